This design comes from an exercise in tuning for small area on the open sky130 flow, not from production work.
Function was checked by simulation only, so behaviour that the tests miss may differ from the original.
Runs are listed by start time; runs that overlapped did not see each other's results, and the first one shown may already differ from the original design.
Not every run is shown, and edits may drop behaviour that the tests do not exercise.
No activity file was given, so power comes from the tool's default toggle rates. The clock port is modelled as an ideal driver; clocking choices that lean on that would not hold on a real chip.

File: design/flow/run.sh
#!/bin/bash
# synth_recipe.tcl (not shown) runs the flow's synth.tcl, then flattens the netlist and writes it again
# the make line also repeats each setting of config.mk as NAME=value (left out here)
make -C /OpenROAD-flow-scripts/flow DESIGN_CONFIG=/design/flow/config.mk WORK_HOME=/design/flow/orfs CLKGATE_MAP_FILE= SYNTH_SCRIPT=/design/flow/synth_recipe.tcl finish
File: design/flow/config.mk
export PLATFORM = sky130hd
export DESIGN_NAME = fb_speed
export DESIGN_NICKNAME = fb_speed
export VERILOG_FILES = /design/flow/design.v
export SDC_FILE = /design/flow/constraint.sdc
export NUM_CORES = 4
export LEC_CHECK = 0
export CAP_MARGIN = 20
export CORE_MARGIN = 2
export CORE_UTILIZATION = 40
export SLEW_MARGIN = 20
export SYNTH_MEMORY_MAX_BITS = 16384
File: design/flow/constraint.sdc
create_clock -name core_clock -period 20.0 [get_ports {clk}]
set_input_delay 4.0000 -clock core_clock [delete_from_list [all_inputs] [get_ports {clk}]]
set_output_delay 4.0000 -clock core_clock [all_outputs]
set_load 0.01 [all_outputs]
File: design/flow/design.v
module fb_speed (
    input  wire        clk,
    input  wire        rst,             
    input  wire        edge_valid,
    input  wire [35:0] edge_t,          
    input  wire [35:0] edge_p,          
    input  wire        edge_neg,        
    input  wire        edge_new_run,    
    input  wire        ring_clear,      
    input  wire        rel_valid,
    output wire        rel_ready,
    input  wire [35:0] rel_s,           
    input  wire [3:0]  cfg_match,       
    input  wire [35:0] cfg_win,         
    input  wire [35:0] cfg_tmax,        
    output reg         done,
    output wire [35:0] speed,
    output reg         speed_valid,
    output reg         standstill,
    output wire [35:0] span
);
    localparam [35:0] K0N = ~36'd1953125;
    reg  [2:0]  ph;
    wire [2:0]  pp = ~ph;               
    always @(posedge clk) begin
        if (rst) ph <= 3'd0;
        else     ph <= ph + 3'd1;
    end
    wire        new_e = edge_valid && !ring_clear;
    reg  [5:0]  aptr;                   
    reg  [35:0] T, P;                   
    reg         t_pend, p_pend;
    wire [5:0]  slot_t = aptr + 6'd1;
    wire [5:0]  slot_p = aptr + 6'd2;
    wire        wr_p   = p_pend && (slot_p[2:0] == pp);
    wire        wr_t   = t_pend && (slot_t[2:0] == pp);
    wire [35:0] wd     = wr_p ? P : T;
    wire [2:0]  wl     = wr_p ? slot_p[5:3] : slot_t[5:3];
    wire        wen    = wr_p || wr_t;
    wire [35:0] T_nx   = new_e ? edge_t : T;
    always @(posedge clk) begin
        if (new_e) T <= edge_t;
        if (new_e && t_pend && !wr_t) P <= T;
    end
    always @(posedge clk) begin
        if (rst) begin
            aptr   <= 6'd0;
            t_pend <= 1'b0;
            p_pend <= 1'b0;
        end else begin
            if (new_e) aptr <= aptr - 6'd1;
            t_pend <= new_e || (t_pend && !wr_t);
            p_pend <= (new_e && t_pend && !wr_t) || (p_pend && !wr_p);
        end
    end
    wire [35:0] port [0:7];
    genvar gl;
    generate
        for (gl = 0; gl < 8; gl = gl + 1) begin : g_loop
            reg [8*36-1:0] lv;
            always @(posedge clk)
                lv <= {lv[7*36-1:0], (wen && wl == gl) ? wd : lv[8*36-1:7*36]};
            assign port[gl] = lv[8*36-1:7*36];
        end
    endgenerate
    reg  [6:0]  run_len;                
    reg         last_neg;
    reg         stand_flag;
    wire        stand_now;              
    localparam [3:0] S_IDLE = 4'd0, S_CHK = 4'd1, S_SCAN = 4'd2, S_D1I = 4'd3,
                     S_DIV1 = 4'd4, S_MI = 4'd5, S_MUL = 4'd6, S_ROT = 4'd7,
                     S_DIV2 = 4'd8, S_FIN = 4'd9;
    reg  [3:0]  state;
    assign rel_ready = (state == S_IDLE);
    wire        chk = (state == S_CHK);
    wire        e_rs = edge_new_run || (run_len == 7'd0) || (edge_neg != last_neg) ||
                       stand_flag || (chk && stand_now);
    wire [6:0]  run_nx = ring_clear ? 7'd0 :
                         !edge_valid ? run_len :
                         e_rs ? 7'd1 :
                         (run_len == 7'd64) ? 7'd64 : run_len + 7'd1;
    always @(posedge clk) begin
        if (rst) begin
            run_len    <= 7'd0;
            last_neg   <= 1'b0;
            stand_flag <= 1'b0;
        end else begin
            run_len <= run_nx;
            if (ring_clear)    last_neg <= 1'b0;
            else if (edge_valid) last_neg <= edge_neg;
            if (ring_clear)    stand_flag <= 1'b0;
            else if (edge_valid) stand_flag <= 1'b0;
            else if (chk && stand_now) stand_flag <= 1'b1;
        end
    end
    reg  [35:0] K, Q, R, S;
    reg         ux;
    reg  [6:0]  n_rel;
    reg  [5:0]  a_sel, o, sc;
    reg  [2:0]  m_ph;
    reg         cw_ok, cx_ok, neg, dz, dsel_s, ovf;
    assign speed = K;
    assign span  = S;
    wire scan = (state == S_SCAN);
    wire mul  = (state == S_MUL);
    wire fin  = (state == S_FIN);
    wire div2 = (state == S_DIV2);
    wire [35:0] bv = scan ? port[sc[5:3]] :
                     mul  ? K0N :
                     fin  ? 36'hF_FFFF_FFFF :
                     (div2 && dsel_s) ? S : R;
    wire        cin = scan || chk || fin || (div2 && dsel_s);
    wire [37:0] sum = {1'b0, ux, K} + {1'b0, 1'b1, ~bv} + {37'd0, cin};
    wire        cy  = sum[37];          
    wire [35:0] df  = sum[35:0];
    wire [35:0] thr   = cfg_tmax ^ {36{chk}};
    wire        c_win = (df <= cfg_win);
    wire        c_thr = (df <= thr);
    assign stand_now = (n_rel == 7'd0) || ((|df) && c_thr);
    wire [3:0]  mp     = (cfg_match >= 4'd1 && cfg_match <= 4'd8) ? cfg_match : 4'd1;
    wire [2:0]  mp1    = mp[2:0] - 3'd1;
    wire        al     = (sc[2:0] == pp);
    wire        inr    = ({1'b0, o} < n_rel);
    wire        mt     = (m_ph == 3'd0);
    wire        e_win  = inr && mt && c_win;
    wire        e_tm   = inr && mt && c_thr;
    wire        upd    = !cw_ok && (e_win || e_tm || (o == 6'd1 && !cx_ok));
    reg  [2:0]  m_init;
    always @(*) begin
        case (cfg_match)
            4'd2: m_init = 3'd1;
            4'd4: m_init = 3'd3;
            4'd5: m_init = 3'd3;
            4'd6: m_init = 3'd3;
            4'd8: m_init = 3'd7;
            default: m_init = 3'd0;
        endcase
    end
    wire        fin_first = fin && (o == 6'd36);
    wire        fin_last  = fin && (o == 6'd1);
    wire        sat       = ovf || (&Q);
    wire        inj       = Q[35] ^ neg;
    wire        rnd       = Q[34] ^ neg;
    wire        q_mul     = a_sel[5];
    wire        rot       = (state == S_ROT);
    wire        take      = mul ? q_mul : fin ? (fin_last && inj && rnd) : rot ? 1'b0 : cy;
    wire [35:0] sel       = take ? df : K;
    wire        kin       = (state == S_DIV2) ? (o >= 6'd21 ? Q[35] : 1'b0) :
                            fin_first ? neg :
                            fin_last  ? (inj ^ rnd) :
                            fin       ? inj : Q[35];
    wire        ge        = dz || (|Q[35:6]) || (Q[5:0] >= a_sel);
    always @(posedge clk) begin
        if (rst) begin
            state       <= S_IDLE;
            done        <= 1'b0;
            speed_valid <= 1'b0;
            standstill  <= 1'b0;
        end else begin
            done <= 1'b0;
            case (state)
                S_IDLE: begin
                    if (rel_valid) begin
                        K     <= T_nx;
                        ux    <= 1'b0;
                        R     <= rel_s;
                        S     <= 36'd0;
                        n_rel <= run_nx;
                        sc    <= new_e ? aptr - 6'd1 : aptr;
                        neg   <= new_e ? edge_neg : last_neg;
                        state <= S_CHK;
                    end
                end
                S_CHK: begin
                    R      <= ~df;                
                    dz     <= ~(|df);
                    o      <= 6'd63;
                    m_ph   <= m_init;
                    cw_ok  <= 1'b0;
                    cx_ok  <= 1'b0;
                    if (stand_now || n_rel == 7'd1) begin
                        standstill  <= stand_now;
                        speed_valid <= 1'b0;
                        neg         <= 1'b0;
                        Q           <= 36'd0;
                        ovf         <= 1'b0;
                        o           <= 6'd36;
                        state       <= S_FIN;
                    end else begin
                        standstill  <= 1'b0;
                        speed_valid <= 1'b1;
                        state       <= S_SCAN;
                    end
                end
                S_SCAN: begin
                    if (al) begin
                        if (upd) begin
                            S     <= df;
                            a_sel <= o;
                        end
                        if (e_win) cw_ok <= 1'b1;
                        if (e_tm)  cx_ok <= 1'b1;
                        m_ph <= mt ? mp1 : m_ph - 3'd1;
                        o    <= o - 6'd1;
                        sc   <= sc - 6'd1;
                        if (o == 6'd1) state <= S_D1I;
                    end
                end
                S_D1I: begin
                    Q  <= S;
                    K  <= 36'd0;
                    ux <= 1'b0;
                    o  <= 6'd37;
                    state <= dz ? S_MI : S_DIV1;
                end
                S_MI: begin
                    dsel_s <= ge;
                    if (!ge) a_sel <= 6'd1;
                    K  <= 36'd0;
                    ux <= 1'b0;
                    Q  <= 36'd0;
                    o  <= 6'd6;
                    state <= S_MUL;
                end
                S_DIV1, S_MUL, S_ROT, S_DIV2, S_FIN: begin
                    {ux, K} <= {sel, kin};
                    if (rot)            Q <= {Q[34:0], K[35]};
                    else if (fin_first) Q <= sat ? 36'hF_FFFF_FFFE : Q;
                    else if (!mul)      Q <= {Q[34:0], cy};
                    if (mul) a_sel <= {a_sel[4:0], 1'b0};
                    if (div2 && o <= 6'd20 && Q[35]) ovf <= 1'b1;
                    o <= o - 6'd1;
                    if (o == 6'd1) begin
                        case (state)
                            S_DIV1: state <= S_MI;
                            S_MUL:  begin state <= S_ROT;  o <= 6'd36; end
                            S_ROT:  begin state <= S_DIV2; o <= 6'd56; ovf <= 1'b0; end
                            S_DIV2: begin state <= S_FIN;  o <= 6'd36; end
                            default: begin state <= S_IDLE; done <= 1'b1; end
                        endcase
                    end
                end
                default: state <= S_IDLE;
            endcase
        end
    end
endmodule
==> qor.yml, run 1 <==
clock_network:
  numCtsBuffers: 216
  cts_max_level: 4
  clk_latency_ns: 0.84
  clk_pin_slew_worst_paths_ns: 0.07
  cts_max_path_buffers: 3
  cts_root_buffer: "clkbuf_16"
  cts_sinks: 2582
  cts_tree: "done"
  ctsResizeCount: 0
  cts-hold-fix-buffers: 0
  cts_setup_buffers: 0
floorplan:
  rows: 153
  pin_count: 267
  die-area_um2: 178000
  dieHeight_um: 422
  die_w_um: 422
  start_util: 0.403
  core_um2: 174000
critical_path:
  crit_path_end_kind: "register"
  ff2ff_path_depth: 26
  startpoint_type: "register"
  crit_required_ns: 20.46
  crit_type: "reg -> reg"
  cp_data_arrival_time_ns: 10.01
  crit_path_max_fanout: 36
synth:
  ys.flop_type: "dfxtp_1"
  yosysWarningCount: 1
  syn_nets: 5605
  seq_area_frac_synth: 0.769
  synth-edff-count: 215
  synth_area_leaders: "dfxtp_1, edfxtp_1, nand2_1"
  synth_top_area_share: 0.677
  synth.most_common_cell: "dfxtp_1"
  syn_area_um2: 70000
  synthArstFlopShare: 0
  ys_ff_latch: 2582
  postSynthCellCount: 5279
  synth_area_per_cell_um2: 13.3
  synth.largest_area_cell: "dfxtp_1"
  synth_cell_types: 94
  synth_common_cells: "dfxtp_1, nand2_1, o21ai_0, nor2_1, a21oi_1"
grt:
  grt_pass1_vias: 38500
  grt_usage: 0.183
  antenna_found_initial: 3
  grt_pass1_wl_um: 245000
  overflow: 0
  grt_max_degree: 79
timing:
  max_slew_margin: 0.226
  maxSlewViolCount: 0
  finalCriticalPeriod_ns: 9.55
  timing.final.crit_share: 0.477
  rsz0062_at_grt: "false"
  holdWs_ns: 0.292
  setup_tns_ns: 0
  tightestPinTransition_ns: 1.15
  hold_viol_final: 0
  skew_ns: 0.0546
  fmax_mhz: 105
  setup-violations-final: 0
pwr:
  peakVddDrop_uv: 80.3
  p_leak_nw: 32.7
  p_per_area_nw_per_um2: 160
route:
  ant_nets: 0
  wl_per_cell_um: 20.4
  wl_um: 165000
  vias_per_cell: 4.81
  first_pass_iters: 8
  drc: 0
  vias: 39000
  first_iter_violations: 3208
placed_design:
  io_buffers: 230
  gp_congestion: 0.934
  post-place-cells: 7704
  detailed_place_hpwl_um: 109000
cells_and_area:
  multi_input_area_um2: 15200
  postLayoutCoreUtil: 0.478
  regArea_um2: 53800
  drive_gt1_frac: 0.0972
  area_delta_synth_final_pct: 18.5
  fin_nets: 5923
  layout.cells.non_filler: 8106
  fillCellCount: 15200
run:
  cap_violations: 0
worst_hold_path:
  hold_depth: 0
  hold_class: "reg -> reg"
outcome:
  status: "no timing/DRC/antenna violations"
==> critical path, stage by stage (launching register included) <==
cell and delay, ns:
edfxtp_1 0.81, buf_4 0.50, buf_4 0.62, or3_1 0.50, o21ai_0 0.26, o22ai_1 0.23, fa_1 0.24, inv_1 0.07
fa_1 0.42, a211o_1 0.34, a21o_1 0.35, a32oi_1 0.45, nand2_1 0.09, a21oi_1 0.19, xor2_1 0.59, inv_1 0.32
ha_1 0.38, a21o_1 0.16, a21oi_1 0.16, o21ai_0 0.17, a21oi_1 0.16, nor2_1 0.05, o21a_1 0.31, o21ai_1 0.79
nor2_1 0.15, a2111oi_2 0.31, buf_4 0.48
==> cell families (layout without fill, tap and decap cells) <==
group / after synthesis / in the layout / synth area share
AO/OA/AOI/OAI: 885 / 885 / 0.0781
XOR/XNOR: 81 / 81 / 0.0101
adder cells (fa/ha/maj): 135 / 135 / 0.0243
buffers and inverters: 292 / 793 / 0.0163
flip-flops: 2582 / 2582 / 0.769
multiplexers: 154 / 154 / 0.0303
other: 0 / 1 / 0
AND/OR/NAND/NOR: 1150 / 1150 / 0.0720
==> where the power goes <==
part           switching, mW  total [mW]  internal [mW]
Clock                   1.84        4.51           2.66
Combinational           2.05        3.13           1.09
Sequential             0.166        5.64           5.47
Total                   4.06        13.3           9.22
==> layer usage <==
metal  GRT usage  wire length [um]  vias up
met5           0                11        -
met4      0.0916              8450        2
met3      0.0349              9390      378
met2       0.290             75300     1194
met1       0.238             72200    18800
li1            -                 -    18700
==> sequential cells by signal, indices dropped and copies added, names as in the netlist, 3 cells and up <==
name,count
o,6
m_ph,3
run_len,7
Q,36
P,36
a_sel,6
g_loop.lv,2304
aptr,6
K,36
T,36
state,4
n_rel,7
R,36
sc,6
ph,3
S,36
==> path summary, 6_finish.rpt <==
| path | start | to | slack, ns |
|---|---|---|---|
| max reg2reg | sc[4] | Q[1] | 10.45 |
| min | g_loop[0].lv[245] | g_loop[0].lv[281] | 0.29 |
| max | sc[4] | Q[1] | 10.45 |
| min reg2reg | g_loop[0].lv[245] | g_loop[0].lv[281] | 0.29 |
==> cell type report <==
type                    count  area share
clock inverters            92      0.0175
well taps                2325      0.0350
inverters                  95     0.00430
repair buffers            297      0.0338
clock buffers             309      0.0776
flip-flops and latches   2582       0.649
multi-input cells        2405       0.183
diodes                      1   0.0000301
==> cell usage in the layout (no fill, tap or decap), types with 17 or more instances in the layout <==
cell / instances
clkdlybuf4s50_1: 230
clkbuf_1: 38
nand2_1: 566
clkbuf_8: 43
xor2_1: 21
nor2b_1: 26
and2_1: 30
mux4_2: 44
xnor2_1: 60
nor2_1: 276
o21ai_0: 311
a21oi_1: 268
a31oi_1: 18
buf_4: 67
ha_1: 133
nand3_1: 33
mux2_2: 22
edfxtp_1: 215
inv_1: 92
clkinv_2: 35
o211ai_1: 19
a221oi_1: 20
nor3_1: 49
nand4_1: 42
a32o_1: 17
clkbuf_16: 228
a222oi_1: 21
bufinv_16: 32
mux2i_1: 87
a21o_1: 54
nand2b_1: 17
a22oi_1: 23
nor4_1: 22
dfxtp_1: 2367
==> per-stage QoR <==
stage	area, um2	worst slack, ns	total power [mW]
final	83000	10.45	13.3
after global routing	83000	9.88	13.8
after CTS	83000	10.39	13.3
after detailed placement	75100	10.43	8.81
after global placement	75100	10.48	8.75
after floorplan	70000	9.63	7.58
==> inputs of run 2 (changes only) <==
--- a/design/flow/config.mk
+++ b/design/flow/config.mk
@@ -6,7 +6,9 @@
 export NUM_CORES = 4
 export LEC_CHECK = 0
+export ABC_AREA = 1
 export CAP_MARGIN = 20
 export CORE_MARGIN = 2
-export CORE_UTILIZATION = 40
+export CORE_UTILIZATION = 60
+export CTS_BUF_LIST = sky130_fd_sc_hd__clkbuf_8
 export SLEW_MARGIN = 20
 export SYNTH_MEMORY_MAX_BITS = 16384
==> run 2 against run 1 <==
  * Clock skew rose by 0.022 ns
  * Total power is 8.3% higher
  * Synthesized area is 0.26% higher
  * Global-route usage up 11 points
  * Critical endpoint is now Q[17]
  * Critical path depth up 3
  * Worst setup slack improved by 0.84 ns
  * Clock power down 7.5%
  * Synthesized cell count increased by 12%
  * Sequential power up 4%
  * Combinational power is about 40% higher
  * Wire length rose by 7.2%
  * Non-clock buffer count down 10
==> qor.yml, run 2 <==
outcome:
  status: "no timing/DRC/antenna violations"
grt:
  grt_pass1_vias: 42200  # +9.5%
  antenna_found_initial: 7  # +4
  overflow: 0  # unchanged
  grt_pass1_wl_um: 261000  # +6.5%
  grt_usage: 0.296  # +0.113
  grt_max_degree: 75  # -5.1%
synth:
  postSynthCellCount: 5895  # +12%
  synth-edff-count: 215  # unchanged
  synth.most_common_cell: "dfxtp_1"
  seq_area_frac_synth: 0.767  # -0.00201
  ys_ff_latch: 2582  # unchanged
  synthArstFlopShare: 0  # unchanged
  synth_area_per_cell_um2: 11.9  # -10%
  synth_cell_types: 66  # -30%
  synth.largest_area_cell: "dfxtp_1"
  synth_area_leaders: "dfxtp_1, edfxtp_1, nand2_1"
  syn_nets: 6221  # +11%
  ys.flop_type: "dfxtp_1"
  synth_top_area_share: 0.675  # -0.00177
  synth_common_cells: "dfxtp_1, nand2_1, inv_1, o21ai_0, nor2_1"
  syn_area_um2: 70200  # +0.26%
  yosysWarningCount: 1  # unchanged
clock_network:
  cts-hold-fix-buffers: 0  # unchanged
  clk_latency_ns: 1.01  # +0.17 ns
  clk_pin_slew_worst_paths_ns: 0.07  # about the same
  cts_setup_buffers: 0  # unchanged
  ctsResizeCount: 0  # unchanged
  cts_sinks: 2582  # unchanged
  cts_max_level: 5  # +1
  numCtsBuffers: 380  # +76%
  cts_max_path_buffers: 4  # +1
  cts_tree: "done"
  cts_root_buffer: "clkbuf_8"
critical_path:
  slowest_stage: "buf_4"
  crit_required_ns: 20.59  # +0.13 ns
  crit_path_max_fanout: 36  # unchanged
  crit_type: "reg -> reg"
  r2r-end: "Q[17]"
  crit_path_end_kind: "register"
  cp_data_arrival_time_ns: 9.29  # -0.72 ns
  reg2reg_slack_ns: 11.30  # +0.84 ns
  ff2ff_path_depth: 29  # +12%
  startpoint_type: "register"
  setup.worst_path.end: "Q[17]"
  reg2reg_from: "sc[5]"
  cpMostUsedCell: "nand2_1"
  max_stage_delay_ns: 0.59  # -0.22 ns
  startpoint: "sc[5]"
pwr:
  p_per_area_nw_per_um2: 175  # +9.7%
  peakVddDrop_uv: 99.1  # +23%
  p_leak_nw: 35.5  # +8.7%
cells_and_area:
  drive_gt1_frac: 0.100  # +0.00278
  regMostFlops: "g_loop.lv"
  final_cell_mix: "dfxtp_1, nand2_1, inv_1"
  largest_register_ffs: 2304  # unchanged
  fin_nets: 6728  # +14%
  area_delta_synth_final_pct: 16.8
  layout_commonest_cell: "dfxtp_1"
  layout.cells.non_filler: 8206  # +1.2%
  fillCellCount: 8294  # -46%
route:
  wl_um: 177000  # +7.2%
  drc: 0  # unchanged
  first_iter_violations: 4012  # +25%
  ant_nets: 0  # unchanged
  first_pass_iters: 5  # -3
  vias: 42400  # +8.7%
  vias_per_cell: 5.17  # +7.4%
  wl_per_cell_um: 21.6  # +5.9%
floorplan:
  die-area_um2: 120000  # -33%
  die_w_um: 346  # -18%
  dieHeight_um: 346  # -18%
  start_util: 0.605  # +0.202
  pin_count: 267  # unchanged
  core_um2: 116000  # -33%
  rows: 125  # -18%
worst_hold_path:
  hold_class: "reg -> reg"
timing:
  max_slew_margin: 0.250  # +0.0236
  skew_ns: 0.0765  # +0.0219 ns
  worst_slack_ns: 11.30  # +0.843 ns
  setup_tns_ns: 0  # unchanged
  hold_viol_final: 0  # unchanged
  maxSlewViolCount: 0  # unchanged
  timing.final.crit_share: 0.435  # -0.0421
  finalCriticalPeriod_ns: 8.70  # -0.843 ns
  holdWs_ns: 0.265  # -0.0275 ns
  setup-violations-final: 0  # unchanged
  rsz0062_at_grt: "false"
  tightestPinTransition_ns: 1.12  # -0.0233 ns
  fmax_mhz: 115  # +9.7%
placed_design:
  dp_slack_ns: 11.55  # +1.12 ns
  io_buffers: 230  # unchanged
  gp_congestion: 1.02  # +8.7%
  detailed_place_hpwl_um: 120000  # +9.7%
  post-place-cells: 7544  # -2.1%
run:
  cap_violations: 0  # unchanged
## run 2: cell types whose count changed after synthesis, moves of 38 or more
| cell | change |
|---|---|
| o22ai_1 | +46 |
| mux4_2 | -44 |
| a21o_1 | -51 |
| nand2_1 | +393 |
| nand3_1 | +38 |
| mux2i_1 | -86 |
| o21ai_1 | +63 |
| inv_1 | +436 |
| clkbuf_1 | -69 |
## run 2: through the flow
step,util,instance area (um2),power (mW)
final,0.707,82000,14.4
after global routing,0.707,82000,15.0
after CTS,0.707,82000,14.3
after detailed placement,0.640,74300,10.2
after global placement,0.640,74300,10.1
after floorplan,-,70200,8.20
## run 2: area by class of cell
| class | count | area, um2 | share of cell area |
|---|---|---|---|
| flip-flops and latches | 2582 | 53800 | 0.657 |
| multi-input cells | 2608 | 13800 | 0.168 |
| clock buffers | 480 | 6610 | 0.0806 |
| repair buffers | 287 | 2750 | 0.0335 |
| inverters | 543 | 2040 | 0.0249 |
| well taps | 1524 | 1910 | 0.0233 |
| clock inverters | 179 | 1080 | 0.0132 |
| diodes | 3 | 7.51 | 0.0000915 |
## run 2: kinds of logic (layout without fill, tap and decap cells)
group	count (synthesis)	after routing	synth area share
compound gates	910	910	0.0732
mux	2	2	0.000285
other cells	0	3	0
xor+xnor	70	70	0.00921
flops	2582	2582	0.767
simple gates	1491	1491	0.0869
buf+inv	705	1489	0.0392
fa+ha+maj	135	135	0.0243
## run 2: how the worst min path moves through the flow
stage	from	slack [ns]	depth (start not counted)	end
2_1_floorplan	g_loop[0].lv[64]	0.31	0	g_loop[0].lv[100]
3_3_place_gp	g_loop[6].lv[205]	0.31	0	g_loop[6].lv[241]
3_5_place_dp	g_loop[4].lv[225]	0.31	0	g_loop[4].lv[261]
4_1_cts	g_loop[6].lv[201]	0.27	0	g_loop[6].lv[237]
5_1_grt	g_loop[3].lv[49]	0.27	0	g_loop[3].lv[85]
6_report	g_loop[1].lv[245]	0.26	0	g_loop[1].lv[281]
## run 2: where the power goes
part / switching, mW / leakage [nW] / internal, mW
Combinational: 3.15 / 9.93 / 1.24
Clock: 1.86 / 4.42 / 2.30
Sequential: 0.234 / 21.2 / 5.60
Total: 5.24 / 35.5 / 9.14
## run 2: critical path, delay by kind of cell (launching register included)
family	cells	cell delay (ns)
compound gates	6	1.79
fa+ha+maj	2	0.81
buf+inv	6	2.38
flops	1	0.56
simple gates	15	2.68
## run 2: per-layer routing
metal	vias to the layer above	track usage	wire length (um)
li1	20100	-	-
met1	20200	0.410	78900
met2	1685	0.444	77100
met3	435	0.0683	13700
met4	4	0.132	7390
met5	-	0	27
==> inputs of run 3 (changes only) <==
--- a/design/flow/config.mk
+++ b/design/flow/config.mk
@@ -10,5 +10,5 @@
 export CORE_MARGIN = 2
 export CORE_UTILIZATION = 60
-export CTS_BUF_LIST = sky130_fd_sc_hd__clkbuf_8
+export CTS_BUF_LIST = sky130_fd_sc_hd__clkbuf_4
 export SLEW_MARGIN = 20
 export SYNTH_MEMORY_MAX_BITS = 16384
==> run 3 against run 2 <==
  * Non-clock buffer count unchanged
  * Sequential share of layout area is 0.082 points higher
  * Critical path depth grew 4
  * Count of clock-buffer cells in the layout up 450
  * Worst hold slack got worse by 0.020 ns
  * Global-route usage up 0.14 points
  * Utilization fell by 0.088 points
  * Register-to-register slack got worse by 0.02 ns
  * Synthesized cell count unchanged
  * Die area is the same
  * Final cell count up 4.6%
  * Combinational power about the same
==> qor.yml, run 3 <==
critical_path:
  crit_type: "reg -> reg"
  startpoint_type: "register"
  crit_path_end_kind: "register"
  crit_required_ns: 20.84  # +0.25 ns
  worst-path-buf-inv: 7  # +1
  max_stage_delay_ns: 0.55  # -0.04 ns
  cp_data_arrival_time_ns: 9.56  # +0.27 ns
  cpMostUsedCell: "nand2_1"
  slowest_stage: "o21ai_0"
  cp_top_family: "simple AND/OR/NAND/NOR gates"
  crit_path_max_fanout: 36  # unchanged
route:
  wl_per_cell_um: 20.7  # -4.1%
  first_iter_violations: 3796  # -5.4%
  wl_um: 178000  # +0.23%
  first_pass_iters: 6  # +1
  vias_per_cell: 5.09  # -1.5%
  ant_nets: 0  # unchanged
  vias: 43700  # +3.0%
  drc: 0  # unchanged
synth:
  ys_ff_latch: 2582  # unchanged
  yosysWarningCount: 1  # unchanged
  synth_cell_types: 66  # unchanged
  synthArstFlopShare: 0  # unchanged
  synth_common_cells: "dfxtp_1, nand2_1, inv_1, o21ai_0, nor2_1"
  synth_top_area_share: 0.675  # unchanged
  synth.largest_area_cell: "dfxtp_1"
  postSynthCellCount: 5895  # unchanged
  synth_area_leaders: "dfxtp_1, edfxtp_1, nand2_1"
  synth_area_per_cell_um2: 11.9  # unchanged
  synth-edff-count: 215  # unchanged
  syn_area_um2: 70200  # unchanged
  synth.most_common_cell: "dfxtp_1"
  seq_area_frac_synth: 0.767  # unchanged
  ys.flop_type: "dfxtp_1"
  syn_nets: 6221  # unchanged
floorplan:
  pin_count: 267  # unchanged
  rows: 125  # unchanged
  die_w_um: 346  # unchanged
  core_um2: 116000  # unchanged
  die-area_um2: 120000  # unchanged
  dieHeight_um: 346  # unchanged
  start_util: 0.605  # unchanged
pwr:
  peakVddDrop_uv: 98.0  # -1.1%
  power_frac_seq: 0.408  # +0.002
  swShare: 0.368  # +0.00395
  combPwrFrac: 0.307  # +0.002
  p_per_area_nw_per_um2: 175  # -0.47%
  pwr-share-clk: 0.285  # -0.005
  internal_power_mw: 9.03  # -1.2%
  p_sw_mw: 5.27  # +0.48%
  p_leak_nw: 35.7  # +0.43%
grt:
  grt_pass1_vias: 43900  # +4.2%
  overflow: 0  # unchanged
  grt_max_degree: 75  # unchanged
  grt_pass1_wl_um: 263000  # +0.65%
  grt_usage: 0.297  # +0.00141
  antenna_found_initial: 8  # +1
timing:
  skew_ns: 0.111  # +0.0343 ns
  fmax_mhz: 115  # -0.18%
  finalCriticalPeriod_ns: 8.72  # +0.0161 ns
  tightestPinTransition_ns: 1.13  # +0.00200 ns
  max_slew_margin: 0.249  # -0.00134
  maxSlewViolCount: 0  # unchanged
  setup-violations-final: 0  # unchanged
  hold_viol_final: 0  # unchanged
  rsz0062_at_grt: "false"
  setup_tns_ns: 0  # unchanged
  timing.final.crit_share: 0.436  # +0.000805
clock_network:
  clk_latency_ns: 1.27  # +0.26 ns
  cts-hold-fix-buffers: 0  # unchanged
  clk_pin_slew_worst_paths_ns: 0.07  # about the same
  ctsResizeCount: 0  # unchanged
  cts_setup_buffers: 0  # unchanged
  cts_max_level: 6  # +1
  cts_max_path_buffers: 4  # unchanged
  cts_root_buffer: "clkbuf_4"
  cts_tree: "done"
  cts_sinks: 2582  # unchanged
  numCtsBuffers: 600  # +58%
run:
  cap_violations: 0  # unchanged
placed_design:
  gp_congestion: 1.02  # unchanged
  detailed_place_hpwl_um: 120000  # unchanged
  io_buffers: 230  # unchanged
cells_and_area:
  fillCellCount: 8550  # +3.1%
  largest_register_ffs: 2304  # unchanged
  fin_nets: 6948  # +3.3%
  layout_commonest_cell: "dfxtp_1"
  postLayoutCoreUtil: 0.706  # -0.000884
  regMostFlops: "g_loop.lv"
  final_cell_mix: "dfxtp_1, nand2_1, clkbuf_4"
  drive_gt1_frac: 0.155  # +0.0551
  area_delta_synth_final_pct: 16.7
worst_hold_path:
  hold_class: "reg -> reg"
outcome:
  status: "no timing/DRC/antenna violations"
run 3: worst register-to-register path: cells and delay by family, from the launching register on:
family | cells | cell delay (ns)
and+or+nand+nor | 17 | 2.43
buffers and inverters | 7 | 2.19
AOI/OAI and AO/OA | 6 | 1.99
adders and majority gates | 3 | 1.20
DFF | 1 | 0.50
run 3: path summary, 6_finish.rpt:
kind,cells after the start,startpoint,slack (ns),endpoint
max,33,sc[3],11.28,Q[24]
min,0,g_loop[5].lv[35],0.25,g_loop[5].lv[71]
max reg2reg,33,sc[3],11.28,Q[24]
min reg2reg,0,g_loop[5].lv[35],0.25,g_loop[5].lv[71]
run 3: final cells by class:
type,instances,area (um2),share of cell area
clock inverter,98,592,0.00723
antenna,8,20.0,0.000244
sequential,2582,53800,0.657
multi-input combinational,2608,13800,0.168
clock buffer,930,6980,0.0852
timing repair buffer,287,2750,0.0336
tap,1524,1910,0.0233
inverter,543,2040,0.0249
run 3: power by group through the flow:
| stage | combinational [mW] | clock, mW | sequential, mW |
|---|---|---|---|
| after floorplan | 2.35 | 0 | 5.84 |
| after global placement | 4.19 | 0 | 5.93 |
| after detailed placement | 4.25 | 0 | 5.93 |
| after CTS | 4.27 | 4.18 | 5.82 |
| after global routing | 4.68 | 4.46 | 5.84 |
| final | 4.39 | 4.08 | 5.83 |
run 3: per-stage QoR:
stage          setup WS [ns]  hold slack, ns  area (um2)  total power, mW  std cells
6_report               11.28           0.245       81900             14.3       8580
5_1_grt                10.89           0.259       81900             15.0       8579
4_1_cts                11.46           0.243       81900             14.3       8572
3_5_place_dp           11.55           0.312       74300             10.2       7544
3_3_place_gp           11.26           0.310       74300             10.1       7543
2_1_floorplan          11.36           0.310       70200             8.20       5895
run 3: metal layers:
metal	track usage	vias to the layer above	share of wire
met5	0	-	0.00015
met4	0.143	4	0.042
met3	0.0764	445	0.079
met2	0.442	1769	0.43
met1	0.406	20600	0.44
li1	-	20900	-
run 3: kinds of logic after synthesis:
| group | count (synthesis) | synth area share |
|---|---|---|
| DFF | 2582 | 0.767 |
| and+or+nand+nor | 1491 | 0.0869 |
| AOI/OAI and AO/OA | 910 | 0.0732 |
| buffers and inverters | 705 | 0.0392 |
| adders and majority gates | 135 | 0.0243 |
| xor gates and xnor gates | 70 | 0.00921 |
| muxes | 2 | 0.000285 |
==> inputs of run 4 (changes only) <==
--- a/design/flow/design.v
+++ b/design/flow/design.v
@@ -99,5 +99,5 @@
     reg  [5:0]  a_sel, o, sc;
     reg  [2:0]  m_ph;
-    reg         cw_ok, cx_ok, neg, dz, dsel_s, ovf;
+    reg         cw_ok, cx_ok, neg, dsel_s, ovf, satf;
     assign speed = K;
     assign span  = S;
@@ -106,16 +106,36 @@
     wire fin  = (state == S_FIN);
     wire div2 = (state == S_DIV2);
+    wire rot  = (state == S_ROT);
     wire [35:0] bv = scan ? port[sc[5:3]] :
-                     mul  ? K0N :
+                     chk  ? T :
+                     mul  ? ~(36'd1953125 - 36'd1) :
                      fin  ? 36'hF_FFFF_FFFF :
                      (div2 && dsel_s) ? S : R;
-    wire        cin = scan || chk || fin || (div2 && dsel_s);
-    wire [37:0] sum = {1'b0, ux, K} + {1'b0, 1'b1, ~bv} + {37'd0, cin};
-    wire        cy  = sum[37];          
-    wire [35:0] df  = sum[35:0];
-    wire [35:0] thr   = cfg_tmax ^ {36{chk}};
-    wire        c_win = (df <= cfg_win);
-    wire        c_thr = (df <= thr);
-    assign stand_now = (n_rel == 7'd0) || ((|df) && c_thr);
+    wire [36:0] aa = {ux, K};
+    wire [36:0] nb = {1'b1, ~bv};
+    wire [37:0] cc;
+    wire [36:0] ss;
+    assign cc[0] = 1'b1;
+    genvar gi;
+    generate
+        for (gi = 0; gi < 37; gi = gi + 1) begin : g_add
+            assign ss[gi]   = aa[gi] ^ nb[gi] ^ cc[gi];
+            assign cc[gi+1] = (aa[gi] & nb[gi]) | (aa[gi] & cc[gi]) | (nb[gi] & cc[gi]);
+        end
+    endgenerate
+    wire        cy = cc[37];            
+    wire [35:0] df = ss[35:0];
+    wire [36:0] cw, ct;
+    assign cw[0] = 1'b1;
+    assign ct[0] = 1'b1;
+    generate
+        for (gi = 0; gi < 36; gi = gi + 1) begin : g_cmp
+            assign cw[gi+1] = (cfg_win[gi] & ~df[gi]) | (cfg_win[gi] & cw[gi]) | (~df[gi] & cw[gi]);
+            assign ct[gi+1] = (cfg_tmax[gi] & ~df[gi]) | (cfg_tmax[gi] & ct[gi]) | (~df[gi] & ct[gi]);
+        end
+    endgenerate
+    wire        c_win = cw[36];
+    wire        c_thr = ct[36];
+    assign stand_now = (n_rel == 7'd0) || !c_thr;
     wire [3:0]  mp     = (cfg_match >= 4'd1 && cfg_match <= 4'd8) ? cfg_match : 4'd1;
     wire [2:0]  mp1    = mp[2:0] - 3'd1;
@@ -137,18 +157,20 @@
         endcase
     end
+    wire        d1i       = (state == S_D1I);
+    wire        mi        = (state == S_MI);
     wire        fin_first = fin && (o == 6'd36);
     wire        fin_last  = fin && (o == 6'd1);
-    wire        sat       = ovf || (&Q);
-    wire        inj       = Q[35] ^ neg;
-    wire        rnd       = Q[34] ^ neg;
-    wire        q_mul     = a_sel[5];
-    wire        rot       = (state == S_ROT);
-    wire        take      = mul ? q_mul : fin ? (fin_last && inj && rnd) : rot ? 1'b0 : cy;
-    wire [35:0] sel       = take ? df : K;
-    wire        kin       = (state == S_DIV2) ? (o >= 6'd21 ? Q[35] : 1'b0) :
+    wire        inj       = (Q[35] | satf) ^ neg;
+    wire        rnd       = (Q[34] & !satf) ^ neg;
+    wire        take      = mul ? a_sel[5] : fin ? (fin_last && inj && rnd) :
+                            (rot || d1i || mi) ? 1'b0 : cy;
+    wire        keep      = !(d1i || mi);
+    wire [35:0] sel       = take ? df : (keep ? K : 36'd0);
+    wire        kin       = div2 ? (o >= 6'd21 ? Q[35] : 1'b0) :
                             fin_first ? neg :
                             fin_last  ? (inj ^ rnd) :
-                            fin       ? inj : Q[35];
-    wire        ge        = dz || (|Q[35:6]) || (Q[5:0] >= a_sel);
+                            fin       ? inj :
+                            (rot || d1i || mi || mul) ? 1'b0 : Q[35];
+    wire        ge        = (|Q[35:6]) || (Q[5:0] >= a_sel);
     always @(posedge clk) begin
         if (rst) begin
@@ -162,7 +184,6 @@
                 S_IDLE: begin
                     if (rel_valid) begin
-                        K     <= T_nx;
+                        K     <= rel_s;
                         ux    <= 1'b0;
-                        R     <= rel_s;
                         S     <= 36'd0;
                         n_rel <= run_nx;
@@ -173,6 +194,6 @@
                 end
                 S_CHK: begin
-                    R      <= ~df;                
-                    dz     <= ~(|df);
+                    K      <= T;                  
+                    R      <= df;                 
                     o      <= 6'd63;
                     m_ph   <= m_init;
@@ -183,6 +204,6 @@
                         speed_valid <= 1'b0;
                         neg         <= 1'b0;
+                        satf        <= 1'b0;
                         Q           <= 36'd0;
-                        ovf         <= 1'b0;
                         o           <= 6'd36;
                         state       <= S_FIN;
@@ -207,39 +228,31 @@
                     end
                 end
-                S_D1I: begin
-                    Q  <= S;
-                    K  <= 36'd0;
-                    ux <= 1'b0;
-                    o  <= 6'd37;
-                    state <= dz ? S_MI : S_DIV1;
-                end
-                S_MI: begin
-                    dsel_s <= ge;
-                    if (!ge) a_sel <= 6'd1;
-                    K  <= 36'd0;
-                    ux <= 1'b0;
-                    Q  <= 36'd0;
-                    o  <= 6'd6;
-                    state <= S_MUL;
-                end
-                S_DIV1, S_MUL, S_ROT, S_DIV2, S_FIN: begin
+                default: begin
                     {ux, K} <= {sel, kin};
-                    if (rot)            Q <= {Q[34:0], K[35]};
-                    else if (fin_first) Q <= sat ? 36'hF_FFFF_FFFE : Q;
-                    else if (!mul)      Q <= {Q[34:0], cy};
+                    if (d1i)                Q <= S;
+                    else if (rot)           Q <= {Q[34:0], K[35]};
+                    else if (div2 || (state == S_DIV1) || (fin && !fin_first))
+                                            Q <= {Q[34:0], cy};
                     if (mul) a_sel <= {a_sel[4:0], 1'b0};
+                    if (mi) begin
+                        dsel_s <= ge;
+                        if (!ge) a_sel <= 6'd1;
+                    end
                     if (div2 && o <= 6'd20 && Q[35]) ovf <= 1'b1;
                     o <= o - 6'd1;
-                    if (o == 6'd1) begin
-                        case (state)
-                            S_DIV1: state <= S_MI;
-                            S_MUL:  begin state <= S_ROT;  o <= 6'd36; end
-                            S_ROT:  begin state <= S_DIV2; o <= 6'd56; ovf <= 1'b0; end
-                            S_DIV2: begin state <= S_FIN;  o <= 6'd36; end
-                            default: begin state <= S_IDLE; done <= 1'b1; end
-                        endcase
-                    end
-                end
-                default: state <= S_IDLE;
+                    case (state)
+                        S_D1I:  begin state <= S_DIV1; o <= 6'd37; end
+                        S_MI:   begin state <= S_MUL;  o <= 6'd6;  end
+                        default: if (o == 6'd1) begin
+                            case (state)
+                                S_DIV1: state <= S_MI;
+                                S_MUL:  begin state <= S_ROT;  o <= 6'd36; end
+                                S_ROT:  begin state <= S_DIV2; o <= 6'd56; ovf <= 1'b0; end
+                                S_DIV2: begin state <= S_FIN;  o <= 6'd36; satf <= ovf || Q[35] || (&{Q[34:0], cy}); end
+                                default: begin state <= S_IDLE; done <= 1'b1; end
+                            endcase
+                        end
+                    endcase
+                end
             endcase
         end
--- a/design/flow/config.mk
+++ b/design/flow/config.mk
@@ -6,9 +6,9 @@
 export NUM_CORES = 4
 export LEC_CHECK = 0
-export ABC_AREA = 1
 export CAP_MARGIN = 20
 export CORE_MARGIN = 2
 export CORE_UTILIZATION = 60
-export CTS_BUF_LIST = sky130_fd_sc_hd__clkbuf_4
+export CTS_CLUSTER_DIAMETER = 80
+export CTS_CLUSTER_SIZE = 25
 export SLEW_MARGIN = 20
 export SYNTH_MEMORY_MAX_BITS = 16384
==> run 4 against run 3 <==
  * Sequential share of layout area up 7.0 points
  * Total power down 21%
  * Sequential power about the same
  * Maximum frequency down 54%
  * Utilization down 3.3 points
  * Sequential cell count unchanged
  * Synthesized area down 4.7%
  * Cell area down 9.1%
  * Critical path depth up 20
  * Die area down 4.6%
  * Largest power group unchanged
  * Highest routed layer is now met4
==> qor.yml, run 4 <==
outcome:
  status: "no timing/DRC/antenna violations"
clock_network:
  cts_sinks: 2582  # unchanged
  cts_tree: "done"
  cts_max_level: 3  # -3
  numCtsBuffers: 115  # -81%
  cts_root_buffer: "clkbuf_16"
  cts-hold-fix-buffers: 0  # unchanged
  cts_max_path_buffers: 3  # -1
  clk_latency_ns: 0.75  # -0.52 ns
  clk_pin_slew_worst_paths_ns: 0.10  # +0.03 ns
grt:
  grt_pass1_vias: 33600  # -24%
  grt_pass1_wl_um: 214000  # -19%
  antenna_found_initial: 3  # -5
  overflow: 0  # unchanged
  grt_usage: 0.255  # -0.0424
  grt_max_degree: 73  # -2.7%
route:
  wl_um: 146000  # -18%
  vias: 34700  # -21%
  drc: 0  # unchanged
  first_pass_iters: 6  # unchanged
  first_iter_violations: 3139  # -17%
  ant_nets: 0  # unchanged
  wl_per_cell_um: 22.1  # +6.6%
  vias_per_cell: 5.25  # +3.1%
cells_and_area:
  layout.cells.non_filler: 6603  # -23%
  fin_nets: 5331  # -23%
  postLayoutCoreUtil: 0.673  # -0.0329
  final_cell_mix: "dfxtp_1, nand2_1, nor2_1"
  regMostFlops: "g_loop.lv"
  largest_register_ffs: 2304  # unchanged
  layout_commonest_cell: "dfxtp_1"
  fillCellCount: 8055  # -5.8%
  drive_gt1_frac: 0.0550  # -0.100
  area_delta_synth_final_pct: 11.2
timing:
  setup-violations-final: 0  # unchanged
  fmax_mhz: 52.3  # -54%
  maxSlewViolCount: 0  # unchanged
  tightestPinTransition_ns: 1.14  # +0.0141 ns
  timing.final.crit_share: 0.956  # +0.520
  max_slew_margin: 0.218  # -0.0311
  rsz0062_at_grt: "false"
  hold_viol_final: 0  # unchanged
  holdWs_ns: 0.307  # +0.0621 ns
  setup_tns_ns: 0  # unchanged
  skew_ns: 0.0341  # -0.0767 ns
  finalCriticalPeriod_ns: 19.12  # +10.40 ns
synth:
  synth_top_area_share: 0.697  # +0.0222
  synth_area_leaders: "dfxtp_1, edfxtp_1, nand2_1"
  ys_ff_latch: 2582  # unchanged
  syn_nets: 5077  # -18%
  ys.flop_type: "dfxtp_1"
  postSynthCellCount: 4826  # -18%
  synth_cell_types: 79  # +20%
  yosysWarningCount: 1  # unchanged
  synthArstFlopShare: 0  # unchanged
  synth-edff-count: 251  # +17%
  synth.most_common_cell: "dfxtp_1"
  syn_area_um2: 66900  # -4.7%
  seq_area_frac_synth: 0.810  # +0.0429
  synth.largest_area_cell: "dfxtp_1"
  synth_common_cells: "dfxtp_1, nand2_1, nor2_1, a21oi_1, o21ai_0"
  synth_area_per_cell_um2: 13.9  # +16%
floorplan:
  die_w_um: 338  # -2.3%
  die-area_um2: 114000  # -4.6%
  pin_count: 267  # unchanged
  start_util: 0.605  # about the same
  core_um2: 111000  # -4.6%
  dieHeight_um: 338  # -2.3%
  rows: 122  # -2.4%
critical_path:
  startpoint_type: "register"
  crit_path_end_kind: "register"
  crit_required_ns: 20.43  # -0.41 ns
  reg2reg_slack_ns: 0.88  # -10.40 ns
  r2r-end: "Q[30]"
  cp_data_arrival_time_ns: 19.56  # +10.00 ns
  crit_type: "reg -> reg"
  slowest_stage: "fa_1"
  ff2ff_path_depth: 53  # +61%
  crit_path_max_fanout: 36  # unchanged
  max_stage_delay_ns: 0.64  # +0.09 ns
  cpMostUsedCell: "fa_1"
  reg2reg_from: "sc[3]"
placed_design:
  gp_congestion: 0.966  # -5.0%
  io_buffers: 230  # unchanged
  post-place-cells: 6448  # -15%
  detailed_place_hpwl_um: 97500  # -19%
worst_hold_path:
  hold_depth: 0  # unchanged
  min_to: "g_loop[7].lv[184]"
  worstHoldStart: "g_loop[7].lv[148]"
  hold_class: "reg -> reg"
pwr:
  power.total_mw: 11.3  # -21%
  peakVddDrop_uv: 114  # +17%
  p_per_area_nw_per_um2: 152  # -13%
  p_leak_nw: 28.5  # -20%
run:
  cap_violations: 0  # unchanged
[run 4: cell count changes in the layout (fill, tap and decap cells not counted), moves of 37 or more]
cell,change
clkbuf_4,-930
nand2_1,-534
inv_1,-445
clkbuf_16,+117
ha_1,-108
o21ai_0,-82
mux2i_1,+77
o21ai_1,-66
clkinv_1,-63
nor2b_1,+40
o22ai_1,-37
[run 4: final cells by class]
| type | instances | area, um2 | share of cell area |
|---|---|---|---|
| flip-flops and latches | 2582 | 54200 | 0.728 |
| multi-input cells | 1978 | 11900 | 0.159 |
| clock buffers | 138 | 3010 | 0.0404 |
| repair buffers | 314 | 2980 | 0.0400 |
| well taps | 1488 | 1860 | 0.0250 |
| inverters | 89 | 334 | 0.00449 |
| clock inverters | 12 | 214 | 0.00287 |
| diodes | 2 | 5.00 | 0.0000672 |
[run 4: repair_timing]
| action | 4_1_cts | 5_1_grt |
|---|---|---|
| resized for setup | 0 | 6 |
| setup buffers | 0 | 1 |
| endpoints found under the setup margin | 0 | 80 |
[run 4: critical path: cells and delay by family, from the launching register on]
| family | cells | cell delay (ns) |
|---|---|---|
| buf+inv | 5 | 0.89 |
| fa+ha+maj | 34 | 14.69 |
| simple gates | 5 | 0.86 |
| compound gates | 9 | 1.94 |
| flops | 1 | 0.40 |
[run 4: per-stage QoR]
step / worst slack, ns / instance area, um2
after floorplan: 0.259 / 66900
after global placement: 0.832 / 71200
after detailed placement: 0.726 / 71200
after CTS: 0.606 / 74400
after global routing: 0.0496 / 74500
final: 0.876 / 74500
[run 4: worst max-delay path by stage]
stage               endpoint   from  slack [ns]  depth (start not counted)
floorplan               Q[0]  sc[5]        0.26                         51
global placement       Q[30]  sc[3]        0.83                         51
detailed placement     Q[29]  sc[3]        0.73                         51
CTS                    S[10]  sc[3]        0.61                         50
global route           Q[10]  sc[3]        0.05                         53
finish                 Q[30]  sc[3]        0.88                         53
[run 4: kinds of logic after synthesis]
family                   after synthesis  synth area share
AND/OR/NAND/NOR                      978            0.0627
multiplexers                         108            0.0200
buffers and inverters                266            0.0156
flip-flops                          2582             0.810
AO/OA/AOI/OAI                        784            0.0702
XOR/XNOR                              31           0.00406
adder cells (fa/ha/maj)               77            0.0177
[run 4: report_power, final]
part | total [mW] | internal (mW) | switching [mW]
Combinational | 2.88 | 1.07 | 1.81
Clock | 2.58 | 1.09 | 1.49
Sequential | 5.82 | 5.60 | 0.223
[run 4: layer usage]
layer | up-vias | GRT usage | wire length (um)
met3 | 307 | 0.0398 | 8000
met1 | 16700 | 0.357 | 65800
met4 | 0 | 0.0955 | 5590
li1 | 16600 | - | -
met5 | - | 0 | 0
met2 | 1047 | 0.403 | 66300
==> inputs of run 5 (changes only) <==
==> design/flow/flow/run.sh (new file) <==
#!/bin/bash
# Standard layout with two changes: the port buffers are the smallest
# buffer cell, and clock tree synthesis clusters more sinks per leaf buffer
# and adds no dummy loads.
bash standard.sh \
  "BUFFER_PORTS_ARGS=-buffer_cell sky130_fd_sc_hd__buf_1" \
  "CTS_ARGS=-sink_clustering_enable -repair_clock_nets -dont_use_dummy_load -sink_clustering_size 45 -sink_clustering_max_diameter 50 " \
  finish > standard.log 2>&1
==> design/flow/standard.sh (new file) <==
#!/bin/bash
# synth_recipe.tcl (not shown) runs the flow's synth.tcl, then flattens the netlist and writes it again
# the make line also repeats each setting of config.mk as NAME=value (left out here)
make -C /OpenROAD-flow-scripts/flow DESIGN_CONFIG=/design/flow/config.mk WORK_HOME=/design/flow/orfs CLKGATE_MAP_FILE= SYNTH_SCRIPT=/design/flow/synth_recipe.tcl "${@:-finish}"
--- a/design/flow/config.mk
+++ b/design/flow/config.mk
@@ -9,6 +9,4 @@
 export CORE_MARGIN = 2
 export CORE_UTILIZATION = 60
-export CTS_CLUSTER_DIAMETER = 80
-export CTS_CLUSTER_SIZE = 25
 export SLEW_MARGIN = 20
 export SYNTH_MEMORY_MAX_BITS = 16384
removed: design/flow/run.sh
==> run 5 against run 4 <==
  * Worst hold slack worse by 0.025 ns
  * Largest cell class unchanged
  * Clock skew rose by 0.062 ns
  * Wire length is 0.78% lower
  * Sequential power about the same
  * Sequential cell count unchanged
  * Synthesized cell count unchanged
  * Count of clock-buffer cells in the layout up 10
==> qor.yml, run 5 <==
synth:
  synth-edff-count: 251  # unchanged
  ys_ff_latch: 2582  # unchanged
  synth_area_leaders: "dfxtp_1, edfxtp_1, nand2_1"
  synth_top_area_share: 0.697  # unchanged
  seq_area_frac_synth: 0.810  # unchanged
  synth.largest_area_cell: "dfxtp_1"
  yosysWarningCount: 1  # unchanged
  syn_area_um2: 66900  # unchanged
  ys.flop_type: "dfxtp_1"
  postSynthCellCount: 4826  # unchanged
  synth_area_per_cell_um2: 13.9  # unchanged
  synth_cell_types: 79  # unchanged
  synth.most_common_cell: "dfxtp_1"
  synthArstFlopShare: 0  # unchanged
  synth_common_cells: "dfxtp_1, nand2_1, nor2_1, a21oi_1, o21ai_0"
  syn_nets: 5077  # unchanged
cells_and_area:
  layout_commonest_cell: "dfxtp_1"
  fin_nets: 5370  # +0.73%
  drive_gt1_frac: 0.0610  # +0.00602
  multi_input_area_um2: 11900  # about the same
  area_delta_synth_final_pct: 9.97
  regMostFlops: "g_loop.lv"
  final_cell_mix: "dfxtp_1, nand2_1, nor2_1"
  fillCellCount: 8159  # +1.3%
  largest_register_ffs: 2304  # unchanged
  regArea_um2: 54200  # about the same
timing:
  maxSlewViolCount: 0  # unchanged
  setup_tns_ns: 0  # unchanged
  rsz0062_at_grt: "false"
  finalCriticalPeriod_ns: 19.11  # -0.0133 ns
  setup-violations-final: 0  # unchanged
  fmax_mhz: 52.3  # about the same
  skew_ns: 0.0958  # +0.0617 ns
  max_slew_margin: 0.263  # +0.0451
  hold_viol_final: 0  # unchanged
  tightestPinTransition_ns: 1.11  # -0.0350 ns
  worst_slack_ns: 0.890  # +0.0133 ns
  timing.final.crit_share: 0.956  # about the same
grt:
  grt_max_degree: 73  # unchanged
  grt_pass1_wl_um: 211000  # -1.6%
  grt_pass1_vias: 33100  # -1.4%
  grt_util_met1: 0.359  # +0.00230
  overflow: 0  # unchanged
  grt_use_met2: 0.384  # -0.0187
  antenna_found_initial: 6  # +3
  met3_usage: 0.0416  # +0.00183
  grt_busiest_layer: "met2"
  grt_usage: 0.252  # -0.00289
route:
  first_pass_iters: 6  # unchanged
  drc: 0  # unchanged
  first_iter_violations: 2920  # -7.0%
  vias_per_cell: 5.22  # -0.49%
  wl_per_cell_um: 21.9  # -0.85%
  wl_um: 145000  # -0.78%
  ant_nets: 0  # unchanged
  vias: 34500  # -0.42%
clock_network:
  cts_max_level: 4  # +1
  cts-hold-fix-buffers: 0  # unchanged
  numCtsBuffers: 148  # +29%
  clk_latency_ns: 0.78  # +0.03 ns
  cts_tree: "done"
  cts_max_path_buffers: 3  # unchanged
  cts_sinks: 2582  # unchanged
  cts_root_buffer: "clkbuf_16"
  clk_pin_slew_worst_paths_ns: 0.11  # about the same
placed_design:
  detailed_place_hpwl_um: 96200  # -1.4%
  dp_slack_ns: 0.669  # -0.0569 ns
  io_buffers: 230  # unchanged
  gp_congestion: 0.915  # -5.3%
critical_path:
  cp_data_arrival_time_ns: 19.50  # -0.06 ns
  ff2ff_path_depth: 52  # -1.9%
  max_stage_delay_ns: 0.61  # -0.03 ns
  crit_path_max_fanout: 18  # -50%
  slowest_stage: "fa_1"
  crit_path_end_kind: "register"
  cpMostUsedCell: "fa_1"
  startpoint_type: "register"
  crit_type: "reg -> reg"
  reg2reg_slack_ns: 0.89  # about the same
  crit_required_ns: 20.39  # -0.04 ns
floorplan:
  die_w_um: 338  # unchanged
  pin_count: 267  # unchanged
  die-area_um2: 114000  # unchanged
  rows: 122  # unchanged
  core_um2: 111000  # unchanged
  dieHeight_um: 338  # unchanged
  start_util: 0.605  # unchanged
outcome:
  status: "no timing/DRC/antenna violations"
worst_hold_path:
  hold_depth: 0  # unchanged
  hold_class: "reg -> reg"
pwr:
  power.total_mw: 11.4  # +0.96%
  peakVddDrop_uv: 115  # +0.44%
  p_leak_nw: 28.2  # -1.1%
  p_per_area_nw_per_um2: 155  # +2.1%
run:
  cap_violations: 0  # unchanged
## run 5: worst max-delay path, delay by kind of cell (launching register included)
family | cells | cell delay [ns]
buffers and inverters | 5 | 0.80
flip-flops | 1 | 0.48
adder cells (fa/ha/maj) | 34 | 14.65
AND/OR/NAND/NOR | 5 | 0.91
AO/OA/AOI/OAI | 8 | 1.88
## run 5: area by class of cell
| class | instances | share of cell area |
|---|---|---|
| Sequential cell | 2582 | 0.736 |
| Multi-Input combinational cell | 1978 | 0.161 |
| Clock buffer | 148 | 0.0503 |
| Tap cell | 1488 | 0.0253 |
| Timing Repair Buffer | 320 | 0.0221 |
| Inverter | 89 | 0.00459 |
| Antenna cell | 3 | 0.000102 |
## run 5: metrics by stage
| stage | utilization | instances | hold WS, ns | area (um2) |
|---|---|---|---|---|
| global placement | 0.630 | 6453 | 0.309 | 69800 |
| global route | 0.665 | 6607 | 0.277 | 73600 |
| detailed placement | 0.631 | 6453 | 0.312 | 69800 |
| floorplan | - | 4826 | 0.310 | 66900 |
| finish | 0.665 | 6608 | 0.282 | 73600 |
| CTS | 0.664 | 6601 | 0.282 | 73500 |
## run 5: routing by layer
layer	up-vias	wire length, um	part of all wire
met5	-	13	0.000090
met4	2	5580	0.039
met3	294	7150	0.049
met2	910	64300	0.44
met1	16600	67500	0.47
li1	16700	-	-
## run 5: final timing paths
path                startpoint                end
max                      sc[4]               Q[0]
min          g_loop[6].lv[126]  g_loop[6].lv[162]
max reg2reg              sc[4]               Q[0]
min reg2reg  g_loop[6].lv[126]  g_loop[6].lv[162]
## run 5: where the power goes
part           total, mW  internal, mW  switching (mW)
Clock               2.81          1.31            1.49
Sequential          5.82          5.60           0.219
Combinational       2.77         0.975            1.79
## run 5: cell families after synthesis
family / share of synthesized area
mux: 0.0200
fa+ha+maj: 0.0177
xor+xnor: 0.00406
buf+inv: 0.0156
flops: 0.810
simple gates: 0.0627
compound gates: 0.0702
## run 5: timing repair
item | CTS | global route
hold endpoints to repair | 0 | 0
setup buffers | 0 | 1
gates resized for setup | 0 | 7
endpoints found under the setup margin | 0 | 80
==> inputs of run 6 (changes only) <==
==> design/flow/flow/run.sh (replaced) <==
#!/bin/bash
# Standard layout with two changes: the port buffers are the smallest
# buffer cell, and clock tree synthesis clusters more sinks per leaf buffer
# and adds no dummy loads.
bash standard.sh \
  "BUFFER_PORTS_ARGS=-buffer_cell sky130_fd_sc_hd__buf_1" \
  "CTS_ARGS=-sink_clustering_enable -repair_clock_nets -dont_use_dummy_load -sink_clustering_size 40 -sink_clustering_max_diameter 60 " \
  finish > standard.log 2>&1
==> run 6 against run 5 <==
  * Via count is 0.41% higher
  * Worst setup slack worse by 0.0075 ns
  * Largest cell class unchanged
  * Die area stayed put
  * Clock skew is 0.0047 ns lower
  * Wire length is 0.15% lower
  * Sequential share of layout area is 0.30 points higher
  * Non-clock buffer count stayed put
  * Largest power group unchanged
  * Global-route usage hardly changed
  * Sequential cell count stayed put
  * Highest routed layer is now met4
  * First-iteration DRC count is 4.1% lower
  * Utilization is 0.27 points lower
==> qor.yml, run 6 <==
outcome:
  status: "no timing/DRC/antenna violations"
pwr:
  p_leak_nw: 28.1  # -0.52%
  power.total_mw: 11.3  # -1.1%
  peakVddDrop_uv: 112  # -2.6%
  p_per_area_nw_per_um2: 154  # -0.65%
synth:
  synth_area_leaders: "dfxtp_1, edfxtp_1, nand2_1"
  seq_area_frac_synth: 0.810  # unchanged
  synth_cell_types: 79  # unchanged
  synth_common_cells: "dfxtp_1, nand2_1, nor2_1, a21oi_1, o21ai_0"
  yosysWarningCount: 1  # unchanged
  syn_area_um2: 66900  # unchanged
  synth.most_common_cell: "dfxtp_1"
  synth_area_per_cell_um2: 13.9  # unchanged
  ys.flop_type: "dfxtp_1"
  synth.largest_area_cell: "dfxtp_1"
  synth_top_area_share: 0.697  # unchanged
  syn_nets: 5077  # unchanged
  synth-edff-count: 251  # unchanged
  postSynthCellCount: 4826  # unchanged
  ys_ff_latch: 2582  # unchanged
  synthArstFlopShare: 0  # unchanged
route:
  drc: 0  # unchanged
  vias_per_cell: 5.26  # +0.61%
  wl_um: 144000  # -0.15%
  vias: 34700  # +0.41%
  first_pass_iters: 6  # unchanged
  first_iter_violations: 2800  # -4.1%
  wl_per_cell_um: 21.9  # about the same
  ant_nets: 0  # unchanged
placed_design:
  io_buffers: 230  # unchanged
  detailed_place_hpwl_um: 96200  # unchanged
  gp_congestion: 0.915  # unchanged
  dpl_cell_area_um2: 69800  # unchanged
critical_path:
  cpMostUsedCell: "fa_1"
  cp_data_arrival_time_ns: 19.54  # +0.04 ns
  crit_required_ns: 20.42  # +0.03 ns
  startpoint_type: "register"
  slowest_stage: "fa_1"
  crit_type: "reg -> reg"
  worst-path-buf-inv: 5  # unchanged
  max_stage_delay_ns: 0.60  # about the same
  cp_top_family: "adder cells"
  crit_path_end_kind: "register"
  crit_path_max_fanout: 18  # unchanged
timing:
  fmax_mhz: 52.3  # about the same
  setup-violations-final: 0  # unchanged
  tightestPinTransition_ns: 1.11  # -0.000751 ns
  rsz0062_at_grt: "false"
  timing.final.crit_share: 0.956  # about the same
  max_slew_margin: 0.263  # +0.000500
  hold_viol_final: 0  # unchanged
  finalCriticalPeriod_ns: 19.12  # +0.00749 ns
  holdWs_ns: 0.290  # +0.00766 ns
  maxSlewViolCount: 0  # unchanged
  skew_ns: 0.0911  # -0.00465 ns
  setup_tns_ns: 0  # unchanged
grt:
  grt_usage: 0.252  # +0.000322
  antenna_found_initial: 5  # -1
  grt_max_degree: 73  # unchanged
  grt_pass1_vias: 33200  # +0.26%
  grt_pass1_wl_um: 211000  # +0.20%
  overflow: 0  # unchanged
clock_network:
  clk_pin_slew_worst_paths_ns: 0.09  # -0.02 ns
  cts_max_path_buffers: 3  # unchanged
  clk_latency_ns: 0.78  # about the same
  cts_sinks: 2582  # unchanged
  cts_tree: "done"
  cts_root_buffer: "clkbuf_16"
  cts_max_level: 4  # unchanged
  cts-hold-fix-buffers: 0  # unchanged
  numCtsBuffers: 136  # -8.1%
cells_and_area:
  regMostFlops: "g_loop.lv"
  drive_gt1_frac: 0.0588  # -0.00221
  postLayoutCellArea_um2: 73300  # -0.41%
  largest_register_ffs: 2304  # unchanged
  fin_nets: 5358  # -0.22%
  area_delta_synth_final_pct: 9.52
  layout_commonest_cell: "dfxtp_1"
  final_cell_mix: "dfxtp_1, nand2_1, nor2_1"
floorplan:
  rows: 122  # unchanged
  die-area_um2: 114000  # unchanged
  die_w_um: 338  # unchanged
  start_util: 0.605  # unchanged
  pin_count: 267  # unchanged
  core_um2: 111000  # unchanged
  dieHeight_um: 338  # unchanged
worst_hold_path:
  hold_class: "reg -> reg"
run:
  cap_violations: 0  # unchanged
## run 6: cell type report
class / count / area (um2)
diodes: 2 / 5.00
clock buffers: 136 / 3400
fillers: 8168 / 37400
inverters: 89 / 338
multi-input cells: 1978 / 11900
flip-flops and latches: 2582 / 54200
well taps: 1488 / 1860
repair buffers: 320 / 1630
## run 6: cells by family after synthesis
family | synth area share
AO/OA/AOI/OAI | 0.0702
XOR/XNOR | 0.00406
adder cells (fa/ha/maj) | 0.0177
buffers and inverters | 0.0156
flip-flops | 0.810
multiplexers | 0.0200
AND/OR/NAND/NOR | 0.0627
## run 6: metal layers
layer  global-route usage  vias up  routed length, um
met5                    0        -                  0
met4                0.105        0               5970
met3               0.0434      298               7670
met2                0.384     1004              63900
met1                0.359    16700              66800
li1                     -    16600                  -
## run 6: worst paths after layout
| kind | from | to | slack [ns] | cells past startpoint |
|---|---|---|---|---|
| setup / recovery | sc[4] | Q[1] | 0.88 | 52 |
| hold reg to reg | g_loop[5].lv[0] | g_loop[5].lv[36] | 0.29 | 0 |
| hold / removal | g_loop[5].lv[0] | g_loop[5].lv[36] | 0.29 | 0 |
| setup reg to reg | sc[4] | Q[1] | 0.88 | 52 |
## run 6: metrics by stage
step / instances / setup WS [ns] / utilization
finish: 6595 / 0.882 / 0.662
floorplan: 4826 / 0.259 / -
global placement: 6453 / 0.852 / 0.630
CTS: 6589 / 0.543 / 0.661
detailed placement: 6453 / 0.669 / 0.631
global route: 6595 / 0.0180 / 0.662
## run 6: repair_timing
action,CTS,global route
gates resized for setup,0,7
endpoints found under the hold margin,0,0
endpoints found under the setup margin,0,80
setup buffers,0,1
## run 6: power by group
group	total, mW	internal, mW	switching [mW]	leakage, nW
sequential	5.82	5.60	0.220	21.1
combinational	2.77	0.974	1.79	5.27
clock	2.69	1.21	1.47	1.68
==> inputs of run 7 (changes only) <==
==> design/flow/flow/run.sh (replaced) <==
#!/bin/bash
# Standard layout with two changes: the port buffers are the smallest
# buffer cell, and clock tree synthesis clusters more sinks per leaf buffer
# and adds no dummy loads.
bash standard.sh \
  "BUFFER_PORTS_ARGS=-buffer_cell sky130_fd_sc_hd__buf_1" \
  "CTS_ARGS=-sink_clustering_enable -repair_clock_nets -dont_use_dummy_load -sink_clustering_size 30 -sink_clustering_max_diameter 70" \
  finish > standard.log 2>&1
==> run 7 against run 6 <==
  * Utilization shrank 0.65 points
  * Still clean
  * Critical path type unchanged
  * Largest power group unchanged
  * Highest routed layer unchanged
  * Via count shrank 1.1%
  * Sequential share of layout area grew 0.74 points
==> qor.yml, run 7 <==
outcome:
  status: "no timing/DRC/antenna violations"
cells_and_area:
  postLayoutCoreUtil: 0.656  # -0.00653
  fin_nets: 5329  # -0.54%
  final_cell_mix: "dfxtp_1, nand2_1, nor2_1"
  layout_commonest_cell: "dfxtp_1"
  regMostFlops: "g_loop.lv"
  largest_register_ffs: 2304  # unchanged
  area_delta_synth_final_pct: 8.44
  drive_gt1_frac: 0.0534  # -0.00538
  postLayoutCellArea_um2: 72600  # -0.99%
critical_path:
  startpoint_type: "register"
  reg2reg_from: "sc[4]"
  startpoint: "sc[4]"
  crit_path_max_fanout: 18  # unchanged
  max_stage_delay_ns: 0.61  # about the same
  crit_type: "reg -> reg"
  slowest_stage: "fa_1"
  cp_data_arrival_time_ns: 19.45  # -0.09 ns
  cpMostUsedCell: "fa_1"
  reg2reg_slack_ns: 0.92  # +0.04 ns
  r2r-end: "Q[10]"
  worst-path-buf-inv: 5  # unchanged
  cp_top_family: "adder cells"
  crit_required_ns: 20.37  # -0.05 ns
  ff2ff_path_depth: 52  # unchanged
  crit_cells: 52  # unchanged
  setup.worst_path.end: "Q[10]"
  crit_path_end_kind: "register"
pwr:
  power_frac_seq: 0.531  # +0.015
  p_sw_mw: 3.43  # -1.7%
  p_leak_nw: 27.7  # -1.3%
  swShare: 0.313  # +0.00344
  internal_power_mw: 7.53  # -3.3%
  pwr-share-clk: 0.217  # -0.021
  combPwrFrac: 0.252  # +0.007
  peakVddDrop_uv: 110  # -2.1%
  p_per_area_nw_per_um2: 151  # -1.8%
placed_design:
  detailed_place_hpwl_um: 96200  # unchanged
  io_buffers: 230  # unchanged
  dpl_cell_area_um2: 69800  # unchanged
  gp_congestion: 0.915  # unchanged
synth:
  synth.largest_area_cell: "dfxtp_1"
  syn_nets: 5077  # unchanged
  synth_area_per_cell_um2: 13.9  # unchanged
  synth_cell_types: 79  # unchanged
  ys.flop_type: "dfxtp_1"
  synth_common_cells: "dfxtp_1, nand2_1, nor2_1, a21oi_1, o21ai_0"
  ys_ff_latch: 2582  # unchanged
  synth_top_area_share: 0.697  # unchanged
  syn_area_um2: 66900  # unchanged
  seq_area_frac_synth: 0.810  # unchanged
  yosysWarningCount: 1  # unchanged
  synth_area_leaders: "dfxtp_1, edfxtp_1, nand2_1"
  synthArstFlopShare: 0  # unchanged
  synth.most_common_cell: "dfxtp_1"
  synth-edff-count: 251  # unchanged
  postSynthCellCount: 4826  # unchanged
timing:
  rsz0062_at_grt: "false"
  hold_viol_final: 0  # unchanged
  tightestPinTransition_ns: 1.10  # -0.00138 ns
  skew_ns: 0.0853  # -0.00582 ns
  setup_tns_ns: 0  # unchanged
  timing.final.crit_share: 0.954  # -0.00211
  fmax_mhz: 52.4  # +0.22%
  setup-violations-final: 0  # unchanged
  maxSlewViolCount: 0  # unchanged
  max_slew_margin: 0.264  # +0.000922
  finalCriticalPeriod_ns: 19.08  # -0.0422 ns
worst_hold_path:
  hold_class: "reg -> reg"
route:
  drc: 0  # unchanged
  first_pass_iters: 6  # unchanged
  vias: 34300  # -1.1%
  first_iter_violations: 2993  # +6.9%
  wl_um: 143000  # -0.76%
  ant_nets: 0  # unchanged
  wl_per_cell_um: 21.8  # -0.34%
  vias_per_cell: 5.22  # -0.65%
grt:
  antenna_found_initial: 7  # +2
  grt_pass1_wl_um: 209000  # -0.92%
  grt_max_degree: 73  # unchanged
  overflow: 0  # unchanged
  grt_usage: 0.249  # -0.00329
  grt_pass1_vias: 32600  # -2.0%
floorplan:
  dieHeight_um: 338  # unchanged
  start_util: 0.605  # unchanged
  pin_count: 267  # unchanged
  rows: 122  # unchanged
  die_w_um: 338  # unchanged
  die-area_um2: 114000  # unchanged
  core_um2: 111000  # unchanged
clock_network:
  cts-hold-fix-buffers: 0  # unchanged
  numCtsBuffers: 107  # -21%
  cts_root_buffer: "clkbuf_16"
  clk_latency_ns: 0.72  # -0.06 ns
  cts_tree: "done"
  clk_pin_slew_worst_paths_ns: 0.10  # about the same
  cts_sinks: 2582  # unchanged
  cts_max_path_buffers: 3  # unchanged
  cts_max_level: 3  # -1
run:
  cap_violations: 0  # unchanged
==> run 7: cell counts after synthesis <==
No cell type changed its count.
==> run 7: cell families (layout without fill, tap and decap cells) <==
kind of cell    Yosys count  in the layout  synth area share
fa+ha+maj                77             77            0.0177
flops                  2582           2582             0.810
xor+xnor                 31             31           0.00406
simple gates            978            978            0.0627
compound gates          784            784            0.0702
buf+inv                 266            516            0.0156
mux                     108            108            0.0200
other cells               0              3                 0
==> run 7: worst min-delay path by stage <==
stage	cells after the start	startpoint	end
after global placement	0	g_loop[5].lv[180]	g_loop[5].lv[216]
after CTS	0	g_loop[5].lv[36]	g_loop[5].lv[72]
after floorplan	0	g_loop[0].lv[64]	g_loop[0].lv[100]
after global routing	0	g_loop[6].lv[1]	g_loop[6].lv[37]
after detailed placement	0	g_loop[3].lv[218]	g_loop[3].lv[254]
final	0	g_loop[5].lv[36]	g_loop[5].lv[72]
==> run 7: layout make-up <==
| class | instances | area [um2] |
|---|---|---|
| Inverter | 89 | 338 |
| Timing Repair Buffer | 320 | 1630 |
| Antenna cell | 3 | 7.51 |
| Sequential cell | 2582 | 54200 |
| Fill cell | 8283 | 38100 |
| Multi-Input combinational cell | 1978 | 11900 |
| Clock buffer | 107 | 2680 |
| Tap cell | 1488 | 1860 |
==> run 7: power by group through the flow <==
stage,Clock (mW),Sequential (mW),Combinational [mW]
CTS,2.44,5.82,2.70
finish,2.38,5.82,2.76
global route,2.62,5.84,3.00
global placement,0,5.93,2.67
floorplan,0,5.85,1.72
detailed placement,0,5.93,2.69
==> run 7: through the flow <==
step                      cells  setup WS (ns)  power [mW]  hold slack, ns
after global routing       6566         0.0385        11.5           0.281
after floorplan            4826          0.259        7.57           0.310
after detailed placement   6453          0.669        8.62           0.312
after CTS                  6560          0.558        11.0           0.279
final                      6567          0.924        11.0           0.281
after global placement     6453          0.852        8.60           0.309
==> run 7: what timing repair did <==
item	4_1_cts	5_1_grt
setup buffers	0	1
endpoints found under the setup margin	0	80
gates resized for setup	0	7
==> run 7: routing by layer <==
metal,wire length (um),part of all wire,global-route usage
met1,67100,0.47,0.361
met2,63400,0.44,0.381
met3,7120,0.050,0.0382
met4,5620,0.039,0.0906
met5,0,0,0
==> inputs of run 8 (changes only) <==
--- a/design/flow/design.v
+++ b/design/flow/design.v
@@ -99,5 +99,5 @@
     reg  [5:0]  a_sel, o, sc;
     reg  [2:0]  m_ph;
-    reg         cw_ok, cx_ok, neg, dsel_s, ovf, satf;
+    reg         cw_ok, cx_ok, neg, dsel_s, ovf, satf, zf, dly;
     assign speed = K;
     assign span  = S;
@@ -107,9 +107,12 @@
     wire div2 = (state == S_DIV2);
     wire rot  = (state == S_ROT);
-    wire [35:0] bv = scan ? port[sc[5:3]] :
-                     chk  ? T :
-                     mul  ? ~(36'd1953125 - 36'd1) :
-                     fin  ? 36'hF_FFFF_FFFF :
-                     (div2 && dsel_s) ? S : R;
+    wire        s_s   = div2 && dsel_s;
+    wire        s_r   = !(scan || chk || mul || fin || s_s);
+    wire [35:0] bport = ({36{scan && sc[5:3] == 3'd0}} & port[0]) | ({36{scan && sc[5:3] == 3'd1}} & port[1]) |
+                        ({36{scan && sc[5:3] == 3'd2}} & port[2]) | ({36{scan && sc[5:3] == 3'd3}} & port[3]) |
+                        ({36{scan && sc[5:3] == 3'd4}} & port[4]) | ({36{scan && sc[5:3] == 3'd5}} & port[5]) |
+                        ({36{scan && sc[5:3] == 3'd6}} & port[6]) | ({36{scan && sc[5:3] == 3'd7}} & port[7]);
+    wire [35:0] bv    = bport | ({36{chk}} & T) | ({36{s_r}} & R) | ({36{s_s}} & S) |
+                        ({36{mul}} & ~(36'd1953125 - 36'd1)) | {36{fin}};
     wire [36:0] aa = {ux, K};
     wire [36:0] nb = {1'b1, ~bv};
@@ -161,10 +164,10 @@
     wire        fin_first = fin && (o == 6'd36);
     wire        fin_last  = fin && (o == 6'd1);
-    wire        inj       = (Q[35] | satf) ^ neg;
-    wire        rnd       = (Q[34] & !satf) ^ neg;
+    wire        inj       = ((dly | satf) & !zf) ^ neg;
+    wire        rnd       = (Q[35] & !satf & !zf) ^ neg;
     wire        take      = mul ? a_sel[5] : fin ? (fin_last && inj && rnd) :
                             (rot || d1i || mi) ? 1'b0 : cy;
     wire        keep      = !(d1i || mi);
-    wire [35:0] sel       = take ? df : (keep ? K : 36'd0);
+    wire [35:0] sel       = ({36{take}} & df) | ({36{keep && !take}} & K);
     wire        kin       = div2 ? (o >= 6'd21 ? Q[35] : 1'b0) :
                             fin_first ? neg :
@@ -173,4 +176,15 @@
                             (rot || d1i || mi || mul) ? 1'b0 : Q[35];
     wire        ge        = (|Q[35:6]) || (Q[5:0] >= a_sel);
+    wire        k_rel = (state == S_IDLE) && rel_valid;
+    wire        k_sh  = !(state == S_IDLE || chk || scan);
+    always @(posedge clk) begin
+        if (k_rel || chk || k_sh)
+            K <= ({36{k_rel}} & rel_s) | ({36{chk}} & T) | ({36{k_sh}} & {sel[34:0], kin});
+        ux <= k_sh && sel[35];
+    end
+    always @(posedge clk) begin
+        Q   <= d1i ? S : {Q[34:0], rot ? K[35] : cy};
+        dly <= Q[35];
+    end
     always @(posedge clk) begin
         if (rst) begin
@@ -184,6 +198,4 @@
                 S_IDLE: begin
                     if (rel_valid) begin
-                        K     <= rel_s;
-                        ux    <= 1'b0;
                         S     <= 36'd0;
                         n_rel <= run_nx;
@@ -194,5 +206,4 @@
                 end
                 S_CHK: begin
-                    K      <= T;                  
                     R      <= df;                 
                     o      <= 6'd63;
@@ -204,6 +215,5 @@
                         speed_valid <= 1'b0;
                         neg         <= 1'b0;
-                        satf        <= 1'b0;
-                        Q           <= 36'd0;
+                        zf          <= 1'b1;
                         o           <= 6'd36;
                         state       <= S_FIN;
@@ -211,4 +221,5 @@
                         standstill  <= 1'b0;
                         speed_valid <= 1'b1;
+                        zf          <= 1'b0;
                         state       <= S_SCAN;
                     end
@@ -229,9 +240,4 @@
                 end
                 default: begin
-                    {ux, K} <= {sel, kin};
-                    if (d1i)                Q <= S;
-                    else if (rot)           Q <= {Q[34:0], K[35]};
-                    else if (div2 || (state == S_DIV1) || (fin && !fin_first))
-                                            Q <= {Q[34:0], cy};
                     if (mul) a_sel <= {a_sel[4:0], 1'b0};
                     if (mi) begin
==> design/flow/flow/run.sh (replaced) <==
#!/bin/bash
# Standard layout with two changes: the port buffers are the smallest
# buffer cell, and clock tree synthesis clusters more sinks per leaf buffer
# and adds no dummy loads.
bash standard.sh \
  "BUFFER_PORTS_ARGS=-buffer_cell sky130_fd_sc_hd__buf_1" \
  "CTS_ARGS=-sink_clustering_enable -repair_clock_nets -dont_use_dummy_load -sink_clustering_size 36 -sink_clustering_max_diameter 60" \
  finish > standard.log 2>&1
--- a/design/flow/config.mk
+++ b/design/flow/config.mk
@@ -8,5 +8,5 @@
 export CAP_MARGIN = 20
 export CORE_MARGIN = 2
-export CORE_UTILIZATION = 60
+export CORE_UTILIZATION = 70
 export SLEW_MARGIN = 20
 export SYNTH_MEMORY_MAX_BITS = 16384
==> run 8 against run 7 <==
  * Still clean
  * Combinational power about the same
  * Sequential cell count is 2 higher
  * Utilization increased by 11 points
  * Count of clock-buffer cells in the layout increased by 10
  * Largest power group unchanged
==> qor.yml, run 8 <==
grt:
  antenna_found_initial: 13  # +6
  overflow: 0  # unchanged
  grt_pass1_wl_um: 213000  # +1.7%
  grt_usage: 0.308  # +0.0591
  grt_max_degree: 73  # unchanged
  grt_pass1_vias: 32700  # +0.37%
timing:
  skew_ns: 0.0898  # +0.00453 ns
  hold_viol_final: 0  # unchanged
  setup-violations-final: 0  # unchanged
  fmax_mhz: 51.6  # -1.5%
  rsz0062_at_grt: "false"
  maxSlewViolCount: 0  # unchanged
  timing.final.crit_share: 0.968  # +0.0146
  max_slew_margin: 0.208  # -0.0565
  setup_tns_ns: 0  # unchanged
  tightestPinTransition_ns: 1.19  # +0.0848 ns
  finalCriticalPeriod_ns: 19.37  # +0.292 ns
worst_hold_path:
  min_to: "g_loop[6].lv[206]"
  hold_depth: 0  # unchanged
  worstHoldStart: "g_loop[6].lv[170]"
  hold_class: "reg -> reg"
placed_design:
  gp_congestion: 0.923  # +0.93%
  io_buffers: 230  # unchanged
  post-place-cells: 5934  # -8.0%
  detailed_place_hpwl_um: 94400  # -1.9%
synth:
  synthArstFlopShare: 0  # unchanged
  ys_ff_latch: 2584  # +0.077%
  postSynthCellCount: 4561  # -5.5%
  synth_top_area_share: 0.723  # +0.0261
  synth-edff-count: 215  # -14%
  syn_area_um2: 65600  # -2.0%
  synth_cell_types: 74  # -6.3%
  seq_area_frac_synth: 0.822  # +0.0120
  synth.largest_area_cell: "dfxtp_1"
  synth_common_cells: "dfxtp_1, nor2_1, a21oi_1, edfxtp_1, nand2_1"
  syn_nets: 4812  # -5.2%
  synth_area_leaders: "dfxtp_1, edfxtp_1, nor2_1"
  yosysWarningCount: 1  # unchanged
  synth.most_common_cell: "dfxtp_1"
  ys.flop_type: "dfxtp_1"
  synth_area_per_cell_um2: 14.4  # +3.7%
pwr:
  internal_power_mw: 7.54  # +0.16%
  power_frac_seq: 0.524  # -0.007
  pwr-share-clk: 0.225  # +0.008
  p_leak_nw: 27.2  # -2.0%
  p_per_area_nw_per_um2: 155  # +2.7%
  swShare: 0.315  # +0.00264
  peakVddDrop_uv: 170  # +55%
  p_sw_mw: 3.47  # +1.4%
  combPwrFrac: 0.251  # about the same
floorplan:
  start_util: 0.705  # +0.0999
  rows: 112  # -8.2%
  die-area_um2: 96100  # -16%
  pin_count: 267  # unchanged
  core_um2: 93000  # -16%
  die_w_um: 310  # -8.3%
  dieHeight_um: 310  # -8.3%
clock_network:
  cts_sinks: 2584  # +0.077%
  numCtsBuffers: 117  # +9.3%
  cts_max_level: 3  # unchanged
  clk_pin_slew_worst_paths_ns: 0.12  # +0.02 ns
  cts_max_path_buffers: 3  # unchanged
  clk_latency_ns: 0.75  # +0.03 ns
  cts_root_buffer: "clkbuf_16"
  cts_tree: "done"
cells_and_area:
  layout_commonest_cell: "dfxtp_1"
  regMostFlops: "g_loop.lv"
  fin_nets: 5054  # -5.2%
  largest_register_ffs: 2304  # unchanged
  final_cell_mix: "dfxtp_1, nor2_1, buf_1"
  layout.cells.non_filler: 6059  # -7.7%
  area_delta_synth_final_pct: 8.36  # about the same
  fillCellCount: 5790  # -30%
  drive_gt1_frac: 0.0608  # +0.00743
route:
  wl_um: 149000  # +4.0%
  first_iter_violations: 3419  # +14%
  ant_nets: 0  # unchanged
  vias_per_cell: 5.64  # +8.1%
  drc: 0  # unchanged
  wl_per_cell_um: 24.6  # +13%
  first_pass_iters: 7  # +1
  vias: 34200  # -0.28%
critical_path:
  r2r-end: "S[30]"
  crit_path_end_kind: "register"
  ff2ff_path_depth: 50  # -3.8%
  slowest_stage: "fa_2"
  startpoint_type: "register"
  reg2reg_slack_ns: 0.63  # -0.29 ns
  reg2reg_from: "state[1]"
  cp_data_arrival_time_ns: 19.81  # +0.36 ns
  crit_path_max_fanout: 13  # -5
  max_stage_delay_ns: 0.53  # -0.08 ns
  cpMostUsedCell: "fa_1"
  crit_type: "reg -> reg"
  crit_required_ns: 20.44  # +0.07 ns
outcome:
  status: "no timing/DRC/antenna violations"
run:
  cap_violations: 0  # unchanged
-- run 8: cell count changes in the layout (fill, tap and decap cells not counted), moves of 37 or more --
cell      previous run  this run
a22oi_1             19       108
a221oi_1            22        69
a21oi_1            276       216
o21ai_0            261       182
dfxtp_1           2330      2367
nand2_1            429       197
-- run 8: worst max path at each step --
stage              from        to  slack (ns)  cells after the start
6_report       state[1]     S[30]        0.63                     50
5_1_grt        state[1]     S[30]        0.04                     53
4_1_cts        state[1]  a_sel[5]       0.008                     51
3_5_place_dp   state[1]     S[14]        0.12                     51
3_3_place_gp   state[1]     S[14]        0.27                     52
2_1_floorplan  state[1]      S[0]        0.38                     54
-- run 8: kinds of logic after synthesis --
| logic type | after synthesis | share of synthesized area |
|---|---|---|
| flip-flops | 2584 | 0.822 |
| AO/OA/AOI/OAI | 785 | 0.0769 |
| AND/OR/NAND/NOR | 723 | 0.0491 |
| buffers and inverters | 287 | 0.0177 |
| multiplexers | 79 | 0.0127 |
| adder cells (fa/ha/maj) | 67 | 0.0165 |
| XOR/XNOR | 36 | 0.00532 |
-- run 8: area by class of cell --
class | instances | area (um2) | area share
diodes | 4 | 10.0 | 0.000141
clock buffers | 117 | 2930 | 0.0412
inverters | 105 | 394 | 0.00555
multi-input cells | 1690 | 10800 | 0.151
flip-flops and latches | 2584 | 53900 | 0.758
well taps | 1254 | 1570 | 0.0221
repair buffers | 305 | 1510 | 0.0212
-- run 8: critical path, delay by kind of cell (launching register included) --
kind                       cells  cell delay, ns
DFF                            1            0.37
adders and majority gates     35           15.56
and+or+nand+nor                7            1.16
buffers and inverters          3            0.54
AOI/OAI and AO/OA              5            1.45
-- run 8: routing by layer --
| metal | GRT usage | vias up | share of wire |
|---|---|---|---|
| li1 | - | 15800 | - |
| met1 | 0.461 | 16600 | 0.45 |
| met2 | 0.450 | 1435 | 0.43 |
| met3 | 0.0667 | 299 | 0.089 |
| met4 | 0.102 | 20 | 0.034 |
| met5 | 0 | - | 0.00081 |
-- run 8: power by group through the flow --
stage               clock network [mW]  logic [mW]  registers (mW)
detailed placement                   0        2.61            5.89
CTS                               2.51        2.65            5.77
floorplan                            0        1.61            5.80
global placement                     0        2.56            5.88
finish                            2.48        2.76            5.77
global route                      2.68        2.94            5.80
-- run 8: through the flow --
| stage | hold slack (ns) | setup WS (ns) | util | cell area, um2 | power (mW) |
|---|---|---|---|---|---|
| floorplan | 0.310 | 0.375 | - | 65600 | 7.42 |
| global placement | 0.310 | 0.265 | 0.731 | 68000 | 8.44 |
| detailed placement | 0.312 | 0.115 | 0.731 | 68000 | 8.49 |
| CTS | 0.270 | 0.00810 | 0.762 | 70900 | 10.9 |
| global route | 0.267 | 0.0431 | 0.764 | 71100 | 11.4 |
| finish | 0.265 | 0.632 | 0.764 | 71100 | 11.0 |
-- run 8: repair_timing --
item	4_1_cts	5_1_grt
resized for setup	1	14
hold buffers	0	0
cloned	0	1
pin swaps	0	3
setup endpoints to repair	32	99
setup buffers	0	2
==> inputs of run 9 (changes only) <==
==> design/flow/flow/run.sh (replaced) <==
#!/bin/bash
# Standard layout with two changes: the port buffers are the smallest
# buffer cell, and clock tree synthesis clusters more sinks per leaf buffer
# and adds no dummy loads.
bash standard.sh \
  "BUFFER_PORTS_ARGS=-buffer_cell sky130_fd_sc_hd__buf_1" \
  "CTS_ARGS=-sink_clustering_enable -repair_clock_nets -dont_use_dummy_load -sink_clustering_size 34 -sink_clustering_max_diameter 80" \
  finish > standard.log 2>&1
--- a/design/flow/config.mk
+++ b/design/flow/config.mk
@@ -8,5 +8,5 @@
 export CAP_MARGIN = 20
 export CORE_MARGIN = 2
-export CORE_UTILIZATION = 70
+export CORE_UTILIZATION = 60
 export SLEW_MARGIN = 20
 export SYNTH_MEMORY_MAX_BITS = 16384
==> run 9 against run 8 <==
  * Non-clock buffer count increased by 3
  * Via count shrank 2.1%
  * Count of clock-buffer cells in the layout down 29
  * Total power fell by 2.0%
  * Largest power group unchanged
  * Clock power decreased by 11%
  * Worst setup slack lost 0.043 ns
  * Final cell count increased by 2.2%
  * Register-to-register slack worse by 0.04 ns
==> qor.yml, run 9 <==
synth:
  ys_ff_latch: 2584  # unchanged
  synth_top_area_share: 0.723  # unchanged
  postSynthCellCount: 4561  # unchanged
  seq_area_frac_synth: 0.822  # unchanged
  syn_area_um2: 65600  # unchanged
  synth_common_cells: "dfxtp_1, nor2_1, a21oi_1, edfxtp_1, nand2_1"
  ys.flop_type: "dfxtp_1"
  synthArstFlopShare: 0  # unchanged
  synth.most_common_cell: "dfxtp_1"
  synth.largest_area_cell: "dfxtp_1"
  synth_area_per_cell_um2: 14.4  # unchanged
  synth_area_leaders: "dfxtp_1, edfxtp_1, nor2_1"
  synth_cell_types: 74  # unchanged
  syn_nets: 4812  # unchanged
  synth-edff-count: 215  # unchanged
  yosysWarningCount: 1  # unchanged
pwr:
  power.total_mw: 10.8  # -2.0%
  p_per_area_nw_per_um2: 153  # -1.2%
  p_leak_nw: 26.8  # -1.3%
  peakVddDrop_uv: 177  # +4.4%
floorplan:
  pin_count: 267  # unchanged
  core_um2: 109000  # +17%
  start_util: 0.603  # -0.101
  die_w_um: 335  # +7.9%
  rows: 121  # +8.0%
  die-area_um2: 112000  # +16%
  dieHeight_um: 335  # +7.9%
critical_path:
  slowest_stage: "fa_1"
  cp_data_arrival_time_ns: 19.77  # -0.04 ns
  max_stage_delay_ns: 0.57  # +0.04 ns
  crit_path_end_kind: "register"
  crit_required_ns: 20.36  # -0.08 ns
  startpoint_type: "register"
  crit_type: "reg -> reg"
  cpMostUsedCell: "fa_1"
  crit_path_max_fanout: 15  # +2
grt:
  overflow: 0  # unchanged
  grt_usage: 0.268  # -0.0398
  grt_max_degree: 73  # unchanged
  antenna_found_initial: 13  # unchanged
  grt_pass1_wl_um: 214000  # +0.94%
  grt_pass1_vias: 31000  # -5.0%
timing:
  setup-violations-final: 0  # unchanged
  tightestPinTransition_ns: 1.19  # +0.00275 ns
  rsz0062_at_grt: "false"
  max_slew_margin: 0.206  # -0.00183
  maxSlewViolCount: 0  # unchanged
  skew_ns: 0.0912  # +0.00136 ns
  hold_viol_final: 0  # unchanged
  timing.final.crit_share: 0.971  # +0.00216
  finalCriticalPeriod_ns: 19.41  # +0.0431 ns
  fmax_mhz: 51.5  # -0.22%
clock_network:
  cts_root_buffer: "clkbuf_16"
  cts_max_level: 3  # unchanged
  clk_pin_slew_worst_paths_ns: 0.11  # about the same
  clk_latency_ns: 0.71  # -0.04 ns
  cts_tree: "done"
  cts_max_path_buffers: 3  # unchanged
  cts_sinks: 2584  # unchanged
  numCtsBuffers: 88  # -25%
placed_design:
  dpl_cell_area_um2: 68200  # +0.39%
  gp_congestion: 0.893  # -3.3%
  detailed_place_hpwl_um: 99000  # +4.8%
  post-place-cells: 6101  # +2.8%
  io_buffers: 230  # unchanged
outcome:
  status: "no timing/DRC/antenna violations"
cells_and_area:
  layout.cells.non_filler: 6190  # +2.2%
  largest_register_ffs: 2304  # unchanged
  fillCellCount: 8081  # +40%
  postLayoutCellArea_um2: 70500  # -0.79%
  final_cell_mix: "dfxtp_1, nor2_1, buf_1"
  regMostFlops: "g_loop.lv"
  area_delta_synth_final_pct: 7.51
  fin_nets: 5028  # -0.51%
  postLayoutCoreUtil: 0.649  # -0.115
  drive_gt1_frac: 0.0557  # -0.00511
  layout_commonest_cell: "dfxtp_1"
route:
  wl_um: 152000  # +1.9%
  vias_per_cell: 5.41  # -4.2%
  ant_nets: 0  # unchanged
  vias: 33500  # -2.1%
  first_iter_violations: 3103  # -9.2%
  first_pass_iters: 7  # unchanged
  wl_per_cell_um: 24.5  # -0.27%
  drc: 0  # unchanged
worst_hold_path:
  hold_class: "reg -> reg"
run:
  cap_violations: 0  # unchanged
## run 9: final cells by class
cell class | count | area, um2 | area share
Antenna cell | 1 | 2.50 | 0.0000355
Clock buffer | 88 | 2200 | 0.0312
Inverter | 105 | 394 | 0.00559
Multi-Input combinational cell | 1690 | 10800 | 0.153
Sequential cell | 2584 | 53900 | 0.764
Tap cell | 1414 | 1770 | 0.0251
Timing Repair Buffer | 308 | 1490 | 0.0211
## run 9: power by group
group	total (mW)	switching (mW)	leakage, nW	internal (mW)
registers	5.77	0.196	21.1	5.57
logic	2.83	1.88	4.59	0.948
clock network	2.20	1.40	1.08	0.800
total	10.8	3.48	26.8	7.32
## run 9: layer usage
metal  GRT usage  up-vias  wire length [um]
met5           0        -                62
met4      0.0683       10              4140
met3      0.0507      225             11000
met2       0.396     1131             64100
met1       0.408    16300             72400
li1            -    15800                 -
## run 9: logic make-up after synthesis
family                     after synthesis  synth area share
AOI/OAI and AO/OA                      785            0.0769
xor gates and xnor gates                36           0.00532
adders and majority gates               67            0.0165
buffers and inverters                  287            0.0177
DFF                                   2584             0.822
muxes                                   79            0.0127
and+or+nand+nor                        723            0.0491
## run 9: what timing repair did
item / 4_1_cts / 5_1_grt
hold buffers: 0 / 0
endpoints found under the setup margin: 49 / 75
hold endpoints to repair: 0 / 0
resized for setup: 2 / 14
setup buffers: 0 / 0
pin swaps: 0 / 2
## run 9: worst max-delay path, delay by kind of cell, from the launching register on
| kind | cells | cell delay, ns |
|---|---|---|
| flops | 1 | 0.36 |
| simple gates | 8 | 1.27 |
| buf+inv | 4 | 0.79 |
| compound gates | 6 | 1.39 |
| fa+ha+maj | 35 | 15.31 |
## run 9: through the flow
step                      TNS (ns)  worst slack [ns]  hold WS (ns)
after floorplan                  0             0.375         0.310
after global placement      -0.891           -0.0380         0.309
after detailed placement     -4.96            -0.138         0.312
after CTS                        0            0.0153         0.277
after global routing             0            0.0213         0.280
final                            0             0.589         0.280
## run 9: path summary, 6_finish.rpt
kind | start | end | cells after the start | slack [ns]
worst max-delay path | state[3] | S[0] | 53 | 0.59
worst min-delay path | g_loop[6].lv[219] | g_loop[6].lv[255] | 0 | 0.28
worst max register to register | state[3] | S[0] | 53 | 0.59
worst min register to register | g_loop[6].lv[219] | g_loop[6].lv[255] | 0 | 0.28
==> inputs of run 10 (changes only) <==
==> design/flow/flow/run.sh (replaced) <==
#!/bin/bash
# Standard layout with two changes: the port buffers are the smallest
# buffer cell, and clock tree synthesis clusters more sinks per leaf buffer
# and adds no dummy loads.
bash standard.sh \
  "BUFFER_PORTS_ARGS=-buffer_cell sky130_fd_sc_hd__buf_1" \
  "CTS_ARGS=-sink_clustering_enable -repair_clock_nets -dont_use_dummy_load -sink_clustering_size 32 -sink_clustering_max_diameter 80" \
  finish > standard.log 2>&1
--- a/design/flow/config.mk
+++ b/design/flow/config.mk
@@ -6,7 +6,7 @@
 export NUM_CORES = 4
 export LEC_CHECK = 0
-export CAP_MARGIN = 20
+export CAP_MARGIN = 5
 export CORE_MARGIN = 2
 export CORE_UTILIZATION = 60
-export SLEW_MARGIN = 20
+export SLEW_MARGIN = 5
 export SYNTH_MEMORY_MAX_BITS = 16384
==> run 10 against run 9 <==
  * Still clean
  * Cell area increased by 0.23%
  * Die area stayed put
  * Sequential power barely moved
  * Combinational power about the same
  * Via count is essentially flat
  * Global-route usage is 0.12 points higher
  * Critical path type unchanged
  * Critical endpoint unchanged
  * Largest cell class unchanged
==> qor.yml, run 10 <==
synth:
  ys_ff_latch: 2584  # unchanged
  synth_top_area_share: 0.723  # unchanged
  yosysWarningCount: 1  # unchanged
  postSynthCellCount: 4561  # unchanged
  ys.flop_type: "dfxtp_1"
  syn_area_um2: 65600  # unchanged
  synth.most_common_cell: "dfxtp_1"
  synth_cell_types: 74  # unchanged
  synth_common_cells: "dfxtp_1, nor2_1, a21oi_1, edfxtp_1, nand2_1"
  seq_area_frac_synth: 0.822  # unchanged
  synth_area_leaders: "dfxtp_1, edfxtp_1, nor2_1"
  synth_area_per_cell_um2: 14.4  # unchanged
  syn_nets: 4812  # unchanged
  synthArstFlopShare: 0  # unchanged
  synth.largest_area_cell: "dfxtp_1"
  synth-edff-count: 215  # unchanged
clock_network:
  cts_max_path_buffers: 3  # unchanged
  cts_root_buffer: "clkbuf_16"
  cts_tree: "done"
  cts_sinks: 2584  # unchanged
  clk_pin_slew_worst_paths_ns: 0.11  # about the same
  clk_latency_ns: 0.72  # about the same
  numCtsBuffers: 92  # +4.5%
  cts_max_level: 3  # unchanged
pwr:
  p_leak_nw: 26.9  # +0.26%
  power_frac_seq: 0.532  # -0.002
  internal_power_mw: 7.36  # +0.53%
  p_sw_mw: 3.48  # about the same
  swShare: 0.321  # -0.00110
  p_per_area_nw_per_um2: 153  # +0.14%
  peakVddDrop_uv: 169  # -4.5%
  pwr-share-clk: 0.207  # +0.003
  combPwrFrac: 0.261  # about the same
critical_path:
  cp_top_family: "adder cells"
  r2r-end: "S[0]"
  startpoint_type: "register"
  ff2ff_path_depth: 54  # +1.9%
  reg2reg_slack_ns: 0.68  # +0.09 ns
  crit_path_end_kind: "register"
  cpMostUsedCell: "fa_1"
  worst-path-buf-inv: 3  # -1
  slowest_stage: "fa_1"
  max_stage_delay_ns: 0.57  # about the same
  reg2reg_from: "state[2]"
  crit_path_max_fanout: 15  # unchanged
  crit_type: "reg -> reg"
  cp_data_arrival_time_ns: 19.69  # -0.08 ns
  crit_required_ns: 20.38  # +0.02 ns
grt:
  antenna_found_initial: 12  # -1
  overflow: 0  # unchanged
  grt_max_degree: 73  # unchanged
  grt_busiest_layer: "met1"
  grt_pass1_vias: 31100  # +0.36%
  grt_usage: 0.269  # +0.00119
  grt_use_met2: 0.398  # +0.00185
  grt_util_met1: 0.409  # +0.00159
  met3_usage: 0.0502  # -0.000520
  grt_pass1_wl_um: 215000  # +0.32%
floorplan:
  rows: 121  # unchanged
  pin_count: 267  # unchanged
  core_um2: 109000  # unchanged
  die-area_um2: 112000  # unchanged
  die_w_um: 335  # unchanged
  start_util: 0.603  # unchanged
  dieHeight_um: 335  # unchanged
route:
  vias_per_cell: 5.40  # -0.17%
  wl_per_cell_um: 24.6  # +0.26%
  drc: 0  # unchanged
  wl_um: 152000  # +0.38%
  first_iter_violations: 3192  # +2.9%
  first_pass_iters: 5  # -2
  ant_nets: 0  # unchanged
  vias: 33400  # -0.057%
worst_hold_path:
  hold_depth: 0  # unchanged
  worstHoldStart: "g_loop[2].lv[62]"
  hold_class: "reg -> reg"
  min_to: "g_loop[2].lv[98]"
placed_design:
  io_buffers: 230  # unchanged
  gp_congestion: 0.893  # unchanged
  detailed_place_hpwl_um: 99000  # unchanged
  dp_slack_ns: -0.138  # unchanged
timing:
  setup_tns_ns: 0  # unchanged
  timing.final.crit_share: 0.966  # -0.00469
  fmax_mhz: 51.8  # +0.49%
  max_slew_margin: 0.212  # +0.00588
  tightestPinTransition_ns: 1.18  # -0.00882 ns
  setup-violations-final: 0  # unchanged
  worst_slack_ns: 0.683  # +0.0938 ns
  hold_viol_final: 0  # unchanged
  rsz0062_at_grt: "false"
  maxSlewViolCount: 0  # unchanged
  holdWs_ns: 0.272  # -0.00829 ns
  skew_ns: 0.0682  # -0.0230 ns
  finalCriticalPeriod_ns: 19.32  # -0.0938 ns
cells_and_area:
  fin_nets: 5034  # +0.12%
  layout_commonest_cell: "dfxtp_1"
  multi_input_area_um2: 10800  # about the same
  regMostFlops: "g_loop.lv"
  drive_gt1_frac: 0.0573  # +0.00160
  fillCellCount: 8071  # -0.12%
  area_delta_synth_final_pct: 7.75
  postLayoutCoreUtil: 0.650  # +0.00146
  largest_register_ffs: 2304  # unchanged
  final_cell_mix: "dfxtp_1, nor2_1, buf_1"
  regArea_um2: 53900  # about the same
outcome:
  status: "no timing/DRC/antenna violations"
run:
  cap_violations: 0  # unchanged
==> run 10: cell counts after synthesis <==
Identical to the previous run, type by type.
==> run 10: final cells by class <==
cell class | instances | area share
multi-input combinational | 1690 | 0.152
timing repair buffer | 310 | 0.0217
antenna | 2 | 0.0000708
sequential | 2584 | 0.763
clock buffer | 92 | 0.0326
inverter | 105 | 0.00558
tap | 1414 | 0.0250
==> run 10: what timing repair did <==
action | CTS | global route
gates cloned | 0 | 1
hold endpoints to repair | 0 | 0
setup buffers | 0 | 1
pin swaps | 0 | 2
hold buffers | 0 | 0
endpoints found under the setup margin | 49 | 87
resized for setup | 3 | 17
==> run 10: power by group through the flow <==
stage,logic [mW],clock network (mW),registers (mW)
final,2.83,2.24,5.77
after global routing,3.03,2.47,5.79
after CTS,2.75,2.29,5.77
after detailed placement,2.73,0,5.88
after global placement,2.71,0,5.88
after floorplan,1.61,0,5.80
==> run 10: cells by family (layout without fill, tap and decap cells) <==
kind of cell	after synthesis	in the layout	share of synthesized area
fa+ha+maj	67	67	0.0165
xor+xnor	36	36	0.00532
compound gates	785	785	0.0769
other cells	0	2	0
mux	79	79	0.0127
flops	2584	2584	0.822
buf+inv	287	507	0.0177
simple gates	723	723	0.0491
==> run 10: per-stage QoR <==
| stage | instance area (um2) | power [mW] | cells |
|---|---|---|---|
| 3_3_place_gp | 68200 | 8.59 | 6101 |
| 2_1_floorplan | 65600 | 7.42 | 4561 |
| 3_5_place_dp | 68200 | 8.61 | 6101 |
| 4_1_cts | 70600 | 10.8 | 6193 |
| 6_report | 70700 | 10.8 | 6197 |
| 5_1_grt | 70700 | 11.3 | 6196 |
==> run 10: worst max-delay path by stage <==
stage / from / endpoint / slack [ns] / cells after the start
after floorplan: state[1] / S[0] / 0.38 / 54
after global placement: state[2] / S[15] / -0.04 / 53
after detailed placement: state[2] / S[18] / -0.14 / 53
after CTS: state[1] / S[32] / 0.04 / 53
after global routing: state[2] / S[0] / 0.04 / 54
final: state[2] / S[0] / 0.68 / 54
==> run 10: routing by layer <==
layer	part of all wire	up-vias
li1	-	15800
met1	0.47	16400
met2	0.42	1089
met3	0.075	216
met4	0.027	10
met5	0.00037	-
==> inputs of run 11 (changes only) <==
--- a/design/flow/config.mk
+++ b/design/flow/config.mk
@@ -6,7 +6,7 @@
 export NUM_CORES = 4
 export LEC_CHECK = 0
-export CAP_MARGIN = 5
+export CAP_MARGIN = 20
 export CORE_MARGIN = 2
 export CORE_UTILIZATION = 60
-export SLEW_MARGIN = 5
+export SLEW_MARGIN = 20
 export SYNTH_MEMORY_MAX_BITS = 16384
==> run 11 against run 10 <==
  * Cell area about the same
  * Final cell count is the same
  * Sequential share of layout area hardly changed
  * First-iteration DRC count rose by 1.2%
  * Utilization barely moved
  * Worst hold slack is essentially flat
  * Clock skew hardly changed
  * Maximum frequency shrank 0.18%
  * Largest cell class unchanged
==> qor.yml, run 11 <==
pwr:
  combPwrFrac: 0.261  # about the same
  peakVddDrop_uv: 168  # -0.51%
  swShare: 0.321  # about the same
  p_leak_nw: 26.9  # about the same
  p_sw_mw: 3.49  # +0.16%
  pwr-share-clk: 0.207  # about the same
  power_frac_seq: 0.532  # about the same
  p_per_area_nw_per_um2: 153  # about the same
  power.total_mw: 10.8  # about the same
  internal_power_mw: 7.36  # about the same
cells_and_area:
  layout_commonest_cell: "dfxtp_1"
  final_cell_mix: "dfxtp_1, nor2_1, buf_1"
  largest_register_ffs: 2304  # unchanged
  fin_nets: 5034  # unchanged
  drive_gt1_frac: 0.0575  # +0.000209
  area_delta_synth_final_pct: 7.76  # about the same
  regMostFlops: "g_loop.lv"
  postLayoutCellArea_um2: 70700  # about the same
synth:
  seq_area_frac_synth: 0.822  # unchanged
  syn_nets: 4812  # unchanged
  syn_area_um2: 65600  # unchanged
  synthArstFlopShare: 0  # unchanged
  synth_area_per_cell_um2: 14.4  # unchanged
  synth.most_common_cell: "dfxtp_1"
  synth_top_area_share: 0.723  # unchanged
  yosysWarningCount: 1  # unchanged
  ys.flop_type: "dfxtp_1"
  synth_cell_types: 74  # unchanged
  synth_common_cells: "dfxtp_1, nor2_1, a21oi_1, edfxtp_1, nand2_1"
  ys_ff_latch: 2584  # unchanged
  synth_area_leaders: "dfxtp_1, edfxtp_1, nor2_1"
  synth-edff-count: 215  # unchanged
  postSynthCellCount: 4561  # unchanged
  synth.largest_area_cell: "dfxtp_1"
floorplan:
  dieHeight_um: 335  # unchanged
  pin_count: 267  # unchanged
  rows: 121  # unchanged
  start_util: 0.603  # unchanged
  die-area_um2: 112000  # unchanged
  die_w_um: 335  # unchanged
  core_um2: 109000  # unchanged
route:
  first_pass_iters: 6  # +1
  wl_per_cell_um: 24.6  # about the same
  wl_um: 152000  # about the same
  ant_nets: 0  # unchanged
  drc: 0  # unchanged
  first_iter_violations: 3231  # +1.2%
  vias_per_cell: 5.42  # +0.42%
  vias: 33600  # +0.42%
timing:
  setup-violations-final: 0  # unchanged
  holdWs_ns: 0.272  # -0.00000100 ns
  max_slew_margin: 0.208  # -0.00349
  finalCriticalPeriod_ns: 19.35  # +0.0356 ns
  fmax_mhz: 51.7  # -0.18%
  hold_viol_final: 0  # unchanged
  setup_tns_ns: 0  # unchanged
  timing.final.crit_share: 0.968  # +0.00178
  rsz0062_at_grt: "false"
  skew_ns: 0.0680  # -0.000265 ns
  tightestPinTransition_ns: 1.19  # +0.00524 ns
  worst_slack_ns: 0.647  # -0.0356 ns
  maxSlewViolCount: 0  # unchanged
grt:
  grt_pass1_wl_um: 215000  # unchanged
  grt_pass1_vias: 31100  # unchanged
  grt_max_degree: 73  # unchanged
  overflow: 0  # unchanged
  grt_usage: 0.269  # unchanged
  antenna_found_initial: 12  # unchanged
outcome:
  status: "no timing/DRC/antenna violations"
clock_network:
  cts_max_path_buffers: 3  # unchanged
  clk_latency_ns: 0.72  # about the same
  cts-hold-fix-buffers: 0  # unchanged
  cts_max_level: 3  # unchanged
  cts_sinks: 2584  # unchanged
  cts_root_buffer: "clkbuf_16"
  clk_pin_slew_worst_paths_ns: 0.11  # about the same
  cts_tree: "done"
  numCtsBuffers: 92  # unchanged
critical_path:
  crit_type: "reg -> reg"
  cp_data_arrival_time_ns: 19.78  # +0.09 ns
  max_stage_delay_ns: 0.58  # about the same
  crit_required_ns: 20.43  # +0.05 ns
  startpoint_type: "register"
  slowest_stage: "fa_1"
  cpMostUsedCell: "fa_1"
  crit_path_max_fanout: 15  # unchanged
  crit_path_end_kind: "register"
  reg2reg_slack_ns: 0.65  # -0.04 ns
placed_design:
  gp_congestion: 0.893  # unchanged
  dpl_cell_area_um2: 68200  # unchanged
  dp_slack_ns: -0.138  # unchanged
  detailed_place_hpwl_um: 99000  # unchanged
  io_buffers: 230  # unchanged
worst_hold_path:
  hold_class: "reg -> reg"
run:
  cap_violations: 0  # unchanged
run 11: cell count changes in the layout (fill, tap and decap cells not counted):
cell,delta
nor3_2,+1
nor3_1,-1
run 11: timing repair:
item | CTS | global route
cloned | 0 | 1
setup endpoints to repair | 49 | 87
pin swaps | 0 | 2
setup buffers | 0 | 1
gates resized for setup | 3 | 17
run 11: cell families after synthesis:
family | count (synthesis) | synth area share
flip-flops | 2584 | 0.822
AO/OA/AOI/OAI | 785 | 0.0769
AND/OR/NAND/NOR | 723 | 0.0491
buffers and inverters | 287 | 0.0177
multiplexers | 79 | 0.0127
adder cells (fa/ha/maj) | 67 | 0.0165
XOR/XNOR | 36 | 0.00532
run 11: cell type report:
type	instances	area, um2
multi-input combinational	1690	10800
inverter	105	394
fill	8069	38000
clock buffer	92	2300
sequential	2584	53900
antenna	2	5.00
timing repair buffer	310	1540
tap	1414	1770
run 11: path summary, 6_finish.rpt:
path	from	endpoint	cells after the start
max	state[3]	S[0]	52
min	g_loop[2].lv[62]	g_loop[2].lv[98]	0
max reg2reg	state[3]	S[0]	52
min reg2reg	g_loop[2].lv[62]	g_loop[2].lv[98]	0
run 11: power groups by stage:
stage	Combinational, mW	Sequential, mW	Clock (mW)
after floorplan	1.61	5.80	0
after global placement	2.71	5.88	0
after detailed placement	2.73	5.88	0
after CTS	2.75	5.77	2.29
after global routing	3.03	5.79	2.47
final	2.83	5.77	2.25
run 11: layer usage:
metal  wire length (um)  vias up  GRT usage
li1                   -    15800          -
met1              72000    16500      0.409
met2              64600     1115      0.398
met3              11600      213     0.0502
met4               4030       10     0.0701
met5                 57        -          0
run 11: per-stage QoR:
stage,cells,util
5_1_grt,6196,0.650
2_1_floorplan,4561,-
6_report,6197,0.650
3_5_place_dp,6101,0.628
4_1_cts,6193,0.649
3_3_place_gp,6101,0.628
run 11: critical path, delay by kind of cell, from the launching register on:
family | cells | cell delay, ns
compound gates | 5 | 1.44
fa+ha+maj | 36 | 15.68
buf+inv | 4 | 0.66
simple gates | 7 | 0.92
flops | 1 | 0.38
==> inputs of run 12 (changes only) <==
==> design/flow/flow/run.sh (replaced) <==
#!/bin/bash
# Standard layout with two changes: the port buffers are the smallest
# buffer cell, and clock tree synthesis clusters more sinks per leaf buffer
# and adds no dummy loads.
bash standard.sh \
  "BUFFER_PORTS_ARGS=-buffer_cell sky130_fd_sc_hd__buf_1" \
  "CTS_ARGS=-sink_clustering_enable -repair_clock_nets -dont_use_dummy_load -sink_clustering_size 32 -sink_clustering_max_diameter 80 -buf_list {sky130_fd_sc_hd__clkbuf_8 sky130_fd_sc_hd__clkbuf_16}" \
  finish > standard.log 2>&1
==> run 12 against run 11 <==
  * Still clean
  * Combinational power hardly changed
  * Register-to-register slack hardly changed
  * Maximum frequency stayed put
  * Synthesized cell count stayed put
  * Synthesized area stayed put
  * Global-route usage stayed put
  * Critical path type unchanged
  * Largest cell class unchanged
  * Highest routed layer unchanged
==> qor.yml, run 12 <==
floorplan:
  pin_count: 267  # unchanged
  start_util: 0.603  # unchanged
  die-area_um2: 112000  # unchanged
  rows: 121  # unchanged
  core_um2: 109000  # unchanged
  dieHeight_um: 335  # unchanged
  die_w_um: 335  # unchanged
synth:
  ys.flop_type: "dfxtp_1"
  synth-edff-count: 215  # unchanged
  synth_area_leaders: "dfxtp_1, edfxtp_1, nor2_1"
  synth_common_cells: "dfxtp_1, nor2_1, a21oi_1, edfxtp_1, nand2_1"
  synth.most_common_cell: "dfxtp_1"
  synth_cell_types: 74  # unchanged
  syn_nets: 4812  # unchanged
  yosysWarningCount: 1  # unchanged
  synth.largest_area_cell: "dfxtp_1"
  postSynthCellCount: 4561  # unchanged
  seq_area_frac_synth: 0.822  # unchanged
  synth_area_per_cell_um2: 14.4  # unchanged
  synth_top_area_share: 0.723  # unchanged
  ys_ff_latch: 2584  # unchanged
  synthArstFlopShare: 0  # unchanged
  syn_area_um2: 65600  # unchanged
route:
  wl_um: 152000  # unchanged
  vias_per_cell: 5.42  # unchanged
  ant_nets: 0  # unchanged
  vias: 33600  # unchanged
  first_iter_violations: 3231  # unchanged
  wl_per_cell_um: 24.6  # unchanged
  first_pass_iters: 6  # unchanged
  drc: 0  # unchanged
clock_network:
  cts_sinks: 2584  # unchanged
  clk_latency_ns: 0.72  # about the same
  cts_max_path_buffers: 3  # unchanged
  numCtsBuffers: 92  # unchanged
  clk_pin_slew_worst_paths_ns: 0.11  # about the same
  cts_root_buffer: "clkbuf_16"
  cts_max_level: 3  # unchanged
  cts_tree: "done"
pwr:
  p_leak_nw: 26.9  # unchanged
  power.total_mw: 10.8  # unchanged
  peakVddDrop_uv: 168  # unchanged
  p_per_area_nw_per_um2: 153  # unchanged
critical_path:
  crit_path_max_fanout: 15  # unchanged
  crit_required_ns: 20.43  # about the same
  crit_path_end_kind: "register"
  startpoint_type: "register"
  max_stage_delay_ns: 0.58  # about the same
  cpMostUsedCell: "fa_1"
  crit_type: "reg -> reg"
  cp_data_arrival_time_ns: 19.78  # about the same
  slowest_stage: "fa_1"
timing:
  tightestPinTransition_ns: 1.19  # unchanged
  skew_ns: 0.0680  # unchanged
  rsz0062_at_grt: "false"
  finalCriticalPeriod_ns: 19.35  # unchanged
  holdWs_ns: 0.272  # unchanged
  setup_tns_ns: 0  # unchanged
  fmax_mhz: 51.7  # unchanged
  maxSlewViolCount: 0  # unchanged
  hold_viol_final: 0  # unchanged
  setup-violations-final: 0  # unchanged
  max_slew_margin: 0.208  # unchanged
  timing.final.crit_share: 0.968  # unchanged
cells_and_area:
  drive_gt1_frac: 0.0575  # unchanged
  postLayoutCellArea_um2: 70700  # unchanged
  largest_register_ffs: 2304  # unchanged
  fin_nets: 5034  # unchanged
  final_cell_mix: "dfxtp_1, nor2_1, buf_1"
  area_delta_synth_final_pct: 7.76  # unchanged
  layout_commonest_cell: "dfxtp_1"
  regArea_um2: 53900  # unchanged
  fillCellCount: 8069  # unchanged
  regMostFlops: "g_loop.lv"
  multi_input_area_um2: 10800  # unchanged
grt:
  grt_pass1_wl_um: 215000  # unchanged
  overflow: 0  # unchanged
  antenna_found_initial: 12  # unchanged
  grt_max_degree: 73  # unchanged
  grt_pass1_vias: 31100  # unchanged
  grt_usage: 0.269  # unchanged
placed_design:
  gp_congestion: 0.893  # unchanged
  detailed_place_hpwl_um: 99000  # unchanged
  io_buffers: 230  # unchanged
  dpl_cell_area_um2: 68200  # unchanged
worst_hold_path:
  hold_class: "reg -> reg"
run:
  cap_violations: 0  # unchanged
outcome:
  status: "no timing/DRC/antenna violations"
[run 12: what timing repair did]
item / CTS / global route
resized for setup: 3 / 17
pin swaps: 0 / 2
setup endpoints to repair: 49 / 87
cloned: 0 / 1
hold buffers: 0 / 0
setup buffers: 0 / 1
[run 12: path summary, 6_finish.rpt]
check              startpoint          endpoint  slack, ns  depth (start not counted)
max                  state[3]              S[0]       0.65                         52
min          g_loop[2].lv[62]  g_loop[2].lv[98]       0.27                          0
max reg2reg          state[3]              S[0]       0.65                         52
min reg2reg  g_loop[2].lv[62]  g_loop[2].lv[98]       0.27                          0
[run 12: cell families after synthesis]
logic type                 synth area share
DFF                                   0.822
xor gates and xnor gates            0.00532
AOI/OAI and AO/OA                    0.0769
muxes                                0.0127
and+or+nand+nor                      0.0491
adders and majority gates            0.0165
buffers and inverters                0.0177
[run 12: power by group]
| group | leakage (nW) | total, mW | switching [mW] | internal [mW] |
|---|---|---|---|---|
| registers | 21.1 | 5.77 | 0.197 | 5.57 |
| logic | 4.61 | 2.83 | 1.88 | 0.955 |
| clock network | 1.13 | 2.25 | 1.41 | 0.833 |
[run 12: stage by stage]
step	util	setup slack (ns)	cells
5_1_grt	0.650	0.0395	6196
6_report	0.650	0.647	6197
2_1_floorplan	-	0.375	4561
3_3_place_gp	0.628	-0.0380	6101
4_1_cts	0.649	0.0418	6193
3_5_place_dp	0.628	-0.138	6101
[run 12: metal layers]
metal | part of all wire | GRT usage | vias up
met2 | 0.42 | 0.398 | 1115
met3 | 0.076 | 0.0502 | 213
met4 | 0.026 | 0.0701 | 10
met1 | 0.47 | 0.409 | 16500
met5 | 0.00037 | 0 | -
li1 | - | - | 15800
[run 12: layout make-up]
| type | count | area share |
|---|---|---|
| sequential | 2584 | 0.763 |
| inverter | 105 | 0.00558 |
| tap | 1414 | 0.0250 |
| multi-input combinational | 1690 | 0.152 |
| antenna | 2 | 0.0000708 |
| timing repair buffer | 310 | 0.0217 |
| clock buffer | 92 | 0.0326 |
[run 12: worst max-delay path, delay by kind of cell (launching register included)]
family | cells | cell delay [ns]
and+or+nand+nor | 7 | 0.92
adders and majority gates | 36 | 15.68
AOI/OAI and AO/OA | 5 | 1.44
DFF | 1 | 0.38
buffers and inverters | 4 | 0.66
==> inputs of run 13 (changes only) <==
==> design/flow/flow/run.sh (replaced) <==
#!/bin/bash
# Standard layout with two changes: the port buffers are the smallest
# buffer cell, and clock tree synthesis clusters more sinks per leaf buffer
# and adds no dummy loads.
bash standard.sh \
  "BUFFER_PORTS_ARGS=-buffer_cell sky130_fd_sc_hd__buf_1" \
  "CTS_ARGS=-sink_clustering_enable -repair_clock_nets -dont_use_dummy_load -sink_clustering_size 34 -sink_clustering_max_diameter 70" \
  finish > standard.log 2>&1
==> run 13 against run 12 <==
  * Largest power group unchanged
  * Critical endpoint is now S[13]
  * Sequential power about the same
  * Global-route usage about the same
  * Combinational power about the same
  * Largest cell class unchanged
==> qor.yml, run 13 <==
placed_design:
  io_buffers: 230  # unchanged
  dpl_cell_area_um2: 68200  # unchanged
  post-place-cells: 6101  # unchanged
  detailed_place_hpwl_um: 99000  # unchanged
  dp_slack_ns: -0.138  # unchanged
  gp_congestion: 0.893  # unchanged
clock_network:
  clk_pin_slew_worst_paths_ns: 0.11  # about the same
  cts_root_buffer: "clkbuf_16"
  cts_sinks: 2584  # unchanged
  cts_max_path_buffers: 3  # unchanged
  numCtsBuffers: 105  # +14%
  cts-hold-fix-buffers: 0  # unchanged
  clk_latency_ns: 0.74  # +0.02 ns
  cts_max_level: 3  # unchanged
  cts_tree: "done"
cells_and_area:
  area_delta_synth_final_pct: 8.26
  postLayoutCellArea_um2: 71000  # +0.46%
  largest_register_ffs: 2304  # unchanged
  layout.cells.non_filler: 6212  # +0.24%
  layout_commonest_cell: "dfxtp_1"
  fin_nets: 5047  # +0.26%
  drive_gt1_frac: 0.0597  # +0.00214
  regMostFlops: "g_loop.lv"
  fillCellCount: 8059  # -0.12%
  final_cell_mix: "dfxtp_1, nor2_1, buf_1"
floorplan:
  pin_count: 267  # unchanged
  die-area_um2: 112000  # unchanged
  die_w_um: 335  # unchanged
  core_um2: 109000  # unchanged
  start_util: 0.603  # unchanged
  dieHeight_um: 335  # unchanged
  rows: 121  # unchanged
grt:
  grt_pass1_vias: 31300  # +0.61%
  antenna_found_initial: 13  # +1
  grt_usage: 0.269  # about the same
  grt_pass1_wl_um: 215000  # about the same
  grt_max_degree: 73  # unchanged
  overflow: 0  # unchanged
synth:
  yosysWarningCount: 1  # unchanged
  synth_common_cells: "dfxtp_1, nor2_1, a21oi_1, edfxtp_1, nand2_1"
  syn_area_um2: 65600  # unchanged
  syn_nets: 4812  # unchanged
  synth_area_leaders: "dfxtp_1, edfxtp_1, nor2_1"
  synth_cell_types: 74  # unchanged
  ys.flop_type: "dfxtp_1"
  ys_ff_latch: 2584  # unchanged
  synth_area_per_cell_um2: 14.4  # unchanged
  synth.most_common_cell: "dfxtp_1"
  synth-edff-count: 215  # unchanged
  postSynthCellCount: 4561  # unchanged
  synth.largest_area_cell: "dfxtp_1"
  synth_top_area_share: 0.723  # unchanged
  seq_area_frac_synth: 0.822  # unchanged
  synthArstFlopShare: 0  # unchanged
timing:
  skew_ns: 0.112  # +0.0439 ns
  tightestPinTransition_ns: 1.24  # +0.0543 ns
  finalCriticalPeriod_ns: 19.36  # +0.00514 ns
  worst_slack_ns: 0.642  # -0.00514 ns
  fmax_mhz: 51.7  # about the same
  holdWs_ns: 0.257  # -0.0148 ns
  setup_tns_ns: 0  # unchanged
  max_slew_margin: 0.163  # -0.0450
  setup-violations-final: 0  # unchanged
  hold_viol_final: 0  # unchanged
  rsz0062_at_grt: "false"
  timing.final.crit_share: 0.968  # about the same
  maxSlewViolCount: 0  # unchanged
pwr:
  p_per_area_nw_per_um2: 154  # +0.54%
  peakVddDrop_uv: 169  # +0.49%
  p_leak_nw: 27.0  # +0.60%
critical_path:
  cpMostUsedCell: "fa_1"
  slowest_stage: "fa_1"
  crit_path_end_kind: "register"
  max_stage_delay_ns: 0.58  # about the same
  crit_type: "reg -> reg"
  startpoint_type: "register"
  crit_required_ns: 20.45  # +0.02 ns
  reg2reg_slack_ns: 0.64  # about the same
  crit_path_max_fanout: 15  # unchanged
  cp_data_arrival_time_ns: 19.81  # +0.03 ns
route:
  ant_nets: 0  # unchanged
  wl_um: 152000  # -0.14%
  vias: 33400  # -0.40%
  wl_per_cell_um: 24.5  # -0.38%
  first_iter_violations: 3088  # -4.4%
  drc: 0  # unchanged
  first_pass_iters: 6  # unchanged
  vias_per_cell: 5.38  # -0.64%
outcome:
  status: "no timing/DRC/antenna violations"
worst_hold_path:
  hold_class: "reg -> reg"
run:
  cap_violations: 0  # unchanged
run 13: cell counts after synthesis:
Identical to the previous run, type by type.
run 13: critical path, delay by kind of cell, from the launching register on:
family	cells	cell delay [ns]
compound gates	5	1.44
fa+ha+maj	36	15.71
buf+inv	4	0.64
flops	1	0.39
simple gates	7	0.87
run 13: kinds of logic after synthesis:
kind of cell | after synthesis | synth area share
xor+xnor | 36 | 0.00532
fa+ha+maj | 67 | 0.0165
compound gates | 785 | 0.0769
simple gates | 723 | 0.0491
mux | 79 | 0.0127
flops | 2584 | 0.822
buf+inv | 287 | 0.0177
run 13: worst paths after layout:
check	start	to	cells after the start
max	state[3]	S[13]	52
min	g_loop[2].lv[62]	g_loop[2].lv[98]	0
max reg2reg	state[3]	S[13]	52
min reg2reg	g_loop[2].lv[62]	g_loop[2].lv[98]	0
run 13: per-stage QoR:
step | power [mW] | util
after floorplan | 7.42 | -
after global placement | 8.59 | 0.628
after detailed placement | 8.61 | 0.628
after CTS | 10.9 | 0.652
after global routing | 11.4 | 0.653
final | 11.0 | 0.653
run 13: final cells by class:
cell class / count / area, um2 / share of cell area
Inverter: 105 / 394 / 0.00555
Antenna cell: 4 / 10.0 / 0.000141
Tap cell: 1414 / 1770 / 0.0249
Clock buffer: 105 / 2630 / 0.0370
Multi-Input combinational cell: 1690 / 10800 / 0.152
Timing Repair Buffer: 310 / 1540 / 0.0217
Sequential cell: 2584 / 53900 / 0.759
run 13: repair_timing:
action                                  CTS  global route
endpoints found under the setup margin   48            84
cloned                                    0             1
pin swaps                                 0             2
hold endpoints to repair                  0             0
setup buffers                             0             1
gates resized for setup                   4            16
run 13: report_power, final:
group / switching (mW) / internal (mW)
clock: 1.43 / 0.941
combinational: 1.86 / 0.952
sequential: 0.195 / 5.57
run 13: per-layer routing:
metal	GRT usage	share of wire
met1	0.408	0.48
met2	0.395	0.42
met3	0.0542	0.074
met4	0.0720	0.027
met5	0	0.00047
==> inputs of run 14 (changes only) <==
==> design/flow/flow/run.sh (replaced) <==
#!/bin/bash
# Standard layout with two changes: the port buffers are the smallest
# buffer cell, and clock tree synthesis clusters more sinks per leaf buffer
# and adds no dummy loads.
bash standard.sh \
  "BUFFER_PORTS_ARGS=-buffer_cell sky130_fd_sc_hd__buf_1" \
  "CTS_ARGS=-sink_clustering_enable -repair_clock_nets -dont_use_dummy_load -sink_clustering_size 30 -sink_clustering_max_diameter 100" \
  finish > standard.log 2>&1
==> run 14 against run 13 <==
  * Maximum frequency about the same
  * Cell area decreased by 0.33%
  * Largest power group unchanged
  * Clock skew fell by 0.044 ns
  * Non-clock buffer count is the same
  * Worst setup slack worse by 0.0069 ns
  * Critical endpoint is now S[3]
  * Global-route usage about the same
==> qor.yml, run 14 <==
placed_design:
  dp_slack_ns: -0.138  # unchanged
  io_buffers: 230  # unchanged
  dpl_cell_area_um2: 68200  # unchanged
  gp_congestion: 0.893  # unchanged
  detailed_place_hpwl_um: 99000  # unchanged
  post-place-cells: 6101  # unchanged
timing:
  hold_viol_final: 0  # unchanged
  setup-violations-final: 0  # unchanged
  maxSlewViolCount: 0  # unchanged
  skew_ns: 0.0683  # -0.0436 ns
  setup_tns_ns: 0  # unchanged
  rsz0062_at_grt: "false"
  worst_slack_ns: 0.635  # -0.00691 ns
  max_slew_margin: 0.211  # +0.0477
  fmax_mhz: 51.6  # about the same
  timing.final.crit_share: 0.968  # about the same
  tightestPinTransition_ns: 1.18  # -0.0584 ns
  finalCriticalPeriod_ns: 19.36  # +0.00691 ns
critical_path:
  reg2reg_from: "state[1]"
  cpMostUsedCell: "fa_1"
  reg2reg_slack_ns: 0.64  # about the same
  startpoint_type: "register"
  r2r-end: "S[3]"
  ff2ff_path_depth: 53  # +1.9%
  crit_required_ns: 20.40  # -0.05 ns
  crit_type: "reg -> reg"
  cp_data_arrival_time_ns: 19.76  # -0.05 ns
  crit_path_max_fanout: 15  # unchanged
  crit_path_end_kind: "register"
  max_stage_delay_ns: 0.57  # about the same
  slowest_stage: "fa_1"
synth:
  synth_area_per_cell_um2: 14.4  # unchanged
  yosysWarningCount: 1  # unchanged
  synth_area_leaders: "dfxtp_1, edfxtp_1, nor2_1"
  synth.most_common_cell: "dfxtp_1"
  synthArstFlopShare: 0  # unchanged
  syn_nets: 4812  # unchanged
  synth-edff-count: 215  # unchanged
  syn_area_um2: 65600  # unchanged
  ys.flop_type: "dfxtp_1"
  seq_area_frac_synth: 0.822  # unchanged
  ys_ff_latch: 2584  # unchanged
  postSynthCellCount: 4561  # unchanged
  synth_common_cells: "dfxtp_1, nor2_1, a21oi_1, edfxtp_1, nand2_1"
  synth_top_area_share: 0.723  # unchanged
  synth.largest_area_cell: "dfxtp_1"
  synth_cell_types: 74  # unchanged
cells_and_area:
  fillCellCount: 8033  # -0.32%
  regArea_um2: 53900  # about the same
  regMostFlops: "g_loop.lv"
  fin_nets: 5038  # -0.18%
  postLayoutCellArea_um2: 70800  # -0.33%
  final_cell_mix: "dfxtp_1, nor2_1, buf_1"
  largest_register_ffs: 2304  # unchanged
  postLayoutCoreUtil: 0.651  # -0.00216
  layout_commonest_cell: "dfxtp_1"
  layout.cells.non_filler: 6202  # -0.16%
  multi_input_area_um2: 10800  # about the same
  area_delta_synth_final_pct: 7.90
  drive_gt1_frac: 0.0579  # -0.00177
clock_network:
  cts_sinks: 2584  # unchanged
  numCtsBuffers: 96  # -8.6%
  cts_max_path_buffers: 3  # unchanged
  cts_max_level: 3  # unchanged
  cts_tree: "done"
  clk_pin_slew_worst_paths_ns: 0.12  # about the same
  cts-hold-fix-buffers: 0  # unchanged
  cts_root_buffer: "clkbuf_16"
  clk_latency_ns: 0.72  # -0.02 ns
pwr:
  p_leak_nw: 26.9  # -0.42%
  peakVddDrop_uv: 176  # +4.3%
  power_frac_seq: 0.530  # +0.004
  p_sw_mw: 3.48  # -0.15%
  internal_power_mw: 7.39  # -0.98%
  p_per_area_nw_per_um2: 154  # -0.39%
  combPwrFrac: 0.260  # +0.003
  swShare: 0.320  # +0.00181
  pwr-share-clk: 0.210  # -0.007
grt:
  antenna_found_initial: 11  # -2
  grt_pass1_wl_um: 215000  # -0.22%
  grt_pass1_vias: 31200  # -0.46%
  grt_usage: 0.268  # -0.000422
  grt_max_degree: 73  # unchanged
  overflow: 0  # unchanged
route:
  first_pass_iters: 7  # +1
  first_iter_violations: 3103  # +0.49%
  ant_nets: 0  # unchanged
  drc: 0  # unchanged
  wl_per_cell_um: 24.5  # +0.15%
  wl_um: 152000  # about the same
  vias: 33500  # +0.051%
  vias_per_cell: 5.39  # +0.21%
run:
  cap_violations: 0  # unchanged
outcome:
  status: "no timing/DRC/antenna violations"
floorplan:
  rows: 121  # unchanged
  start_util: 0.603  # unchanged
  dieHeight_um: 335  # unchanged
  die-area_um2: 112000  # unchanged
  core_um2: 109000  # unchanged
  pin_count: 267  # unchanged
  die_w_um: 335  # unchanged
worst_hold_path:
  worstHoldStart: "g_loop[3].lv[36]"
  min_to: "g_loop[3].lv[72]"
  hold_class: "reg -> reg"
  hold_depth: 0  # unchanged
-- run 14: how the worst max path moves through the flow --
stage,end,cells after the start,start
3_5_place_dp,S[18],53,state[2]
5_1_grt,S[4],54,state[1]
2_1_floorplan,S[0],54,state[1]
6_report,S[3],53,state[1]
3_3_place_gp,S[15],53,state[2]
4_1_cts,S[27],53,state[1]
-- run 14: critical path: cells and delay by family, from the launching register on --
| kind | cells | cell delay [ns] |
|---|---|---|
| flip-flops | 1 | 0.39 |
| AO/OA/AOI/OAI | 6 | 1.41 |
| buffers and inverters | 3 | 0.53 |
| adder cells (fa/ha/maj) | 35 | 15.23 |
| AND/OR/NAND/NOR | 9 | 1.52 |
-- run 14: what timing repair did --
action	in CTS	in global routing
gates cloned	0	1
pin swaps	0	2
gates resized for setup	3	16
setup buffers	0	1
setup endpoints to repair	51	103
-- run 14: routing by layer --
metal / GRT usage / wire length [um]
met5: 0 / 46
met2: 0.397 / 64300
met3: 0.0492 / 11000
met4: 0.0722 / 4360
met1: 0.408 / 72300
-- run 14: cells by family (layout without fill, tap and decap cells) --
group | count (synthesis) | in the layout | share of synthesized area
adders and majority gates | 67 | 67 | 0.0165
AOI/OAI and AO/OA | 785 | 785 | 0.0769
muxes | 79 | 79 | 0.0127
DFF | 2584 | 2584 | 0.822
other | 0 | 3 | 0
buffers and inverters | 287 | 511 | 0.0177
xor gates and xnor gates | 36 | 36 | 0.00532
and+or+nand+nor | 723 | 723 | 0.0491
-- run 14: metrics by stage --
step / hold slack [ns] / total power [mW]
finish: 0.302 / 10.9
global route: 0.312 / 11.3
CTS: 0.306 / 10.8
detailed placement: 0.312 / 8.61
global placement: 0.309 / 8.59
floorplan: 0.310 / 7.42
-- run 14: cell type report --
cell class                      instances  area share
Antenna cell                            3    0.000106
Clock buffer                           96      0.0340
Inverter                              105     0.00557
Multi-Input combinational cell       1690       0.152
Sequential cell                      2584       0.762
Tap cell                             1414      0.0250
Timing Repair Buffer                  310      0.0216
-- run 14: power by group through the flow --
| stage | Combinational (mW) | Clock (mW) | Sequential, mW |
|---|---|---|---|
| global route | 3.03 | 2.50 | 5.79 |
| global placement | 2.71 | 0 | 5.88 |
| floorplan | 1.61 | 0 | 5.80 |
| finish | 2.83 | 2.28 | 5.77 |
| CTS | 2.75 | 2.33 | 5.77 |
| detailed placement | 2.73 | 0 | 5.88 |
==> inputs of run 15 (changes only) <==
--- a/design/flow/design.v
+++ b/design/flow/design.v
@@ -161,4 +161,5 @@
     end
     wire        d1i       = (state == S_D1I);
+    wire        div1      = (state == S_DIV1);
     wire        mi        = (state == S_MI);
     wire        fin_first = fin && (o == 6'd36);
@@ -170,5 +171,7 @@
     wire        keep      = !(d1i || mi);
     wire [35:0] sel       = ({36{take}} & df) | ({36{keep && !take}} & K);
-    wire        kin       = div2 ? (o >= 6'd21 ? Q[35] : 1'b0) :
+    wire [5:0]  sb        = o - 6'd2;
+    wire        kin       = div1 ? ((o >= 6'd2) && S[sb]) :
+                            div2 ? (o >= 6'd21 ? Q[35] : 1'b0) :
                             fin_first ? neg :
                             fin_last  ? (inj ^ rnd) :
@@ -184,5 +187,5 @@
     end
     always @(posedge clk) begin
-        Q   <= d1i ? S : {Q[34:0], rot ? K[35] : cy};
+        Q   <= {Q[34:0], rot ? K[35] : cy};
         dly <= Q[35];
     end
==> design/flow/flow/run.sh (replaced) <==
#!/bin/bash
# Standard layout with two changes: the port buffers are the smallest
# buffer cell, and clock tree synthesis clusters more sinks per leaf buffer
# and adds no dummy loads.
bash standard.sh \
  "BUFFER_PORTS_ARGS=-buffer_cell sky130_fd_sc_hd__buf_1" \
  "CTS_ARGS=-sink_clustering_enable -repair_clock_nets -dont_use_dummy_load -sink_clustering_size 32 -sink_clustering_max_diameter 80" \
  finish > standard.log 2>&1
==> run 15 against run 14 <==
  * Clock skew up 0.0070 ns
  * Synthesized cell count up 0.18%
  * Utilization down 0.083 points
  * Count of clock-buffer cells in the layout down 4
  * Largest cell class unchanged
  * Maximum frequency up 0.37%
  * Critical path depth down 1
==> qor.yml, run 15 <==
outcome:
  status: "no timing/DRC/antenna violations"
cells_and_area:
  final_cell_mix: "dfxtp_1, nand2_1, o21ai_0"
  layout.cells.non_filler: 6202  # unchanged
  fillCellCount: 8079  # +0.57%
  regMostFlops: "g_loop.lv"
  postLayoutCoreUtil: 0.650  # -0.000832
  postLayoutCellArea_um2: 70600  # -0.27%
  largest_register_ffs: 2304  # unchanged
  multi_input_area_um2: 10700  # -0.63%
  area_delta_synth_final_pct: 7.86  # about the same
  drive_gt1_frac: 0.0501  # -0.00774
  regArea_um2: 53900  # about the same
  fin_nets: 5042  # +0.079%
  layout_commonest_cell: "dfxtp_1"
route:
  vias_per_cell: 5.39  # about the same
  first_pass_iters: 6  # -1
  wl_um: 146000  # -3.8%
  ant_nets: 0  # unchanged
  drc: 0  # unchanged
  first_iter_violations: 3242  # +4.5%
  vias: 33400  # -0.042%
  wl_per_cell_um: 23.6  # -3.8%
worst_hold_path:
  worstHoldStart: "g_loop[6].lv[130]"
  hold_class: "reg -> reg"
  min_to: "g_loop[6].lv[166]"
  hold_depth: 0  # unchanged
critical_path:
  cp_data_arrival_time_ns: 19.70  # -0.06 ns
  max_stage_delay_ns: 0.63  # +0.06 ns
  crit_type: "reg -> reg"
  startpoint_type: "register"
  cpMostUsedCell: "fa_1"
  slowest_stage: "fa_2"
  crit_path_max_fanout: 10  # -5
  crit_required_ns: 20.41  # about the same
  reg2reg_slack_ns: 0.71  # +0.07 ns
  ff2ff_path_depth: 52  # -1.9%
  reg2reg_from: "state[2]"
  r2r-end: "S[21]"
  crit_path_end_kind: "register"
timing:
  timing.final.crit_share: 0.965  # -0.00352
  setup-violations-final: 0  # unchanged
  finalCriticalPeriod_ns: 19.29  # -0.0705 ns
  hold_viol_final: 0  # unchanged
  skew_ns: 0.0752  # +0.00695 ns
  tightestPinTransition_ns: 1.11  # -0.0717 ns
  maxSlewViolCount: 0  # unchanged
  rsz0062_at_grt: "false"
  max_slew_margin: 0.252  # +0.0416
  fmax_mhz: 51.8  # +0.37%
pwr:
  p_per_area_nw_per_um2: 158  # +2.9%
  peakVddDrop_uv: 200  # +14%
  p_leak_nw: 27.0  # +0.23%
  power.total_mw: 11.2  # +2.6%
floorplan:
  die-area_um2: 112000  # -0.23%
  core_um2: 109000  # -0.14%
  dieHeight_um: 334  # -0.12%
  pin_count: 267  # unchanged
  rows: 121  # unchanged
  die_w_um: 334  # -0.12%
  start_util: 0.603  # about the same
synth:
  synth-adder-area-share: 0.0173  # +0.000784
  yosysWarningCount: 1  # unchanged
  synth_compound_area_frac: 0.0773  # +0.000409
  synthMuxAreaShare: 0.0110  # -0.00173
  synth_area_leaders: "dfxtp_1, edfxtp_1, o21ai_0"
  synth_xor_area_frac: 0.00482  # -0.000504
  ys_ff_latch: 2584  # unchanged
  synth_top_area_share: 0.725  # +0.00169
  postSynthCellCount: 4569  # +0.18%
  synth_comb_area_leader: "compound AO/OA/AOI/OAI gates"
  synth.most_common_cell: "dfxtp_1"
  synthArstFlopShare: 0  # unchanged
  synth-simple-area-share: 0.0488  # -0.000363
  synth-edff-count: 215  # unchanged
  synth.largest_area_cell: "dfxtp_1"
  synth_common_cells: "dfxtp_1, nand2_1, o21ai_0, nor2_1, edfxtp_1"
  seq_area_frac_synth: 0.824  # +0.00192
  syn_area_um2: 65400  # -0.23%
  syn_nets: 4823  # +0.23%
  ys.flop_type: "dfxtp_1"
  synth_area_per_cell_um2: 14.3  # -0.41%
  synth_cell_types: 68  # -8.1%
clock_network:
  cts-hold-fix-buffers: 0  # unchanged
  clk_latency_ns: 0.71  # about the same
  numCtsBuffers: 92  # -4.2%
  cts_root_buffer: "clkbuf_16"
  cts_tree: "done"
  cts_max_level: 3  # unchanged
  cts_sinks: 2584  # unchanged
  clk_pin_slew_worst_paths_ns: 0.11  # about the same
  cts_max_path_buffers: 3  # unchanged
grt:
  grt_pass1_wl_um: 210000  # -2.3%
  overflow: 0  # unchanged
  antenna_found_initial: 13  # +2
  grt_pass1_vias: 31400  # +0.56%
  grt_max_degree: 73  # unchanged
  grt_usage: 0.259  # -0.00928
placed_design:
  post-place-cells: 6104  # +0.049%
  detailed_place_hpwl_um: 93200  # -5.8%
  gp_congestion: 0.862  # -3.4%
  io_buffers: 230  # unchanged
  dpl_cell_area_um2: 68100  # -0.18%
run:
  cap_violations: 0  # unchanged
## run 15: cells by family (layout without fill, tap and decap cells)
logic type               Yosys count  count (layout)
AO/OA/AOI/OAI                    798             798
XOR/XNOR                          36              36
adder cells (fa/ha/maj)           71              71
buffers and inverters            288             505
flip-flops                      2584            2584
multiplexers                      58              58
other                              0               2
AND/OR/NAND/NOR                  734             734
## run 15: metal layers
metal | global-route usage | part of all wire | vias to the layer above
met5 | 0 | 0.00055 | -
met4 | 0.0680 | 0.028 | 14
met3 | 0.0415 | 0.068 | 245
met2 | 0.394 | 0.43 | 1113
met1 | 0.389 | 0.47 | 16300
li1 | - | - | 15800
## run 15: stage by stage
stage / TNS [ns] / setup WS, ns / hold slack (ns)
final: 0 / 0.706 / 0.273
after global routing: 0 / 0.0350 / 0.268
after CTS: 0 / 0.0692 / 0.275
after detailed placement: -2.14 / -0.0660 / 0.312
after global placement: 0 / 0.0294 / 0.309
after floorplan: 0 / 0.0870 / 0.310
## run 15: worst max path at each step
stage / from / to / slack, ns
floorplan: state[2] / S[0] / 0.09
global placement: state[3] / S[23] / 0.03
detailed placement: state[2] / S[23] / -0.07
CTS: state[2] / S[21] / 0.07
global route: state[2] / S[35] / 0.03
finish: state[2] / S[21] / 0.71
## run 15: repair_timing
action                     in CTS  in global routing
setup endpoints to repair      37                101
cloned                          0                  2
setup buffers                   0                  2
pin swaps                       0                  6
gates resized for setup         4                 16
## run 15: power breakdown
part / switching, mW / leakage [nW] / internal, mW
Clock: 1.40 / 1.13 / 0.833
Sequential: 0.225 / 21.1 / 5.60
Combinational: 2.09 / 4.72 / 1.01
Total: 3.72 / 27.0 / 7.44
## run 15: layout make-up
cell class              instances  area share
well taps                    1414      0.0251
repair buffers                300      0.0211
multi-input cells            1697       0.151
diodes                          2   0.0000709
clock buffers                  92      0.0326
inverters                     113     0.00601
flip-flops and latches       2584       0.764
## run 15: worst max-delay path, delay by kind of cell, from the launching register on
family                     cells  cell delay (ns)
DFF                            1             0.42
and+or+nand+nor                7             1.08
buffers and inverters          3             0.43
adders and majority gates     36            15.66
AOI/OAI and AO/OA              6             1.42
==> inputs of run 16 (changes only) <==
--- a/design/flow/config.mk
+++ b/design/flow/config.mk
@@ -8,5 +8,5 @@
 export CAP_MARGIN = 20
 export CORE_MARGIN = 2
-export CORE_UTILIZATION = 60
+export CORE_UTILIZATION = 55
 export SLEW_MARGIN = 20
 export SYNTH_MEMORY_MAX_BITS = 16384
==> run 16 against run 15 <==
  * Total power grew 0.80%
  * Register-to-register slack lost 0.08 ns
  * Via count is essentially flat
  * Synthesized cell count is the same
  * Maximum frequency shrank 0.41%
  * Combinational power grew 2%
  * Wire length grew 0.83%
  * Critical endpoint is now S[18]
  * Die area grew 9.0%
  * Worst hold slack gained 0.014 ns
  * Sequential share of layout area shrank 0.31 points
  * Cell area grew 0.39%
==> qor.yml, run 16 <==
outcome:
  status: "no timing/DRC/antenna violations"
synth:
  ys_ff_latch: 2584  # unchanged
  synthArstFlopShare: 0  # unchanged
  synth_area_per_cell_um2: 14.3  # unchanged
  yosysWarningCount: 1  # unchanged
  synth_top_area_share: 0.725  # unchanged
  synth_common_cells: "dfxtp_1, nand2_1, o21ai_0, nor2_1, edfxtp_1"
  synth-edff-count: 215  # unchanged
  synth.largest_area_cell: "dfxtp_1"
  synth.most_common_cell: "dfxtp_1"
  postSynthCellCount: 4569  # unchanged
  synth_area_leaders: "dfxtp_1, edfxtp_1, o21ai_0"
  seq_area_frac_synth: 0.824  # unchanged
  synth_cell_types: 68  # unchanged
  syn_area_um2: 65400  # unchanged
  ys.flop_type: "dfxtp_1"
  syn_nets: 4823  # unchanged
timing:
  fmax_mhz: 51.6  # -0.41%
  rsz0062_at_grt: "false"
  max_slew_margin: 0.199  # -0.0529
  holdWs_ns: 0.287  # +0.0138 ns
  timing.final.crit_share: 0.969  # +0.00394
  hold_viol_final: 0  # unchanged
  setup-violations-final: 0  # unchanged
  finalCriticalPeriod_ns: 19.37  # +0.0788 ns
  setup_tns_ns: 0  # unchanged
  tightestPinTransition_ns: 1.17  # +0.0584 ns
  worst_slack_ns: 0.627  # -0.0788 ns
  skew_ns: 0.0728  # -0.00248 ns
  maxSlewViolCount: 0  # unchanged
grt:
  antenna_found_initial: 6  # -7
  grt_pass1_vias: 31900  # +1.7%
  overflow: 0  # unchanged
  grt_pass1_wl_um: 213000  # +1.4%
  grt_usage: 0.241  # -0.0183
  grt_max_degree: 59  # -19%
critical_path:
  max_stage_delay_ns: 0.58  # -0.05 ns
  crit_required_ns: 20.44  # +0.03 ns
  crit_path_max_fanout: 10  # unchanged
  slowest_stage: "fa_2"
  reg2reg_from: "state[1]"
  cpMostUsedCell: "fa_1"
  crit_type: "reg -> reg"
  startpoint_type: "register"
  startpoint: "state[1]"
  crit_path_end_kind: "register"
  cp_data_arrival_time_ns: 19.81  # +0.11 ns
clock_network:
  cts_tree: "done"
  numCtsBuffers: 94  # +2.2%
  clk_pin_slew_worst_paths_ns: 0.11  # about the same
  clk_latency_ns: 0.74  # +0.03 ns
  cts_max_path_buffers: 3  # unchanged
  cts_sinks: 2584  # unchanged
  cts_root_buffer: "clkbuf_16"
  cts_max_level: 3  # unchanged
route:
  vias_per_cell: 5.27  # -2.3%
  vias: 33400  # -0.096%
  ant_nets: 0  # unchanged
  drc: 0  # unchanged
  first_iter_violations: 3242  # unchanged
  wl_per_cell_um: 23.3  # -1.4%
  first_pass_iters: 8  # +2
  wl_um: 147000  # +0.83%
pwr:
  pwr-share-clk: 0.202  # +0.002
  swShare: 0.335  # +0.00201
  peakVddDrop_uv: 170  # -15%
  p_leak_nw: 27.1  # +0.34%
  p_sw_mw: 3.77  # +1.4%
  internal_power_mw: 7.48  # +0.50%
  p_per_area_nw_per_um2: 159  # +0.41%
  power_frac_seq: 0.517  # -0.005
  combPwrFrac: 0.281  # +0.003
cells_and_area:
  final_cell_mix: "dfxtp_1, nand2_1, o21ai_0"
  largest_register_ffs: 2304  # unchanged
  drive_gt1_frac: 0.0529  # +0.00274
  area_delta_synth_final_pct: 8.29
  fin_nets: 5059  # +0.34%
  regMostFlops: "g_loop.lv"
  layout_commonest_cell: "dfxtp_1"
floorplan:
  start_util: 0.554  # -0.0486
  pin_count: 267  # unchanged
  rows: 126  # +4.1%
  die-area_um2: 122000  # +9.0%
  die_w_um: 349  # +4.4%
  dieHeight_um: 349  # +4.4%
  core_um2: 118000  # +8.8%
placed_design:
  gp_congestion: 0.873  # +1.3%
  detailed_place_hpwl_um: 95300  # +2.3%
  io_buffers: 230  # unchanged
  dp_slack_ns: 0.0228  # +0.0888 ns
worst_hold_path:
  hold_class: "reg -> reg"
  worstHoldStart: "g_loop[2].lv[115]"
run:
  cap_violations: 0  # unchanged
-- run 16: cell counts after synthesis --
No cell type changed its count.
-- run 16: metal layers --
layer,wire length [um],vias to the layer above,GRT usage
li1,-,15800,-
met1,68500,16200,0.348
met2,64300,1073,0.371
met3,8810,275,0.0359
met4,5670,4,0.0885
met5,28,-,0
-- run 16: kinds of logic (layout without fill, tap and decap cells) --
logic type / count (synthesis) / count (layout) / synth area share
adder cells (fa/ha/maj): 71 / 71 / 0.0173
other: 0 / 1 / 0
AO/OA/AOI/OAI: 798 / 798 / 0.0773
buffers and inverters: 288 / 522 / 0.0172
XOR/XNOR: 36 / 36 / 0.00482
multiplexers: 58 / 58 / 0.0110
AND/OR/NAND/NOR: 734 / 734 / 0.0488
flip-flops: 2584 / 2584 / 0.824
-- run 16: critical path: cells and delay by family (launching register included) --
family	cells	cell delay, ns
AOI/OAI and AO/OA	6	1.41
adders and majority gates	36	15.74
buffers and inverters	4	0.68
DFF	1	0.36
and+or+nand+nor	7	0.90
-- run 16: cell type report --
| type | count | area [um2] |
|---|---|---|
| Antenna cell | 1 | 2.50 |
| Clock buffer | 94 | 2350 |
| Fill cell | 9280 | 47200 |
| Inverter | 113 | 424 |
| Multi-Input combinational cell | 1697 | 10700 |
| Sequential cell | 2584 | 53900 |
| Tap cell | 1536 | 1920 |
| Timing Repair Buffer | 315 | 1570 |
-- run 16: through the flow --
step | instances | util | power, mW | instance area, um2
after floorplan | 4569 | - | 7.62 | 65400
after global placement | 6240 | 0.579 | 8.93 | 68300
after detailed placement | 6240 | 0.579 | 8.98 | 68300
after CTS | 6334 | 0.599 | 11.2 | 70700
after global routing | 6340 | 0.600 | 11.7 | 70800
final | 6340 | 0.600 | 11.2 | 70800
-- run 16: worst paths after layout --
path	cells after the start	to	slack (ns)
worst min register to register	0	g_loop[2].lv[151]	0.29
worst min-delay path	0	g_loop[2].lv[151]	0.29
worst max-delay path	53	S[18]	0.63
worst max register to register	53	S[18]	0.63
-- run 16: power groups by stage --
stage | sequential [mW] | clock [mW] | combinational (mW)
floorplan | 5.85 | 0 | 1.76
CTS | 5.82 | 2.32 | 3.05
detailed placement | 5.93 | 0 | 3.04
finish | 5.82 | 2.27 | 3.16
global route | 5.85 | 2.49 | 3.38
global placement | 5.93 | 0 | 3.00
-- run 16: what timing repair did --
item / CTS / global route
cloned: 0 / 2
hold buffers: 0 / 0
gates resized for setup: 1 / 15
setup buffers: 0 / 3
pin swaps: 0 / 6
setup endpoints to repair: 29 / 91
hold endpoints to repair: 0 / 0
==> inputs of run 17 (changes only) <==
==> design/flow/flow/run.sh (replaced) <==
#!/bin/bash
# Standard layout with two changes: the port buffers are the smallest
# buffer cell, and clock tree synthesis clusters more sinks per leaf buffer
# and adds no dummy loads.
bash standard.sh \
  "BUFFER_PORTS_ARGS=-buffer_cell sky130_fd_sc_hd__buf_1" \
  "CTS_ARGS=-sink_clustering_enable -repair_clock_nets -dont_use_dummy_load -sink_clustering_size 36 -sink_clustering_max_diameter 60" \
  finish > standard.log 2>&1
--- a/design/flow/config.mk
+++ b/design/flow/config.mk
@@ -8,5 +8,6 @@
 export CAP_MARGIN = 20
 export CORE_MARGIN = 2
-export CORE_UTILIZATION = 55
+export CORE_UTILIZATION = 60
+export PLACE_DENSITY = 0.85
 export SLEW_MARGIN = 20
 export SYNTH_MEMORY_MAX_BITS = 16384
==> run 17 against run 16 <==
  * Clock skew increased by 0.014 ns
  * Synthesized area unchanged
  * Count of clock-buffer cells in the layout increased by 12
  * Cell area increased by 0.21%
  * Via count increased by 6.9%
  * Critical path type unchanged
  * Final cell count decreased by 1.8%
  * Worst setup slack got worse by 0.16 ns
  * First-iteration DRC count increased by 23%
  * Largest power group unchanged
  * Die area decreased by 8.2%
  * Wire length increased by 5.8%
  * Clock power increased by 5%
==> qor.yml, run 17 <==
synth:
  yosysWarningCount: 1  # unchanged
  synth_area_per_cell_um2: 14.3  # unchanged
  synth_cell_types: 68  # unchanged
  synth.largest_area_cell: "dfxtp_1"
  synth_top_area_share: 0.725  # unchanged
  synth-edff-count: 215  # unchanged
  syn_area_um2: 65400  # unchanged
  ys_ff_latch: 2584  # unchanged
  syn_nets: 4823  # unchanged
  synth.most_common_cell: "dfxtp_1"
  synthArstFlopShare: 0  # unchanged
  postSynthCellCount: 4569  # unchanged
  seq_area_frac_synth: 0.824  # unchanged
  synth_area_leaders: "dfxtp_1, edfxtp_1, o21ai_0"
  ys.flop_type: "dfxtp_1"
  synth_common_cells: "dfxtp_1, nand2_1, o21ai_0, nor2_1, edfxtp_1"
critical_path:
  cp_data_arrival_time_ns: 19.92  # +0.11 ns
  reg2reg_slack_ns: 0.47  # -0.16 ns
  crit_path_end_kind: "register"
  ff2ff_path_depth: 53  # unchanged
  crit_path_max_fanout: 9  # -1
  reg2reg_from: "state[1]"
  cpMostUsedCell: "fa_1"
  crit_type: "reg -> reg"
  max_stage_delay_ns: 0.61  # +0.03 ns
  crit_cells: 53  # unchanged
  worst-path-buf-inv: 4  # unchanged
  startpoint_type: "register"
  crit_required_ns: 20.39  # -0.05 ns
  slowest_stage: "fa_2"
  r2r-end: "S[6]"
  cp_top_family: "adder cells"
grt:
  antenna_found_initial: 9  # +3
  overflow: 0  # unchanged
  grt_usage: 0.273  # +0.0321
  grt_pass1_wl_um: 224000  # +5.5%
  grt_pass1_vias: 35800  # +12%
  grt_max_degree: 73  # +24%
pwr:
  peakVddDrop_uv: 167  # -1.5%
  p_per_area_nw_per_um2: 162  # +1.8%
  p_leak_nw: 27.2  # +0.44%
  power.total_mw: 11.5  # +2.1%
floorplan:
  rows: 121  # -4.0%
  dieHeight_um: 334  # -4.2%
  pin_count: 267  # unchanged
  start_util: 0.603  # +0.0486
  core_um2: 109000  # -8.1%
  die_w_um: 334  # -4.2%
  die-area_um2: 112000  # -8.2%
worst_hold_path:
  hold_class: "reg -> reg"
  hold_depth: 0  # unchanged
  worstHoldStart: "g_loop[6].lv[238]"
  min_to: "g_loop[6].lv[274]"
timing:
  hold_viol_final: 0  # unchanged
  max_slew_margin: 0.185  # -0.0141
  finalCriticalPeriod_ns: 19.53  # +0.161 ns
  tightestPinTransition_ns: 1.22  # +0.0514 ns
  setup-violations-final: 0  # unchanged
  fmax_mhz: 51.2  # -0.82%
  skew_ns: 0.0867  # +0.0139 ns
  timing.final.crit_share: 0.977  # +0.00805
  maxSlewViolCount: 0  # unchanged
placed_design:
  dpl_cell_area_um2: 68100  # -0.34%
  gp_congestion: 0.908  # +4.0%
  detailed_place_hpwl_um: 96600  # +1.3%
  io_buffers: 230  # unchanged
clock_network:
  numCtsBuffers: 106  # +13%
  cts_tree: "done"
  cts_root_buffer: "clkbuf_16"
  clk_latency_ns: 0.75  # about the same
  cts_sinks: 2584  # unchanged
  cts_max_level: 3  # unchanged
  clk_pin_slew_worst_paths_ns: 0.12  # about the same
  cts_max_path_buffers: 3  # unchanged
route:
  wl_per_cell_um: 25.1  # +7.8%
  first_iter_violations: 3984  # +23%
  drc: 0  # unchanged
  vias: 35700  # +6.9%
  ant_nets: 0  # unchanged
  vias_per_cell: 5.74  # +8.9%
  first_pass_iters: 10  # +2
  wl_um: 156000  # +5.8%
cells_and_area:
  area_delta_synth_final_pct: 8.52
  final_cell_mix: "dfxtp_1, nand2_1, o21ai_0"
  largest_register_ffs: 2304  # unchanged
  layout_commonest_cell: "dfxtp_1"
  regMostFlops: "g_loop.lv"
  fin_nets: 5063  # +0.079%
  drive_gt1_frac: 0.0547  # +0.00183
  postLayoutCellArea_um2: 71000  # +0.21%
outcome:
  status: "no timing/DRC/antenna violations"
run:
  cap_violations: 0  # unchanged
-- run 17: changes by cell type in the layout (fill, tap and decap cells not counted), sizes merged --
cell,delta
diode,+1
buf,-8
clkbuf,+12
clkinvlp,+1
clkinv,-1
-- run 17: cells by family after synthesis --
logic type | after synthesis | synth area share
AO/OA/AOI/OAI | 798 | 0.0773
buffers and inverters | 288 | 0.0172
XOR/XNOR | 36 | 0.00482
multiplexers | 58 | 0.0110
adder cells (fa/ha/maj) | 71 | 0.0173
AND/OR/NAND/NOR | 734 | 0.0488
flip-flops | 2584 | 0.824
-- run 17: metrics by stage --
step	setup WS, ns	setup TNS [ns]	hold slack [ns]	cells	utilization
floorplan	0.0870	0	0.310	4569	-
finish	0.466	0	0.263	6223	0.654
global route	-0.0278	-0.138	0.268	6221	0.654
detailed placement	-0.165	-6.20	0.312	6105	0.627
CTS	0.0683	0	0.264	6211	0.652
global placement	-0.00609	-0.0583	0.309	6105	0.627
-- run 17: what timing repair did --
action	in CTS	in global routing
cloned	0	2
pin swaps	1	3
gates resized for setup	3	19
hold buffers	0	0
setup buffers	0	7
setup endpoints to repair	42	89
-- run 17: worst reg2reg max path, delay by kind of cell, from the launching register on --
kind                     cells  cell delay (ns)
buffers and inverters        4             0.63
AO/OA/AOI/OAI                6             1.48
flip-flops                   1             0.41
AND/OR/NAND/NOR              7             0.97
adder cells (fa/ha/maj)     36            15.75
-- run 17: where the power goes --
group	leakage, nW	internal [mW]	switching, mW
Sequential	21.1	5.60	0.227
Clock	1.31	0.951	1.44
Combinational	4.75	1.02	2.24
-- run 17: how the worst max path moves through the flow --
stage / start / endpoint
6_report: state[1] / S[6]
5_1_grt: state[1] / S[6]
4_1_cts: state[3] / S[24]
3_5_place_dp: state[1] / S[24]
3_3_place_gp: state[1] / S[22]
2_1_floorplan: state[2] / S[0]
-- run 17: layer usage --
layer  vias up  global-route usage  routed length (um)
met5         -                   0                  50
met4         8               0.132                8670
met3       568              0.0734               17500
met2      2119               0.429               69900
met1     17200               0.353               59900
li1      15800                   -                   -
-- run 17: area by class of cell --
class	count	area, um2
Clock buffer	106	2650
Timing Repair Buffer	307	1540
Antenna cell	2	5.00
Sequential cell	2584	53900
Inverter	113	428
Fill cell	7069	37600
Tap cell	1414	1770
Multi-Input combinational cell	1697	10700
==> inputs of run 18 (changes only) <==
==> design/flow/flow/run.sh (replaced) <==
#!/bin/bash
# Standard layout with two changes: the port buffers are the smallest
# buffer cell, and clock tree synthesis clusters more sinks per leaf buffer
# and adds no dummy loads.
bash standard.sh \
  "BUFFER_PORTS_ARGS=-buffer_cell sky130_fd_sc_hd__buf_1" \
  "CTS_ARGS=-sink_clustering_enable -repair_clock_nets -dont_use_dummy_load -sink_clustering_size 32 -sink_clustering_max_diameter 80" \
  finish > standard.log 2>&1
==> run 18 against run 17 <==
  * Combinational power about the same
  * Total power decreased by 1.6%
  * Register-to-register slack about the same
  * Final cell count decreased by 0.31%
  * Synthesized area unchanged
  * Synthesized cell count unchanged
  * Non-clock buffer count decreased by 5
  * Largest power group unchanged
  * Highest routed layer unchanged
==> qor.yml, run 18 <==
outcome:
  status: "no timing/DRC/antenna violations"
placed_design:
  dp_slack_ns: -0.165  # unchanged
  detailed_place_hpwl_um: 96600  # unchanged
  gp_congestion: 0.908  # unchanged
  io_buffers: 230  # unchanged
  dpl_cell_area_um2: 68100  # unchanged
  post-place-cells: 6105  # unchanged
cells_and_area:
  layout.cells.non_filler: 6204  # -0.31%
  regMostFlops: "g_loop.lv"
  largest_register_ffs: 2304  # unchanged
  fin_nets: 5043  # -0.40%
  area_delta_synth_final_pct: 7.89
  final_cell_mix: "dfxtp_1, nand2_1, o21ai_0"
  layout_commonest_cell: "dfxtp_1"
  postLayoutCellArea_um2: 70600  # -0.58%
  drive_gt1_frac: 0.0508  # -0.00395
synth:
  syn_nets: 4823  # unchanged
  synth.largest_area_cell: "dfxtp_1"
  syn_area_um2: 65400  # unchanged
  synth_area_leaders: "dfxtp_1, edfxtp_1, o21ai_0"
  synthArstFlopShare: 0  # unchanged
  ys_ff_latch: 2584  # unchanged
  synth_cell_types: 68  # unchanged
  ys.flop_type: "dfxtp_1"
  postSynthCellCount: 4569  # unchanged
  synth.most_common_cell: "dfxtp_1"
  synth_common_cells: "dfxtp_1, nand2_1, o21ai_0, nor2_1, edfxtp_1"
  seq_area_frac_synth: 0.824  # unchanged
  synth-edff-count: 215  # unchanged
  synth_top_area_share: 0.725  # unchanged
  yosysWarningCount: 1  # unchanged
  synth_area_per_cell_um2: 14.3  # unchanged
clock_network:
  cts_max_path_buffers: 3  # unchanged
  clk_pin_slew_worst_paths_ns: 0.11  # about the same
  cts_root_buffer: "clkbuf_16"
  cts_max_level: 3  # unchanged
  cts-hold-fix-buffers: 0  # unchanged
  cts_tree: "done"
  cts_sinks: 2584  # unchanged
  clk_latency_ns: 0.73  # -0.02 ns
  numCtsBuffers: 91  # -14%
route:
  vias_per_cell: 5.71  # -0.49%
  wl_um: 155000  # -0.69%
  wl_per_cell_um: 25.0  # -0.39%
  first_pass_iters: 10  # unchanged
  first_iter_violations: 4520  # +13%
  drc: 0  # unchanged
  vias: 35400  # -0.79%
  ant_nets: 0  # unchanged
critical_path:
  cp_data_arrival_time_ns: 19.96  # +0.04 ns
  worst-path-buf-inv: 4  # unchanged
  slowest_stage: "fa_2"
  crit_path_end_kind: "register"
  startpoint_type: "register"
  max_stage_delay_ns: 0.61  # about the same
  crit_required_ns: 20.42  # +0.03 ns
  cp_top_family: "adder cells"
  cpMostUsedCell: "fa_1"
  crit_type: "reg -> reg"
  crit_path_max_fanout: 9  # unchanged
grt:
  antenna_found_initial: 13  # +4
  grt_pass1_vias: 35500  # -1.1%
  grt_usage: 0.272  # -0.00143
  grt_max_degree: 73  # unchanged
  grt_pass1_wl_um: 223000  # -0.52%
  overflow: 0  # unchanged
timing:
  maxSlewViolCount: 0  # unchanged
  max_slew_margin: 0.167  # -0.0188
  fmax_mhz: 51.2  # about the same
  hold_viol_final: 0  # unchanged
  timing.final.crit_share: 0.977  # about the same
  worst_slack_ns: 0.458  # -0.00811 ns
  skew_ns: 0.0770  # -0.00964 ns
  finalCriticalPeriod_ns: 19.54  # +0.00811 ns
  tightestPinTransition_ns: 1.25  # +0.0282 ns
  setup-violations-final: 0  # unchanged
floorplan:
  die-area_um2: 112000  # unchanged
  pin_count: 267  # unchanged
  rows: 121  # unchanged
  dieHeight_um: 334  # unchanged
  die_w_um: 334  # unchanged
  start_util: 0.603  # unchanged
  core_um2: 109000  # unchanged
pwr:
  p_leak_nw: 27.0  # -0.81%
  peakVddDrop_uv: 155  # -7.6%
  power.total_mw: 11.3  # -1.6%
  p_per_area_nw_per_um2: 160  # -0.98%
run:
  cap_violations: 0  # unchanged
worst_hold_path:
  hold_class: "reg -> reg"
-- run 18: cell counts after synthesis --
Identical to the previous run, type by type.
-- run 18: layer usage --
metal | wire length (um) | part of all wire | track usage | up-vias
met4 | 7870 | 0.051 | 0.126 | 12
met3 | 17600 | 0.11 | 0.0669 | 501
met5 | 81 | 0.00052 | 0 | -
met2 | 69400 | 0.45 | 0.424 | 2069
met1 | 60000 | 0.39 | 0.360 | 17100
li1 | - | - | - | 15800
-- run 18: per-stage QoR --
| step | util | hold WS (ns) | TNS [ns] |
|---|---|---|---|
| 2_1_floorplan | - | 0.310 | 0 |
| 3_3_place_gp | 0.627 | 0.309 | -0.0583 |
| 3_5_place_dp | 0.627 | 0.312 | -6.20 |
| 4_1_cts | 0.649 | 0.282 | 0 |
| 5_1_grt | 0.650 | 0.283 | -0.180 |
| 6_report | 0.650 | 0.272 | 0 |
-- run 18: final cells by class --
| type | instances | area [um2] |
|---|---|---|
| Inverter | 113 | 428 |
| Timing Repair Buffer | 302 | 1510 |
| Tap cell | 1414 | 1770 |
| Fill cell | 7165 | 38000 |
| Clock buffer | 91 | 2280 |
| Sequential cell | 2584 | 53900 |
| Multi-Input combinational cell | 1697 | 10700 |
| Antenna cell | 3 | 7.51 |
-- run 18: timing repair --
| action | CTS | global route |
|---|---|---|
| endpoints found under the setup margin | 42 | 74 |
| setup buffers | 0 | 2 |
| pin swaps | 1 | 3 |
| resized for setup | 3 | 18 |
| endpoints found under the hold margin | 0 | 0 |
| cloned | 0 | 2 |
-- run 18: report_power, final --
part / switching (mW) / internal, mW / total (mW)
Combinational: 2.21 / 1.01 / 3.23
Sequential: 0.228 / 5.60 / 5.83
Clock: 1.42 / 0.826 / 2.24
Total: 3.86 / 7.44 / 11.3
-- run 18: final timing paths --
| check | start | end | slack, ns | cells after the start |
|---|---|---|---|---|
| setup / recovery | state[1] | S[34] | 0.46 | 53 |
| hold / removal | g_loop[4].lv[132] | g_loop[4].lv[168] | 0.27 | 0 |
| setup reg to reg | state[1] | S[34] | 0.46 | 53 |
| hold reg to reg | g_loop[4].lv[132] | g_loop[4].lv[168] | 0.27 | 0 |
-- run 18: cell families (layout without fill, tap and decap cells) --
kind of cell,count (synthesis),after routing,synth area share
flops,2584,2584,0.824
compound gates,798,798,0.0773
simple gates,734,734,0.0488
buf+inv,288,506,0.0172
fa+ha+maj,71,71,0.0173
mux,58,58,0.0110
xor+xnor,36,36,0.00482
other cells,0,3,0
==> inputs of run 19 (changes only) <==
--- a/design/flow/config.mk
+++ b/design/flow/config.mk
@@ -6,8 +6,8 @@
 export NUM_CORES = 4
 export LEC_CHECK = 0
+export ABC_CLOCK_PERIOD_IN_PS = 30000
 export CAP_MARGIN = 20
 export CORE_MARGIN = 2
 export CORE_UTILIZATION = 60
-export PLACE_DENSITY = 0.85
 export SLEW_MARGIN = 20
 export SYNTH_MEMORY_MAX_BITS = 16384
==> run 19 against run 18 <==
  * Worst hold slack better by 0.00088 ns
  * Wire length is 5.6% lower
  * Via count is 5.6% lower
  * Combinational power is 4% lower
  * Register-to-register slack improved by 0.25 ns
  * Utilization about the same
  * Non-clock buffer count is 2 lower
  * Synthesized cell count stayed put
==> qor.yml, run 19 <==
outcome:
  status: "no timing/DRC/antenna violations"
route:
  first_iter_violations: 3242  # -28%
  drc: 0  # unchanged
  ant_nets: 0  # unchanged
  wl_per_cell_um: 23.6  # -5.6%
  wl_um: 146000  # -5.6%
  first_pass_iters: 6  # -4
  vias_per_cell: 5.39  # -5.6%
  vias: 33400  # -5.6%
grt:
  grt_pass1_wl_um: 210000  # -6.0%
  grt_pass1_vias: 31400  # -12%
  grt_usage: 0.259  # -0.0124
  overflow: 0  # unchanged
  grt_max_degree: 73  # unchanged
  antenna_found_initial: 13  # unchanged
pwr:
  internal_power_mw: 7.44  # about the same
  power_frac_seq: 0.522  # +0.006
  swShare: 0.333  # -0.00825
  pwr-share-clk: 0.200  # about the same
  p_per_area_nw_per_um2: 158  # -1.2%
  peakVddDrop_uv: 200  # +30%
  p_sw_mw: 3.72  # -3.6%
  combPwrFrac: 0.278  # -0.008
  p_leak_nw: 27.0  # about the same
floorplan:
  die_w_um: 334  # unchanged
  dieHeight_um: 334  # unchanged
  pin_count: 267  # unchanged
  die-area_um2: 112000  # unchanged
  rows: 121  # unchanged
  start_util: 0.603  # unchanged
  core_um2: 109000  # unchanged
placed_design:
  io_buffers: 230  # unchanged
  detailed_place_hpwl_um: 93200  # -3.5%
  gp_congestion: 0.862  # -5.1%
timing:
  setup-violations-final: 0  # unchanged
  setup_tns_ns: 0  # unchanged
  max_slew_margin: 0.252  # +0.0858
  maxSlewViolCount: 0  # unchanged
  finalCriticalPeriod_ns: 19.29  # -0.248 ns
  timing.final.crit_share: 0.965  # -0.0124
  skew_ns: 0.0752  # -0.00180 ns
  hold_viol_final: 0  # unchanged
  tightestPinTransition_ns: 1.11  # -0.138 ns
  holdWs_ns: 0.273  # +0.000883 ns
  fmax_mhz: 51.8  # +1.3%
  rsz0062_at_grt: "false"
synth:
  syn_area_um2: 65400  # unchanged
  postSynthCellCount: 4569  # unchanged
  synth.largest_area_cell: "dfxtp_1"
  synth_top_area_share: 0.725  # unchanged
  ys.flop_type: "dfxtp_1"
  synth_common_cells: "dfxtp_1, nand2_1, o21ai_0, nor2_1, edfxtp_1"
  ys_ff_latch: 2584  # unchanged
  synth-edff-count: 215  # unchanged
  synth_area_leaders: "dfxtp_1, edfxtp_1, o21ai_0"
  yosysWarningCount: 1  # unchanged
  synth.most_common_cell: "dfxtp_1"
  synth_cell_types: 68  # unchanged
  syn_nets: 4823  # unchanged
  seq_area_frac_synth: 0.824  # unchanged
  synth_area_per_cell_um2: 14.3  # unchanged
  synthArstFlopShare: 0  # unchanged
clock_network:
  cts_sinks: 2584  # unchanged
  clk_pin_slew_worst_paths_ns: 0.11  # about the same
  cts-hold-fix-buffers: 0  # unchanged
  cts_max_level: 3  # unchanged
  clk_latency_ns: 0.71  # -0.02 ns
  cts_tree: "done"
  cts_max_path_buffers: 3  # unchanged
  numCtsBuffers: 92  # +1.1%
  cts_root_buffer: "clkbuf_16"
critical_path:
  cp_data_arrival_time_ns: 19.70  # -0.26 ns
  crit_required_ns: 20.41  # about the same
  crit_path_max_fanout: 10  # +1
  crit_path_end_kind: "register"
  crit_type: "reg -> reg"
  cpMostUsedCell: "fa_1"
  slowest_stage: "fa_2"
  startpoint_type: "register"
  max_stage_delay_ns: 0.63  # +0.02 ns
run:
  cap_violations: 0  # unchanged
cells_and_area:
  regMostFlops: "g_loop.lv"
  fillCellCount: 8079  # +13%
  regArea_um2: 53900  # unchanged
  largest_register_ffs: 2304  # unchanged
  final_cell_mix: "dfxtp_1, nand2_1, o21ai_0"
  fin_nets: 5042  # -0.020%
  multi_input_area_um2: 10700  # -0.14%
  drive_gt1_frac: 0.0501  # -0.000616
  layout_commonest_cell: "dfxtp_1"
  postLayoutCoreUtil: 0.650  # about the same
  area_delta_synth_final_pct: 7.86  # about the same
worst_hold_path:
  hold_class: "reg -> reg"
run 19: cell counts after synthesis:
Identical to the previous run, type by type.
run 19: worst paths after layout:
path,slack (ns),endpoint,from,depth (start not counted)
hold reg to reg,0.27,g_loop[6].lv[166],g_loop[6].lv[130],0
hold / removal,0.27,g_loop[6].lv[166],g_loop[6].lv[130],0
setup reg to reg,0.71,S[21],state[2],52
setup / recovery,0.71,S[21],state[2],52
run 19: timing repair:
item,in CTS,in global routing
setup buffers,0,2
setup endpoints to repair,37,101
pin swaps,0,6
gates resized for setup,4,16
cloned,0,2
run 19: final cells by class:
| class | instances | area share |
|---|---|---|
| Sequential cell | 2584 | 0.764 |
| Multi-Input combinational cell | 1697 | 0.151 |
| Clock buffer | 92 | 0.0326 |
| Tap cell | 1414 | 0.0251 |
| Timing Repair Buffer | 300 | 0.0211 |
| Inverter | 113 | 0.00601 |
| Antenna cell | 2 | 0.0000709 |
run 19: kinds of logic (layout without fill, tap and decap cells):
logic type | after synthesis | in the layout | synth area share
flip-flops | 2584 | 2584 | 0.824
AO/OA/AOI/OAI | 798 | 798 | 0.0773
AND/OR/NAND/NOR | 734 | 734 | 0.0488
buffers and inverters | 288 | 505 | 0.0172
adder cells (fa/ha/maj) | 71 | 71 | 0.0173
multiplexers | 58 | 58 | 0.0110
XOR/XNOR | 36 | 36 | 0.00482
other | 0 | 2 | 0
run 19: through the flow:
stage	std cells	total power, mW	instance area (um2)	setup WS (ns)
floorplan	4569	7.62	65400	0.0870
global placement	6104	8.89	68100	0.0294
detailed placement	6104	8.92	68100	-0.0660
CTS	6196	11.1	70400	0.0692
global route	6201	11.6	70600	0.0350
finish	6202	11.2	70600	0.706
run 19: critical path: cells and delay by family, from the launching register on:
| family | cells | cell delay, ns |
|---|---|---|
| simple gates | 7 | 1.08 |
| fa+ha+maj | 36 | 15.66 |
| flops | 1 | 0.42 |
| compound gates | 6 | 1.42 |
| buf+inv | 3 | 0.43 |
run 19: power groups by stage:
| stage | logic (mW) | clock network (mW) | registers [mW] |
|---|---|---|---|
| 2_1_floorplan | 1.76 | 0 | 5.85 |
| 3_3_place_gp | 2.95 | 0 | 5.94 |
| 3_5_place_dp | 2.98 | 0 | 5.94 |
| 4_1_cts | 3.00 | 2.29 | 5.82 |
| 5_1_grt | 3.33 | 2.46 | 5.85 |
| 6_report | 3.10 | 2.24 | 5.83 |
run 19: routing by layer:
metal  GRT usage  vias up  part of all wire
met5           0        -           0.00055
met1       0.389    16300              0.47
li1            -    15800                 -
met2       0.394     1113              0.43
met4      0.0680       14             0.028
met3      0.0415      245             0.068
==> inputs of run 20 (changes only) <==
--- a/design/flow/config.mk
+++ b/design/flow/config.mk
@@ -6,5 +6,5 @@
 export NUM_CORES = 4
 export LEC_CHECK = 0
-export ABC_CLOCK_PERIOD_IN_PS = 30000
+export ABC_AREA = 1
 export CAP_MARGIN = 20
 export CORE_MARGIN = 2
==> run 20 against run 19 <==
  * Sequential share of layout area decreased by 0.84 points
  * Largest power group unchanged
  * Synthesized area increased by 0.97%
  * Clock power about the same
  * Via count increased by 0.85%
  * Still clean on timing, DRC and antenna
==> qor.yml, run 20 <==
synth:
  seq_area_frac_synth: 0.816  # -0.00793
  synth-edff-count: 215  # unchanged
  synthArstFlopShare: 0  # unchanged
  synth_cell_types: 45  # -34%
  ys_ff_latch: 2584  # unchanged
  postSynthCellCount: 4776  # +4.5%
  yosysWarningCount: 1  # unchanged
  syn_nets: 5030  # +4.3%
  synth_area_per_cell_um2: 13.8  # -3.4%
  ys.flop_type: "dfxtp_1"
  syn_area_um2: 66100  # +0.97%
  synth.largest_area_cell: "dfxtp_1"
  synth.most_common_cell: "dfxtp_1"
  synth_top_area_share: 0.718  # -0.00698
  synth_common_cells: "dfxtp_1, nand2_1, inv_1, edfxtp_1, o21ai_0"
  synth_area_leaders: "dfxtp_1, edfxtp_1, mux2_2"
critical_path:
  cp_top_family: "adder cells"
  max_stage_delay_ns: 0.59  # -0.04 ns
  r2r-end: "S[21]"
  cpMostUsedCell: "fa_1"
  ff2ff_path_depth: 58  # +12%
  startpoint_type: "register"
  reg2reg_slack_ns: 0.57  # -0.14 ns
  crit_path_end_kind: "register"
  crit_type: "reg -> reg"
  crit_path_max_fanout: 17  # +7
  reg2reg_from: "state[2]"
  cp_data_arrival_time_ns: 19.85  # +0.15 ns
  startpoint: "state[2]"
  slowest_stage: "fa_1"
  crit_cells: 58  # +12%
  crit_required_ns: 20.42  # about the same
  setup.worst_path.end: "S[21]"
  worst-path-buf-inv: 7  # +4
placed_design:
  dp_slack_ns: 0.284  # +0.350 ns
  gp_congestion: 0.849  # -1.5%
  post-place-cells: 6373  # +4.4%
  detailed_place_hpwl_um: 98400  # +5.6%
  io_buffers: 230  # unchanged
floorplan:
  core_um2: 109000  # +0.42%
  pin_count: 267  # unchanged
  die_w_um: 336  # +0.48%
  rows: 121  # unchanged
  dieHeight_um: 336  # +0.48%
  start_util: 0.606  # +0.00332
  die-area_um2: 113000  # +0.96%
timing:
  max_slew_margin: 0.250  # -0.00229
  finalCriticalPeriod_ns: 19.43  # +0.139 ns
  tightestPinTransition_ns: 1.12  # +0.0127 ns
  skew_ns: 0.0719  # -0.00337 ns
  setup-violations-final: 0  # unchanged
  rsz0062_at_grt: "false"
  worst_slack_ns: 0.566  # -0.139 ns
  hold_viol_final: 0  # unchanged
  fmax_mhz: 51.5  # -0.72%
  maxSlewViolCount: 0  # unchanged
  timing.final.crit_share: 0.972  # +0.00696
  setup_tns_ns: 0  # unchanged
  holdWs_ns: 0.277  # +0.00380 ns
cells_and_area:
  regMostFlops: "g_loop.lv"
  regArea_um2: 53900  # about the same
  layout_commonest_cell: "dfxtp_1"
  fin_nets: 5308  # +5.3%
  final_cell_mix: "dfxtp_1, nand2_1, inv_1"
  largest_register_ffs: 2304  # unchanged
  area_delta_synth_final_pct: 8.00
  layout.cells.non_filler: 6471  # +4.3%
  multi_input_area_um2: 10300  # -4.0%
  fillCellCount: 8197  # +1.5%
  drive_gt1_frac: 0.0748  # +0.0247
  postLayoutCoreUtil: 0.654  # +0.00438
grt:
  grt_max_degree: 54  # -26%
  grt_pass1_vias: 31900  # +1.8%
  overflow: 0  # unchanged
  antenna_found_initial: 11  # -2
  grt_usage: 0.264  # +0.00515
  grt_pass1_wl_um: 211000  # +0.82%
clock_network:
  cts_max_level: 3  # unchanged
  cts-hold-fix-buffers: 0  # unchanged
  cts_tree: "done"
  cts_sinks: 2584  # unchanged
  cts_max_path_buffers: 3  # unchanged
  numCtsBuffers: 91  # -1.1%
  cts_root_buffer: "clkbuf_16"
  clk_latency_ns: 0.73  # +0.02 ns
  clk_pin_slew_worst_paths_ns: 0.11  # about the same
route:
  first_iter_violations: 2887  # -11%
  vias_per_cell: 5.21  # -3.3%
  wl_per_cell_um: 23.2  # -1.4%
  wl_um: 150000  # +2.9%
  first_pass_iters: 6  # unchanged
  ant_nets: 0  # unchanged
  drc: 0  # unchanged
  vias: 33700  # +0.85%
pwr:
  p_leak_nw: 29.6  # +9.7%
  p_per_area_nw_per_um2: 152  # -3.8%
  peakVddDrop_uv: 126  # -37%
worst_hold_path:
  hold_class: "reg -> reg"
  worstHoldStart: "g_loop[3].lv[149]"
run:
  cap_violations: 0  # unchanged
outcome:
  status: "no timing/DRC/antenna violations"
## run 20: cell types whose count changed after synthesis, moves of 28 or more
| cell | change |
|---|---|
| inv_1 | +332 |
| nand2_1 | +180 |
| mux2_2 | +171 |
| o22ai_1 | +114 |
| a22oi_1 | -93 |
| nor2_1 | -70 |
| o21ai_1 | -53 |
| a31oi_1 | -46 |
| mux2i_1 | -46 |
| clkbuf_1 | -44 |
| o21ai_0 | -38 |
| a21oi_1 | -28 |
## run 20: layout make-up
type	instances	area share
Inverter	449	0.0236
Sequential cell	2584	0.755
Tap cell	1414	0.0248
Timing Repair Buffer	299	0.0203
Multi-Input combinational cell	1629	0.144
Clock buffer	91	0.0319
Antenna cell	5	0.000175
## run 20: through the flow
step,power (mW),cell area [um2]
after floorplan,7.46,66100
after global placement,8.60,69000
after detailed placement,8.65,69000
after CTS,10.8,71300
after global routing,11.3,71300
final,10.8,71300
## run 20: kinds of logic (layout without fill, tap and decap cells)
family | count (synthesis) | after routing | share of synthesized area
muxes | 172 | 172 | 0.0293
other | 0 | 5 | 0
xor gates and xnor gates | 26 | 26 | 0.00345
buffers and inverters | 563 | 839 | 0.0324
DFF | 2584 | 2584 | 0.816
AOI/OAI and AO/OA | 597 | 597 | 0.0556
and+or+nand+nor | 771 | 771 | 0.0476
adders and majority gates | 63 | 63 | 0.0159
## run 20: what timing repair did
action / 4_1_cts / 5_1_grt
setup buffers: 0 / 1
resized for setup: 0 / 10
endpoints found under the setup margin: 0 / 99
## run 20: how the worst min path moves through the flow
stage / to / slack [ns] / cells past startpoint
finish: g_loop[3].lv[185] / 0.28 / 0
global route: g_loop[3].lv[185] / 0.28 / 0
CTS: g_loop[3].lv[185] / 0.27 / 0
detailed placement: g_loop[2].lv[266] / 0.31 / 0
global placement: g_loop[1].lv[222] / 0.31 / 0
floorplan: g_loop[0].lv[100] / 0.31 / 0
## run 20: report_power, final
group          internal [mW]  switching [mW]  total (mW)
Sequential              5.62           0.176        5.79
Combinational          0.846            1.99        2.83
Clock                  0.825            1.40        2.22
Total                   7.29            3.56        10.8
## run 20: per-layer routing
layer	vias up	wire, um	part of all wire	global-route usage
li1	16000	-	-	-
met1	16200	67500	0.45	0.375
met2	1190	64900	0.43	0.400
met3	285	11800	0.079	0.0584
met4	2	6180	0.041	0.0988
met5	-	13	0.000086	0

what the ideal ports hide:
No port has a modelled driver above. Below, the same layouts with a new extraction and two added sets of constraints.
Step 1, drivers: a clkbuf_16 drives clk and a buf_2 each remaining input, both assumed.
Step 2 also shifts input and output timing later by t, the mid clock arrival at the registers, as if the neighbouring blocks saw the same clock.
Slacks: no drivers / after step 1 / after step 2; pairs: no drivers / after step 1.
run | t (ns) | slack for setup (ns) | worst hold slack (ns) | worst setup path after step 2
run 1 | 0.889 | 10.454 / 10.454 / 10.454 | 0.292 / 0.292 / 0.292 | register to register
run 2 | 1.055 | 11.297 / 11.297 / 11.297 | 0.265 / 0.265 / 0.265 | register to register
run 3 | 1.293 | 11.281 / 11.281 / 11.281 | 0.245 / 0.245 / 0.245 | register to register
run 4 | 0.801 | 0.876 / 0.876 / 0.876 | 0.307 / 0.307 / 0.307 | register to register
run 5 | 0.800 | 0.890 / 0.890 / 0.890 | 0.282 / 0.282 / 0.282 | register to register
run 6 | 0.801 | 0.882 / 0.882 / 0.882 | 0.290 / 0.290 / 0.290 | register to register
run 7 | 0.748 | 0.924 / 0.924 / 0.924 | 0.281 / 0.281 / 0.281 | register to register
run 8 | 0.777 | 0.632 / 0.632 / 0.632 | 0.265 / 0.265 / 0.265 | register to register
run 9 | 0.734 | 0.589 / 0.589 / 0.589 | 0.280 / 0.280 / 0.280 | register to register
run 10 | 0.766 | 0.683 / 0.683 / 0.683 | 0.272 / 0.272 / 0.272 | register to register
run 11 | 0.767 | 0.647 / 0.647 / 0.647 | 0.272 / 0.272 / 0.272 | register to register
run 12 | 0.767 | 0.647 / 0.647 / 0.647 | 0.272 / 0.272 / 0.272 | register to register
run 13 | 0.756 | 0.642 / 0.642 / 0.642 | 0.257 / 0.257 / 0.257 | register to register
run 14 | 0.753 | 0.635 / 0.635 / 0.635 | 0.302 / 0.302 / 0.302 | register to register
run 15 | 0.749 | 0.706 / 0.706 / 0.706 | 0.273 / 0.273 / 0.273 | register to register
run 16 | 0.778 | 0.627 / 0.627 / 0.627 | 0.287 / 0.287 / 0.287 | register to register
run 17 | 0.769 | 0.466 / 0.466 / 0.466 | 0.263 / 0.263 / 0.263 | register to register
run 18 | 0.760 | 0.458 / 0.458 / 0.458 | 0.272 / 0.272 / 0.272 | register to register
run 19 | 0.749 | 0.706 / 0.706 / 0.706 | 0.273 / 0.273 / 0.273 | register to register
run 20 | 0.768 | 0.566 / 0.566 / 0.566 | 0.277 / 0.277 / 0.277 | register to register
After both steps every run listed still meets setup and hold.
